What follows belongs to an exercise in optimizing a design on an open flow for small area, a short achievable clock period and few clock cycles; a production flow would make more cautious choices. Only simulation tests tie the RTL to the original design; equivalence was not proved. The runs stand in the order in which they began. Some may have run side by side, so a run need not build on the results above it, and the first need not be the original design. Not every run is shown, and edits may drop behaviour that the tests do not exercise. Power and IR drop assume default switching activity.

===== design/flow/run.sh =====
#!/bin/bash
# synth_recipe.tcl (not shown) runs the flow's synth.tcl, then flattens the netlist and writes it again
# the make line also repeats each setting of config.mk as NAME=value (left out here)
make -C /OpenROAD-flow-scripts/flow DESIGN_CONFIG=/design/flow/config.mk WORK_HOME=/design/flow/orfs CLKGATE_MAP_FILE= SYNTH_SCRIPT=/design/flow/synth_recipe.tcl finish

===== design/flow/constraint.sdc =====
create_clock -name core_clock -period 12.0 [get_ports {clk}]
set_input_delay 2.4000 -clock core_clock [delete_from_list [all_inputs] [get_ports {clk}]]
set_output_delay 2.4000 -clock core_clock [all_outputs]
set_load 0.01 [all_outputs]

===== design/flow/config.mk =====
export PLATFORM = sky130hd
export DESIGN_NAME = cph_unwrap
export DESIGN_NICKNAME = cph_unwrap
export VERILOG_FILES = /design/flow/design.v
export SDC_FILE = /design/flow/constraint.sdc
export NUM_CORES = 8
export LEC_CHECK = 0
export CAP_MARGIN = 20
export CORE_MARGIN = 2
export CORE_UTILIZATION = 25
export SLEW_MARGIN = 20

===== design/flow/design.v =====
module aes_sbox (
    input  wire [7:0] a,
    output reg  [7:0] y
);
    always @(*) begin
        case (a)
            8'h00: y = 8'h63;
            8'h01: y = 8'h7c;
            8'h02: y = 8'h77;
            8'h03: y = 8'h7b;
            8'h04: y = 8'hf2;
            8'h05: y = 8'h6b;
            8'h06: y = 8'h6f;
            8'h07: y = 8'hc5;
            8'h08: y = 8'h30;
            8'h09: y = 8'h01;
            8'h0a: y = 8'h67;
            8'h0b: y = 8'h2b;
            8'h0c: y = 8'hfe;
            8'h0d: y = 8'hd7;
            8'h0e: y = 8'hab;
            8'h0f: y = 8'h76;
            8'h10: y = 8'hca;
            8'h11: y = 8'h82;
            8'h12: y = 8'hc9;
            8'h13: y = 8'h7d;
            8'h14: y = 8'hfa;
            8'h15: y = 8'h59;
            8'h16: y = 8'h47;
            8'h17: y = 8'hf0;
            8'h18: y = 8'had;
            8'h19: y = 8'hd4;
            8'h1a: y = 8'ha2;
            8'h1b: y = 8'haf;
            8'h1c: y = 8'h9c;
            8'h1d: y = 8'ha4;
            8'h1e: y = 8'h72;
            8'h1f: y = 8'hc0;
            8'h20: y = 8'hb7;
            8'h21: y = 8'hfd;
            8'h22: y = 8'h93;
            8'h23: y = 8'h26;
            8'h24: y = 8'h36;
            8'h25: y = 8'h3f;
            8'h26: y = 8'hf7;
            8'h27: y = 8'hcc;
            8'h28: y = 8'h34;
            8'h29: y = 8'ha5;
            8'h2a: y = 8'he5;
            8'h2b: y = 8'hf1;
            8'h2c: y = 8'h71;
            8'h2d: y = 8'hd8;
            8'h2e: y = 8'h31;
            8'h2f: y = 8'h15;
            8'h30: y = 8'h04;
            8'h31: y = 8'hc7;
            8'h32: y = 8'h23;
            8'h33: y = 8'hc3;
            8'h34: y = 8'h18;
            8'h35: y = 8'h96;
            8'h36: y = 8'h05;
            8'h37: y = 8'h9a;
            8'h38: y = 8'h07;
            8'h39: y = 8'h12;
            8'h3a: y = 8'h80;
            8'h3b: y = 8'he2;
            8'h3c: y = 8'heb;
            8'h3d: y = 8'h27;
            8'h3e: y = 8'hb2;
            8'h3f: y = 8'h75;
            8'h40: y = 8'h09;
            8'h41: y = 8'h83;
            8'h42: y = 8'h2c;
            8'h43: y = 8'h1a;
            8'h44: y = 8'h1b;
            8'h45: y = 8'h6e;
            8'h46: y = 8'h5a;
            8'h47: y = 8'ha0;
            8'h48: y = 8'h52;
            8'h49: y = 8'h3b;
            8'h4a: y = 8'hd6;
            8'h4b: y = 8'hb3;
            8'h4c: y = 8'h29;
            8'h4d: y = 8'he3;
            8'h4e: y = 8'h2f;
            8'h4f: y = 8'h84;
            8'h50: y = 8'h53;
            8'h51: y = 8'hd1;
            8'h52: y = 8'h00;
            8'h53: y = 8'hed;
            8'h54: y = 8'h20;
            8'h55: y = 8'hfc;
            8'h56: y = 8'hb1;
            8'h57: y = 8'h5b;
            8'h58: y = 8'h6a;
            8'h59: y = 8'hcb;
            8'h5a: y = 8'hbe;
            8'h5b: y = 8'h39;
            8'h5c: y = 8'h4a;
            8'h5d: y = 8'h4c;
            8'h5e: y = 8'h58;
            8'h5f: y = 8'hcf;
            8'h60: y = 8'hd0;
            8'h61: y = 8'hef;
            8'h62: y = 8'haa;
            8'h63: y = 8'hfb;
            8'h64: y = 8'h43;
            8'h65: y = 8'h4d;
            8'h66: y = 8'h33;
            8'h67: y = 8'h85;
            8'h68: y = 8'h45;
            8'h69: y = 8'hf9;
            8'h6a: y = 8'h02;
            8'h6b: y = 8'h7f;
            8'h6c: y = 8'h50;
            8'h6d: y = 8'h3c;
            8'h6e: y = 8'h9f;
            8'h6f: y = 8'ha8;
            8'h70: y = 8'h51;
            8'h71: y = 8'ha3;
            8'h72: y = 8'h40;
            8'h73: y = 8'h8f;
            8'h74: y = 8'h92;
            8'h75: y = 8'h9d;
            8'h76: y = 8'h38;
            8'h77: y = 8'hf5;
            8'h78: y = 8'hbc;
            8'h79: y = 8'hb6;
            8'h7a: y = 8'hda;
            8'h7b: y = 8'h21;
            8'h7c: y = 8'h10;
            8'h7d: y = 8'hff;
            8'h7e: y = 8'hf3;
            8'h7f: y = 8'hd2;
            8'h80: y = 8'hcd;
            8'h81: y = 8'h0c;
            8'h82: y = 8'h13;
            8'h83: y = 8'hec;
            8'h84: y = 8'h5f;
            8'h85: y = 8'h97;
            8'h86: y = 8'h44;
            8'h87: y = 8'h17;
            8'h88: y = 8'hc4;
            8'h89: y = 8'ha7;
            8'h8a: y = 8'h7e;
            8'h8b: y = 8'h3d;
            8'h8c: y = 8'h64;
            8'h8d: y = 8'h5d;
            8'h8e: y = 8'h19;
            8'h8f: y = 8'h73;
            8'h90: y = 8'h60;
            8'h91: y = 8'h81;
            8'h92: y = 8'h4f;
            8'h93: y = 8'hdc;
            8'h94: y = 8'h22;
            8'h95: y = 8'h2a;
            8'h96: y = 8'h90;
            8'h97: y = 8'h88;
            8'h98: y = 8'h46;
            8'h99: y = 8'hee;
            8'h9a: y = 8'hb8;
            8'h9b: y = 8'h14;
            8'h9c: y = 8'hde;
            8'h9d: y = 8'h5e;
            8'h9e: y = 8'h0b;
            8'h9f: y = 8'hdb;
            8'ha0: y = 8'he0;
            8'ha1: y = 8'h32;
            8'ha2: y = 8'h3a;
            8'ha3: y = 8'h0a;
            8'ha4: y = 8'h49;
            8'ha5: y = 8'h06;
            8'ha6: y = 8'h24;
            8'ha7: y = 8'h5c;
            8'ha8: y = 8'hc2;
            8'ha9: y = 8'hd3;
            8'haa: y = 8'hac;
            8'hab: y = 8'h62;
            8'hac: y = 8'h91;
            8'had: y = 8'h95;
            8'hae: y = 8'he4;
            8'haf: y = 8'h79;
            8'hb0: y = 8'he7;
            8'hb1: y = 8'hc8;
            8'hb2: y = 8'h37;
            8'hb3: y = 8'h6d;
            8'hb4: y = 8'h8d;
            8'hb5: y = 8'hd5;
            8'hb6: y = 8'h4e;
            8'hb7: y = 8'ha9;
            8'hb8: y = 8'h6c;
            8'hb9: y = 8'h56;
            8'hba: y = 8'hf4;
            8'hbb: y = 8'hea;
            8'hbc: y = 8'h65;
            8'hbd: y = 8'h7a;
            8'hbe: y = 8'hae;
            8'hbf: y = 8'h08;
            8'hc0: y = 8'hba;
            8'hc1: y = 8'h78;
            8'hc2: y = 8'h25;
            8'hc3: y = 8'h2e;
            8'hc4: y = 8'h1c;
            8'hc5: y = 8'ha6;
            8'hc6: y = 8'hb4;
            8'hc7: y = 8'hc6;
            8'hc8: y = 8'he8;
            8'hc9: y = 8'hdd;
            8'hca: y = 8'h74;
            8'hcb: y = 8'h1f;
            8'hcc: y = 8'h4b;
            8'hcd: y = 8'hbd;
            8'hce: y = 8'h8b;
            8'hcf: y = 8'h8a;
            8'hd0: y = 8'h70;
            8'hd1: y = 8'h3e;
            8'hd2: y = 8'hb5;
            8'hd3: y = 8'h66;
            8'hd4: y = 8'h48;
            8'hd5: y = 8'h03;
            8'hd6: y = 8'hf6;
            8'hd7: y = 8'h0e;
            8'hd8: y = 8'h61;
            8'hd9: y = 8'h35;
            8'hda: y = 8'h57;
            8'hdb: y = 8'hb9;
            8'hdc: y = 8'h86;
            8'hdd: y = 8'hc1;
            8'hde: y = 8'h1d;
            8'hdf: y = 8'h9e;
            8'he0: y = 8'he1;
            8'he1: y = 8'hf8;
            8'he2: y = 8'h98;
            8'he3: y = 8'h11;
            8'he4: y = 8'h69;
            8'he5: y = 8'hd9;
            8'he6: y = 8'h8e;
            8'he7: y = 8'h94;
            8'he8: y = 8'h9b;
            8'he9: y = 8'h1e;
            8'hea: y = 8'h87;
            8'heb: y = 8'he9;
            8'hec: y = 8'hce;
            8'hed: y = 8'h55;
            8'hee: y = 8'h28;
            8'hef: y = 8'hdf;
            8'hf0: y = 8'h8c;
            8'hf1: y = 8'ha1;
            8'hf2: y = 8'h89;
            8'hf3: y = 8'h0d;
            8'hf4: y = 8'hbf;
            8'hf5: y = 8'he6;
            8'hf6: y = 8'h42;
            8'hf7: y = 8'h68;
            8'hf8: y = 8'h41;
            8'hf9: y = 8'h99;
            8'hfa: y = 8'h2d;
            8'hfb: y = 8'h0f;
            8'hfc: y = 8'hb0;
            8'hfd: y = 8'h54;
            8'hfe: y = 8'hbb;
            8'hff: y = 8'h16;
            default: y = 8'h00;
        endcase
    end
endmodule
module aes_inv_sbox (
    input  wire [7:0] a,
    output reg  [7:0] y
);
    always @(*) begin
        case (a)
            8'h00: y = 8'h52;
            8'h01: y = 8'h09;
            8'h02: y = 8'h6a;
            8'h03: y = 8'hd5;
            8'h04: y = 8'h30;
            8'h05: y = 8'h36;
            8'h06: y = 8'ha5;
            8'h07: y = 8'h38;
            8'h08: y = 8'hbf;
            8'h09: y = 8'h40;
            8'h0a: y = 8'ha3;
            8'h0b: y = 8'h9e;
            8'h0c: y = 8'h81;
            8'h0d: y = 8'hf3;
            8'h0e: y = 8'hd7;
            8'h0f: y = 8'hfb;
            8'h10: y = 8'h7c;
            8'h11: y = 8'he3;
            8'h12: y = 8'h39;
            8'h13: y = 8'h82;
            8'h14: y = 8'h9b;
            8'h15: y = 8'h2f;
            8'h16: y = 8'hff;
            8'h17: y = 8'h87;
            8'h18: y = 8'h34;
            8'h19: y = 8'h8e;
            8'h1a: y = 8'h43;
            8'h1b: y = 8'h44;
            8'h1c: y = 8'hc4;
            8'h1d: y = 8'hde;
            8'h1e: y = 8'he9;
            8'h1f: y = 8'hcb;
            8'h20: y = 8'h54;
            8'h21: y = 8'h7b;
            8'h22: y = 8'h94;
            8'h23: y = 8'h32;
            8'h24: y = 8'ha6;
            8'h25: y = 8'hc2;
            8'h26: y = 8'h23;
            8'h27: y = 8'h3d;
            8'h28: y = 8'hee;
            8'h29: y = 8'h4c;
            8'h2a: y = 8'h95;
            8'h2b: y = 8'h0b;
            8'h2c: y = 8'h42;
            8'h2d: y = 8'hfa;
            8'h2e: y = 8'hc3;
            8'h2f: y = 8'h4e;
            8'h30: y = 8'h08;
            8'h31: y = 8'h2e;
            8'h32: y = 8'ha1;
            8'h33: y = 8'h66;
            8'h34: y = 8'h28;
            8'h35: y = 8'hd9;
            8'h36: y = 8'h24;
            8'h37: y = 8'hb2;
            8'h38: y = 8'h76;
            8'h39: y = 8'h5b;
            8'h3a: y = 8'ha2;
            8'h3b: y = 8'h49;
            8'h3c: y = 8'h6d;
            8'h3d: y = 8'h8b;
            8'h3e: y = 8'hd1;
            8'h3f: y = 8'h25;
            8'h40: y = 8'h72;
            8'h41: y = 8'hf8;
            8'h42: y = 8'hf6;
            8'h43: y = 8'h64;
            8'h44: y = 8'h86;
            8'h45: y = 8'h68;
            8'h46: y = 8'h98;
            8'h47: y = 8'h16;
            8'h48: y = 8'hd4;
            8'h49: y = 8'ha4;
            8'h4a: y = 8'h5c;
            8'h4b: y = 8'hcc;
            8'h4c: y = 8'h5d;
            8'h4d: y = 8'h65;
            8'h4e: y = 8'hb6;
            8'h4f: y = 8'h92;
            8'h50: y = 8'h6c;
            8'h51: y = 8'h70;
            8'h52: y = 8'h48;
            8'h53: y = 8'h50;
            8'h54: y = 8'hfd;
            8'h55: y = 8'hed;
            8'h56: y = 8'hb9;
            8'h57: y = 8'hda;
            8'h58: y = 8'h5e;
            8'h59: y = 8'h15;
            8'h5a: y = 8'h46;
            8'h5b: y = 8'h57;
            8'h5c: y = 8'ha7;
            8'h5d: y = 8'h8d;
            8'h5e: y = 8'h9d;
            8'h5f: y = 8'h84;
            8'h60: y = 8'h90;
            8'h61: y = 8'hd8;
            8'h62: y = 8'hab;
            8'h63: y = 8'h00;
            8'h64: y = 8'h8c;
            8'h65: y = 8'hbc;
            8'h66: y = 8'hd3;
            8'h67: y = 8'h0a;
            8'h68: y = 8'hf7;
            8'h69: y = 8'he4;
            8'h6a: y = 8'h58;
            8'h6b: y = 8'h05;
            8'h6c: y = 8'hb8;
            8'h6d: y = 8'hb3;
            8'h6e: y = 8'h45;
            8'h6f: y = 8'h06;
            8'h70: y = 8'hd0;
            8'h71: y = 8'h2c;
            8'h72: y = 8'h1e;
            8'h73: y = 8'h8f;
            8'h74: y = 8'hca;
            8'h75: y = 8'h3f;
            8'h76: y = 8'h0f;
            8'h77: y = 8'h02;
            8'h78: y = 8'hc1;
            8'h79: y = 8'haf;
            8'h7a: y = 8'hbd;
            8'h7b: y = 8'h03;
            8'h7c: y = 8'h01;
            8'h7d: y = 8'h13;
            8'h7e: y = 8'h8a;
            8'h7f: y = 8'h6b;
            8'h80: y = 8'h3a;
            8'h81: y = 8'h91;
            8'h82: y = 8'h11;
            8'h83: y = 8'h41;
            8'h84: y = 8'h4f;
            8'h85: y = 8'h67;
            8'h86: y = 8'hdc;
            8'h87: y = 8'hea;
            8'h88: y = 8'h97;
            8'h89: y = 8'hf2;
            8'h8a: y = 8'hcf;
            8'h8b: y = 8'hce;
            8'h8c: y = 8'hf0;
            8'h8d: y = 8'hb4;
            8'h8e: y = 8'he6;
            8'h8f: y = 8'h73;
            8'h90: y = 8'h96;
            8'h91: y = 8'hac;
            8'h92: y = 8'h74;
            8'h93: y = 8'h22;
            8'h94: y = 8'he7;
            8'h95: y = 8'had;
            8'h96: y = 8'h35;
            8'h97: y = 8'h85;
            8'h98: y = 8'he2;
            8'h99: y = 8'hf9;
            8'h9a: y = 8'h37;
            8'h9b: y = 8'he8;
            8'h9c: y = 8'h1c;
            8'h9d: y = 8'h75;
            8'h9e: y = 8'hdf;
            8'h9f: y = 8'h6e;
            8'ha0: y = 8'h47;
            8'ha1: y = 8'hf1;
            8'ha2: y = 8'h1a;
            8'ha3: y = 8'h71;
            8'ha4: y = 8'h1d;
            8'ha5: y = 8'h29;
            8'ha6: y = 8'hc5;
            8'ha7: y = 8'h89;
            8'ha8: y = 8'h6f;
            8'ha9: y = 8'hb7;
            8'haa: y = 8'h62;
            8'hab: y = 8'h0e;
            8'hac: y = 8'haa;
            8'had: y = 8'h18;
            8'hae: y = 8'hbe;
            8'haf: y = 8'h1b;
            8'hb0: y = 8'hfc;
            8'hb1: y = 8'h56;
            8'hb2: y = 8'h3e;
            8'hb3: y = 8'h4b;
            8'hb4: y = 8'hc6;
            8'hb5: y = 8'hd2;
            8'hb6: y = 8'h79;
            8'hb7: y = 8'h20;
            8'hb8: y = 8'h9a;
            8'hb9: y = 8'hdb;
            8'hba: y = 8'hc0;
            8'hbb: y = 8'hfe;
            8'hbc: y = 8'h78;
            8'hbd: y = 8'hcd;
            8'hbe: y = 8'h5a;
            8'hbf: y = 8'hf4;
            8'hc0: y = 8'h1f;
            8'hc1: y = 8'hdd;
            8'hc2: y = 8'ha8;
            8'hc3: y = 8'h33;
            8'hc4: y = 8'h88;
            8'hc5: y = 8'h07;
            8'hc6: y = 8'hc7;
            8'hc7: y = 8'h31;
            8'hc8: y = 8'hb1;
            8'hc9: y = 8'h12;
            8'hca: y = 8'h10;
            8'hcb: y = 8'h59;
            8'hcc: y = 8'h27;
            8'hcd: y = 8'h80;
            8'hce: y = 8'hec;
            8'hcf: y = 8'h5f;
            8'hd0: y = 8'h60;
            8'hd1: y = 8'h51;
            8'hd2: y = 8'h7f;
            8'hd3: y = 8'ha9;
            8'hd4: y = 8'h19;
            8'hd5: y = 8'hb5;
            8'hd6: y = 8'h4a;
            8'hd7: y = 8'h0d;
            8'hd8: y = 8'h2d;
            8'hd9: y = 8'he5;
            8'hda: y = 8'h7a;
            8'hdb: y = 8'h9f;
            8'hdc: y = 8'h93;
            8'hdd: y = 8'hc9;
            8'hde: y = 8'h9c;
            8'hdf: y = 8'hef;
            8'he0: y = 8'ha0;
            8'he1: y = 8'he0;
            8'he2: y = 8'h3b;
            8'he3: y = 8'h4d;
            8'he4: y = 8'hae;
            8'he5: y = 8'h2a;
            8'he6: y = 8'hf5;
            8'he7: y = 8'hb0;
            8'he8: y = 8'hc8;
            8'he9: y = 8'heb;
            8'hea: y = 8'hbb;
            8'heb: y = 8'h3c;
            8'hec: y = 8'h83;
            8'hed: y = 8'h53;
            8'hee: y = 8'h99;
            8'hef: y = 8'h61;
            8'hf0: y = 8'h17;
            8'hf1: y = 8'h2b;
            8'hf2: y = 8'h04;
            8'hf3: y = 8'h7e;
            8'hf4: y = 8'hba;
            8'hf5: y = 8'h77;
            8'hf6: y = 8'hd6;
            8'hf7: y = 8'h26;
            8'hf8: y = 8'he1;
            8'hf9: y = 8'h69;
            8'hfa: y = 8'h14;
            8'hfb: y = 8'h63;
            8'hfc: y = 8'h55;
            8'hfd: y = 8'h21;
            8'hfe: y = 8'h0c;
            8'hff: y = 8'h7d;
            default: y = 8'h00;
        endcase
    end
endmodule
module aes_inv_mixcol (
    input  wire [31:0] a,    
    output wire [31:0] y
);
    wire [7:0] a0 = a[31:24];
    wire [7:0] a1 = a[23:16];
    wire [7:0] a2 = a[15:8];
    wire [7:0] a3 = a[7:0];
    wire [7:0] a0x2 = {a0[6:0], 1'b0} ^ (a0[7] ? 8'h1b : 8'h00);
    wire [7:0] a1x2 = {a1[6:0], 1'b0} ^ (a1[7] ? 8'h1b : 8'h00);
    wire [7:0] a2x2 = {a2[6:0], 1'b0} ^ (a2[7] ? 8'h1b : 8'h00);
    wire [7:0] a3x2 = {a3[6:0], 1'b0} ^ (a3[7] ? 8'h1b : 8'h00);
    wire [7:0] a0x4 = {a0x2[6:0], 1'b0} ^ (a0x2[7] ? 8'h1b : 8'h00);
    wire [7:0] a1x4 = {a1x2[6:0], 1'b0} ^ (a1x2[7] ? 8'h1b : 8'h00);
    wire [7:0] a2x4 = {a2x2[6:0], 1'b0} ^ (a2x2[7] ? 8'h1b : 8'h00);
    wire [7:0] a3x4 = {a3x2[6:0], 1'b0} ^ (a3x2[7] ? 8'h1b : 8'h00);
    wire [7:0] a0x8 = {a0x4[6:0], 1'b0} ^ (a0x4[7] ? 8'h1b : 8'h00);
    wire [7:0] a1x8 = {a1x4[6:0], 1'b0} ^ (a1x4[7] ? 8'h1b : 8'h00);
    wire [7:0] a2x8 = {a2x4[6:0], 1'b0} ^ (a2x4[7] ? 8'h1b : 8'h00);
    wire [7:0] a3x8 = {a3x4[6:0], 1'b0} ^ (a3x4[7] ? 8'h1b : 8'h00);
    wire [7:0] a0x9  = a0x8 ^ a0;
    wire [7:0] a1x9  = a1x8 ^ a1;
    wire [7:0] a2x9  = a2x8 ^ a2;
    wire [7:0] a3x9  = a3x8 ^ a3;
    wire [7:0] a0x11 = a0x8 ^ a0x2 ^ a0;
    wire [7:0] a1x11 = a1x8 ^ a1x2 ^ a1;
    wire [7:0] a2x11 = a2x8 ^ a2x2 ^ a2;
    wire [7:0] a3x11 = a3x8 ^ a3x2 ^ a3;
    wire [7:0] a0x13 = a0x8 ^ a0x4 ^ a0;
    wire [7:0] a1x13 = a1x8 ^ a1x4 ^ a1;
    wire [7:0] a2x13 = a2x8 ^ a2x4 ^ a2;
    wire [7:0] a3x13 = a3x8 ^ a3x4 ^ a3;
    wire [7:0] a0x14 = a0x8 ^ a0x4 ^ a0x2;
    wire [7:0] a1x14 = a1x8 ^ a1x4 ^ a1x2;
    wire [7:0] a2x14 = a2x8 ^ a2x4 ^ a2x2;
    wire [7:0] a3x14 = a3x8 ^ a3x4 ^ a3x2;
    assign y[31:24] = a0x14 ^ a1x11 ^ a2x13 ^ a3x9;
    assign y[23:16] = a0x9  ^ a1x14 ^ a2x11 ^ a3x13;
    assign y[15:8]  = a0x13 ^ a1x9  ^ a2x14 ^ a3x11;
    assign y[7:0]   = a0x11 ^ a1x13 ^ a2x9  ^ a3x14;
endmodule
module aes_inv_round (
    input  wire [127:0] s,       
    input  wire [127:0] rk,      
    input  wire         last,    
    output wire [127:0] y
);
    wire [127:0] shifted;
    wire [127:0] subbed;
    wire [127:0] keyed;
    wire [127:0] mixed;
    genvar k;
    generate
        for (k = 0; k < 16; k = k + 1) begin : g_byte
            localparam integer R   = k % 4;
            localparam integer C   = k / 4;
            localparam integer SRC = R + 4 * ((C - R + 4) % 4);
            assign shifted[127 - 8*k -: 8] = s[127 - 8*SRC -: 8];
            aes_inv_sbox u_sbox (.a(shifted[127 - 8*k -: 8]), .y(subbed[127 - 8*k -: 8]));
        end
        for (k = 0; k < 4; k = k + 1) begin : g_col
            aes_inv_mixcol u_mix (.a(keyed[127 - 32*k -: 32]), .y(mixed[127 - 32*k -: 32]));
        end
    endgenerate
    assign keyed = subbed ^ rk;
    assign y = last ? keyed : mixed;
endmodule
module aes256_key_step (
    input  wire [127:0] rk_m2,    
    input  wire [127:0] rk_m1,    
    input  wire [3:0]   r,        
    output wire [127:0] rk
);
    wire [31:0] last = rk_m1[31:0];
    wire [31:0] sub;
    genvar k;
    generate
        for (k = 0; k < 4; k = k + 1) begin : g_sub
            aes_sbox u_sbox (.a(last[31 - 8*k -: 8]), .y(sub[31 - 8*k -: 8]));
        end
    endgenerate
    wire [7:0]  rcon = 8'h01 << (r[3:1] - 3'd1);
    wire [31:0] temp = r[0] ? sub : ({sub[23:0], sub[31:24]} ^ {rcon, 24'h000000});
    wire [31:0] w0 = rk_m2[127:96] ^ temp;
    wire [31:0] w1 = rk_m2[95:64]  ^ w0;
    wire [31:0] w2 = rk_m2[63:32]  ^ w1;
    wire [31:0] w3 = rk_m2[31:0]   ^ w2;
    assign rk = {w0, w1, w2, w3};
endmodule
module cph_unwrap (
    input  wire         clk,
    input  wire         rst,             
    input  wire         blob_we,
    input  wire [4:0]   blob_idx,
    input  wire [31:0]  blob_wdata,
    input  wire         start,
    input  wire [6:0]   blob_len,        
    input  wire [255:0] kek,             
    input  wire [7:0]   kinds_allowed,   
    output wire         busy,
    output wire         done,            
    output reg  [3:0]   result,          
    output wire [479:0] rec              
);
    localparam [3:0] RES_OK = 4'd0, RES_INTEGRITY = 4'd4, RES_LENGTH = 4'd5, RES_KIND = 4'd6;
    localparam [2:0] S_IDLE  = 3'd0,
                     S_KEXP  = 3'd1,
                     S_LOAD  = 3'd2,
                     S_ROUND = 3'd3,
                     S_CHECK = 3'd4,
                     S_DONE  = 3'd5;
    reg [2:0] state;
    reg [63:0] blk [0:8];
    reg [127:0] rk [0:14];       
    reg [3:0]   kr;              
    reg [3:0]   rnd;             
    reg [127:0] st;              
    reg [3:0]   nblk;            
    reg [2:0]   bi;              
    reg [5:0]   t;               
    reg [7:0]   kinds;
    assign busy = (state != S_IDLE);
    assign done = (state == S_DONE);
    wire [127:0] rk_next;
    aes256_key_step u_kstep (
        .rk_m2 (rk[kr - 4'd2]),
        .rk_m1 (rk[kr - 4'd1]),
        .r     (kr),
        .rk    (rk_next)
    );
    wire [127:0] round_out;
    aes_inv_round u_round (
        .s    (st),
        .rk   (rk[rnd]),
        .last (rnd == 4'd0),
        .y    (round_out)
    );
    wire [63:0]  a_xor_t  = blk[0] ^ {58'd0, t};
    wire [127:0] block_in = {a_xor_t, blk[{1'b0, bi} + 4'd1]};
    wire [31:0] aiv = blk[0][63:32];
    wire [31:0] mli = blk[0][31:0];
    wire [511:0] plain = {blk[1], blk[2], blk[3], blk[4], blk[5], blk[6], blk[7], blk[8]};
    wire [6:0]   nbytes = {nblk, 3'b000};
    reg        pad_ok;
    reg [511:0] plain_masked;    
    integer b;
    always @(*) begin
        pad_ok = 1'b1;
        plain_masked = plain;
        for (b = 0; b < 64; b = b + 1) begin
            if (b >= mli) begin
                if (b < nbytes && plain[511 - 8*b -: 8] != 8'h00)
                    pad_ok = 1'b0;
                plain_masked[511 - 8*b -: 8] = 8'h00;
            end
        end
    end
    wire integrity_ok = (aiv == 32'hA65959A6) &&
                        (mli > {25'd0, nbytes} - 32'd8) &&
                        (mli <= {25'd0, nbytes}) && pad_ok;
    wire [7:0] rec_kind  = plain[511:504];
    wire [7:0] rec_flags = plain[503:496];
    wire [15:0] rec_rsvd = plain[495:480];
    reg [6:0] rec_len;           
    always @(*) begin
        case (rec_kind)
            8'h01:   rec_len = 7'd20;
            8'h02:   rec_len = 7'd36;
            8'h03:   rec_len = 7'd44;
            8'h04:   rec_len = 7'd60;
            8'h05:   rec_len = 7'd20;
            8'h06:   rec_len = 7'd36;
            default: rec_len = 7'd0;
        endcase
    end
    reg [3:0] check_result;
    always @(*) begin
        if (!integrity_ok)
            check_result = RES_INTEGRITY;
        else if (rec_len == 7'd0)
            check_result = RES_KIND;
        else if (mli != {25'd0, rec_len})
            check_result = RES_LENGTH;
        else if (rec_flags[7:3] != 5'd0 || rec_rsvd != 16'd0)
            check_result = RES_KIND;
        else if (!kinds[rec_kind[2:0]])
            check_result = RES_KIND;
        else
            check_result = RES_OK;
    end
    assign rec = plain_masked[511:32];
    wire len_ok = (blob_len[2:0] == 3'd0) && (blob_len >= 7'd32) && (blob_len <= 7'd72);
    integer w;
    always @(posedge clk) begin
        if (rst) begin
            state  <= S_IDLE;
            result <= RES_OK;
            for (w = 0; w < 9; w = w + 1)
                blk[w] <= 64'd0;
        end else begin
            case (state)
                S_IDLE: begin
                    if (blob_we && blob_idx < 5'd18) begin
                        if (blob_idx[0])
                            blk[blob_idx[4:1]][31:0]  <= {blob_wdata[7:0], blob_wdata[15:8],
                                                          blob_wdata[23:16], blob_wdata[31:24]};
                        else
                            blk[blob_idx[4:1]][63:32] <= {blob_wdata[7:0], blob_wdata[15:8],
                                                          blob_wdata[23:16], blob_wdata[31:24]};
                    end
                    if (start) begin
                        kinds <= kinds_allowed;
                        nblk  <= blob_len[6:3] - 4'd1;
                        if (!len_ok) begin
                            result <= RES_LENGTH;
                            state  <= S_DONE;
                        end else begin
                            rk[0] <= kek[255:128];
                            rk[1] <= kek[127:0];
                            kr    <= 4'd2;
                            state <= S_KEXP;
                        end
                    end
                end
                S_KEXP: begin
                    rk[kr] <= rk_next;
                    kr     <= kr + 4'd1;
                    if (kr == 4'd14) begin
                        bi    <= nblk[2:0] - 3'd1;
                        t     <= {nblk, 2'b00} + {1'b0, nblk, 1'b0};
                        state <= S_LOAD;
                    end
                end
                S_LOAD: begin
                    st    <= block_in ^ rk[14];
                    rnd   <= 4'd13;
                    state <= S_ROUND;
                end
                S_ROUND: begin
                    st  <= round_out;
                    rnd <= rnd - 4'd1;
                    if (rnd == 4'd0) begin
                        blk[0]                   <= round_out[127:64];
                        blk[{1'b0, bi} + 4'd1]   <= round_out[63:0];
                        t  <= t - 6'd1;
                        bi <= (bi == 3'd0) ? nblk[2:0] - 3'd1 : bi - 3'd1;
                        state <= (t == 6'd1) ? S_CHECK : S_LOAD;
                    end
                end
                S_CHECK: begin
                    result <= check_result;
                    state  <= S_DONE;
                end
                S_DONE: begin
                    state <= S_IDLE;
                    for (w = 0; w < 9; w = w + 1)
                        blk[w] <= 64'd0;
                end
                default: state <= S_IDLE;
            endcase
        end
    end
endmodule

==> results of run 1 <==
-- cells in the mapped netlist, types with 58 or more instances --
master        n
inv_1       236
nor2_1     2078
a31oi_1     342
a211o_1      58
or3_1        64
a2111oi_0    58
nand2_1    2201
a22oi_1     210
a211oi_1    380
buf_1       203
o2111ai_1    87
xnor2_2      62
edfxtp_1   2979
buf_6        75
mux4_2     1296
nand4_1      97
mux2i_1     646
nand3_1     584
a21oi_1    1572
mux2_2      292
buf_2       618
nand2b_1    136
o21ai_0    1399
buf_4       105
o22ai_1     225
nor3_1      549
nor4_1      188
a221oi_1    126
and2_1      365
xor2_1      317
o211ai_1    375
o31ai_1      96
xnor3_1     101
o221ai_1    123
o21ai_1     100
and3_1       86
a311oi_1    171
dfxtp_1     138
ha_1        441
o311ai_0    167
nor2b_1     290
xnor2_1     596
clkbuf_1    937
-- layer usage --
metal | vias to the layer above | wire, µm
li1 | 86300 | -
met1 | 110000 | 471000
met2 | 17900 | 554000
met3 | 3213 | 171000
met4 | 78 | 127000
met5 | - | 481
-- path summary, 6_finish.rpt --
| kind | startpoint | to | slack [ns] | cells past startpoint |
|---|---|---|---|---|
| setup / recovery | kr[1] | rk[0][1] | 1.94 | 23 |
| hold / removal | rnd[0] | flop | 0.53 | 1 |
| setup reg to reg | kr[1] | rk[0][1] | 1.94 | 23 |
| hold reg to reg | rnd[0] | flop | 0.53 | 1 |
-- worst max-delay path, delay by kind of cell, from the launching register on --
kind,cells,cell delay (ns)
compound gates,5,1.50
flops,1,0.42
fa+ha+maj,2,1.34
xor+xnor,4,2.05
buf+inv,6,2.17
simple gates,1,0.59
mux,5,1.59
-- logic make-up (layout without fill, tap and decap cells) --
group,after synthesis,in the layout,synth area share [%]
other,1,255,0.00162
xor gates and xnor gates,1143,1143,5.49
buffers and inverters,2239,2669,4.53
AOI/OAI and AO/OA,6148,6148,17.3
DFF,3117,3117,39.9
muxes,2243,2243,16.9
and+or+nand+nor,6878,6878,13.5
adders and majority gates,443,443,2.40
-- layout make-up --
type	instances	area, µm²
fill	95400	656000
inverter	273	1040
multi-input combinational	16900	131000
tap	12200	15300
sequential	3117	92200
timing repair buffer	1745	15800
clock buffer	429	9350
clock inverter	222	2600
antenna	248	621
-- state kept, by name (all words and copies together), names as in the netlist, 4 cells and up, named ones only --
register                 count
kinds                        8
nblk                         4
blk                        774
t                            6
rnd                          4
kr                           4
u_round.g_byte.u_sbox.y    128
rk                        2048
st                         128
-- metrics by stage --
step / setup WS (ns) / cell area [µm²] / TNS [ns] / util (%)
global placement: 2.25 / 255000 / 0 / 27.6
global route: 1.86 / 267000 / 0 / 29.0
detailed placement: 2.37 / 255000 / 0 / 27.6
CTS: 2.30 / 267000 / 0 / 28.9
floorplan: -0.706 / 231000 / -180.83 / -
finish: 1.94 / 268000 / 0 / 29.0
==> reports/results.ini, run 1 <==
[placed_design]
dpl.hpwl_um = 967000
place_congestion = 1.04
placed_cells = 34200
portBuffers = 796

[routing]
wire_per_inst_um = 37.7
vias = 218000
ant_nets = 0
first_pass_iters = 9
wirelength_um = 1320000
drt-initial-drc-count = 39600
post_drt_via_cell_ratio = 6.19
drcViolationCount = 0

[cells_and_area]
area_delta_synth_final_pct = 15.7
instances_no_fill = 35100
drive_above_1_share_pct = 16.2
fin_nets = 23100
final_cell_mix = edfxtp_1, nand2_1, nor2_1
layout_commonest_cell = edfxtp_1

[setup_path]
crit_path_start_kind = flop
cpMaxStageDelayCell = o21ai_0
crit_required_ns = 12.78
cp_slowest_stage_delay_ns = 0.90
cp.arrival_ns = 10.83
crit_path_frequent_cell = buf_4
path_cells = inv_2, ha_4, buf_4, mux4_2, mux2i_1, mux2i_1, buf_4, clkinv_1, ha_1, nor2_1, o311ai_0, o311a_1, a21oi_1, a21oi_1, o21ai_0, mux2i_1, xnor2_2, xor2_2, xor2_2, buf_4, xor2_1, buf_4, mux2_2
crit_type = reg -> reg
crit_fanout = 60
critPathCaptureType = flop

[clocking]
ctsHoldBuffers = 0
cts.repair.resized = 0
post-cts-setup-buffers = 0
cts_tree = done
clock_sinks = 3117
clock_latency_ns = 1.10
root_buffer = clkbuf_16
numCtsBuffers = 354
clkTransAtPathRegs_ns = 0.06
htreeDepth = 5
cts.path.max_buffers = 4

[global_routing]
antenna_found_initial = 177
overflow = 0
use_met2_pct = 39.3
first_global_vias = 200000
grt_max_degree = 116
grt_util_all_layers_pct = 26.9
top_usage_layer = met2
met3_usage_pct = 8.05
grt_pass1_wl_um = 1770000
use_met1_pct = 33.4

[synth]
syn_area_per_cell_um2 = 10.4
synthDistinctLibCells = 143
synthesis.area_um2 = 231000
synth_area_leaders = edfxtp_1, mux4_2, nand2_1
ys.flop_type = edfxtp_1
synth_seq_area_share_pct = 39.9
yosys.area.top_type = edfxtp_1
synth_seq_cells = 3117
synth_edf_count = 2979
ys_warn_count = 3
async_flop_share_pct = 0
syn_inst = 22200
yosys.area.top_type_share_pct = 38.7

[timing]
skew_ns = 0.122
max_slew.worst_pin.slew_ns = 1.39
rsz0062_at_grt = false
hold_ws_ns = 0.532
finalSetupViolCount = 0
final.period_utilization_pct = 83.8
timing.fmax_ghz = 0.0994
relSlewSlack_pct = 7.51
slew_viol_final = 0
period_needed_ns = 10.06
hold_viol = 0

[worst_hold_path]
hold_class = reg -> reg

[floorplanning]
die_w_um = 966
die-height_um = 966
die_area_um2 = 933000
start_util_pct = 25.1
pin_count = 798
core_region_area_um2 = 923000
rows = 353

[run]
maxCapViolCount = 0

[status]
status = finished clean

Testbench counts, summed over its fixed seeds: cycles 89,568.
Power of run 1 is not shown: the default activity estimate is doubtful for this run.
==> run 2, diff against run 1 <==
--- a/design/flow/design.v
+++ b/design/flow/design.v
@@ -538,72 +538,48 @@
     wire [7:0] a1 = a[23:16];
     wire [7:0] a2 = a[15:8];
     wire [7:0] a3 = a[7:0];
-    wire [7:0] a0x2 = {a0[6:0], 1'b0} ^ (a0[7] ? 8'h1b : 8'h00);
-    wire [7:0] a1x2 = {a1[6:0], 1'b0} ^ (a1[7] ? 8'h1b : 8'h00);
-    wire [7:0] a2x2 = {a2[6:0], 1'b0} ^ (a2[7] ? 8'h1b : 8'h00);
-    wire [7:0] a3x2 = {a3[6:0], 1'b0} ^ (a3[7] ? 8'h1b : 8'h00);
-    wire [7:0] a0x4 = {a0x2[6:0], 1'b0} ^ (a0x2[7] ? 8'h1b : 8'h00);
-    wire [7:0] a1x4 = {a1x2[6:0], 1'b0} ^ (a1x2[7] ? 8'h1b : 8'h00);
-    wire [7:0] a2x4 = {a2x2[6:0], 1'b0} ^ (a2x2[7] ? 8'h1b : 8'h00);
-    wire [7:0] a3x4 = {a3x2[6:0], 1'b0} ^ (a3x2[7] ? 8'h1b : 8'h00);
-    wire [7:0] a0x8 = {a0x4[6:0], 1'b0} ^ (a0x4[7] ? 8'h1b : 8'h00);
-    wire [7:0] a1x8 = {a1x4[6:0], 1'b0} ^ (a1x4[7] ? 8'h1b : 8'h00);
-    wire [7:0] a2x8 = {a2x4[6:0], 1'b0} ^ (a2x4[7] ? 8'h1b : 8'h00);
-    wire [7:0] a3x8 = {a3x4[6:0], 1'b0} ^ (a3x4[7] ? 8'h1b : 8'h00);
-    wire [7:0] a0x9  = a0x8 ^ a0;
-    wire [7:0] a1x9  = a1x8 ^ a1;
-    wire [7:0] a2x9  = a2x8 ^ a2;
-    wire [7:0] a3x9  = a3x8 ^ a3;
-    wire [7:0] a0x11 = a0x8 ^ a0x2 ^ a0;
-    wire [7:0] a1x11 = a1x8 ^ a1x2 ^ a1;
-    wire [7:0] a2x11 = a2x8 ^ a2x2 ^ a2;
-    wire [7:0] a3x11 = a3x8 ^ a3x2 ^ a3;
-    wire [7:0] a0x13 = a0x8 ^ a0x4 ^ a0;
-    wire [7:0] a1x13 = a1x8 ^ a1x4 ^ a1;
-    wire [7:0] a2x13 = a2x8 ^ a2x4 ^ a2;
-    wire [7:0] a3x13 = a3x8 ^ a3x4 ^ a3;
-    wire [7:0] a0x14 = a0x8 ^ a0x4 ^ a0x2;
-    wire [7:0] a1x14 = a1x8 ^ a1x4 ^ a1x2;
-    wire [7:0] a2x14 = a2x8 ^ a2x4 ^ a2x2;
-    wire [7:0] a3x14 = a3x8 ^ a3x4 ^ a3x2;
-    assign y[31:24] = a0x14 ^ a1x11 ^ a2x13 ^ a3x9;
-    assign y[23:16] = a0x9  ^ a1x14 ^ a2x11 ^ a3x13;
-    assign y[15:8]  = a0x13 ^ a1x9  ^ a2x14 ^ a3x11;
-    assign y[7:0]   = a0x11 ^ a1x13 ^ a2x9  ^ a3x14;
+    function [7:0] xt(input [7:0] v);
+        xt = {v[6:0], 1'b0} ^ (v[7] ? 8'h1b : 8'h00);
+    endfunction
+    wire [7:0] s   = a0 ^ a1 ^ a2 ^ a3;
+    wire [7:0] s02 = a0 ^ a2;
+    wire [7:0] s13 = a1 ^ a3;
+    wire [7:0] x8  = xt(xt(xt(s)));
+    wire [7:0] p   = xt(xt(s02)) ^ x8 ^ s;
+    wire [7:0] q   = xt(xt(s13)) ^ x8 ^ s;
+    assign y[31:24] = a0 ^ xt(a0 ^ a1) ^ p;
+    assign y[23:16] = a1 ^ xt(a1 ^ a2) ^ q;
+    assign y[15:8]  = a2 ^ xt(a2 ^ a3) ^ p;
+    assign y[7:0]   = a3 ^ xt(a3 ^ a0) ^ q;
 endmodule
 module aes_inv_round (
     input  wire [127:0] s,       
     input  wire [127:0] rk,      
-    input  wire         last,    
-    output wire [127:0] y
+    output wire [127:0] keyed,   
+    output wire [127:0] mixed    
 );
-    wire [127:0] shifted;
     wire [127:0] subbed;
-    wire [127:0] keyed;
-    wire [127:0] mixed;
     genvar k;
     generate
         for (k = 0; k < 16; k = k + 1) begin : g_byte
             localparam integer R   = k % 4;
             localparam integer C   = k / 4;
             localparam integer SRC = R + 4 * ((C - R + 4) % 4);
-            assign shifted[127 - 8*k -: 8] = s[127 - 8*SRC -: 8];
-            aes_inv_sbox u_sbox (.a(shifted[127 - 8*k -: 8]), .y(subbed[127 - 8*k -: 8]));
+            aes_inv_sbox u_sbox (.a(s[127 - 8*SRC -: 8]), .y(subbed[127 - 8*k -: 8]));
         end
         for (k = 0; k < 4; k = k + 1) begin : g_col
             aes_inv_mixcol u_mix (.a(keyed[127 - 32*k -: 32]), .y(mixed[127 - 32*k -: 32]));
         end
     endgenerate
     assign keyed = subbed ^ rk;
-    assign y = last ? keyed : mixed;
 endmodule
 module aes256_key_step (
-    input  wire [127:0] rk_m2,    
-    input  wire [127:0] rk_m1,    
+    input  wire [127:0] a,        
+    input  wire [31:0]  last,     
     input  wire [3:0]   r,        
-    output wire [127:0] rk
+    output wire [127:0] fwd,      
+    output wire [127:0] bwd       
 );
-    wire [31:0] last = rk_m1[31:0];
     wire [31:0] sub;
     genvar k;
     generate
@@ -611,13 +587,26 @@
             aes_sbox u_sbox (.a(last[31 - 8*k -: 8]), .y(sub[31 - 8*k -: 8]));
         end
     endgenerate
-    wire [7:0]  rcon = 8'h01 << (r[3:1] - 3'd1);
+    reg [7:0] rcon;
+    always @(*) begin
+        case (r[3:1])
+            3'd1: rcon = 8'h01;
+            3'd2: rcon = 8'h02;
+            3'd3: rcon = 8'h04;
+            3'd4: rcon = 8'h08;
+            3'd5: rcon = 8'h10;
+            3'd6: rcon = 8'h20;
+            3'd7: rcon = 8'h40;
+            default: rcon = 8'h00;
+        endcase
+    end
     wire [31:0] temp = r[0] ? sub : ({sub[23:0], sub[31:24]} ^ {rcon, 24'h000000});
-    wire [31:0] w0 = rk_m2[127:96] ^ temp;
-    wire [31:0] w1 = rk_m2[95:64]  ^ w0;
-    wire [31:0] w2 = rk_m2[63:32]  ^ w1;
-    wire [31:0] w3 = rk_m2[31:0]   ^ w2;
-    assign rk = {w0, w1, w2, w3};
+    wire [31:0] f0 = a[127:96] ^ temp;
+    wire [31:0] f1 = a[95:64]  ^ f0;
+    wire [31:0] f2 = a[63:32]  ^ f1;
+    wire [31:0] f3 = a[31:0]   ^ f2;
+    assign fwd = {f0, f1, f2, f3};
+    assign bwd = {a[127:96] ^ temp, a[95:64] ^ a[127:96], a[63:32] ^ a[95:64], a[31:0] ^ a[63:32]};
 endmodule
 module cph_unwrap (
     input  wire         clk,
@@ -636,63 +625,66 @@
 );
     localparam [3:0] RES_OK = 4'd0, RES_INTEGRITY = 4'd4, RES_LENGTH = 4'd5, RES_KIND = 4'd6;
     localparam [2:0] S_IDLE  = 3'd0,
-                     S_KEXP  = 3'd1,
-                     S_LOAD  = 3'd2,
+                     S_EXP   = 3'd1,     
+                     S_LOAD  = 3'd2,     
                      S_ROUND = 3'd3,
                      S_CHECK = 3'd4,
                      S_DONE  = 3'd5;
-    reg [2:0] state;
-    reg [63:0] blk [0:8];
-    reg [127:0] rk [0:14];       
-    reg [3:0]   kr;              
-    reg [3:0]   rnd;             
+    reg [2:0]   state;
+    reg [63:0]  q [0:7];         
     reg [127:0] st;              
-    reg [3:0]   nblk;            
-    reg [2:0]   bi;              
+    reg [255:0] ks;              
+    reg [255:0] kw;              
+    reg [3:0]   kr;              
     reg [5:0]   t;               
+    reg [6:0]   len;
     reg [7:0]   kinds;
     assign busy = (state != S_IDLE);
     assign done = (state == S_DONE);
-    wire [127:0] rk_next;
+    wire [3:0] nblk = len[6:3] - 4'd1;      
+    wire len_ok = (len[2:0] == 3'd0) && (len >= 7'd32) && (len <= 7'd72);
+    wire         in_exp = (state == S_EXP);
+    wire [127:0] k_fwd, k_bwd;
     aes256_key_step u_kstep (
-        .rk_m2 (rk[kr - 4'd2]),
-        .rk_m1 (rk[kr - 4'd1]),
-        .r     (kr),
-        .rk    (rk_next)
+        .a    (in_exp ? ks[255:128] : kw[127:0]),
+        .last (in_exp ? ks[31:0]    : kw[159:128]),
+        .r    (kr),
+        .fwd  (k_fwd),
+        .bwd  (k_bwd)
     );
-    wire [127:0] round_out;
+    wire [127:0] keyed, mixed;
     aes_inv_round u_round (
-        .s    (st),
-        .rk   (rk[rnd]),
-        .last (rnd == 4'd0),
-        .y    (round_out)
+        .s     (st),
+        .rk    (kw[255:128]),
+        .keyed (keyed),
+        .mixed (mixed)
     );
-    wire [63:0]  a_xor_t  = blk[0] ^ {58'd0, t};
-    wire [127:0] block_in = {a_xor_t, blk[{1'b0, bi} + 4'd1]};
-    wire [31:0] aiv = blk[0][63:32];
-    wire [31:0] mli = blk[0][31:0];
-    wire [511:0] plain = {blk[1], blk[2], blk[3], blk[4], blk[5], blk[6], blk[7], blk[8]};
-    wire [6:0]   nbytes = {nblk, 3'b000};
-    reg        pad_ok;
-    reg [511:0] plain_masked;    
+    wire last_rnd = (kr == 4'd1);
+    wire more     = (t != 6'd1);           
+    wire [2:0]  rsel   = nblk[2:0] - ((state == S_ROUND) ? 3'd2 : 3'd1);
+    wire [63:0] q_rd   = q[rsel];
+    wire [5:0]  t_in   = (state == S_ROUND) ? t - 6'd1 : t;
+    wire [63:0] a_cur  = (state == S_ROUND) ? keyed[127:64] : st[127:64];
+    wire [63:0] a_mask = (state == S_ROUND && !more) ? 64'd0 : (ks[127:64] ^ {58'd0, t_in});
+    wire [127:0] blk_in = {a_cur ^ a_mask, q_rd ^ ks[63:0]};
+    wire [31:0] aiv = st[127:96];
+    wire [31:0] mli = st[95:64];
+    wire [6:0]  nbytes = {nblk, 3'b000};
+    wire [63:0] last_blk = q_rd;            
+    reg pad_ok;
     integer b;
     always @(*) begin
         pad_ok = 1'b1;
-        plain_masked = plain;
-        for (b = 0; b < 64; b = b + 1) begin
-            if (b >= mli) begin
-                if (b < nbytes && plain[511 - 8*b -: 8] != 8'h00)
-                    pad_ok = 1'b0;
-                plain_masked[511 - 8*b -: 8] = 8'h00;
-            end
-        end
+        for (b = 1; b < 8; b = b + 1)
+            if (mli[2:0] != 3'd0 && b >= mli[2:0] && last_blk[63 - 8*b -: 8] != 8'h00)
+                pad_ok = 1'b0;
     end
     wire integrity_ok = (aiv == 32'hA65959A6) &&
                         (mli > {25'd0, nbytes} - 32'd8) &&
                         (mli <= {25'd0, nbytes}) && pad_ok;
-    wire [7:0] rec_kind  = plain[511:504];
-    wire [7:0] rec_flags = plain[503:496];
-    wire [15:0] rec_rsvd = plain[495:480];
+    wire [7:0]  rec_kind  = q[0][63:56];
+    wire [7:0]  rec_flags = q[0][55:48];
+    wire [15:0] rec_rsvd  = q[0][47:32];
     reg [6:0] rec_len;           
     always @(*) begin
         case (rec_kind)
@@ -720,63 +712,68 @@
         else
             check_result = RES_OK;
     end
-    assign rec = plain_masked[511:32];
-    wire len_ok = (blob_len[2:0] == 3'd0) && (blob_len >= 7'd32) && (blob_len <= 7'd72);
+    assign rec = {q[0], q[1], q[2], q[3], q[4], q[5], q[6], q[7][63:32]};
+    wire [31:0] wswap = {blob_wdata[7:0], blob_wdata[15:8], blob_wdata[23:16], blob_wdata[31:24]};
     integer w;
     always @(posedge clk) begin
         if (rst) begin
-            state  <= S_IDLE;
-            result <= RES_OK;
-            for (w = 0; w < 9; w = w + 1)
-                blk[w] <= 64'd0;
+            state <= S_IDLE;
+            st[127:64] <= 64'd0;
+            for (w = 0; w < 8; w = w + 1)
+                q[w] <= 64'd0;
         end else begin
             case (state)
                 S_IDLE: begin
+                    ks    <= kek;
+                    len   <= blob_len;
+                    kinds <= kinds_allowed;
+                    kr    <= 4'd2;
                     if (blob_we && blob_idx < 5'd18) begin
-                        if (blob_idx[0])
-                            blk[blob_idx[4:1]][31:0]  <= {blob_wdata[7:0], blob_wdata[15:8],
-                                                          blob_wdata[23:16], blob_wdata[31:24]};
-                        else
-                            blk[blob_idx[4:1]][63:32] <= {blob_wdata[7:0], blob_wdata[15:8],
-                                                          blob_wdata[23:16], blob_wdata[31:24]};
+                        if (blob_idx[4:1] == 4'd0) begin
+                            if (blob_idx[0]) st[95:64]  <= wswap;
+                            else             st[127:96] <= wswap;
+                        end else begin
+                            if (blob_idx[0]) q[blob_idx[4:1] - 4'd1][31:0]  <= wswap;
+                            else             q[blob_idx[4:1] - 4'd1][63:32] <= wswap;
+                        end
                     end
-                    if (start) begin
-                        kinds <= kinds_allowed;
-                        nblk  <= blob_len[6:3] - 4'd1;
+                    if (start)
+                        state <= S_EXP;
+                end
+                S_EXP: begin
+                    ks <= {ks[127:0], k_fwd};
+                    kr <= kr + 4'd1;
+                    if (kr == 4'd2) begin
+                        t <= {nblk, 2'b00} + {1'b0, nblk, 1'b0};
+                        for (w = 0; w < 8; w = w + 1)
+                            if (w >= nblk) q[w] <= 64'd0;
                         if (!len_ok) begin
                             result <= RES_LENGTH;
                             state  <= S_DONE;
-                        end else begin
-                            rk[0] <= kek[255:128];
-                            rk[1] <= kek[127:0];
-                            kr    <= 4'd2;
-                            state <= S_KEXP;
                         end
                     end
-                end
-                S_KEXP: begin
-                    rk[kr] <= rk_next;
-                    kr     <= kr + 4'd1;
                     if (kr == 4'd14) begin
-                        bi    <= nblk[2:0] - 3'd1;
-                        t     <= {nblk, 2'b00} + {1'b0, nblk, 1'b0};
+                        kr    <= 4'd14;
                         state <= S_LOAD;
                     end
                 end
                 S_LOAD: begin
-                    st    <= block_in ^ rk[14];
-                    rnd   <= 4'd13;
+                    st    <= blk_in;
                     state <= S_ROUND;
                 end
                 S_ROUND: begin
-                    st  <= round_out;
-                    rnd <= rnd - 4'd1;
-                    if (rnd == 4'd0) begin
-                        blk[0]                   <= round_out[127:64];
-                        blk[{1'b0, bi} + 4'd1]   <= round_out[63:0];
+                    kr <= kr - 4'd1;
+                    if (last_rnd) begin
+                        st <= blk_in;
+                        kr <= 4'd14;
                         t  <= t - 6'd1;
-                        bi <= (bi == 3'd0) ? nblk[2:0] - 3'd1 : bi - 3'd1;
-                        state <= (t == 6'd1) ? S_CHECK : S_LOAD;
+                        q[0] <= keyed[63:0];
+                        for (w = 1; w < 8; w = w + 1)
+                            if (w < nblk) q[w] <= q[w - 1];
+                        if (!more)
+                            state <= S_CHECK;
+                    end else begin
+                        st <= mixed;
                     end
                 end
                 S_CHECK: begin
@@ -785,11 +782,18 @@
                 end
                 S_DONE: begin
                     state <= S_IDLE;
-                    for (w = 0; w < 9; w = w + 1)
-                        blk[w] <= 64'd0;
+                    st[127:64] <= 64'd0;
+                    for (w = 0; w < 8; w = w + 1)
+                        q[w] <= 64'd0;
                 end
                 default: state <= S_IDLE;
             endcase
         end
     end
+    always @(posedge clk) begin
+        if (state == S_ROUND && !last_rnd)
+            kw <= {k_bwd, kw[255:128]};
+        else
+            kw <= ks;
+    end
 endmodule
==> run 2 against run 1 <==
  * Still clean on timing, DRC and antenna
  * Synthesized cell count is 16% lower
  * Via count down 22%
  * Synthesized area is 40% lower
  * Critical path depth down 4
  * Non-clock buffer count fell by 294
  * Die area fell by 40%
  * Register-to-register slack improved by 0.41 ns
  * Cell area shrank 40%
  * Critical path type unchanged
  * Largest cell class unchanged
==> reports/results.ini, run 2 <==
[cells_and_area]
fin_nets = 19000  ; -18%
layout_commonest_cell = nand2_1
final_cell_mix = nand2_1, o21ai_0, nor2_1
area_delta_synth_final_pct = 15.2
multi_input_area_um2 = 98000  ; -25%
largest_reg_flops = 512  ; -75%
top_regs = q x512, ks x256, kw x256
top_register = q
drive_above_1_share_pct = 8.10  ; -8.1 points
regArea_um2 = 32900  ; -64%
instances_no_fill = 25800  ; -27%
nFillCells = 59900  ; -37%

[power_and_ir_drop]
peakVddDrop_v = 0.000361
power_density_nw_per_um2 = 222
cellLeakagePower_uw = 0.0571

[floorplanning]
pin_count = 798  ; unchanged
core_region_area_um2 = 552000  ; -40%
die-height_um = 748  ; -23%
start_util_pct = 25.1  ; about the same
die_w_um = 748  ; -23%
die_area_um2 = 559000  ; -40%
rows = 273  ; -23%

[global_routing]
grt_max_degree = 201  ; +73%
overflow = 0  ; unchanged
first_global_vias = 152000  ; -24%
antenna_found_initial = 124  ; -30%
grt_util_all_layers_pct = 32.0  ; +5.1 points
grt_pass1_wl_um = 1290000  ; -27%

[routing]
first_pass_iters = 12  ; +3
ant_nets = 0  ; unchanged
drcViolationCount = 0  ; unchanged
post_drt_via_cell_ratio = 6.61  ; +6.8%
vias = 170000  ; -22%
wire_per_inst_um = 37.0  ; -1.8%
wirelength_um = 953000  ; -28%
drt-initial-drc-count = 34600  ; -13%

[clocking]
numCtsBuffers = 165  ; -53%
htreeDepth = 4  ; -1
cts.repair.resized = 0  ; unchanged
clkTransAtPathRegs_ns = 0.07  ; about the same
cts.path.max_buffers = 4  ; unchanged
post-cts-setup-buffers = 0  ; unchanged
cts_tree = done
clock_latency_ns = 1.08  ; -0.02 ns
root_buffer = clkbuf_16
ctsHoldBuffers = 0  ; unchanged
clock_sinks = 1311  ; -58%

[run]
maxCapViolCount = 0  ; unchanged

[worst_hold_path]
hold_path.startpoint = kw[243]
holdPathEnd = kw[115]
min_path_cells = 2  ; +1
hold_class = reg -> reg

[setup_path]
rrSetupSlack_ns = 2.36  ; +0.41 ns
crit_path_start_kind = flop
crit_fanout = 31  ; -48%
crit_type = reg -> reg
crit_required_ns = 12.76  ; -0.02 ns
worst_r2r_endpoint = u_round.g_byte[2].u_sbox.y[1]
critPathCaptureType = flop
cp.arrival_ns = 10.41  ; -0.42 ns
worstRegToRegCells = 19  ; -17%
r2r-start = len[3]

[synth]
synth_edf_count = 668  ; -78%
yosysMostFrequentCell = nand2_1
yosys.area.top_type_share_pct = 14.5  ; -24 points
syn_area_per_cell_um2 = 7.44  ; -29%
syn_inst = 18600  ; -16%
synthDistinctLibCells = 118  ; -17%
yosys.area.top_type = edfxtp_1
synth_area_leaders = edfxtp_1, dfxtp_1, nand2_1
ys.flop_type = edfxtp_1
synthesis.area_um2 = 138000  ; -40%
synth_seq_cells = 1311  ; -58%
synth_seq_area_share_pct = 23.8  ; -16 points
synth_common_cells = nand2_1, o21ai_0, nor2_1
ys_warn_count = 5  ; +2
async_flop_share_pct = 0  ; unchanged

[timing]
finalSetupViolCount = 0  ; unchanged
final.period_utilization_pct = 80.4  ; -3.5 points
timing.setup.tns_ns = 0  ; unchanged
rsz0062_at_grt = false
fin_ws_ns = 2.36  ; +0.414 ns
slew_viol_final = 0  ; unchanged
max_slew.worst_pin.slew_ns = 1.33  ; -0.0578 ns
hold_viol = 0  ; unchanged
relSlewSlack_pct = 10.4  ; +2.9 points
skew_ns = 0.202  ; +0.0800 ns
hold_ws_ns = 0.445  ; -0.0863 ns
timing.fmax_ghz = 0.104  ; +4.3%
period_needed_ns = 9.64  ; -0.414 ns

[status]
status = finished clean

[placed_design]
placed_cells = 25400  ; -26%
pre_cts_ws_ns = 2.09  ; -0.281 ns
portBuffers = 796  ; unchanged
place_congestion = 1.10  ; +5.7%
dpl.hpwl_um = 691000  ; -29%

run 2: changes by cell type in the layout (fill, tap and decap cells not counted), sizes merged, moves of 263 or more:
cell / change
edfxtp: -2311
nand2: +759
a22o: +263
mux4: -1162
mux2i: -391
nor2b: -263
nor2: -571
dfxtp: +505
run 2: cell type report:
class,count,share of cell area (%)
antenna,74,0.116
clock buffer,218,2.85
multi-input combinational,15100,61.5
sequential,1311,20.7
inverter,212,0.503
tap,7287,5.72
clock inverter,83,0.522
timing repair buffer,1451,8.08
run 2: kinds of logic (layout without fill, tap and decap cells):
logic type / Yosys count / in the layout / share of synthesized area, %
AO/OA/AOI/OAI: 6686 / 6686 / 32.3
XOR/XNOR: 1215 / 1215 / 9.28
adder cells (fa/ha/maj): 429 / 429 / 3.89
buffers and inverters: 2133 / 1964 / 6.21
flip-flops: 1311 / 1311 / 23.8
multiplexers: 458 / 458 / 4.58
other: 1 / 75 / 0.00271
AND/OR/NAND/NOR: 6360 / 6360 / 19.9
run 2: worst max-delay path by stage:
stage	depth (start not counted)	to	slack (ns)	startpoint
6_report	19	u_round.g_byte[2].u_sbox.y[1]	2.36	len[3]
5_1_grt	21	u_round.g_byte[9].u_sbox.y[2]	2.10	blob_idx[1]
4_1_cts	19	u_round.g_byte[2].u_sbox.y[1]	2.76	len[3]
3_5_place_dp	21	u_round.g_byte[9].u_sbox.y[2]	2.09	blob_idx[1]
3_3_place_gp	21	u_round.g_byte[9].u_sbox.y[2]	2.15	blob_idx[1]
2_1_floorplan	9	kr[0]	1.17	rst
run 2: power by group:
| group | internal (µW) | leakage (µW) | switching [µW] |
|---|---|---|---|
| combinational | 9080 | 0.0425 | 14300 |
| clock | 2880 | 0.00261 | 2380 |
| sequential | 5390 | 0.0120 | 1310 |
run 2: worst max-delay path: stages, from the launching register on:
cell	delay (ns)
edfxtp_1	0.77
inv_1	0.25
ha_1	0.67
fa_4	1.31
buf_4	0.56
mux4_2	0.56
mux2i_1	0.91
xnor2_1	0.21
nor2_1	0.06
a21oi_1	0.20
mux2_2	0.63
clkinv_1	0.75
ha_1	0.74
nand3_1	0.51
o21ai_0	0.22
a221o_1	0.34
a221oi_1	0.30
nor3_1	0.07
a32oi_1	0.22
nand3_1	0.15
run 2: through the flow:
stage | power (µW) | instance area (µm²) | utilization [%]
floorplan | 20900 | 138000 | -
global placement | 28900 | 154000 | 27.8
detailed placement | 28900 | 154000 | 27.8
CTS | 34200 | 159000 | 28.8
global route | 36000 | 159000 | 28.8
finish | 35300 | 159000 | 28.9
run 2: routing by layer:
metal / share of wire (%) / vias up / routed length [µm] / global-route usage [%]
li1: - / 69000 / - / -
met5: 0.067 / - / 640 / 0.0255
met1: 35 / 82200 / 336000 / 38.8
met4: 10 / 96 / 98800 / 25.7
met3: 15 / 3430 / 141000 / 11.9
met2: 40 / 15700 / 377000 / 45.1
Testbench counts for the RTL of run 2, summed over its fixed seeds: cycles 84,144.
==> run 3, diff against run 2 <==
==> design/flow/design.v (replaced) <==
module gf16_mul (input wire [3:0] a, input wire [3:0] b, output wire [3:0] y);
    wire [6:0] p;
    assign p[0] = a[0]&b[0];
    assign p[1] = (a[1]&b[0]) ^ (a[0]&b[1]);
    assign p[2] = (a[2]&b[0]) ^ (a[1]&b[1]) ^ (a[0]&b[2]);
    assign p[3] = (a[3]&b[0]) ^ (a[2]&b[1]) ^ (a[1]&b[2]) ^ (a[0]&b[3]);
    assign p[4] = (a[3]&b[1]) ^ (a[2]&b[2]) ^ (a[1]&b[3]);
    assign p[5] = (a[3]&b[2]) ^ (a[2]&b[3]);
    assign p[6] = a[3]&b[3];
    assign y[0] = p[0] ^ p[4];
    assign y[1] = p[1] ^ p[4] ^ p[5];
    assign y[2] = p[2] ^ p[5] ^ p[6];
    assign y[3] = p[3] ^ p[6];
endmodule
module gf16_inv (input wire [3:0] a, output reg [3:0] y);
    always @(*) begin
        case (a)
            4'd0: y = 4'd0;
            4'd1: y = 4'd1;
            4'd2: y = 4'd9;
            4'd3: y = 4'd14;
            4'd4: y = 4'd13;
            4'd5: y = 4'd11;
            4'd6: y = 4'd7;
            4'd7: y = 4'd6;
            4'd8: y = 4'd15;
            4'd9: y = 4'd2;
            4'd10: y = 4'd12;
            4'd11: y = 4'd5;
            4'd12: y = 4'd10;
            4'd13: y = 4'd4;
            4'd14: y = 4'd3;
            4'd15: y = 4'd8;
            default: y = 4'd0;
        endcase
    end
endmodule
module gf256_tinv (input wire [7:0] a, output wire [7:0] y);
    wire [3:0] ah = a[7:4], al = a[3:0];
    wire [3:0] p, d, di;
    gf16_mul u_p (.a(ah), .b(al), .y(p));
    assign d = p ^ {(ah[0] ^ ah[2] ^ ah[3]), (ah[1]), (ah[1] ^ ah[2] ^ ah[3]), (ah[2])} ^ {(al[3]), (al[1] ^ al[3]), (al[2]), (al[0] ^ al[2])};
    gf16_inv u_i (.a(d), .y(di));
    gf16_mul u_h (.a(ah), .b(di), .y(y[7:4]));
    gf16_mul u_l (.a(ah ^ al), .b(di), .y(y[3:0]));
endmodule
module map_phi (input wire [7:0] a, output wire [7:0] y);
    assign y[0] = a[0] ^ a[1] ^ a[5] ^ a[6] ^ a[7];
    assign y[1] = a[1] ^ a[6] ^ a[7];
    assign y[2] = a[1] ^ a[2] ^ a[5] ^ a[6] ^ a[7];
    assign y[3] = a[1] ^ a[3] ^ a[6] ^ a[7];
    assign y[4] = a[1] ^ a[2] ^ a[3] ^ a[5] ^ a[7];
    assign y[5] = a[1] ^ a[4] ^ a[5] ^ a[6];
    assign y[6] = a[2] ^ a[3];
    assign y[7] = a[5] ^ a[7];
endmodule
module map_phi_inv (input wire [7:0] a, output wire [7:0] y);
    assign y[0] = a[0] ^ a[1] ^ a[2] ^ a[3] ^ a[6];
    assign y[1] = a[4] ^ a[6] ^ a[7];
    assign y[2] = a[1] ^ a[3] ^ a[6];
    assign y[3] = a[1] ^ a[3];
    assign y[4] = a[1] ^ a[5] ^ a[7];
    assign y[5] = a[2] ^ a[3] ^ a[6];
    assign y[6] = a[1] ^ a[2] ^ a[3] ^ a[4];
    assign y[7] = a[2] ^ a[3] ^ a[6] ^ a[7];
endmodule
module map_alpha (input wire [7:0] a, output wire [7:0] y);
    assign y[0] = ~(a[1]);
    assign y[1] = a[1] ^ a[4] ^ a[5];
    assign y[2] = ~(a[2] ^ a[4] ^ a[5]);
    assign y[3] = a[0] ^ a[1] ^ a[2] ^ a[4];
    assign y[4] = ~(a[3] ^ a[4] ^ a[5]);
    assign y[5] = a[1] ^ a[2] ^ a[3] ^ a[4] ^ a[5] ^ a[7];
    assign y[6] = ~(a[0] ^ a[1] ^ a[2] ^ a[4] ^ a[5] ^ a[7]);
    assign y[7] = a[1] ^ a[2] ^ a[6] ^ a[7];
endmodule
module map_alpha_inv (input wire [7:0] a, output wire [7:0] y);
    assign y[0] = ~(a[0] ^ a[1] ^ a[4] ^ a[5] ^ a[6]);
    assign y[1] = ~(a[0]);
    assign y[2] = a[0] ^ a[1] ^ a[2];
    assign y[3] = a[0] ^ a[1] ^ a[4];
    assign y[4] = a[0] ^ a[2] ^ a[3] ^ a[4] ^ a[5] ^ a[6];
    assign y[5] = ~(a[1] ^ a[2] ^ a[3] ^ a[4] ^ a[5] ^ a[6]);
    assign y[6] = ~(a[4] ^ a[5] ^ a[7]);
    assign y[7] = a[1] ^ a[2] ^ a[4] ^ a[5];
endmodule
module map_alpha_phi_inv (input wire [7:0] a, output wire [7:0] y);
    assign y[0] = ~(a[4] ^ a[6] ^ a[7]);
    assign y[1] = a[1] ^ a[2] ^ a[3] ^ a[4] ^ a[5];
    assign y[2] = ~(a[2] ^ a[5] ^ a[7]);
    assign y[3] = a[0] ^ a[1] ^ a[2] ^ a[4] ^ a[5] ^ a[6];
    assign y[4] = ~(a[2] ^ a[5] ^ a[6] ^ a[7]);
    assign y[5] = a[1] ^ a[4] ^ a[5] ^ a[7];
    assign y[6] = ~(a[0] ^ a[1] ^ a[2] ^ a[4] ^ a[5] ^ a[6] ^ a[7]);
    assign y[7] = a[3] ^ a[6];
endmodule
module map_sbt_out (input wire [7:0] a, output wire [7:0] y);
    assign y[0] = a[1] ^ a[3] ^ a[7];
    assign y[1] = a[0] ^ a[1] ^ a[2] ^ a[7];
    assign y[2] = ~(a[1] ^ a[2] ^ a[3] ^ a[4] ^ a[5] ^ a[6] ^ a[7]);
    assign y[3] = a[2] ^ a[4] ^ a[7];
    assign y[4] = a[0] ^ a[2] ^ a[3] ^ a[4] ^ a[6];
    assign y[5] = ~(a[1] ^ a[4] ^ a[5] ^ a[7]);
    assign y[6] = a[2] ^ a[4];
    assign y[7] = ~(a[3] ^ a[6]);
endmodule
module aes_sbox (input wire [7:0] a, output wire [7:0] y);
    wire [7:0] u;
    gf256_tinv  u1 (.a(a), .y(u));
    map_sbt_out u2 (.a(u), .y(y));
endmodule
module aes_g_col (input wire [31:0] a, output wire [31:0] y);
    assign y[0] = ~(a[0] ^ a[1] ^ a[9] ^ a[15] ^ a[20] ^ a[22] ^ a[24]);
    assign y[1] = a[0] ^ a[1] ^ a[5] ^ a[9] ^ a[10] ^ a[12] ^ a[13] ^ a[14] ^ a[17] ^ a[19] ^ a[20] ^ a[21] ^ a[22] ^ a[23] ^ a[24] ^ a[28] ^ a[31];
    assign y[2] = ~(a[0] ^ a[5] ^ a[7] ^ a[10] ^ a[11] ^ a[13] ^ a[14] ^ a[16] ^ a[20] ^ a[21] ^ a[23] ^ a[27] ^ a[28] ^ a[30] ^ a[31]);
    assign y[3] = a[6] ^ a[7] ^ a[8] ^ a[11] ^ a[12] ^ a[13] ^ a[17] ^ a[18] ^ a[19] ^ a[21] ^ a[22] ^ a[23] ^ a[29] ^ a[30];
    assign y[4] = ~(a[0] ^ a[1] ^ a[2] ^ a[5] ^ a[7] ^ a[8] ^ a[12] ^ a[13] ^ a[16] ^ a[21] ^ a[23] ^ a[24] ^ a[25] ^ a[28] ^ a[30] ^ a[31]);
    assign y[5] = a[0] ^ a[2] ^ a[4] ^ a[6] ^ a[7] ^ a[8] ^ a[10] ^ a[14] ^ a[19] ^ a[22] ^ a[23] ^ a[25] ^ a[27] ^ a[29] ^ a[30] ^ a[31];
    assign y[6] = ~(a[2] ^ a[3] ^ a[6] ^ a[7] ^ a[8] ^ a[9] ^ a[15] ^ a[17] ^ a[18] ^ a[19] ^ a[20] ^ a[22] ^ a[23] ^ a[25] ^ a[26] ^ a[29] ^ a[30]);
    assign y[7] = a[1] ^ a[3] ^ a[4] ^ a[6] ^ a[10] ^ a[11] ^ a[13] ^ a[15] ^ a[16] ^ a[17] ^ a[20] ^ a[24] ^ a[26] ^ a[27] ^ a[29] ^ a[31];
    assign y[8] = ~(a[0] ^ a[8] ^ a[9] ^ a[17] ^ a[23] ^ a[28] ^ a[30]);
    assign y[9] = a[0] ^ a[4] ^ a[7] ^ a[8] ^ a[9] ^ a[13] ^ a[17] ^ a[18] ^ a[20] ^ a[21] ^ a[22] ^ a[25] ^ a[27] ^ a[28] ^ a[29] ^ a[30] ^ a[31];
    assign y[10] = ~(a[3] ^ a[4] ^ a[6] ^ a[7] ^ a[8] ^ a[13] ^ a[15] ^ a[18] ^ a[19] ^ a[21] ^ a[22] ^ a[24] ^ a[28] ^ a[29] ^ a[31]);
    assign y[11] = a[5] ^ a[6] ^ a[14] ^ a[15] ^ a[16] ^ a[19] ^ a[20] ^ a[21] ^ a[25] ^ a[26] ^ a[27] ^ a[29] ^ a[30] ^ a[31];
    assign y[12] = ~(a[0] ^ a[1] ^ a[4] ^ a[6] ^ a[7] ^ a[8] ^ a[9] ^ a[10] ^ a[13] ^ a[15] ^ a[16] ^ a[20] ^ a[21] ^ a[24] ^ a[29] ^ a[31]);
    assign y[13] = a[1] ^ a[3] ^ a[5] ^ a[6] ^ a[7] ^ a[8] ^ a[10] ^ a[12] ^ a[14] ^ a[15] ^ a[16] ^ a[18] ^ a[22] ^ a[27] ^ a[30] ^ a[31];
    assign y[14] = ~(a[1] ^ a[2] ^ a[5] ^ a[6] ^ a[10] ^ a[11] ^ a[14] ^ a[15] ^ a[16] ^ a[17] ^ a[23] ^ a[25] ^ a[26] ^ a[27] ^ a[28] ^ a[30] ^ a[31]);
    assign y[15] = a[0] ^ a[2] ^ a[3] ^ a[5] ^ a[7] ^ a[9] ^ a[11] ^ a[12] ^ a[14] ^ a[18] ^ a[19] ^ a[21] ^ a[23] ^ a[24] ^ a[25] ^ a[28];
    assign y[16] = ~(a[4] ^ a[6] ^ a[8] ^ a[16] ^ a[17] ^ a[25] ^ a[31]);
    assign y[17] = a[1] ^ a[3] ^ a[4] ^ a[5] ^ a[6] ^ a[7] ^ a[8] ^ a[12] ^ a[15] ^ a[16] ^ a[17] ^ a[21] ^ a[25] ^ a[26] ^ a[28] ^ a[29] ^ a[30];
    assign y[18] = ~(a[0] ^ a[4] ^ a[5] ^ a[7] ^ a[11] ^ a[12] ^ a[14] ^ a[15] ^ a[16] ^ a[21] ^ a[23] ^ a[26] ^ a[27] ^ a[29] ^ a[30]);
    assign y[19] = a[1] ^ a[2] ^ a[3] ^ a[5] ^ a[6] ^ a[7] ^ a[13] ^ a[14] ^ a[22] ^ a[23] ^ a[24] ^ a[27] ^ a[28] ^ a[29];
    assign y[20] = ~(a[0] ^ a[5] ^ a[7] ^ a[8] ^ a[9] ^ a[12] ^ a[14] ^ a[15] ^ a[16] ^ a[17] ^ a[18] ^ a[21] ^ a[23] ^ a[24] ^ a[28] ^ a[29]);
    assign y[21] = a[3] ^ a[6] ^ a[7] ^ a[9] ^ a[11] ^ a[13] ^ a[14] ^ a[15] ^ a[16] ^ a[18] ^ a[20] ^ a[22] ^ a[23] ^ a[24] ^ a[26] ^ a[30];
    assign y[22] = ~(a[1] ^ a[2] ^ a[3] ^ a[4] ^ a[6] ^ a[7] ^ a[9] ^ a[10] ^ a[13] ^ a[14] ^ a[18] ^ a[19] ^ a[22] ^ a[23] ^ a[24] ^ a[25] ^ a[31]);
    assign y[23] = a[0] ^ a[1] ^ a[4] ^ a[8] ^ a[10] ^ a[11] ^ a[13] ^ a[15] ^ a[17] ^ a[19] ^ a[20] ^ a[22] ^ a[26] ^ a[27] ^ a[29] ^ a[31];
    assign y[24] = ~(a[1] ^ a[7] ^ a[12] ^ a[14] ^ a[16] ^ a[24] ^ a[25]);
    assign y[25] = a[1] ^ a[2] ^ a[4] ^ a[5] ^ a[6] ^ a[9] ^ a[11] ^ a[12] ^ a[13] ^ a[14] ^ a[15] ^ a[16] ^ a[20] ^ a[23] ^ a[24] ^ a[25] ^ a[29];
    assign y[26] = ~(a[2] ^ a[3] ^ a[5] ^ a[6] ^ a[8] ^ a[12] ^ a[13] ^ a[15] ^ a[19] ^ a[20] ^ a[22] ^ a[23] ^ a[24] ^ a[29] ^ a[31]);
    assign y[27] = a[0] ^ a[3] ^ a[4] ^ a[5] ^ a[9] ^ a[10] ^ a[11] ^ a[13] ^ a[14] ^ a[15] ^ a[21] ^ a[22] ^ a[30] ^ a[31];
    assign y[28] = ~(a[0] ^ a[4] ^ a[5] ^ a[8] ^ a[13] ^ a[15] ^ a[16] ^ a[17] ^ a[20] ^ a[22] ^ a[23] ^ a[24] ^ a[25] ^ a[26] ^ a[29] ^ a[31]);
    assign y[29] = a[0] ^ a[2] ^ a[6] ^ a[11] ^ a[14] ^ a[15] ^ a[17] ^ a[19] ^ a[21] ^ a[22] ^ a[23] ^ a[24] ^ a[26] ^ a[28] ^ a[30] ^ a[31];
    assign y[30] = ~(a[0] ^ a[1] ^ a[7] ^ a[9] ^ a[10] ^ a[11] ^ a[12] ^ a[14] ^ a[15] ^ a[17] ^ a[18] ^ a[21] ^ a[22] ^ a[26] ^ a[27] ^ a[30] ^ a[31]);
    assign y[31] = a[2] ^ a[3] ^ a[5] ^ a[7] ^ a[8] ^ a[9] ^ a[12] ^ a[16] ^ a[18] ^ a[19] ^ a[21] ^ a[23] ^ a[25] ^ a[27] ^ a[28] ^ a[30];
endmodule
module aes_inv_round (
    input  wire [127:0] s,       
    input  wire [127:0] rk,      
    output wire [127:0] keyed,   
    output wire [127:0] mixed    
);
    wire [127:0] z;
    genvar k;
    generate
        for (k = 0; k < 16; k = k + 1) begin : g_byte
            localparam integer R   = k % 4;
            localparam integer C   = k / 4;
            localparam integer SRC = R + 4 * ((C - R + 4) % 4);
            gf256_tinv u_inv (.a(s[127 - 8*SRC -: 8]), .y(z[127 - 8*k -: 8]));
        end
        for (k = 0; k < 4; k = k + 1) begin : g_col
            aes_g_col u_g (.a(keyed[127 - 32*k -: 32]), .y(mixed[127 - 32*k -: 32]));
        end
    endgenerate
    assign keyed = z ^ rk;
endmodule
module aes256_key_step (
    input  wire [127:0] a,
    input  wire [31:0]  b_last,   
    input  wire [3:0]   r,        
    input  wire         fwd,
    output wire [127:0] y
);
    wire [31:0] sub;
    genvar k;
    generate
        for (k = 0; k < 4; k = k + 1) begin : g_sub
            aes_sbox u_sbox (.a(b_last[31 - 8*k -: 8]), .y(sub[31 - 8*k -: 8]));
        end
    endgenerate
    reg [7:0] rcon;              
    always @(*) begin
        case (r[3:1])
            3'd1: rcon = 8'h01;
            3'd2: rcon = 8'h3f;
            3'd3: rcon = 8'h54;
            3'd4: rcon = 8'h58;
            3'd5: rcon = 8'h20;
            3'd6: rcon = 8'hb5;
            3'd7: rcon = 8'h2f;
            default: rcon = 8'h00;
        endcase
    end
    wire [31:0] temp = r[0] ? sub : ({sub[23:0], sub[31:24]} ^ {rcon, 24'h000000});
    wire [31:0] a0 = a[127:96], a1 = a[95:64], a2 = a[63:32], a3 = a[31:0];
    wire [31:0] p1 = fwd ? (a0 ^ a1)           : (a0 ^ a1);
    wire [31:0] p2 = fwd ? (a0 ^ a1 ^ a2)      : (a1 ^ a2);
    wire [31:0] p3 = fwd ? (a0 ^ a1 ^ a2 ^ a3) : (a2 ^ a3);
    wire [31:0] tf = fwd ? temp : 32'd0;
    assign y = {a0 ^ temp, p1 ^ tf, p2 ^ tf, p3 ^ tf};
endmodule
module cph_unwrap (
    input  wire         clk,
    input  wire         rst,             
    input  wire         blob_we,
    input  wire [4:0]   blob_idx,
    input  wire [31:0]  blob_wdata,
    input  wire         start,
    input  wire [6:0]   blob_len,        
    input  wire [255:0] kek,             
    input  wire [7:0]   kinds_allowed,   
    output wire         busy,
    output wire         done,            
    output reg  [3:0]   result,          
    output wire [479:0] rec              
);
    localparam [3:0] RES_OK = 4'd0, RES_INTEGRITY = 4'd4, RES_LENGTH = 4'd5, RES_KIND = 4'd6;
    reg s_idle, s_exp, s_load, s_round, s_check, s_done;
    reg exp_first;               
    reg [63:0]  q [0:7];         
    reg [127:0] st;              
    reg [255:0] ks;              
    reg [255:0] kw;              
    reg [3:0]   kr;              
    reg [5:0]   tx;              
    reg [6:0]   len;
    reg [7:0]   kinds;
    reg [7:0]   act;             
    reg [2:0]   rsel1, rsel2;    
    reg         len_bad;
    reg         wr_v;            
    reg [4:0]   wr_idx;
    reg [31:0]  wr_data;
    reg         rst_q;
    reg f_int, f_kind, f_lenm, f_rsv, f_allow;
    assign busy = ~s_idle;
    assign done = s_done;
    wire [3:0] nblk   = len[6:3] - 4'd1;    
    wire       len_ok = (len[2:0] == 3'd0) && (len >= 7'd32) && (len <= 7'd72);
    wire       more   = (tx != 6'd0);
    wire       last   = (kr == 4'd1);        
    wire [127:0] kstep;
    aes256_key_step u_kstep (
        .a      (kw[255:128]),
        .b_last (kw[31:0]),
        .r      (kr),
        .fwd    (s_exp),
        .y      (kstep)
    );
    wire [127:0] keyed, mixed;
    aes_inv_round u_round (
        .s     (st),
        .rk    (kw[127:0]),
        .keyed (keyed),
        .mixed (mixed)
    );
    wire [63:0]  q_rd = q[s_round ? rsel2 : rsel1];
    wire [7:0]   t_phi;
    wire [63:0]  k14_phi, a_y, a_in, r_in, r_out;
    map_phi u_tphi (.a({2'b00, tx}), .y(t_phi));
    wire [63:0]  q_phi;
    assign k14_phi = ks[127:64];
    genvar k;
    generate
        for (k = 0; k < 8; k = k + 1) begin : g_in
            map_alpha_phi_inv u_ain  (.a(a_y[63 - 8*k -: 8]), .y(a_in[63 - 8*k -: 8]));
            map_phi           u_qphi (.a(q_rd[63 - 8*k -: 8]), .y(q_phi[63 - 8*k -: 8]));
            map_alpha_phi_inv u_rin  (.a(q_phi[63 - 8*k -: 8] ^ ks[63 - 8*k -: 8]), .y(r_in[63 - 8*k -: 8]));
            map_phi_inv       u_rout (.a(keyed[63 - 8*k -: 8]), .y(r_out[63 - 8*k -: 8]));
        end
    endgenerate
    wire [63:0]  a_mask = more ? (k14_phi ^ {56'd0, t_phi}) : 64'd0;
    assign       a_y    = (s_round ? keyed[127:64] : st[127:64]) ^ a_mask;
    wire         use_mixed = s_round & ~last;
    wire [127:0] st_next = use_mixed ? mixed : {a_in, r_in};
    wire [31:0] mli;
    generate
        for (k = 0; k < 4; k = k + 1) begin : g_mli
            map_alpha_inv u_mli (.a(st[95 - 8*k -: 8]), .y(mli[31 - 8*k -: 8]));
        end
    endgenerate
    wire [6:0]  nbytes = {nblk, 3'b000};
    reg pad_ok;                  
    integer b;
    always @(*) begin
        pad_ok = 1'b1;
        for (b = 1; b < 8; b = b + 1)
            if (mli[2:0] != 3'd0 && b >= mli[2:0] && q_rd[63 - 8*b -: 8] != 8'h00)
                pad_ok = 1'b0;
    end
    wire integrity_ok = (st[127:96] == 32'hC4D3D3C4)    
                      && (mli[31:7] == 25'd0) &&
                        (mli[6:0] > nbytes - 7'd8) && (mli[6:0] <= nbytes) && pad_ok;
    wire [7:0]  rec_kind  = q[0][63:56];
    wire [7:0]  rec_flags = q[0][55:48];
    wire [15:0] rec_rsvd  = q[0][47:32];
    reg [6:0] rec_len;           
    always @(*) begin
        case (rec_kind)
            8'h01:   rec_len = 7'd20;
            8'h02:   rec_len = 7'd36;
            8'h03:   rec_len = 7'd44;
            8'h04:   rec_len = 7'd60;
            8'h05:   rec_len = 7'd20;
            8'h06:   rec_len = 7'd36;
            default: rec_len = 7'd0;
        endcase
    end
    always @(*) begin
        if (len_bad)
            result = RES_LENGTH;
        else if (!f_int)
            result = RES_INTEGRITY;
        else if (!f_kind)
            result = RES_KIND;
        else if (!f_lenm)
            result = RES_LENGTH;
        else if (!f_rsv)
            result = RES_KIND;
        else if (!f_allow)
            result = RES_KIND;
        else
            result = RES_OK;
    end
    assign rec = {q[0], q[1], q[2], q[3], q[4], q[5], q[6], q[7][63:32]};
    always @(posedge clk) begin
        rst_q   <= rst;
        wr_v    <= blob_we && (blob_idx < 5'd18);
        wr_idx  <= blob_idx;
        wr_data <= {blob_wdata[7:0], blob_wdata[15:8], blob_wdata[23:16], blob_wdata[31:24]};
        if (rst) begin
            s_idle  <= 1'b1;
            s_exp   <= 1'b0;
            s_load  <= 1'b0;
            s_round <= 1'b0;
            s_check <= 1'b0;
            s_done  <= 1'b0;
        end else begin
            s_idle  <= (s_idle & ~start) | s_done;
            s_exp   <= (s_idle & start) | (s_exp & (kr != 4'd14) & ~(exp_first & ~len_ok));
            s_load  <= s_exp & (kr == 4'd14);
            s_round <= s_load | (s_round & ~(last & ~more));
            s_check <= s_round & last & ~more;
            s_done  <= s_check | (exp_first & ~len_ok);
        end
        exp_first <= s_idle & start & ~rst;
        if (s_idle) begin
            len   <= blob_len;
            kinds <= kinds_allowed;
        end
        if (s_idle)
            kr <= 4'd2;
        else if (s_exp)
            kr <= (kr == 4'd14) ? 4'd14 : kr + 4'd1;
        else if (s_load || (s_round && last))
            kr <= 4'd14;
        else
            kr <= kr - 4'd1;
        if (exp_first) begin
            len_bad <= ~len_ok;
            tx      <= {nblk[2:0], 2'b00} + {1'b0, nblk[2:0], 1'b0} + {nblk[3], 5'd0} + {1'b0, nblk[3], 4'd0};
            rsel1   <= nblk[2:0] - 3'd1;
            rsel2   <= nblk[2:0] - 3'd2;
            act     <= {nblk > 4'd7, nblk > 4'd6, nblk > 4'd5, nblk > 4'd4,
                        nblk > 4'd3, nblk > 4'd2, nblk > 4'd1, nblk > 4'd0};
        end else if (s_load || (s_round && last)) begin
            tx <= tx - 6'd1;
        end
        if (s_check) begin
            f_int   <= integrity_ok;
            f_kind  <= (rec_len != 7'd0);
            f_lenm  <= (mli == {25'd0, rec_len});
            f_rsv   <= (rec_flags[7:3] == 5'd0) && (rec_rsvd == 16'd0);
            f_allow <= kinds[rec_kind[2:0]];
        end
    end
    wire [255:0] kek_phi;
    generate
        for (k = 0; k < 32; k = k + 1) begin : g_kek
            map_phi u_kphi (.a(kek[255 - 8*k -: 8]), .y(kek_phi[255 - 8*k -: 8]));
        end
    endgenerate
    always @(posedge clk) begin
        if (s_idle)
            kw <= kek_phi;
        else if (s_load || (s_round && last))
            kw <= {ks[127:0], ks[255:128]};
        else
            kw <= {kw[127:0], kstep};
        if (s_exp)
            ks <= {kw[127:0], kstep};
    end
    wire        wr_ok = s_idle & ~rst_q;
    wire [31:0] wbus  = wr_ok ? wr_data : 32'd0;
    wire        clr   = rst_q | s_done;
    wire [31:0] wbus_phi;
    generate
        for (k = 0; k < 4; k = k + 1) begin : g_wphi
            map_phi u_wphi (.a(wbus[31 - 8*k -: 8]), .y(wbus_phi[31 - 8*k -: 8]));
        end
    endgenerate
    wire        shift = s_round & last;
    always @(posedge clk) begin
        st[63:0] <= st_next[63:0];
        if (s_load || s_round)
            st[127:64] <= st_next[127:64];
        else begin
            if (clr || (wr_ok && wr_v && wr_idx == 5'd0)) st[127:96] <= wbus_phi;
            if (clr || (wr_ok && wr_v && wr_idx == 5'd1)) st[95:64]  <= wbus_phi;
        end
    end
    generate
        for (k = 0; k < 8; k = k + 1) begin : g_q
            wire [63:0] prev = (k == 0) ? r_out : q[(k + 7) % 8];
            wire        sh   = shift & act[k];
            wire        ck   = clr | (exp_first & ~(nblk > k));
            always @(posedge clk) begin
                if (sh) begin
                    q[k] <= prev;
                end else begin
                    if (ck || (wr_ok && wr_v && wr_idx == 2 + 2*k)) q[k][63:32] <= wbus;
                    if (ck || (wr_ok && wr_v && wr_idx == 3 + 2*k)) q[k][31:0]  <= wbus;
                end
            end
        end
    endgenerate
endmodule
==> design/flow/flow/run.sh (new file) <==
#!/bin/bash
# Layout flow: the standard ORFS flow (standard synthesis included), run with a
# larger setup margin for ORFS's repair_timing steps and plain buf_1 cells as the
# port buffers. Each ORFS step writes its own log under orfs/logs/; make's output
# goes to flow_make.log.
set -euo pipefail
bash standard.sh SETUP_SLACK_MARGIN=7 "BUFFER_PORTS_ARGS=-buffer_cell sky130_fd_sc_hd__buf_1" finish > flow_make.log 2>&1
==> design/flow/standard.sh (new file) <==
#!/bin/bash
# synth_recipe.tcl (not shown) runs the flow's synth.tcl, then flattens the netlist and writes it again
# the make line also repeats each setting of config.mk as NAME=value (left out here)
make -C /OpenROAD-flow-scripts/flow DESIGN_CONFIG=/design/flow/config.mk WORK_HOME=/design/flow/orfs CLKGATE_MAP_FILE= SYNTH_SCRIPT=/design/flow/synth_recipe.tcl "${@:-finish}"
removed: design/flow/run.sh
==> run 3 against run 2 <==
  * Wire length down 45%
  * Highest routed layer unchanged
  * Synthesized cell count down 45%
  * Sequential share of layout area increased by 5.1 points
  * Synthesized area is 29% lower
  * Via count decreased by 48%
  * Critical path type unchanged
  * Critical path depth increased by 2
  * Cell area shrank 17%
  * Utilization increased by 4.9 points
  * First-iteration DRC count is 66% lower
  * Clock-buffer cell count fell by 10
==> reports/results.ini, run 3 <==
[placed_design]
placed_cells = 15900  ; -38%
portBuffers = 796  ; unchanged
dpl.hpwl_um = 395000  ; -43%
place_congestion = 1.02  ; -7.4%

[synth]
synth_common_cells = xnor2_1, nand2_1, xor2_1
synth_seq_area_share_pct = 34.4  ; +11 points
yosys.area.top_type = edfxtp_1
synth_edf_count = 873  ; +31%
synth_seq_cells = 1243  ; -5.2%
syn_inst = 10300  ; -45%
yosysMostFrequentCell = xnor2_1
ys.flop_type = edfxtp_1
ys_warn_count = 4  ; -1
yosys.area.top_type_share_pct = 26.8  ; +12 points
synthDistinctLibCells = 108  ; -8.5%
synth_area_leaders = edfxtp_1, xnor2_1, xor2_1
async_flop_share_pct = 0  ; unchanged
syn_area_per_cell_um2 = 9.50  ; +28%
synthesis.area_um2 = 97800  ; -29%

[timing]
period_needed_ns = 5.40  ; -4.24 ns
finalSetupViolCount = 0  ; unchanged
timing.fmax_ghz = 0.185  ; +78%
skew_ns = 0.0678  ; -0.134 ns
relSlewSlack_pct = 4.13  ; -6.3 points
hold_viol = 0  ; unchanged
final.period_utilization_pct = 45.0  ; -35 points
rsz0062_at_grt = true
timing.setup.tns_ns = 0  ; unchanged
slew_viol_final = 0  ; unchanged
hold_ws_ns = 0.482  ; +0.0364 ns
max_slew.worst_pin.slew_ns = 1.44  ; +0.109 ns

[worst_hold_path]
hold_path.startpoint = kw[123]
hold_class = reg -> reg
min_path_cells = 0  ; -2
holdPathEnd = ks[251]

[setup_path]
r2r-start = st[114]
critPathCaptureType = flop
worst_r2r_endpoint = st[81]
worstRegToRegCells = 21  ; +2
crit_type = reg -> reg
cp.arrival_ns = 5.97  ; -4.44 ns
crit_required_ns = 12.57  ; -0.19 ns
rrSetupSlack_ns = 6.60  ; +4.24 ns
crit_path_start_kind = flop
crit_fanout = 8  ; -74%

[global_routing]
grt_max_degree = 157  ; -22%
grt_pass1_wl_um = 683000  ; -47%
grt_util_all_layers_pct = 24.8  ; -7.1 points
first_global_vias = 79400  ; -48%
overflow = 0  ; unchanged
antenna_found_initial = 63  ; -49%

[cells_and_area]
area_delta_synth_final_pct = 34.5
nFillCells = 39300  ; -34%
drive_above_1_share_pct = 24.9  ; +17 points
instances_no_fill = 17100  ; -33%
largest_reg_flops = 512  ; unchanged
final_cell_mix = nand2_1, xnor2_1, buf_4
layout_commonest_cell = nand2_1
top_register = q
top_regs = q x512, ks x256, kw x256
fin_nets = 12400  ; -35%

[clocking]
clkTransAtPathRegs_ns = 0.06  ; about the same
cts.path.max_buffers = 4  ; unchanged
clock_sinks = 1243  ; -5.2%
cts_tree = done
ctsHoldBuffers = 0  ; unchanged
htreeDepth = 4  ; unchanged
clock_latency_ns = 0.88  ; -0.20 ns
numCtsBuffers = 156  ; -5.5%
root_buffer = clkbuf_16

[run]
maxCapViolCount = 0  ; unchanged

[routing]
first_pass_iters = 6  ; -6
wl_met1_um = 197000  ; -41%
drt-initial-drc-count = 11700  ; -66%
wl_met2_um = 215000  ; -43%
post_drt_via_cell_ratio = 5.14  ; -22%
wirelength_um = 523000  ; -45%
wl_met3_um = 71200  ; -50%
ant_nets = 0  ; unchanged
wire_per_inst_um = 30.5  ; -18%
vias = 88200  ; -48%
drcViolationCount = 0  ; unchanged
top_layer = met5

[status]
status = finished clean

[floorplanning]
die-height_um = 629  ; -16%
die_w_um = 629  ; -16%
pin_count = 798  ; unchanged
die_area_um2 = 396000  ; -29%
rows = 229  ; -16%
core_region_area_um2 = 389000  ; -29%
start_util_pct = 25.1  ; +0.057 points

## run 3: cell types whose count changed after synthesis, sizes merged, moves of 399 or more
cell	change
xnor2	+1335
clkbuf	-928
o21ai	-723
nand3	-536
nor2	-1229
nand2	-1092
buf	-399
xor2	+663
nor3	-401
a21oi	-1126
## run 3: repair_timing
action	4_1_cts	5_1_grt
gates cloned	4	10
endpoints found under the setup margin	463	350
setup buffers	487	489
gates resized for setup	972	946
pin swaps	255	491
## run 3: how the worst max path moves through the flow
stage                  from  endpoint  depth (start not counted)
floorplan           st[114]    st[86]                         19
global placement    s_round     f_int                         17
detailed placement   st[78]    st[23]                         17
CTS                 st[114]    st[86]                         20
global route        st[114]    st[86]                         23
finish              st[114]    st[81]                         21
## run 3: kinds of logic after synthesis
| family | count (synthesis) | share of synthesized area [%] |
|---|---|---|
| other | 1 | 0.00383 |
| multiplexers | 448 | 5.38 |
| XOR/XNOR | 3260 | 32.4 |
| buffers and inverters | 786 | 3.39 |
| adder cells (fa/ha/maj) | 238 | 3.05 |
| AND/OR/NAND/NOR | 2647 | 11.2 |
| flip-flops | 1243 | 34.4 |
| AO/OA/AOI/OAI | 1668 | 10.1 |
## run 3: per-stage QoR
step | instance area (µm²) | util (%) | setup slack, ns
global placement | 106000 | 27.3 | 3.90
floorplan | 97900 | - | 7.00
detailed placement | 107000 | 27.4 | 4.28
CTS | 122000 | 31.2 | 6.67
finish | 132000 | 33.8 | 6.60
global route | 132000 | 33.8 | 6.42
## run 3: worst max-delay path: stages, from the launching register on
cell,delay (ns)
edfxtp_1,0.47
buf_4,0.21
xnor2_2,0.16
xnor3_2,0.38
xnor2_4,0.24
xnor2_4,0.17
ha_4,0.25
mux2i_4,0.18
mux2i_4,0.11
buf_4,0.19
or2b_1,0.24
xnor3_2,0.37
xnor3_4,0.60
a21oi_4,0.21
xor2_2,0.19
xnor2_2,0.15
xnor3_2,0.43
buf_6,0.15
buf_6,0.10
buf_6,0.10
xor2_1,0.12
o211ai_1,0.09
## run 3: layout make-up
class | count | area (µm²) | share of cell area [%]
multi-input cells | 8271 | 72200 | 54.9
flip-flops and latches | 1243 | 33900 | 25.7
repair buffers | 1949 | 13100 | 9.96
well taps | 5197 | 6500 | 4.94
clock buffers | 208 | 4390 | 3.34
inverters | 189 | 726 | 0.552
clock inverters | 69 | 667 | 0.507
diodes | 22 | 55.1 | 0.0418
## run 3: routing by layer
metal / up-vias / global-route usage, %
met5: - / 0
met4: 38 / 14.7
met3: 1072 / 8.55
met2: 5707 / 35.8
met1: 43600 / 31.9
li1: 37700 / -
Testbench counts for the RTL of run 3, summed over its fixed seeds: cycles 84,144.
Power of run 3 is not shown: default switching activity piles up to over one toggle a cycle in this logic, so the estimate is an artifact.
==> run 4, diff against run 3 <==
==> design/flow/design.v (replaced) <==
module gf16_mul (input wire [3:0] a, input wire [3:0] b, output wire [3:0] y);
    assign y[0] = (a[0] & b[0]) ^ (a[1] & b[3]) ^ (a[2] & b[2]) ^ (a[3] & b[1]);
    assign y[1] = (a[0] & b[1]) ^ (a[1] & b[0]) ^ (a[1] & b[3]) ^ (a[2] & b[2]) ^ (a[2] & b[3]) ^ (a[3] & b[1]) ^ (a[3] & b[2]);
    assign y[2] = (a[0] & b[2]) ^ (a[1] & b[1]) ^ (a[2] & b[0]) ^ (a[2] & b[3]) ^ (a[3] & b[2]) ^ (a[3] & b[3]);
    assign y[3] = (a[0] & b[3]) ^ (a[1] & b[2]) ^ (a[2] & b[1]) ^ (a[3] & b[0]) ^ (a[3] & b[3]);
endmodule
module gf16_inv (input wire [3:0] a, output reg [3:0] y);
    always @(*) begin
        case (a)
            4'd0: y = 4'd0;
            4'd1: y = 4'd1;
            4'd2: y = 4'd9;
            4'd3: y = 4'd14;
            4'd4: y = 4'd13;
            4'd5: y = 4'd11;
            4'd6: y = 4'd7;
            4'd7: y = 4'd6;
            4'd8: y = 4'd15;
            4'd9: y = 4'd2;
            4'd10: y = 4'd12;
            4'd11: y = 4'd5;
            4'd12: y = 4'd10;
            4'd13: y = 4'd4;
            4'd14: y = 4'd3;
            4'd15: y = 4'd8;
            default: y = 4'd0;
        endcase
    end
endmodule
module gf256_tinv (input wire [7:0] a, output wire [7:0] y);
    wire [3:0] ah = a[7:4], al = a[3:0];
    wire [3:0] as = ah ^ al;
    wire [3:0] p, d;
    gf16_mul u_p (.a(ah), .b(al), .y(p));
    assign d = p ^ {(ah[0] ^ ah[2]), (ah[3]), (ah[1] ^ ah[3]), (ah[0])} ^ {(al[3]), (al[1] ^ al[3]), (al[2]), (al[0] ^ al[2])};
    reg [3:0] g0;
    always @(*) begin
        case (d)
            4'd0: g0 = 4'd0;
            4'd1: g0 = 4'd1;
            4'd2: g0 = 4'd9;
            4'd3: g0 = 4'd14;
            4'd4: g0 = 4'd13;
            4'd5: g0 = 4'd11;
            4'd6: g0 = 4'd7;
            4'd7: g0 = 4'd6;
            4'd8: g0 = 4'd15;
            4'd9: g0 = 4'd2;
            4'd10: g0 = 4'd12;
            4'd11: g0 = 4'd5;
            4'd12: g0 = 4'd10;
            4'd13: g0 = 4'd4;
            4'd14: g0 = 4'd3;
            4'd15: g0 = 4'd8;
            default: g0 = 4'd0;
        endcase
    end
    reg [3:0] g1;
    always @(*) begin
        case (d)
            4'd0: g1 = 4'd0;
            4'd1: g1 = 4'd2;
            4'd2: g1 = 4'd1;
            4'd3: g1 = 4'd15;
            4'd4: g1 = 4'd9;
            4'd5: g1 = 4'd5;
            4'd6: g1 = 4'd14;
            4'd7: g1 = 4'd12;
            4'd8: g1 = 4'd13;
            4'd9: g1 = 4'd4;
            4'd10: g1 = 4'd11;
            4'd11: g1 = 4'd10;
            4'd12: g1 = 4'd7;
            4'd13: g1 = 4'd8;
            4'd14: g1 = 4'd6;
            4'd15: g1 = 4'd3;
            default: g1 = 4'd0;
        endcase
    end
    reg [3:0] g2;
    always @(*) begin
        case (d)
            4'd0: g2 = 4'd0;
            4'd1: g2 = 4'd4;
            4'd2: g2 = 4'd2;
            4'd3: g2 = 4'd13;
            4'd4: g2 = 4'd1;
            4'd5: g2 = 4'd10;
            4'd6: g2 = 4'd15;
            4'd7: g2 = 4'd11;
            4'd8: g2 = 4'd9;
            4'd9: g2 = 4'd8;
            4'd10: g2 = 4'd5;
            4'd11: g2 = 4'd7;
            4'd12: g2 = 4'd14;
            4'd13: g2 = 4'd3;
            4'd14: g2 = 4'd12;
            4'd15: g2 = 4'd6;
            default: g2 = 4'd0;
        endcase
    end
    reg [3:0] g3;
    always @(*) begin
        case (d)
            4'd0: g3 = 4'd0;
            4'd1: g3 = 4'd8;
            4'd2: g3 = 4'd4;
            4'd3: g3 = 4'd9;
            4'd4: g3 = 4'd2;
            4'd5: g3 = 4'd7;
            4'd6: g3 = 4'd13;
            4'd7: g3 = 4'd5;
            4'd8: g3 = 4'd1;
            4'd9: g3 = 4'd3;
            4'd10: g3 = 4'd10;
            4'd11: g3 = 4'd14;
            4'd12: g3 = 4'd15;
            4'd13: g3 = 4'd6;
            4'd14: g3 = 4'd11;
            4'd15: g3 = 4'd12;
            default: g3 = 4'd0;
        endcase
    end
    assign y[4] = (ah[0] & g0[0]) ^ (ah[1] & g1[0]) ^ (ah[2] & g2[0]) ^ (ah[3] & g3[0]);
    assign y[5] = (ah[0] & g0[1]) ^ (ah[1] & g1[1]) ^ (ah[2] & g2[1]) ^ (ah[3] & g3[1]);
    assign y[6] = (ah[0] & g0[2]) ^ (ah[1] & g1[2]) ^ (ah[2] & g2[2]) ^ (ah[3] & g3[2]);
    assign y[7] = (ah[0] & g0[3]) ^ (ah[1] & g1[3]) ^ (ah[2] & g2[3]) ^ (ah[3] & g3[3]);
    assign y[0] = (as[0] & g0[0]) ^ (as[1] & g1[0]) ^ (as[2] & g2[0]) ^ (as[3] & g3[0]);
    assign y[1] = (as[0] & g0[1]) ^ (as[1] & g1[1]) ^ (as[2] & g2[1]) ^ (as[3] & g3[1]);
    assign y[2] = (as[0] & g0[2]) ^ (as[1] & g1[2]) ^ (as[2] & g2[2]) ^ (as[3] & g3[2]);
    assign y[3] = (as[0] & g0[3]) ^ (as[1] & g1[3]) ^ (as[2] & g2[3]) ^ (as[3] & g3[3]);
endmodule
module map_phi (input wire [7:0] a, output wire [7:0] y);
    assign y[0] = a[0] ^ a[3] ^ a[4] ^ a[6] ^ a[7];
    assign y[1] = a[2] ^ a[6];
    assign y[2] = a[1] ^ a[2] ^ a[5] ^ a[7];
    assign y[3] = a[1] ^ a[2] ^ a[4] ^ a[5] ^ a[7];
    assign y[4] = a[1] ^ a[5] ^ a[7];
    assign y[5] = a[2] ^ a[3];
    assign y[6] = a[1] ^ a[4] ^ a[6] ^ a[7];
    assign y[7] = a[5] ^ a[7];
endmodule
module map_phi_inv (input wire [7:0] a, output wire [7:0] y);
    assign y[0] = a[0] ^ a[2] ^ a[5] ^ a[6] ^ a[7];
    assign y[1] = a[4] ^ a[7];
    assign y[2] = a[2] ^ a[4];
    assign y[3] = a[2] ^ a[4] ^ a[5];
    assign y[4] = a[2] ^ a[3];
    assign y[5] = a[1] ^ a[3] ^ a[6];
    assign y[6] = a[1] ^ a[2] ^ a[4];
    assign y[7] = a[1] ^ a[3] ^ a[6] ^ a[7];
endmodule
module map_alpha (input wire [7:0] a, output wire [7:0] y);
    assign y[0] = ~(a[4] ^ a[5] ^ a[7]);
    assign y[1] = ~(a[0] ^ a[1] ^ a[3] ^ a[4] ^ a[5] ^ a[7]);
    assign y[2] = ~(a[0] ^ a[2] ^ a[3] ^ a[4]);
    assign y[3] = ~(a[0] ^ a[1] ^ a[2] ^ a[4] ^ a[6]);
    assign y[4] = a[0] ^ a[1] ^ a[2] ^ a[3] ^ a[7];
    assign y[5] = ~(a[0] ^ a[1] ^ a[2] ^ a[4] ^ a[5] ^ a[7]);
    assign y[6] = a[3] ^ a[4] ^ a[5] ^ a[6];
    assign y[7] = a[1] ^ a[2] ^ a[6] ^ a[7];
endmodule
module map_alpha_inv (input wire [7:0] a, output wire [7:0] y);
    assign y[0] = ~(a[0] ^ a[1] ^ a[2] ^ a[3] ^ a[4] ^ a[5] ^ a[6]);
    assign y[1] = ~(a[0] ^ a[1] ^ a[5] ^ a[6] ^ a[7]);
    assign y[2] = a[0] ^ a[2] ^ a[3] ^ a[4] ^ a[5] ^ a[7];
    assign y[3] = a[0] ^ a[1] ^ a[2] ^ a[3] ^ a[4] ^ a[7];
    assign y[4] = a[0] ^ a[3] ^ a[4] ^ a[6];
    assign y[5] = ~(a[1] ^ a[2] ^ a[4] ^ a[5] ^ a[6] ^ a[7]);
    assign y[6] = ~(a[4] ^ a[5] ^ a[6]);
    assign y[7] = a[1] ^ a[2] ^ a[3] ^ a[5] ^ a[7];
endmodule
module map_alpha_phi_inv (input wire [7:0] a, output wire [7:0] y);
    assign y[0] = ~(a[2] ^ a[3] ^ a[7]);
    assign y[1] = ~(a[0] ^ a[2] ^ a[3] ^ a[6] ^ a[7]);
    assign y[2] = ~(a[0] ^ a[3] ^ a[6] ^ a[7]);
    assign y[3] = ~(a[0] ^ a[1] ^ a[3] ^ a[4] ^ a[5] ^ a[6]);
    assign y[4] = a[0] ^ a[1] ^ a[2] ^ a[3] ^ a[4] ^ a[7];
    assign y[5] = ~(a[0] ^ a[2] ^ a[3] ^ a[5] ^ a[6] ^ a[7]);
    assign y[6] = a[2] ^ a[5] ^ a[6];
    assign y[7] = a[3] ^ a[4] ^ a[6];
endmodule
module map_sbt_out (input wire [7:0] a, output wire [7:0] y);
    assign y[0] = a[0] ^ a[1] ^ a[2] ^ a[5] ^ a[6];
    assign y[1] = ~(a[0] ^ a[2] ^ a[3] ^ a[6] ^ a[7]);
    assign y[2] = a[1] ^ a[2];
    assign y[3] = a[0] ^ a[1] ^ a[2] ^ a[3] ^ a[4] ^ a[6];
    assign y[4] = a[0] ^ a[1] ^ a[3] ^ a[4] ^ a[5] ^ a[7];
    assign y[5] = a[1] ^ a[5];
    assign y[6] = a[2] ^ a[5] ^ a[6];
    assign y[7] = ~(a[3] ^ a[4] ^ a[6]);
endmodule
module aes_sbox (input wire [7:0] a, output wire [7:0] y);
    wire [7:0] u;
    gf256_tinv  u1 (.a(a), .y(u));
    map_sbt_out u2 (.a(u), .y(y));
endmodule
module aes_g_col (input wire [31:0] a, output wire [31:0] y);
    assign y[0] = ~(a[4] ^ a[7] ^ a[10] ^ a[15] ^ a[19] ^ a[20] ^ a[21] ^ a[22] ^ a[23] ^ a[29] ^ a[30]);
    assign y[1] = ~(a[2] ^ a[4] ^ a[7] ^ a[9] ^ a[10] ^ a[12] ^ a[13] ^ a[15] ^ a[17] ^ a[18] ^ a[23] ^ a[24] ^ a[27] ^ a[29] ^ a[30]);
    assign y[2] = ~(a[1] ^ a[4] ^ a[5] ^ a[9] ^ a[10] ^ a[12] ^ a[13] ^ a[14] ^ a[15] ^ a[16] ^ a[23] ^ a[26] ^ a[27] ^ a[31]);
    assign y[3] = ~(a[3] ^ a[4] ^ a[8] ^ a[9] ^ a[15] ^ a[17] ^ a[21] ^ a[23] ^ a[25] ^ a[30]);
    assign y[4] = a[0] ^ a[1] ^ a[2] ^ a[4] ^ a[5] ^ a[10] ^ a[11] ^ a[12] ^ a[13] ^ a[16] ^ a[18] ^ a[20] ^ a[24] ^ a[31];
    assign y[5] = ~(a[1] ^ a[3] ^ a[6] ^ a[7] ^ a[8] ^ a[9] ^ a[10] ^ a[11] ^ a[13] ^ a[17] ^ a[18] ^ a[20] ^ a[21] ^ a[23] ^ a[25] ^ a[26] ^ a[27] ^ a[28] ^ a[29] ^ a[31]);
    assign y[6] = a[0] ^ a[2] ^ a[6] ^ a[8] ^ a[9] ^ a[11] ^ a[12] ^ a[13] ^ a[14] ^ a[15] ^ a[16] ^ a[17] ^ a[18] ^ a[22] ^ a[24] ^ a[26] ^ a[27] ^ a[28] ^ a[31];
    assign y[7] = a[2] ^ a[5] ^ a[9] ^ a[11] ^ a[13] ^ a[16] ^ a[17] ^ a[18] ^ a[19] ^ a[20] ^ a[23] ^ a[24] ^ a[27] ^ a[30] ^ a[31];
    assign y[8] = ~(a[5] ^ a[6] ^ a[12] ^ a[15] ^ a[18] ^ a[23] ^ a[27] ^ a[28] ^ a[29] ^ a[30] ^ a[31]);
    assign y[9] = ~(a[0] ^ a[3] ^ a[5] ^ a[6] ^ a[10] ^ a[12] ^ a[15] ^ a[17] ^ a[18] ^ a[20] ^ a[21] ^ a[23] ^ a[25] ^ a[26] ^ a[31]);
    assign y[10] = ~(a[2] ^ a[3] ^ a[7] ^ a[9] ^ a[12] ^ a[13] ^ a[17] ^ a[18] ^ a[20] ^ a[21] ^ a[22] ^ a[23] ^ a[24] ^ a[31]);
    assign y[11] = ~(a[1] ^ a[6] ^ a[11] ^ a[12] ^ a[16] ^ a[17] ^ a[23] ^ a[25] ^ a[29] ^ a[31]);
    assign y[12] = a[0] ^ a[7] ^ a[8] ^ a[9] ^ a[10] ^ a[12] ^ a[13] ^ a[18] ^ a[19] ^ a[20] ^ a[21] ^ a[24] ^ a[26] ^ a[28];
    assign y[13] = ~(a[1] ^ a[2] ^ a[3] ^ a[4] ^ a[5] ^ a[7] ^ a[9] ^ a[11] ^ a[14] ^ a[15] ^ a[16] ^ a[17] ^ a[18] ^ a[19] ^ a[21] ^ a[25] ^ a[26] ^ a[28] ^ a[29] ^ a[31]);
    assign y[14] = a[0] ^ a[2] ^ a[3] ^ a[4] ^ a[7] ^ a[8] ^ a[10] ^ a[14] ^ a[16] ^ a[17] ^ a[19] ^ a[20] ^ a[21] ^ a[22] ^ a[23] ^ a[24] ^ a[25] ^ a[26] ^ a[30];
    assign y[15] = a[0] ^ a[3] ^ a[6] ^ a[7] ^ a[10] ^ a[13] ^ a[17] ^ a[19] ^ a[21] ^ a[24] ^ a[25] ^ a[26] ^ a[27] ^ a[28] ^ a[31];
    assign y[16] = ~(a[3] ^ a[4] ^ a[5] ^ a[6] ^ a[7] ^ a[13] ^ a[14] ^ a[20] ^ a[23] ^ a[26] ^ a[31]);
    assign y[17] = ~(a[1] ^ a[2] ^ a[7] ^ a[8] ^ a[11] ^ a[13] ^ a[14] ^ a[18] ^ a[20] ^ a[23] ^ a[25] ^ a[26] ^ a[28] ^ a[29] ^ a[31]);
    assign y[18] = ~(a[0] ^ a[7] ^ a[10] ^ a[11] ^ a[15] ^ a[17] ^ a[20] ^ a[21] ^ a[25] ^ a[26] ^ a[28] ^ a[29] ^ a[30] ^ a[31]);
    assign y[19] = ~(a[1] ^ a[5] ^ a[7] ^ a[9] ^ a[14] ^ a[19] ^ a[20] ^ a[24] ^ a[25] ^ a[31]);
    assign y[20] = a[0] ^ a[2] ^ a[4] ^ a[8] ^ a[15] ^ a[16] ^ a[17] ^ a[18] ^ a[20] ^ a[21] ^ a[26] ^ a[27] ^ a[28] ^ a[29];
    assign y[21] = ~(a[1] ^ a[2] ^ a[4] ^ a[5] ^ a[7] ^ a[9] ^ a[10] ^ a[11] ^ a[12] ^ a[13] ^ a[15] ^ a[17] ^ a[19] ^ a[22] ^ a[23] ^ a[24] ^ a[25] ^ a[26] ^ a[27] ^ a[29]);
    assign y[22] = a[0] ^ a[1] ^ a[2] ^ a[6] ^ a[8] ^ a[10] ^ a[11] ^ a[12] ^ a[15] ^ a[16] ^ a[18] ^ a[22] ^ a[24] ^ a[25] ^ a[27] ^ a[28] ^ a[29] ^ a[30] ^ a[31];
    assign y[23] = a[0] ^ a[1] ^ a[2] ^ a[3] ^ a[4] ^ a[7] ^ a[8] ^ a[11] ^ a[14] ^ a[15] ^ a[18] ^ a[21] ^ a[25] ^ a[27] ^ a[29];
    assign y[24] = ~(a[2] ^ a[7] ^ a[11] ^ a[12] ^ a[13] ^ a[14] ^ a[15] ^ a[21] ^ a[22] ^ a[28] ^ a[31]);
    assign y[25] = ~(a[1] ^ a[2] ^ a[4] ^ a[5] ^ a[7] ^ a[9] ^ a[10] ^ a[15] ^ a[16] ^ a[19] ^ a[21] ^ a[22] ^ a[26] ^ a[28] ^ a[31]);
    assign y[26] = ~(a[1] ^ a[2] ^ a[4] ^ a[5] ^ a[6] ^ a[7] ^ a[8] ^ a[15] ^ a[18] ^ a[19] ^ a[23] ^ a[25] ^ a[28] ^ a[29]);
    assign y[27] = ~(a[0] ^ a[1] ^ a[7] ^ a[9] ^ a[13] ^ a[15] ^ a[17] ^ a[22] ^ a[27] ^ a[28]);
    assign y[28] = a[2] ^ a[3] ^ a[4] ^ a[5] ^ a[8] ^ a[10] ^ a[12] ^ a[16] ^ a[23] ^ a[24] ^ a[25] ^ a[26] ^ a[28] ^ a[29];
    assign y[29] = ~(a[0] ^ a[1] ^ a[2] ^ a[3] ^ a[5] ^ a[9] ^ a[10] ^ a[12] ^ a[13] ^ a[15] ^ a[17] ^ a[18] ^ a[19] ^ a[20] ^ a[21] ^ a[23] ^ a[25] ^ a[27] ^ a[30] ^ a[31]);
    assign y[30] = a[0] ^ a[1] ^ a[3] ^ a[4] ^ a[5] ^ a[6] ^ a[7] ^ a[8] ^ a[9] ^ a[10] ^ a[14] ^ a[16] ^ a[18] ^ a[19] ^ a[20] ^ a[23] ^ a[24] ^ a[26] ^ a[30];
    assign y[31] = a[1] ^ a[3] ^ a[5] ^ a[8] ^ a[9] ^ a[10] ^ a[11] ^ a[12] ^ a[15] ^ a[16] ^ a[19] ^ a[22] ^ a[23] ^ a[26] ^ a[29];
endmodule
module aes_inv_round (
    input  wire [127:0] s,       
    input  wire [127:0] rk,      
    output wire [127:0] keyed,   
    output wire [127:0] mixed    
);
    wire [127:0] z;
    genvar k;
    generate
        for (k = 0; k < 16; k = k + 1) begin : g_byte
            localparam integer R   = k % 4;
            localparam integer C   = k / 4;
            localparam integer SRC = R + 4 * ((C - R + 4) % 4);
            gf256_tinv u_inv (.a(s[127 - 8*SRC -: 8]), .y(z[127 - 8*k -: 8]));
        end
        for (k = 0; k < 4; k = k + 1) begin : g_col
            aes_g_col u_g (.a(keyed[127 - 32*k -: 32]), .y(mixed[127 - 32*k -: 32]));
        end
    endgenerate
    assign keyed = z ^ rk;
endmodule
module aes256_key_step (
    input  wire [127:0] a,
    input  wire [31:0]  b_last,   
    input  wire [3:0]   r,        
    input  wire         fwd,
    output wire [127:0] y
);
    wire [31:0] sub;
    genvar k;
    generate
        for (k = 0; k < 4; k = k + 1) begin : g_sub
            aes_sbox u_sbox (.a(b_last[31 - 8*k -: 8]), .y(sub[31 - 8*k -: 8]));
        end
    endgenerate
    reg [7:0] rcon;
    wire [7:0] rcon_t;           
    map_phi u_rcon (.a(rcon), .y(rcon_t));
    always @(*) begin
        case (r[3:1])
            3'd1: rcon = 8'h01;
            3'd2: rcon = 8'h02;
            3'd3: rcon = 8'h04;
            3'd4: rcon = 8'h08;
            3'd5: rcon = 8'h10;
            3'd6: rcon = 8'h20;
            3'd7: rcon = 8'h40;
            default: rcon = 8'h00;
        endcase
    end
    wire [31:0] temp = r[0] ? sub : ({sub[23:0], sub[31:24]} ^ {rcon_t, 24'h000000});
    wire [31:0] a0 = a[127:96], a1 = a[95:64], a2 = a[63:32], a3 = a[31:0];
    wire [31:0] p1 = fwd ? (a0 ^ a1)           : (a0 ^ a1);
    wire [31:0] p2 = fwd ? (a0 ^ a1 ^ a2)      : (a1 ^ a2);
    wire [31:0] p3 = fwd ? (a0 ^ a1 ^ a2 ^ a3) : (a2 ^ a3);
    wire [31:0] tf = fwd ? temp : 32'd0;
    assign y = {a0 ^ temp, p1 ^ tf, p2 ^ tf, p3 ^ tf};
endmodule
module cph_unwrap (
    input  wire         clk,
    input  wire         rst,             
    input  wire         blob_we,
    input  wire [4:0]   blob_idx,
    input  wire [31:0]  blob_wdata,
    input  wire         start,
    input  wire [6:0]   blob_len,        
    input  wire [255:0] kek,             
    input  wire [7:0]   kinds_allowed,   
    output wire         busy,
    output wire         done,            
    output reg  [3:0]   result,          
    output wire [479:0] rec              
);
    localparam [3:0] RES_OK = 4'd0, RES_INTEGRITY = 4'd4, RES_LENGTH = 4'd5, RES_KIND = 4'd6;
    reg s_idle, s_exp, s_load, s_round, s_check, s_done;
    reg exp_first;               
    reg [63:0]  q [0:7];         
    reg [127:0] st;              
    reg [255:0] ks;              
    reg [255:0] kw;              
    reg [3:0]   kr;              
    reg [5:0]   tx;              
    reg [6:0]   len;
    reg [7:0]   kinds;
    reg [7:0]   act;             
    reg [2:0]   rsel1, rsel2;    
    reg         len_bad;
    reg f_int, f_kind, f_lenm, f_rsv, f_allow;
    assign busy = ~s_idle;
    assign done = s_done;
    wire [3:0] nblk   = len[6:3] - 4'd1;    
    wire       len_ok = (len[2:0] == 3'd0) && (len >= 7'd32) && (len <= 7'd72);
    wire       more   = (tx != 6'd0);
    wire       last   = (kr == 4'd1);        
    wire [127:0] kstep;
    aes256_key_step u_kstep (
        .a      (kw[255:128]),
        .b_last (kw[31:0]),
        .r      (kr),
        .fwd    (s_exp),
        .y      (kstep)
    );
    wire [127:0] keyed, mixed;
    aes_inv_round u_round (
        .s     (st),
        .rk    (kw[127:0]),
        .keyed (keyed),
        .mixed (mixed)
    );
    wire [63:0]  q_rd = q[s_round ? rsel2 : rsel1];
    wire [7:0]   t_phi;
    wire [63:0]  k14_phi, a_y, a_in, r_in, r_out;
    map_phi u_tphi (.a({2'b00, tx}), .y(t_phi));
    wire [63:0]  q_phi;
    assign k14_phi = ks[127:64];
    genvar k;
    generate
        for (k = 0; k < 8; k = k + 1) begin : g_in
            map_alpha_phi_inv u_ain  (.a(a_y[63 - 8*k -: 8]), .y(a_in[63 - 8*k -: 8]));
            map_phi           u_qphi (.a(q_rd[63 - 8*k -: 8]), .y(q_phi[63 - 8*k -: 8]));
            map_alpha_phi_inv u_rin  (.a(q_phi[63 - 8*k -: 8] ^ ks[63 - 8*k -: 8]), .y(r_in[63 - 8*k -: 8]));
            map_phi_inv       u_rout (.a(keyed[63 - 8*k -: 8]), .y(r_out[63 - 8*k -: 8]));
        end
    endgenerate
    wire [63:0]  a_mask = more ? (k14_phi ^ {56'd0, t_phi}) : 64'd0;
    assign       a_y    = (s_round ? keyed[127:64] : st[127:64]) ^ a_mask;
    wire         use_mixed = s_round & ~last;
    wire [127:0] st_next = use_mixed ? mixed : {a_in, r_in};
    wire [31:0] mli, aiv_t;
    map_alpha u_aiv0 (.a(8'hA6), .y(aiv_t[31:24]));
    map_alpha u_aiv1 (.a(8'h59), .y(aiv_t[23:16]));
    map_alpha u_aiv2 (.a(8'h59), .y(aiv_t[15:8]));
    map_alpha u_aiv3 (.a(8'hA6), .y(aiv_t[7:0]));
    generate
        for (k = 0; k < 4; k = k + 1) begin : g_mli
            map_alpha_inv u_mli (.a(st[95 - 8*k -: 8]), .y(mli[31 - 8*k -: 8]));
        end
    endgenerate
    wire [6:0]  nbytes = {nblk, 3'b000};
    reg pad_ok;                  
    integer b;
    always @(*) begin
        pad_ok = 1'b1;
        for (b = 1; b < 8; b = b + 1)
            if (mli[2:0] != 3'd0 && b >= mli[2:0] && q_rd[63 - 8*b -: 8] != 8'h00)
                pad_ok = 1'b0;
    end
    wire integrity_ok = (st[127:96] == aiv_t) && (mli[31:7] == 25'd0) &&
                        (mli[6:0] > nbytes - 7'd8) && (mli[6:0] <= nbytes) && pad_ok;
    wire [7:0]  rec_kind  = q[0][63:56];
    wire [7:0]  rec_flags = q[0][55:48];
    wire [15:0] rec_rsvd  = q[0][47:32];
    reg [6:0] rec_len;           
    always @(*) begin
        case (rec_kind)
            8'h01:   rec_len = 7'd20;
            8'h02:   rec_len = 7'd36;
            8'h03:   rec_len = 7'd44;
            8'h04:   rec_len = 7'd60;
            8'h05:   rec_len = 7'd20;
            8'h06:   rec_len = 7'd36;
            default: rec_len = 7'd0;
        endcase
    end
    always @(*) begin
        if (len_bad)
            result = RES_LENGTH;
        else if (!f_int)
            result = RES_INTEGRITY;
        else if (!f_kind)
            result = RES_KIND;
        else if (!f_lenm)
            result = RES_LENGTH;
        else if (!f_rsv)
            result = RES_KIND;
        else if (!f_allow)
            result = RES_KIND;
        else
            result = RES_OK;
    end
    assign rec = {q[0], q[1], q[2], q[3], q[4], q[5], q[6], q[7][63:32]};
    always @(posedge clk) begin
        if (rst) begin
            s_idle  <= 1'b1;
            s_exp   <= 1'b0;
            s_load  <= 1'b0;
            s_round <= 1'b0;
            s_check <= 1'b0;
            s_done  <= 1'b0;
        end else begin
            s_idle  <= (s_idle & ~start) | s_done;
            s_exp   <= (s_idle & start) | (s_exp & (kr != 4'd14) & ~(exp_first & ~len_ok));
            s_load  <= s_exp & (kr == 4'd14);
            s_round <= s_load | (s_round & ~(last & ~more));
            s_check <= s_round & last & ~more;
            s_done  <= s_check | (exp_first & ~len_ok);
        end
        exp_first <= s_idle & start & ~rst;
        if (s_idle) begin
            len   <= blob_len;
            kinds <= kinds_allowed;
        end
        if (s_idle)
            kr <= 4'd2;
        else if (s_exp)
            kr <= (kr == 4'd14) ? 4'd14 : kr + 4'd1;
        else if (s_load || (s_round && last))
            kr <= 4'd14;
        else
            kr <= kr - 4'd1;
        if (exp_first) begin
            len_bad <= ~len_ok;
            tx      <= {nblk[2:0], 2'b00} + {1'b0, nblk[2:0], 1'b0} + {nblk[3], 5'd0} + {1'b0, nblk[3], 4'd0};
            rsel1   <= nblk[2:0] - 3'd1;
            rsel2   <= nblk[2:0] - 3'd2;
            act     <= {nblk > 4'd7, nblk > 4'd6, nblk > 4'd5, nblk > 4'd4,
                        nblk > 4'd3, nblk > 4'd2, nblk > 4'd1, nblk > 4'd0};
        end else if (s_load || (s_round && last)) begin
            tx <= tx - 6'd1;
        end
        if (s_check) begin
            f_int   <= integrity_ok;
            f_kind  <= (rec_len != 7'd0);
            f_lenm  <= (mli == {25'd0, rec_len});
            f_rsv   <= (rec_flags[7:3] == 5'd0) && (rec_rsvd == 16'd0);
            f_allow <= kinds[rec_kind[2:0]];
        end
    end
    wire [255:0] kek_phi;
    generate
        for (k = 0; k < 32; k = k + 1) begin : g_kek
            map_phi u_kphi (.a(kek[255 - 8*k -: 8]), .y(kek_phi[255 - 8*k -: 8]));
        end
    endgenerate
    always @(posedge clk) begin
        if (s_idle)
            kw <= kek_phi;
        else if (s_load || (s_round && last))
            kw <= {ks[127:0], ks[255:128]};
        else
            kw <= {kw[127:0], kstep};
        if (s_exp)
            ks <= {kw[127:0], kstep};
    end
    wire        wr_v  = blob_we;
    wire [4:0]  wr_idx = blob_idx;
    wire        wr_ok = s_idle & ~rst;
    wire [31:0] wbus  = wr_ok ? {blob_wdata[7:0], blob_wdata[15:8], blob_wdata[23:16], blob_wdata[31:24]} : 32'd0;
    wire        clr   = rst | s_done;
    wire [31:0] wbus_phi;
    generate
        for (k = 0; k < 4; k = k + 1) begin : g_wphi
            map_phi u_wphi (.a(wbus[31 - 8*k -: 8]), .y(wbus_phi[31 - 8*k -: 8]));
        end
    endgenerate
    wire        shift = s_round & last;
    always @(posedge clk) begin
        st[63:0] <= st_next[63:0];
        if ((s_load || s_round) && !rst)
            st[127:64] <= st_next[127:64];
        else begin
            if (clr || (wr_ok && wr_v && wr_idx == 5'd0)) st[127:96] <= wbus_phi;
            if (clr || (wr_ok && wr_v && wr_idx == 5'd1)) st[95:64]  <= wbus_phi;
        end
    end
    generate
        for (k = 0; k < 8; k = k + 1) begin : g_q
            wire [63:0] prev = (k == 0) ? r_out : q[(k + 7) % 8];
            wire        sh   = shift & act[k] & ~rst;
            wire        ck   = clr | (exp_first & ~(nblk > k));
            always @(posedge clk) begin
                if (sh) begin
                    q[k] <= prev;
                end else begin
                    if (ck || (wr_ok && wr_v && wr_idx == 2 + 2*k)) q[k][63:32] <= wbus;
                    if (ck || (wr_ok && wr_v && wr_idx == 3 + 2*k)) q[k][31:0]  <= wbus;
                end
            end
        end
    endgenerate
endmodule
==> run 4 against run 3 <==
  * Still clean on timing, DRC and antenna
  * Synthesized area down 1.8%
  * Maximum frequency up 5.5%
  * Register-to-register slack better by 0.28 ns
  * Highest routed layer unchanged
  * Largest cell class unchanged
  * Global-route usage increased by 0.69 points
==> reports/results.ini, run 4 <==
[clocking]
cts.path.max_buffers = 4  ; unchanged
clock_latency_ns = 0.86  ; -0.02 ns
htreeDepth = 4  ; unchanged
numCtsBuffers = 149  ; -4.5%
cts_tree = done
clkTransAtPathRegs_ns = 0.06  ; about the same
root_buffer = clkbuf_16
clock_sinks = 1204  ; -3.1%
ctsHoldBuffers = 0  ; unchanged

[run]
maxCapViolCount = 0  ; unchanged

[cells_and_area]
top_regs = q x512, ks x256, kw x256
fin_nets = 11900  ; -3.9%
top_register = q
area_delta_synth_final_pct = 26.1
largest_reg_flops = 512  ; unchanged
drive_above_1_share_pct = 18.0  ; -6.9 points
final_cell_mix = nand2_1, xnor2_1, o21ai_0
layout_commonest_cell = nand2_1

[setup_path]
crit_fanout = 34  ; +26
crit_path_start_kind = flop
cpMaxStageDelayCell = o21ai_0
critPathCaptureType = flop
crit_required_ns = 12.65  ; +0.08 ns
cp.depth = 15  ; -29%
path_cells = nand2b_2, nand2_4, buf_12, nor2_4, buf_4, a221oi_1, o21ai_0, o21ai_1, xor2_1, xnor2_1, xnor2_1, xnor2_1, xor2_1, xnor2_1, o21ai_0
cp_num_buf_inv = 2  ; -3
worstRegToRegCells = 15  ; -29%
crit_path_frequent_cell = xnor2_1
worst_r2r_endpoint = st[43]
rrSetupSlack_ns = 6.88  ; +0.28 ns
r2r-start = s_round
crit_type = reg -> reg
path_delay_family = XOR/XNOR gates
cp.arrival_ns = 5.78  ; -0.19 ns
worstSetupStartpoint = s_round
cp-endpoint = st[43]
cp_slowest_stage_delay_ns = 0.67  ; +0.07 ns

[synth]
yosys.area.top_type = edfxtp_1
yosys.area.top_type_share_pct = 27.3  ; +0.50 points
syn_inst = 10200  ; -0.65%
synthDistinctLibCells = 108  ; unchanged
ys.flop_type = edfxtp_1
yosysMostFrequentCell = xnor2_1
synth_seq_area_share_pct = 34.2  ; -0.17 points
synth_area_leaders = edfxtp_1, xnor2_1, xor2_1
synth_seq_cells = 1204  ; -3.1%
syn_area_per_cell_um2 = 9.39  ; -1.2%
async_flop_share_pct = 0  ; unchanged
synthesis.area_um2 = 96000  ; -1.8%
synth_edf_count = 873  ; unchanged
ys_warn_count = 4  ; unchanged
synth_common_cells = xnor2_1, nand2_1, o21ai_0

[floorplanning]
pin_count = 798  ; unchanged
core_region_area_um2 = 382000  ; -1.8%
die_w_um = 624  ; -0.92%
die_area_um2 = 389000  ; -1.8%
rows = 227  ; -0.87%
die-height_um = 624  ; -0.92%
start_util_pct = 25.1  ; about the same

[timing]
final.period_utilization_pct = 42.7  ; -2.3 points
timing.fmax_ghz = 0.195  ; +5.5%
period_needed_ns = 5.12  ; -0.280 ns
slew_viol_final = 0  ; unchanged
relSlewSlack_pct = 16.2  ; +12 points
max_slew.worst_pin.slew_ns = 1.25  ; -0.183 ns
skew_ns = 0.0698  ; +0.00197 ns
rsz0062_at_grt = true
timing.setup.tns_ns = 0  ; unchanged
hold_viol = 0  ; unchanged
finalSetupViolCount = 0  ; unchanged

[worst_hold_path]
hold_class = reg -> reg

[routing]
vias = 88400  ; +0.22%
post_drt_via_cell_ratio = 5.36  ; +4.3%
wire_per_inst_um = 32.0  ; +4.9%
wirelength_um = 527000  ; +0.84%
drcViolationCount = 0  ; unchanged
drt-initial-drc-count = 13900  ; +19%
ant_nets = 0  ; unchanged
first_pass_iters = 7  ; +1

[global_routing]
overflow = 0  ; unchanged
grt_util_all_layers_pct = 25.5  ; +0.69 points
first_global_vias = 78600  ; -0.99%
antenna_found_initial = 52  ; -17%
grt_pass1_wl_um = 689000  ; +0.89%
grt_max_degree = 167  ; +6.4%

[placed_design]
place_congestion = 1.03  ; +1.7%
dpl.hpwl_um = 405000  ; +2.4%
portBuffers = 796  ; unchanged

[status]
status = finished clean

==> run 4: changes by cell type in the layout (fill, tap and decap cells not counted), moves of 51 or more <==
cell / previous run / this run
buf_4: 954 / 669
xnor2_1: 1506 / 1595
o22ai_1: 31 / 108
nand2_1: 1827 / 1695
o21ai_0: 789 / 907
nor2_1: 263 / 333
buf_6: 117 / 25
xnor2_2: 425 / 263
xor2_2: 167 / 100
a221oi_1: 7 / 58
==> run 4: logic make-up after synthesis <==
family          Yosys count  synth area share (%)
flops                  1204                  34.2
fa+ha+maj               236                  3.08
mux                     371                  4.24
simple gates           2594                  11.5
other cells               1               0.00391
xor+xnor               3076                  31.4
buf+inv                 791                  3.43
compound gates         1951                  12.1
==> run 4: worst min-delay path by stage <==
stage / startpoint / to / cells after the start
after global placement: ks[219] / kw[91] / 2
after global routing: kw[26] / ks[154] / 0
final: kw[26] / ks[154] / 0
after detailed placement: kw[122] / ks[250] / 0
after floorplan: kw[4] / ks[132] / 0
after CTS: ks[217] / kw[89] / 2
==> run 4: repair_timing <==
item	CTS	global route
gates resized for setup	624	557
endpoints found under the setup margin	413	298
pin swaps	132	253
setup buffers	269	323
cloned	0	5
==> run 4: layer usage <==
metal  vias to the layer above  part of all wire [%]  wire (µm)  global-route usage (%)
met3                      1218                    13      70900                    8.02
li1                      37100                     -          -                       -
met2                      6607                    42     221000                    37.7
met4                        20                   7.0      37000                    14.2
met1                     43400                    38     198000                    32.8
met5                         -                 0.026        138                       0
==> run 4: through the flow <==
stage	worst slack, ns	std cells	hold slack [ns]	cell area, µm²	util, %
after CTS	6.89	16100	0.522	115000	30.1
after global placement	4.44	15600	0.501	104000	27.3
final	6.88	16500	0.498	121000	31.7
after global routing	6.88	16500	0.509	121000	31.7
after floorplan	6.84	10200	0.429	96100	-
after detailed placement	4.83	15600	0.508	104000	27.3
==> run 4: area by class of cell <==
type	instances	area, µm²
fill	39600	261000
multi-input combinational	8232	66800
sequential	1204	33100
timing repair buffer	1547	9410
tap	5038	6300
clock buffer	187	4060
inverter	192	767
clock inverter	69	711
antenna	13	32.5
Testbench counts for the RTL of run 4, summed over its fixed seeds: cycles 84,144.
Power of run 4 is left out for the same reason.
==> run 5, diff against run 4 <==
--- a/design/flow/design.v
+++ b/design/flow/design.v
@@ -279,12 +279,14 @@
             default: rcon = 8'h00;
         endcase
     end
-    wire [31:0] temp = r[0] ? sub : ({sub[23:0], sub[31:24]} ^ {rcon_t, 24'h000000});
+    wire [31:0] t_rot = {sub[23:0], sub[31:24]} ^ {rcon_t, 24'h000000};
+    wire        odd   = r[0];
+    wire [31:0] temp  = ({32{odd}} & sub) | ({32{~odd}} & t_rot);
     wire [31:0] a0 = a[127:96], a1 = a[95:64], a2 = a[63:32], a3 = a[31:0];
     wire [31:0] p1 = fwd ? (a0 ^ a1)           : (a0 ^ a1);
     wire [31:0] p2 = fwd ? (a0 ^ a1 ^ a2)      : (a1 ^ a2);
     wire [31:0] p3 = fwd ? (a0 ^ a1 ^ a2 ^ a3) : (a2 ^ a3);
-    wire [31:0] tf = fwd ? temp : 32'd0;
+    wire [31:0] tf = ({32{fwd & odd}} & sub) | ({32{fwd & ~odd}} & t_rot);
     assign y = {a0 ^ temp, p1 ^ tf, p2 ^ tf, p3 ^ tf};
 endmodule
 module cph_unwrap (
@@ -307,6 +309,7 @@
     reg exp_first;               
     reg [63:0]  q [0:7];         
     reg [127:0] st;              
+    reg [63:0]  areg;            
     reg [255:0] ks;              
     reg [255:0] kw;              
     reg [3:0]   kr;              
@@ -315,6 +318,7 @@
     reg [7:0]   kinds;
     reg [7:0]   act;             
     reg [2:0]   rsel1, rsel2;    
+    reg [7:0]   rd1h;            
     reg         len_bad;
     reg f_int, f_kind, f_lenm, f_rsv, f_allow;
     assign busy = ~s_idle;
@@ -338,7 +342,13 @@
         .keyed (keyed),
         .mixed (mixed)
     );
-    wire [63:0]  q_rd = q[s_round ? rsel2 : rsel1];
+    reg  [63:0]  q_rd;               
+    integer r;
+    always @(*) begin
+        q_rd = 64'd0;
+        for (r = 0; r < 8; r = r + 1)
+            if (rd1h[r]) q_rd = q_rd | q[r];
+    end
     wire [7:0]   t_phi;
     wire [63:0]  k14_phi, a_y, a_in, r_in, r_out;
     map_phi u_tphi (.a({2'b00, tx}), .y(t_phi));
@@ -354,7 +364,7 @@
         end
     endgenerate
     wire [63:0]  a_mask = more ? (k14_phi ^ {56'd0, t_phi}) : 64'd0;
-    assign       a_y    = (s_round ? keyed[127:64] : st[127:64]) ^ a_mask;
+    assign       a_y    = (s_round ? keyed[127:64] : areg) ^ a_mask;
     wire         use_mixed = s_round & ~last;
     wire [127:0] st_next = use_mixed ? mixed : {a_in, r_in};
     wire [31:0] mli, aiv_t;
@@ -364,7 +374,7 @@
     map_alpha u_aiv3 (.a(8'hA6), .y(aiv_t[7:0]));
     generate
         for (k = 0; k < 4; k = k + 1) begin : g_mli
-            map_alpha_inv u_mli (.a(st[95 - 8*k -: 8]), .y(mli[31 - 8*k -: 8]));
+            map_alpha_inv u_mli (.a(areg[31 - 8*k -: 8]), .y(mli[31 - 8*k -: 8]));
         end
     endgenerate
     wire [6:0]  nbytes = {nblk, 3'b000};
@@ -376,7 +386,7 @@
             if (mli[2:0] != 3'd0 && b >= mli[2:0] && q_rd[63 - 8*b -: 8] != 8'h00)
                 pad_ok = 1'b0;
     end
-    wire integrity_ok = (st[127:96] == aiv_t) && (mli[31:7] == 25'd0) &&
+    wire integrity_ok = (areg[63:32] == aiv_t) && (mli[31:7] == 25'd0) &&
                         (mli[6:0] > nbytes - 7'd8) && (mli[6:0] <= nbytes) && pad_ok;
     wire [7:0]  rec_kind  = q[0][63:56];
     wire [7:0]  rec_flags = q[0][55:48];
@@ -449,6 +459,12 @@
         end else if (s_load || (s_round && last)) begin
             tx <= tx - 6'd1;
         end
+        if (exp_first)
+            rd1h <= 8'd1 << (nblk[2:0] - 3'd1);
+        else if (s_load)
+            rd1h <= 8'd1 << rsel2;
+        else if (s_round && last && !more)
+            rd1h <= 8'd1 << rsel1;
         if (s_check) begin
             f_int   <= integrity_ok;
             f_kind  <= (rec_len != 7'd0);
@@ -463,13 +479,10 @@
             map_phi u_kphi (.a(kek[255 - 8*k -: 8]), .y(kek_phi[255 - 8*k -: 8]));
         end
     endgenerate
+    wire         k_step = ~s_idle & ~(s_load | (s_round & last));
+    wire [255:0] kw_alt = s_idle ? kek_phi : {ks[127:0], ks[255:128]};
     always @(posedge clk) begin
-        if (s_idle)
-            kw <= kek_phi;
-        else if (s_load || (s_round && last))
-            kw <= {ks[127:0], ks[255:128]};
-        else
-            kw <= {kw[127:0], kstep};
+        kw <= k_step ? {kw[127:0], kstep} : kw_alt;
         if (s_exp)
             ks <= {kw[127:0], kstep};
     end
@@ -486,12 +499,12 @@
     endgenerate
     wire        shift = s_round & last;
     always @(posedge clk) begin
-        st[63:0] <= st_next[63:0];
-        if ((s_load || s_round) && !rst)
-            st[127:64] <= st_next[127:64];
+        st <= st_next;
+        if (shift && !more && !rst)
+            areg <= a_in;
         else begin
-            if (clr || (wr_ok && wr_v && wr_idx == 5'd0)) st[127:96] <= wbus_phi;
-            if (clr || (wr_ok && wr_v && wr_idx == 5'd1)) st[95:64]  <= wbus_phi;
+            if (clr || (wr_ok && wr_v && wr_idx == 5'd0)) areg[63:32] <= wbus_phi;
+            if (clr || (wr_ok && wr_v && wr_idx == 5'd1)) areg[31:0]  <= wbus_phi;
         end
     end
     generate
==> design/flow/flow/run.sh (replaced) <==
#!/bin/bash
# Layout flow: the standard ORFS flow (standard synthesis included), run with a
# larger setup margin for ORFS's repair_timing steps and plain buf_1 cells as the
# port buffers. Each ORFS step writes its own log under orfs/logs/; make's output
# goes to flow_make.log.
set -euo pipefail
bash standard.sh SETUP_SLACK_MARGIN=6.75 "BUFFER_PORTS_ARGS=-buffer_cell sky130_fd_sc_hd__buf_1" finish > flow_make.log 2>&1
==> run 5 against run 4 <==
  * Still clean on timing, DRC and antenna
  * Sequential share of layout area rose by 3.0 points
  * Cell area fell by 5.9%
  * Synthesized cell count fell by 3.6%
  * Clock-buffer cell count rose by 34
  * Global-route usage fell by 2.1 points
  * Synthesized area fell by 0.32%
  * Critical path type unchanged
==> reports/results.ini, run 5 <==
[synth]
synth_area_leaders = edfxtp_1, xnor2_1, xor2_1
synth_seq_area_share_pct = 35.9  ; +1.7 points
yosysMostFrequentCell = xnor2_1
syn_inst = 9859  ; -3.6%
synth_seq_cells = 1276  ; +6.0%
syn_area_per_cell_um2 = 9.71  ; +3.4%
yosys.area.top_type_share_pct = 27.6  ; +0.34 points
synthesis.area_um2 = 95700  ; -0.32%
async_flop_share_pct = 0  ; unchanged
ys_warn_count = 4  ; unchanged
synth_common_cells = xnor2_1, nand2_1, xor2_1
ys.flop_type = edfxtp_1
yosys.area.top_type = edfxtp_1
synthDistinctLibCells = 98  ; -9.3%
synth_edf_count = 881  ; +0.92%

[floorplanning]
die_area_um2 = 388000  ; -0.32%
rows = 227  ; unchanged
start_util_pct = 25.1  ; -0.044 points
die_w_um = 623  ; -0.16%
core_region_area_um2 = 382000  ; -0.15%
pin_count = 798  ; unchanged
die-height_um = 623  ; -0.16%

[timing]
timing.fmax_ghz = 0.193  ; -1.1%
fin_ws_ns = 6.82  ; -0.0551 ns
max_slew.worst_pin.slew_ns = 1.19  ; -0.0674 ns
timing.setup.tns_ns = 0  ; unchanged
final.period_utilization_pct = 43.2  ; +0.46 points
period_needed_ns = 5.18  ; +0.0551 ns
hold_ws_ns = 0.461  ; -0.0362 ns
slew_viol_final = 0  ; unchanged
rsz0062_at_grt = true
finalSetupViolCount = 0  ; unchanged
skew_ns = 0.115  ; +0.0450 ns
relSlewSlack_pct = 20.7  ; +4.5 points
hold_viol = 0  ; unchanged

[clocking]
clkTransAtPathRegs_ns = 0.06  ; about the same
numCtsBuffers = 155  ; +4.0%
clock_sinks = 1276  ; +6.0%
cts_tree = done
clock_latency_ns = 0.89  ; +0.03 ns
htreeDepth = 4  ; unchanged
root_buffer = clkbuf_16
cts.path.max_buffers = 4  ; unchanged
ctsHoldBuffers = 0  ; unchanged

[placed_design]
place_congestion = 1.01  ; -2.9%
portBuffers = 796  ; unchanged
pre_cts_ws_ns = 5.64  ; +0.806 ns
dpl.hpwl_um = 371000  ; -8.2%

[setup_path]
path_cells = ha_1, xor2_1, xnor3_2, xnor2_4, buf_4, ha_1, mux2_2, o21ai_0, nand2_1, xor2_1, xnor2_2, buf_4, xnor2_1, mux2i_1, xnor2_1, nand2_1, xnor2_1, nand2_1, a21oi_1
crit_type = reg -> reg
critPathCaptureType = flop
cp.arrival_ns = 5.89  ; +0.11 ns
cp_slowest_stage_delay_ns = 0.49  ; -0.18 ns
crit_path_start_kind = flop
cpMaxStageDelayCell = xnor2_1
crit_fanout = 13  ; -62%
crit_required_ns = 12.71  ; +0.06 ns
path_delay_family = XOR/XNOR gates
cp_num_buf_inv = 2  ; unchanged

[cells_and_area]
largest_reg_flops = 512  ; unchanged
top_regs = q x512, ks x256, kw x256
top_register = q
final_cell_mix = xnor2_1, nand2_1, xor2_1
layout_commonest_cell = xnor2_1
drive_above_1_share_pct = 11.2  ; -6.9 points
nFillCells = 40100  ; +1.3%
area_delta_synth_final_pct = 19.0
fin_nets = 11100  ; -6.1%

[global_routing]
grt_util_all_layers_pct = 23.4  ; -2.1 points
overflow = 0  ; unchanged
grt_max_degree = 142  ; -15%
first_global_vias = 74800  ; -4.8%
antenna_found_initial = 53  ; +1.9%
grt_pass1_wl_um = 636000  ; -7.7%

[run]
maxCapViolCount = 0  ; unchanged

[routing]
vias = 82100  ; -7.1%
post_drt_via_cell_ratio = 5.21  ; -2.9%
drt-initial-drc-count = 11700  ; -16%
ant_nets = 0  ; unchanged
first_pass_iters = 8  ; +1
drcViolationCount = 0  ; unchanged
wire_per_inst_um = 30.2  ; -5.5%
wirelength_um = 477000  ; -9.5%

[status]
status = finished clean

[worst_hold_path]
hold_class = reg -> reg

## run 5: cell count changes in the layout (fill, tap and decap cells not counted), sizes merged, moves of 73 or more
| cell | delta |
|---|---|
| a22oi | +219 |
| buf | -449 |
| a21oi | -105 |
| nand2 | -97 |
| o21ai | -91 |
| nor2 | -73 |
## run 5: final timing paths
kind	startpoint	end	slack, ns	depth (start not counted)
hold reg to reg	kw[7]	ks[135]	0.46	0
setup / recovery	kw[6]	kw[10]	6.82	19
setup reg to reg	kw[6]	kw[10]	6.82	19
hold / removal	kw[7]	ks[135]	0.46	0
## run 5: routing by layer
layer | routed length, µm | global-route usage, % | share of wire, %
met1 | 188000 | 31.2 | 39
met2 | 195000 | 33.5 | 41
met3 | 64600 | 7.73 | 14
met4 | 29000 | 11.7 | 6.1
met5 | 166 | 0 | 0.035
## run 5: cell type report
type                       count  area [µm²]  area share (%)
clock buffer                 221        4380            3.85
timing repair buffer        1097        5640            4.96
multi-input combinational   7896       61800            54.3
tap                         5038        6300            5.53
clock inverter                56         579           0.509
sequential                  1276       34500            30.3
antenna                       27        67.6          0.0593
inverter                     165         624           0.548
## run 5: cell families after synthesis
group | after synthesis | share of synthesized area (%)
buf+inv | 687 | 2.92
simple gates | 2428 | 10.8
compound gates | 1762 | 11.0
flops | 1276 | 35.9
fa+ha+maj | 242 | 3.17
xor+xnor | 3090 | 31.8
mux | 373 | 4.31
other cells | 1 | 0.00392
## run 5: metrics by stage
stage	cell area (µm²)	cells	util [%]
after detailed placement	104000	15300	27.3
final	114000	15800	29.8
after CTS	111000	15600	29.0
after floorplan	95700	9859	-
after global routing	114000	15800	29.8
after global placement	104000	15300	27.3
## run 5: what timing repair did
action                                  4_1_cts  5_1_grt
setup buffers                                38      140
resized for setup                           240      280
endpoints found under the hold margin         0        0
endpoints found under the setup margin      399      327
pin swaps                                    24       73
Testbench counts for the RTL of run 5, summed over its fixed seeds: cycles 84,144.
Power of run 5 is left out for the same reason.
==> run 6, diff against run 5 <==
--- a/design/flow/design.v
+++ b/design/flow/design.v
@@ -353,7 +353,7 @@
     wire [63:0]  k14_phi, a_y, a_in, r_in, r_out;
     map_phi u_tphi (.a({2'b00, tx}), .y(t_phi));
     wire [63:0]  q_phi;
-    assign k14_phi = ks[127:64];
+    assign k14_phi = ks[127:64];       
     genvar k;
     generate
         for (k = 0; k < 8; k = k + 1) begin : g_in
==> run 6 against run 5 <==
  * Still clean on timing, DRC and antenna
  * Cell area is the same
  * Sequential cell count is the same
  * Critical path depth is the same
  * Non-clock buffer count is the same
  * Synthesized cell count is the same
  * Critical endpoint unchanged
==> reports/results.ini, run 6 <==
[cells_and_area]
top_register = q
final_cell_mix = xnor2_1, nand2_1, xor2_1
drive_above_1_share_pct = 11.2  ; unchanged
largest_reg_flops = 512  ; unchanged
area_delta_synth_final_pct = 19.0  ; unchanged
final_cell_area_um2 = 114000  ; unchanged
fin_nets = 11100  ; unchanged
top_regs = q x512, ks x256, kw x256
layout_commonest_cell = xnor2_1

[floorplanning]
pin_count = 798  ; unchanged
start_util_pct = 25.1  ; unchanged
core_region_area_um2 = 382000  ; unchanged
rows = 227  ; unchanged
die_area_um2 = 388000  ; unchanged
die-height_um = 623  ; unchanged
die_w_um = 623  ; unchanged

[global_routing]
first_global_vias = 74800  ; unchanged
grt_util_all_layers_pct = 23.4  ; unchanged
antenna_found_initial = 53  ; unchanged
grt_pass1_wl_um = 636000  ; unchanged
overflow = 0  ; unchanged
grt_max_degree = 142  ; unchanged

[synth]
synth_seq_cells = 1276  ; unchanged
synthesis.area_um2 = 95700  ; unchanged
ys.flop_type = edfxtp_1
yosys.area.top_type_share_pct = 27.6  ; unchanged
syn_area_per_cell_um2 = 9.71  ; unchanged
async_flop_share_pct = 0  ; unchanged
synth_seq_area_share_pct = 35.9  ; unchanged
synth_area_leaders = edfxtp_1, xnor2_1, xor2_1
yosys-mux-area-fraction_pct = 4.31  ; unchanged
synthDistinctLibCells = 98  ; unchanged
synth_edf_count = 881  ; unchanged
synth-xor-area-share_pct = 31.8  ; unchanged
synthAdderAreaFrac_pct = 3.17  ; unchanged
syn_inst = 9859  ; unchanged
synth_common_cells = xnor2_1, nand2_1, xor2_1
synth-simple-area-share_pct = 10.8  ; unchanged
synth_compound_area_share_pct = 11.0  ; unchanged
synth_comb_area_leader = XOR/XNOR gates
yosys.area.top_type = edfxtp_1
yosysMostFrequentCell = xnor2_1
ys_warn_count = 4  ; unchanged

[timing]
rsz0062_at_grt = true
hold_ws_ns = 0.461  ; unchanged
final.period_utilization_pct = 43.2  ; unchanged
timing.fmax_ghz = 0.193  ; unchanged
finalSetupViolCount = 0  ; unchanged
hold_viol = 0  ; unchanged
slew_viol_final = 0  ; unchanged
timing.setup.tns_ns = 0  ; unchanged
period_needed_ns = 5.18  ; unchanged
relSlewSlack_pct = 20.7  ; unchanged
max_slew.worst_pin.slew_ns = 1.19  ; unchanged
skew_ns = 0.115  ; unchanged

[setup_path]
crit_type = reg -> reg
worstSetupStartpoint = kw[6]
rrSetupSlack_ns = 6.82  ; about the same
r2r-start = kw[6]
crit_path_start_kind = flop
critPathCaptureType = flop
cp.arrival_ns = 5.89  ; about the same
crit_fanout = 13  ; unchanged
worst_r2r_endpoint = kw[10]
cp-endpoint = kw[10]
crit_required_ns = 12.71  ; about the same
worstRegToRegCells = 19  ; unchanged

[routing]
post_drt_via_cell_ratio = 5.21  ; unchanged
wirelength_um = 477000  ; unchanged
drt-initial-drc-count = 11700  ; unchanged
vias = 82100  ; unchanged
first_pass_iters = 8  ; unchanged
wire_per_inst_um = 30.2  ; unchanged
drcViolationCount = 0  ; unchanged
ant_nets = 0  ; unchanged

[worst_hold_path]
hold_class = reg -> reg

[clocking]
htreeDepth = 4  ; unchanged
clock_sinks = 1276  ; unchanged
cts.path.max_buffers = 4  ; unchanged
clkTransAtPathRegs_ns = 0.06  ; about the same
numCtsBuffers = 155  ; unchanged
root_buffer = clkbuf_16
cts_tree = done
clock_latency_ns = 0.89  ; about the same

[placed_design]
dpl.hpwl_um = 371000  ; unchanged
place_congestion = 1.01  ; unchanged
portBuffers = 796  ; unchanged
dpl_cell_area_um2 = 104000  ; unchanged

[run]
maxCapViolCount = 0  ; unchanged

[status]
status = finished clean

[run 6: worst max-delay path, stage by stage, from the launching register on]
cell and delay (ns):
dfxtp_4 0.45, ha_1 0.23, xor2_1 0.19, xnor3_2 0.41, xnor2_4 0.18, buf_4 0.17
ha_1 0.20, mux2_2 0.26, o21ai_0 0.23, nand2_1 0.10, xor2_1 0.25, xnor2_2 0.17
buf_4 0.19, xnor2_1 0.44, mux2i_1 0.36, xnor2_1 0.49, nand2_1 0.13, xnor2_1 0.31
nand2_1 0.10, a21oi_1 0.16
[run 6: routing by layer]
| layer | share of wire [%] | routed length, µm | track usage (%) |
|---|---|---|---|
| met4 | 6.1 | 29000 | 11.7 |
| met1 | 39 | 188000 | 31.2 |
| met2 | 41 | 195000 | 33.5 |
| met3 | 14 | 64600 | 7.73 |
| met5 | 0.035 | 166 | 0 |
[run 6: cells by family (layout without fill, tap and decap cells)]
kind of cell / count (synthesis) / count (layout)
fa+ha+maj: 242 / 242
buf+inv: 687 / 1539
compound gates: 1762 / 1762
simple gates: 2428 / 2428
other cells: 1 / 28
mux: 373 / 373
xor+xnor: 3090 / 3090
flops: 1276 / 1276
[run 6: through the flow]
stage / util (%) / setup WS (ns) / instances
4_1_cts: 29.0 / 6.67 / 15600
6_report: 29.8 / 6.82 / 15800
5_1_grt: 29.8 / 6.68 / 15800
2_1_floorplan: - / 5.67 / 9859
3_3_place_gp: 27.3 / 5.57 / 15300
3_5_place_dp: 27.3 / 5.64 / 15300
[run 6: worst min path at each step]
stage          startpoint  endpoint  slack, ns  depth (start not counted)
2_1_floorplan      kw[12]   ks[140]       0.43                          0
3_3_place_gp        kw[7]   ks[135]       0.44                          0
3_5_place_dp        kw[7]   ks[135]       0.43                          0
4_1_cts             kw[7]   ks[135]       0.46                          0
5_1_grt             kw[7]   ks[135]       0.46                          0
6_report            kw[7]   ks[135]       0.46                          0
[run 6: repair_timing]
action	4_1_cts	5_1_grt
setup buffers	38	140
resized for setup	240	280
hold buffers	0	0
pin swaps	24	73
setup endpoints to repair	399	327
[run 6: layout make-up]
cell class / count / area (µm²)
diodes: 27 / 67.6
clock buffers: 221 / 4380
clock inverters: 56 / 579
fillers: 40100 / 268000
inverters: 165 / 624
multi-input cells: 7896 / 61800
flip-flops and latches: 1276 / 34500
well taps: 5038 / 6300
repair buffers: 1097 / 5640
Testbench counts for the RTL of run 6, summed over its fixed seeds: cycles 84,144.
Power of run 6 is left out for the same reason.

separate check: timing with driven ports:
In the flow no input, the clock included, has a driving cell. The finished layouts below were timed again as built, in two steps. Step 1 (the two cells are an assumption about what drives the block):
set clk [get_ports {clk}]
set_driving_cell -lib_cell sky130_fd_sc_hd__clkbuf_16 $clk
set_driving_cell -lib_cell sky130_fd_sc_hd__buf_2 [delete_from_list [all_inputs] $clk]
Step 2 times the ports against the registers' clock, not the clock port: input delays grow and output delays shrink by t, the midpoint of the rising clock arrivals with the driver on. Three values: ideal, step 1, step 2; two values: the first two.
| run | t, ns | slack for setup (ns) | clock arrival spread, ns | worst register clock-pin slew, ns | worst slew at a driven data input, ns |
|---|---|---|---|---|---|
| run 1 | 1.206 | 1.943 / 1.943 / 1.943 | 0.122 / 0.122 | 0.09 / 0.09 | 0.42 |
| run 2 | 1.087 | 2.357 / 2.357 / 1.398 | 0.202 / 0.203 | 0.08 / 0.08 | 0.38 |
| run 3 | 0.969 | 6.595 / 6.595 / 6.595 | 0.074 / 0.074 | 0.07 / 0.07 | 0.24 |
| run 4 | 0.927 | 6.876 / 6.876 / 6.249 | 0.071 / 0.071 | 0.09 / 0.09 | 0.26 |
| run 5 | 0.938 | 6.821 / 6.821 / 5.924 | 0.116 / 0.116 | 0.07 / 0.07 | 0.23 |
| run 6 | 0.938 | 6.821 / 6.821 / 5.924 | 0.116 / 0.116 | 0.07 / 0.07 | 0.23 |
After both steps setup and hold are still met in every run listed. The setup slack of run 2, which loses most, moves by 0.000 ns with the drivers and by -0.959 ns with both steps.
